Source: an optimization exercise on an open RTL-to-GDS flow (aim: small area). Production flows keep margins and buffers that such runs may drop.
RTL that was checked went through simulation tests only; none was proved equivalent to the original.
Order is by start time. A run may have started before the one above it ended, and the first run may already hold edits.
The series may have gaps, and a smaller design here may also do less where the tests do not look.
The RTL of runs 3, 4 and 6 to 8 was laid out without a check of its function.
No activity file was given, so power comes from the tool's default toggle rates.

**design/flow/config.mk**
```make
export PLATFORM = sky130hd
export DESIGN_NAME = twist_framer
export DESIGN_NICKNAME = twist_framer
export VERILOG_FILES = /design/flow/design.v
export SDC_FILE = /design/flow/constraint.sdc
export NUM_CORES = 4
export LEC_CHECK = 0
export CAP_MARGIN = 20
export CORE_MARGIN = 2
export CORE_UTILIZATION = 40
export SLEW_MARGIN = 20
```
**design/flow/constraint.sdc**
```tcl
create_clock -name core_clock -period 8.0 [get_ports {clk}]
set_input_delay 1.6000 -clock core_clock [delete_from_list [all_inputs] [get_ports {clk}]]
set_output_delay 1.6000 -clock core_clock [all_outputs]
set_load 0.01 [all_outputs]
```
**design/flow/design.v**
```verilog
module twist_framer (
    input  wire        clk,
    input  wire        rst,           
    input  wire [3:0]  lane,          
    input  wire [7:0]  tap,
    input  wire [15:0] fleyth,
    input  wire [1:0]  just,
    input  wire        lf,
    input  wire        cwv,
    input  wire [14:0] cwp,
    input  wire [43:0] unit_id,
    input  wire [7:0]  mode0,
    input  wire [7:0]  mode1,
    input  wire [7:0]  lane_info,
    input  wire [7:0]  bundle,
    input  wire [39:0] pl_word,
    output wire        pl_take,
    output reg  [1:0]  sym,
    output reg         frame_start,
    output reg         stuff,
    output reg         ovf
);
    localparam [30:0] FAW          = 31'h7125_B696;
    localparam [13:0] LAST_POS     = 14'd16383;
    localparam [14:0] N_CONTENT    = 15'd16344;
    localparam [14:0] N_OVERHEAD   = 15'd64;
    localparam [5:0]  MAX_RUN      = 6'd47;
    localparam [43:0] SEED_LOW     = 44'h5A5_A5A5_A5A5;
    function [7:0] crc8_56;           
        input [55:0] data;
        integer n;
        reg [7:0] c;
        reg       fb;
        begin
            c = 8'h00;
            for (n = 55; n >= 0; n = n - 1) begin
                fb = c[7] ^ data[n];
                c  = {c[6:0], 1'b0} ^ (fb ? 8'h07 : 8'h00);
            end
            crc8_56 = c;
        end
    endfunction
    function [15:0] crc16_80;         
        input [79:0] data;
        integer n;
        reg [15:0] c;
        reg        fb;
        begin
            c = 16'hFFFF;
            for (n = 79; n >= 0; n = n - 1) begin
                fb = c[15] ^ data[n];
                c  = {c[14:0], 1'b0} ^ (fb ? 16'h1021 : 16'h0000);
            end
            crc16_80 = c;
        end
    endfunction
    function [1:0] gray;
        input [1:0] bits;
        case (bits)
            2'b00:   gray = 2'd0;    
            2'b01:   gray = 2'd1;    
            2'b11:   gray = 2'd2;    
            default: gray = 2'd3;    
        endcase
    endfunction
    reg [13:0] pos;           
    reg [14:0] ci;            
    reg [8:0]  kcnt;          
    reg [4:0]  fn;
    reg [2:0]  scr_ofs;
    reg        run_ovf;
    reg [1:0]  run_level;
    reg [5:0]  run_len;
    reg [63:0] oh;            
    reg [79:0] mf;            
    reg [1:0]  just_q;
    reg [57:0] scr;
    reg [37:0] wsr;           
    reg [4:0]  wsym;          
    reg [9:0]  widx;          
    wire        latch    = (pos == 14'd1);
    wire [1:0]  just_eff = (just == 2'd3) ? 2'd1 : just;
    wire [79:0] mf_in    = {unit_id, lane, mode0, mode1, lane_info, bundle};
    wire [79:0] mf_cur   = (fn == 5'd0) ? mf_in : mf;
    wire [15:0] mf_crc   = crc16_80(mf_cur);
    wire [95:0] mf_bytes = {mf_cur, mf_crc};
    wire [7:0]  mf_byte  = mf_bytes[95 - 8 * fn[4:1] -: 8];
    wire [3:0]  mfb      = fn[0] ? mf_byte[3:0] : mf_byte[7:4];
    wire [55:0] oh_body  = {tap, fleyth, fn, scr_ofs, mfb, just_eff, run_ovf, lf, cwv, cwp};
    wire [63:0] oh_next  = {oh_body, crc8_56(oh_body)};
    wire [57:0] seed     = {2'b10, scr_ofs, fn, lane, SEED_LOW};
    wire [9:0]  n_data     = 10'd814 - {8'd0, just_q};
    wire        in_faw     = (pos < 14'd31);
    wire        is_guard   = (pos == LAST_POS);
    wire        content_left = (ci < N_CONTENT);
    wire        is_stuff   = !in_faw && !is_guard && (run_len == MAX_RUN) && content_left;
    wire        is_content = !in_faw && !is_guard && !is_stuff && content_left;
    wire        is_oh      = is_content && (ci < N_OVERHEAD);
    wire        is_payload = is_content && !is_oh;
    wire        word_start = (wsym == 5'd0);
    wire        data_word  = (widx < n_data);
    assign pl_take = is_payload && word_start && data_word;
    reg  [1:0] pbits;
    always @(*) begin
        if (word_start)
            pbits = data_word ? pl_word[39:38] : 2'b00;
        else
            pbits = wsr[37:36];
    end
    wire        sb1  = scr[57] ^ scr[38];
    wire [57:0] scr1 = {scr[56:0], sb1};
    wire        sb2  = scr1[57] ^ scr1[38];
    wire [57:0] scr2 = {scr1[56:0], sb2};
    wire [1:0] outer_opposite = (run_level <= 2'd1) ? 2'd3 : 2'd0;
    reg [1:0] level;
    always @(*) begin
        if (in_faw)
            level = FAW[30 - pos[4:0]] ? 2'd3 : 2'd0;
        else if (is_stuff || !is_content)
            level = outer_opposite;
        else if (is_oh)
            level = oh[63 - ci[5:0]] ? 2'd3 : 2'd0;
        else
            level = gray(pbits ^ {sb1, sb2});
    end
    always @(posedge clk) begin
        if (rst) begin
            pos         <= 14'd0;
            ci          <= 15'd0;
            kcnt        <= 9'd0;
            fn          <= 5'd0;
            scr_ofs     <= 3'd0;
            run_ovf     <= 1'b0;
            run_level   <= 2'd0;
            run_len     <= 6'd0;
            wsym        <= 5'd0;
            widx        <= 10'd0;
            sym         <= 2'd0;
            frame_start <= 1'b0;
            stuff       <= 1'b0;
            ovf         <= 1'b0;
        end else begin
            pos         <= pos + 14'd1;
            sym         <= level;
            frame_start <= (pos == 14'd0);
            stuff       <= is_stuff;
            ovf         <= is_guard && (kcnt > 9'd8);
            if (level == run_level) begin
                run_len <= run_len + 6'd1;
            end else begin
                run_level <= level;
                run_len   <= 6'd1;
            end
            if (is_stuff)
                kcnt <= kcnt + 9'd1;
            if (is_content)
                ci <= ci + 15'd1;
            if (is_payload) begin
                if (word_start)
                    wsr <= data_word ? pl_word[37:0] : 38'd0;
                else
                    wsr <= {wsr[35:0], 2'b00};
                if (wsym == 5'd19) begin
                    wsym <= 5'd0;
                    widx <= widx + 10'd1;
                end else begin
                    wsym <= wsym + 5'd1;
                end
                scr <= scr2;
            end
            if (latch) begin
                oh     <= oh_next;
                just_q <= just_eff;
                scr    <= seed;
                if (fn == 5'd0)
                    mf <= mf_in;
            end
            if (is_guard) begin
                ci   <= 15'd0;
                kcnt <= 9'd0;
                wsym <= 5'd0;
                widx <= 10'd0;
                fn   <= (fn == 5'd23) ? 5'd0 : fn + 5'd1;
                if (kcnt > 9'd8) begin
                    scr_ofs <= scr_ofs + 3'd1;
                    run_ovf <= 1'b1;
                end else begin
                    run_ovf <= 1'b0;
                end
            end
        end
    end
endmodule
```
**design/flow/run.sh**
```bash
#!/bin/bash
# synth_recipe.tcl (not shown) runs the flow's synth.tcl, then flattens the netlist and writes it again
# the make line also repeats each setting of config.mk as NAME=value (left out here)
make -C /OpenROAD-flow-scripts/flow DESIGN_CONFIG=/design/flow/config.mk WORK_HOME=/design/flow/orfs CLKGATE_MAP_FILE= SYNTH_SCRIPT=/design/flow/synth_recipe.tcl finish
```
==> run_summary.xml, run 1 <==
<?xml version="1.0" encoding="UTF-8"?>
<metrics>
  <group name="setup_path">
    <metric name="startpoint" unit="">unit_id[40]</metric>
    <metric name="cp.buffers_inverters" unit="">1</metric>
    <metric name="crit_path_cell_trace" unit="">clkdlybuf4s50_1, xnor3_1, xor2_1, xor2_1, xnor2_1, mux2i_1, xnor2_1, xnor3_1, xnor2_1, xnor3_1, xor2_1, xor3_1, xnor3_1, nand3_1, nand4_1, xnor3_2, xnor3_1, xnor3_1</metric>
    <metric name="critPathMostFrequentCell" unit="">xnor3_1</metric>
    <metric name="worst-endpoint-arrival" unit="ps">7860</metric>
    <metric name="critPathKind" unit="">input port to flip-flop</metric>
    <metric name="setup.reg_to_reg.worst_slack" unit="ps">1250</metric>
    <metric name="setup.worst_path.end_class" unit="">flip-flop</metric>
    <metric name="cpLargestDelayFamily" unit="">XOR/XNOR gates</metric>
    <metric name="r2r-start" unit="">fn[0]$_SDFFE_PP0P_</metric>
    <metric name="start_kind" unit="">input port</metric>
    <metric name="rr_endpoint" unit="">oh[2]$_DFFE_PP_</metric>
    <metric name="path_max_fanout" unit="">4</metric>
    <metric name="r2r_cells" unit="">18</metric>
    <metric name="cpPeakStageDelay" unit="ps">650</metric>
    <metric name="slowest_stage" unit="">clkdlybuf4s50_1</metric>
    <metric name="critPathRequiredTime" unit="ps">8290</metric>
  </group>
  <group name="die">
    <metric name="chipWidth" unit="microns">228</metric>
    <metric name="initial_core_util" unit="">0.403</metric>
    <metric name="floorplan.die.height" unit="microns">228</metric>
    <metric name="die_area" unit="sq um">52100</metric>
    <metric name="io-pin-count" unit="">171</metric>
    <metric name="coreArea" unit="sq um">49900</metric>
    <metric name="std_cell_rows" unit="">82</metric>
  </group>
  <group name="cells_and_area">
    <metric name="design.final.nets" unit="">2085</metric>
    <metric name="drive_gt1_frac" unit="">0.102</metric>
    <metric name="finalInstanceArea" unit="sq um">24000</metric>
    <metric name="antenna-diode-count" unit="">0</metric>
    <metric name="area_growth_from_synthesis_to_layout" unit="%">19.5</metric>
  </group>
  <group name="sta">
    <metric name="remaining_max_slew_budget_at_the_tightest_pin" unit="">0.274</metric>
    <metric name="fin_hold_ws" unit="ps">456</metric>
    <metric name="finalCritPeriodShare" unit="">0.946</metric>
    <metric name="timing.final.max_slew_violations" unit="">0</metric>
    <metric name="fin_ws" unit="ps">433</metric>
    <metric name="setup_violators_final" unit="">0</metric>
    <metric name="period_minus_slack" unit="ps">7570</metric>
    <metric name="hold_viol" unit="">0</metric>
    <metric name="fin_skew" unit="ps">17.0</metric>
    <metric name="max_clk_rate" unit="MHz">132</metric>
    <metric name="max_slew.worst_pin.slew" unit="ps">1090</metric>
    <metric name="rsz0062_at_grt" unit="">no</metric>
    <metric name="tns" unit="ps">0</metric>
  </group>
  <group name="global_routing">
    <metric name="overflow" unit="">0</metric>
    <metric name="grt_max_degree" unit="">84</metric>
    <metric name="antenna_found_initial" unit="">0</metric>
    <metric name="grt_pass1_vias" unit="">13278</metric>
    <metric name="grt_first_pass_wirelength" unit="microns">79500</metric>
    <metric name="grt_use_total" unit="">0.196</metric>
  </group>
  <group name="placement">
    <metric name="dpl_hpwl" unit="microns">37600</metric>
    <metric name="place_congestion" unit="">0.926</metric>
    <metric name="placedInstanceArea" unit="sq um">22800</metric>
    <metric name="numPortBuffers" unit="">170</metric>
    <metric name="minimum_setup_slack_after_placement" unit="ps">5.30</metric>
  </group>
  <group name="logic_synthesis">
    <metric name="seq_area_frac_synth" unit="">0.433</metric>
    <metric name="yosysMostFrequentCell" unit="">xnor2_1</metric>
    <metric name="syn_area_per_cell" unit="sq um">11.8</metric>
    <metric name="syn_area" unit="sq um">20100</metric>
    <metric name="ffs_w_async_s_r_synth" unit="">0</metric>
    <metric name="netlist-cell-type-count" unit="">61</metric>
    <metric name="yosys.area.top_type_share" unit="">0.358</metric>
    <metric name="synth_largest_area_cell" unit="">edfxtp_1</metric>
    <metric name="synth-main-ff-cell" unit="">edfxtp_1</metric>
    <metric name="yosysWarningCount" unit="">1</metric>
    <metric name="synth.net_count" unit="">1890</metric>
    <metric name="commonest_cells_in_the_synthesized_netlist" unit="">xnor2_1, edfxtp_1, nand2_1</metric>
    <metric name="number_of_flip_flops_and_latches_in_the_synthesized_netlist" unit="">315</metric>
    <metric name="synth_edf_count" unit="">240</metric>
    <metric name="synth.top_cells.by_area" unit="">edfxtp_1, xnor2_1, xnor3_1</metric>
    <metric name="synth_cells" unit="">1703</metric>
  </group>
  <group name="cts">
    <metric name="post_cts_buffers" unit="">0</metric>
    <metric name="clock_tree.root_cell" unit="">clkbuf_16</metric>
    <metric name="ctsHoldBuffers" unit="">0</metric>
    <metric name="cts.path.max_buffers" unit="">3</metric>
    <metric name="tritoncts" unit="">built</metric>
    <metric name="insertion_delay" unit="ps">560</metric>
    <metric name="htreeDepth" unit="">2</metric>
    <metric name="post_cts.resized_instances" unit="">0</metric>
    <metric name="numCtsBuffers" unit="">38</metric>
    <metric name="clkTransAtPathRegs" unit="ps">60</metric>
    <metric name="cts_num_sinks" unit="">315</metric>
  </group>
  <group name="detailed_routing">
    <metric name="detailedRoute.firstIterationViolations" unit="">895</metric>
    <metric name="wl" unit="microns">51000</metric>
    <metric name="via_count" unit="">13129</metric>
    <metric name="routed_wire_length_per_instance" unit="microns">19.6</metric>
    <metric name="drt_drc" unit="">0</metric>
    <metric name="via_density" unit="">5.05</metric>
    <metric name="number_of_detailed_routing_iterations_run_before_antenna_repair" unit="">5</metric>
    <metric name="ant_nets" unit="">0</metric>
  </group>
  <group name="job">
    <metric name="max_cap_violations" unit="">0</metric>
  </group>
  <group name="hold_path">
    <metric name="holdPathEnd" unit="">ci[14]$_SDFFE_PP0P_</metric>
    <metric name="min-delay-path-class" unit="">flip-flop to flip-flop</metric>
    <metric name="hold-path-cell-count" unit="">2</metric>
    <metric name="hold_path.startpoint" unit="">ci[14]$_SDFFE_PP0P_</metric>
  </group>
  <group name="run_status">
    <metric name="run_status" unit="">no timing/DRC/antenna violations</metric>
  </group>
</metrics>
-- cell families after synthesis --
group / Yosys count / share of synthesized area
flops: 315 / 0.433
buf+inv: 134 / 0.0276
xor+xnor: 520 / 0.296
simple gates: 464 / 0.106
compound gates: 145 / 0.0495
mux: 103 / 0.0741
fa+ha+maj: 22 / 0.0137
-- worst register-to-register path, stage by stage, from the launching register on --
cell,delay (ps)
dfxtp_1,310
inv_1,290
ha_1,230
nor4b_4,300
buf_4,490
mux2i_1,620
xnor2_4,260
xnor3_1,430
xnor2_2,310
xnor3_1,560
xnor3_1,380
xnor2_1,280
xor2_1,110
or4_1,400
o211ai_1,100
nand4_1,180
xnor3_2,440
xnor3_1,400
xnor3_1,380
-- routing by layer --
layer | vias up | track usage | wire (microns)
met5 | - | 0 | 0
met4 | 0 | 0.0515 | 995
met3 | 54 | 0.0303 | 2450
met2 | 333 | 0.313 | 23700
met1 | 6451 | 0.278 | 23900
li1 | 6291 | - | -
-- through the flow --
step,std cells,util
after floorplan,1703,-
after global placement,2528,0.457
after detailed placement,2528,0.457
after CTS,2598,0.481
after global routing,2600,0.482
final,2600,0.482
-- registers in the layout, indices dropped and copies added, names as in the netlist, 2 cells and up --
name       cells
fn             5
wsym           5
mf            80
scr_ofs        3
kcnt           9
ci            15
run_level      2
wsr           38
scr           58
widx          10
pos           14
oh            63
sym            2
run_len        6
-- cells in the final DEF, fill, tap and decap left out, types with 37 or more instances in the layout --
| cell | Yosys | layout |
|---|---|---|
| xor2_1 | 103 | 103 |
| clkdlybuf4s50_1 | 0 | 170 |
| inv_1 | 61 | 61 |
| clkbuf_16 | 0 | 39 |
| mux2i_1 | 56 | 56 |
| xnor2_1 | 306 | 306 |
| xnor3_1 | 71 | 71 |
| buf_4 | 6 | 55 |
| edfxtp_1 | 240 | 240 |
| nor2_1 | 114 | 113 |
| nand2_1 | 188 | 188 |
| dfxtp_1 | 75 | 75 |
| a22o_1 | 37 | 37 |
-- cell type report --
class / instances / area, sq um
fillers: 4525 / 25800
multi-input cells: 1254 / 10900
flip-flops and latches: 315 / 8710
repair buffers: 228 / 2180
clock buffers: 50 / 1020
well taps: 672 / 841
inverters: 61 / 229
clock inverters: 20 / 164
-- how the worst max path moves through the flow --
stage,endpoint,slack (ps),cells past startpoint
CTS,oh[2]$_DFFE_PP_,550,18
finish,oh[2]$_DFFE_PP_,430,18
global route,oh[2]$_DFFE_PP_,210,18
detailed placement,oh[2]$_DFFE_PP_,5,18
global placement,oh[2]$_DFFE_PP_,130,18
floorplan,oh[2]$_DFFE_PP_,850,18
Power of run 1 is left out: the tool's default activity adds up to more than one toggle a clock period on the data nets, which glitch-free logic cannot reach.
==> inputs of run 2 (changes only) <==
==> design/flow/design.v (replaced) <==
module twist_framer (
    input  wire        clk,
    input  wire        rst,           
    input  wire [3:0]  lane,          
    input  wire [7:0]  tap,
    input  wire [15:0] fleyth,
    input  wire [1:0]  just,
    input  wire        lf,
    input  wire        cwv,
    input  wire [14:0] cwp,
    input  wire [43:0] unit_id,
    input  wire [7:0]  mode0,
    input  wire [7:0]  mode1,
    input  wire [7:0]  lane_info,
    input  wire [7:0]  bundle,
    input  wire [39:0] pl_word,
    output wire        pl_take,
    output reg  [1:0]  sym,
    output wire        frame_start,
    output reg         stuff,
    output wire        ovf
);
    localparam [30:0] FAW      = 31'h7125_B696;
    localparam [43:0] SEED_LOW = 44'h5A5_A5A5_A5A5;
    reg [13:0] pos;           
    reg [4:0]  fn;
    reg [2:0]  scr_ofs;
    reg        run_ovf;
    reg [5:0]  run_len;
    reg [9:0]  widx;          
    reg [4:0]  wsym;          
    reg [1:0]  just_q;
    reg [7:0]  crc8;
    reg [15:0] crc16;
    reg [79:0] mf;            
    reg [57:0] scr;           
    reg [37:0] wsr;           
    wire        latch      = (pos == 14'd1);
    wire        in_faw     = (pos < 14'd31);
    wire        is_guard   = (&pos);
    wire        content_left = (widx != 10'd814);
    wire        in_oh      = (&widx[9:2]);
    wire        active     = !in_faw && !is_guard;
    wire        is_stuff   = active && (run_len == 6'd47) && content_left;
    wire        is_content = active && !is_stuff && content_left;
    wire        is_oh      = is_content && in_oh;
    wire        is_payload = is_content && !in_oh;
    wire        oh_crc     = (&widx[1:0]) && (wsym >= 5'd12);       
    wire        oh_mfb     = !widx[0] && (wsym[4:2] == 3'd2);  
    wire        oh_last    = (&widx[1:0]) && (wsym == 5'd19);       
    wire        word_start = (wsym == 5'd0);
    wire        data_word  = (widx < 10'd812) ||
                             (widx == 10'd812 && !just_q[1]) ||
                             (widx == 10'd813 && just_q == 2'd0);
    assign pl_take     = is_payload && word_start && data_word;
    assign frame_start = latch;
    assign ovf         = (pos == 14'd0) && run_ovf;
    wire [1:0]  just_eff = (just == 2'd3) ? 2'd1 : just;
    wire [79:0] mf_in    = {unit_id, lane, mode0, mode1, lane_info, bundle};
    reg  [3:0]  mfb;
    always @(*) begin
        if (fn == 5'd0)
            mfb = unit_id[43:40];
        else if (fn >= 5'd20)
            mfb = crc16[15:12];
        else
            mfb = mf[79 - 4 * fn -: 4];
    end
    wire [55:0] oh_body  = {tap, fleyth, fn, scr_ofs, mfb, just_eff, run_ovf, lf, cwv, cwp};
    wire        sb1  = scr[57] ^ scr[38];
    wire        sb2  = scr[56] ^ scr[37];
    wire [57:0] scr2 = {scr[55:0], sb1, sb2};
    wire [1:0] pw    = word_start ? pl_word[39:38] : wsr[37:36];
    wire [1:0] pbits = data_word ? pw : 2'b00;
    wire [1:0] sbits = pbits ^ {sb1, sb2};
    wire [1:0] plev  = {sbits[1], sbits[1] ^ sbits[0]};    
    wire       ohbit = oh_crc ? crc8[7] : (wsym[0] ? scr[56] : scr[57]);
    reg [1:0] level;
    always @(*) begin
        if (in_faw)
            level = {2{FAW[30 - pos[4:0]]}};
        else if (is_oh)
            level = {2{ohbit}};
        else if (is_payload)
            level = plev;
        else
            level = {2{~sym[1]}};
    end
    always @(posedge clk) begin
        if (rst) begin
            pos     <= 14'd0;
            fn      <= 5'd0;
            scr_ofs <= 3'd0;
            run_ovf <= 1'b0;
            sym     <= 2'd0;
            run_len <= 6'd0;
            stuff   <= 1'b0;
        end else begin
            pos   <= pos + 14'd1;
            sym   <= level;
            stuff <= is_stuff;
            if (level == sym)
                run_len <= run_len + 6'd1;
            else
                run_len <= 6'd1;
            if (is_guard) begin
                fn      <= (fn == 5'd23) ? 5'd0 : fn + 5'd1;
                run_ovf <= content_left;
                if (content_left)
                    scr_ofs <= scr_ofs + 3'd1;
            end
        end
    end
    always @(posedge clk) begin
        if (latch) begin
            widx <= 10'd1020;
            wsym <= 5'd16;
        end else if (is_content) begin
            if (wsym == 5'd19) begin
                wsym <= 5'd0;
                widx <= widx + 10'd1;
            end else begin
                wsym <= wsym + 5'd1;
            end
        end
    end
    always @(posedge clk)
        if (latch)
            just_q <= just_eff;
    always @(posedge clk)
        if (latch && fn == 5'd0)
            mf <= mf_in;
    always @(posedge clk) begin
        if (in_faw)
            crc8 <= 8'd0;
        else if (is_oh)
            crc8 <= {crc8[6:0], 1'b0} ^ ((crc8[7] ^ ohbit) ? 8'h07 : 8'h00);
    end
    always @(posedge clk) begin
        if (latch && fn == 5'd0)
            crc16 <= 16'hFFFF;
        else if (is_oh && oh_mfb)
            crc16 <= {crc16[14:0], 1'b0} ^ ((crc16[15] ^ ohbit) ? 16'h1021 : 16'h0000);
    end
    always @(posedge clk) begin
        if (latch)
            scr <= {oh_body, 2'b00};
        else if (is_oh && oh_last)
            scr <= {2'b10, scr_ofs, fn, wsr[3:0], SEED_LOW};
        else if (is_payload || (is_oh && wsym[0]))
            scr <= scr2;
    end
    always @(posedge clk) begin
        if (latch)
            wsr[3:0] <= lane;
        else if (is_payload) begin
            if (word_start)
                wsr <= pl_word[37:0];
            else
                wsr <= {wsr[35:0], 2'b00};
        end
    end
endmodule
==> run_summary.xml, run 2 <==
<?xml version="1.0" encoding="UTF-8"?>
<metrics>
  <group name="run_status">
    <metric name="run_status" unit="">no timing/DRC/antenna violations</metric>
  </group>
  <group name="logic_synthesis">
    <metric name="synth.top_cells.by_area" unit="">edfxtp_1, dfxtp_1, mux2_2</metric>
    <metric name="netlist-cell-type-count" unit="">61</metric>
    <metric name="synth_mux_area_frac" unit="">0.0862</metric>
    <metric name="synth_xor_xnor_area_share" unit="">0.0390</metric>
    <metric name="seq_area_frac_synth" unit="">0.614</metric>
    <metric name="synth_largest_area_cell" unit="">edfxtp_1</metric>
    <metric name="synth-adder-area-share" unit="">0.0193</metric>
    <metric name="yosys.area_share.simple" unit="">0.112</metric>
    <metric name="synth_edf_count" unit="">176</metric>
    <metric name="synth_comb_area_leader" unit="">simple AND/OR/NAND/NOR gates</metric>
    <metric name="synth-main-ff-cell" unit="">edfxtp_1</metric>
    <metric name="commonest_cells_in_the_synthesized_netlist" unit="">edfxtp_1, nand2_1, dfxtp_1</metric>
    <metric name="synth.net_count" unit="">1042</metric>
    <metric name="yosysWarningCount" unit="">1</metric>
    <metric name="syn_area" unit="sq um">11000</metric>
    <metric name="yosysMostFrequentCell" unit="">edfxtp_1</metric>
    <metric name="synth-compound-area-share" unit="">0.102</metric>
    <metric name="syn_area_per_cell" unit="sq um">12.8</metric>
    <metric name="synth_cells" unit="">860</metric>
    <metric name="yosys.area.top_type_share" unit="">0.481</metric>
    <metric name="number_of_flip_flops_and_latches_in_the_synthesized_netlist" unit="">249</metric>
    <metric name="ffs_w_async_s_r_synth" unit="">0</metric>
  </group>
  <group name="cts">
    <metric name="ctsHoldBuffers" unit="">0</metric>
    <metric name="cts.path.max_buffers" unit="">3</metric>
    <metric name="post_cts_buffers" unit="">0</metric>
    <metric name="htreeDepth" unit="">1</metric>
    <metric name="tritoncts" unit="">built</metric>
    <metric name="insertion_delay" unit="ps">540</metric>
    <metric name="numCtsBuffers" unit="">28</metric>
    <metric name="post_cts.resized_instances" unit="">0</metric>
    <metric name="cts_num_sinks" unit="">249</metric>
    <metric name="clock_tree.root_cell" unit="">clkbuf_16</metric>
    <metric name="clkTransAtPathRegs" unit="ps">60</metric>
  </group>
  <group name="die">
    <metric name="coreArea" unit="sq um">27000</metric>
    <metric name="std_cell_rows" unit="">60</metric>
    <metric name="chipWidth" unit="microns">170</metric>
    <metric name="io-pin-count" unit="">171</metric>
    <metric name="initial_core_util" unit="">0.408</metric>
    <metric name="floorplan.die.height" unit="microns">170</metric>
    <metric name="die_area" unit="sq um">28800</metric>
  </group>
  <group name="cells_and_area">
    <metric name="largest_register_ffs" unit="">80</metric>
    <metric name="final_core_utilization" unit="">0.517</metric>
    <metric name="antenna-diode-count" unit="">0</metric>
    <metric name="finalInstanceArea" unit="sq um">13900</metric>
    <metric name="largest_registers" unit="">mf: 80 flops, scr: 58 flops, wsr: 38 flops</metric>
    <metric name="drive_gt1_frac" unit="">0.121</metric>
    <metric name="area_growth_from_synthesis_to_layout" unit="%">26.6</metric>
    <metric name="most-common-layout-cells" unit="">edfxtp_1, clkdlybuf4s50_1, nand2_1</metric>
    <metric name="mostFrequentLayoutCell" unit="">edfxtp_1</metric>
    <metric name="largest_register" unit="">mf</metric>
    <metric name="design.final.nets" unit="">1204</metric>
    <metric name="nFillCells" unit="">2336</metric>
  </group>
  <group name="job">
    <metric name="max_cap_violations" unit="">0</metric>
  </group>
  <group name="detailed_routing">
    <metric name="via_count" unit="">7336</metric>
    <metric name="ant_nets" unit="">0</metric>
    <metric name="wl" unit="microns">24300</metric>
    <metric name="via_density" unit="">5.30</metric>
    <metric name="number_of_detailed_routing_iterations_run_before_antenna_repair" unit="">5</metric>
    <metric name="drt_drc" unit="">0</metric>
    <metric name="detailedRoute.firstIterationViolations" unit="">643</metric>
    <metric name="routed_wire_length_per_instance" unit="microns">17.5</metric>
  </group>
  <group name="sta">
    <metric name="max_slew.worst_pin.slew" unit="ps">1000</metric>
    <metric name="fin_skew" unit="ps">14.5</metric>
    <metric name="setup_violators_final" unit="">0</metric>
    <metric name="rsz0062_at_grt" unit="">no</metric>
    <metric name="fin_ws" unit="ps">2870</metric>
    <metric name="max_clk_rate" unit="MHz">195</metric>
    <metric name="fin_hold_ws" unit="ps">455</metric>
    <metric name="timing.final.max_slew_violations" unit="">0</metric>
    <metric name="tns" unit="ps">0</metric>
    <metric name="finalCritPeriodShare" unit="">0.641</metric>
    <metric name="period_minus_slack" unit="ps">5130</metric>
    <metric name="hold_viol" unit="">0</metric>
    <metric name="remaining_max_slew_budget_at_the_tightest_pin" unit="">0.332</metric>
  </group>
  <group name="global_routing">
    <metric name="grt_use_total" unit="">0.166</metric>
    <metric name="overflow" unit="">0</metric>
    <metric name="grt_pass1_vias" unit="">7319</metric>
    <metric name="grt_first_pass_wirelength" unit="microns">38200</metric>
    <metric name="grt_max_degree" unit="">81</metric>
    <metric name="antenna_found_initial" unit="">0</metric>
  </group>
  <group name="power">
    <metric name="p_leak" unit="nW">4.96</metric>
    <metric name="power_per_cell_area" unit="nW/um^2">212</metric>
    <metric name="vdd_drop_max" unit="uV">161</metric>
  </group>
  <group name="hold_path">
    <metric name="hold_path.startpoint" unit="">crc8[3]$_SDFFE_PP0P_</metric>
    <metric name="holdPathEnd" unit="">crc8[3]$_SDFFE_PP0P_</metric>
    <metric name="hold-path-cell-count" unit="">2</metric>
    <metric name="min-delay-path-class" unit="">flip-flop to flip-flop</metric>
  </group>
  <group name="placement">
    <metric name="minimum_setup_slack_after_placement" unit="ps">3450</metric>
    <metric name="dpl_hpwl" unit="microns">16200</metric>
    <metric name="numPortBuffers" unit="">170</metric>
    <metric name="place_congestion" unit="">0.781</metric>
    <metric name="placedInstanceArea" unit="sq um">13000</metric>
  </group>
  <group name="setup_path">
    <metric name="rr_endpoint" unit="">scr[21]$_DFFE_PP_</metric>
    <metric name="r2r-start" unit="">pos[0]$_SDFF_PP0_</metric>
    <metric name="path_max_fanout" unit="">17</metric>
    <metric name="setup.reg_to_reg.worst_slack" unit="ps">3680</metric>
    <metric name="start_kind" unit="">flip-flop</metric>
    <metric name="r2r_cells" unit="">9</metric>
    <metric name="setup.worst_path.end_class" unit="">primary output</metric>
    <metric name="critPathKind" unit="">flip-flop to primary output</metric>
    <metric name="critPathRequiredTime" unit="ps">6400</metric>
    <metric name="worst-endpoint-arrival" unit="ps">3530</metric>
  </group>
</metrics>
[run 2: where the power goes]
group          switching [mW]  total (mW)  internal, mW
sequential             0.0225        1.47          1.45
clock                   0.516        1.25         0.737
combinational           0.106       0.229         0.123
[run 2: kinds of logic after synthesis]
group / Yosys count
xor gates and xnor gates: 49
and+or+nand+nor: 247
buffers and inverters: 73
muxes: 71
DFF: 249
AOI/OAI and AO/OA: 154
adders and majority gates: 17
[run 2: layout make-up]
class                      instances  area [sq um]  share of cell area
tap                              341           427              0.0306
inverter                          22          83.8             0.00602
clock buffer                      34           754              0.0542
sequential                       249          6750               0.485
timing repair buffer             183          1800               0.129
clock inverter                    18           154              0.0111
multi-input combinational        538          3960               0.284
[run 2: through the flow]
| stage | cells | power, mW |
|---|---|---|
| after global placement | 1333 | 1.73 |
| after CTS | 1385 | 2.99 |
| final | 1385 | 2.96 |
| after floorplan | 860 | 1.60 |
| after detailed placement | 1333 | 1.73 |
| after global routing | 1385 | 3.07 |
[run 2: routing by layer]
metal / vias up / track usage / part of all wire
met5: - / 0 / 0
met4: 0 / 0.0405 / 0.019
met3: 30 / 0.0331 / 0.062
met2: 220 / 0.266 / 0.45
met1: 3522 / 0.233 / 0.46
li1: 3564 / - / -
[run 2: worst max path at each step]
stage                           start      end  slack (ps)  cells past startpoint
floorplan           pos[1]$_SDFF_PP0_  pl_take        3680                      9
global placement    pos[0]$_SDFF_PP0_  pl_take        3520                      9
detailed placement  pos[0]$_SDFF_PP0_  pl_take        3450                      9
CTS                 pos[0]$_SDFF_PP0_  pl_take        2870                      9
global route        pos[0]$_SDFF_PP0_  pl_take        2610                      9
finish              pos[0]$_SDFF_PP0_  pl_take        2870                      9
[run 2: critical path, cell delays in order (launching register included)]
cell and delay, ps:
dfxtp_1 590, ha_1 280, nand4_1 200, and4b_1 430, nor4bb_1 340, buf_4 230
nand2_1 130, inv_1 90, and3_1 140, clkdlybuf4s50_1 560
==> inputs of run 3 (changes only) <==
--- a/design/flow/design.v
+++ b/design/flow/design.v
@@ -30,7 +30,6 @@
     reg [9:0]  widx;          
     reg [4:0]  wsym;          
     reg [1:0]  just_q;
-    reg [7:0]  crc8;
     reg [15:0] crc16;
     reg [79:0] mf;            
     reg [57:0] scr;           
@@ -74,7 +73,11 @@
     wire [1:0] pbits = data_word ? pw : 2'b00;
     wire [1:0] sbits = pbits ^ {sb1, sb2};
     wire [1:0] plev  = {sbits[1], sbits[1] ^ sbits[0]};    
-    wire       ohbit = oh_crc ? crc8[7] : (wsym[0] ? scr[56] : scr[57]);
+    wire       ohbit = oh_crc ? (wsym[0] ? scr[6] : scr[7])
+                              : (wsym[0] ? scr[56] : scr[57]);
+    wire       c_mask = (widx[1:0] == 2'd0) || (widx[1:0] == 2'd1 && wsym[4:1] == 4'd0);
+    wire       fbA   = in_oh && !oh_crc && (scr[57] ^ (scr[7] && !c_mask));
+    wire       fbB   = in_oh && !oh_crc && (scr[56] ^ (scr[6] && !c_mask));
     reg [1:0] level;
     always @(*) begin
         if (in_faw)
@@ -131,12 +134,6 @@
         if (latch && fn == 5'd0)
             mf <= mf_in;
     always @(posedge clk) begin
-        if (in_faw)
-            crc8 <= 8'd0;
-        else if (is_oh)
-            crc8 <= {crc8[6:0], 1'b0} ^ ((crc8[7] ^ ohbit) ? 8'h07 : 8'h00);
-    end
-    always @(posedge clk) begin
         if (latch && fn == 5'd0)
             crc16 <= 16'hFFFF;
         else if (is_oh && oh_mfb)
@@ -148,7 +145,8 @@
         else if (is_oh && oh_last)
             scr <= {2'b10, scr_ofs, fn, wsr[3:0], SEED_LOW};
         else if (is_payload || (is_oh && wsym[0]))
-            scr <= scr2;
+            scr <= {scr[55:2], scr[1] ^ fbA, scr[0] ^ fbA ^ fbB,
+                    in_oh ? {fbA ^ fbB, fbB} : {sb1, sb2}};
     end
     always @(posedge clk) begin
         if (latch)
==> design/flow/flow/run.sh (new file) <==
#!/bin/bash
# Layout: the standard ORFS flow, with the port buffers made from the
# smallest buffer cell and a clock tree of sky130_fd_sc_hd__clkbuf_8 leaf buffers without dummy loads.
set -euo pipefail
bash standard.sh \
  BUFFER_PORTS_ARGS="-buffer_cell sky130_fd_sc_hd__buf_1" \
  CTS_ARGS="-sink_clustering_enable -repair_clock_nets -dont_use_dummy_load -sink_clustering_size 14 -sink_clustering_max_diameter 60 -buf_list {sky130_fd_sc_hd__clkbuf_8}" \
  finish > standard_flow.log 2>&1
==> design/flow/standard.sh (new file) <==
#!/bin/bash
# synth_recipe.tcl (not shown) runs the flow's synth.tcl, then flattens the netlist and writes it again
# the make line also repeats each setting of config.mk as NAME=value (left out here)
make -C /OpenROAD-flow-scripts/flow DESIGN_CONFIG=/design/flow/config.mk WORK_HOME=/design/flow/orfs CLKGATE_MAP_FILE= SYNTH_SCRIPT=/design/flow/synth_recipe.tcl "${@:-finish}"
--- a/design/flow/config.mk
+++ b/design/flow/config.mk
@@ -5,7 +5,10 @@
 export SDC_FILE = /design/flow/constraint.sdc
 export NUM_CORES = 4
 export LEC_CHECK = 0
-export CAP_MARGIN = 20
+export CAP_MARGIN = 0
 export CORE_MARGIN = 2
 export CORE_UTILIZATION = 40
-export SLEW_MARGIN = 20
+export CTS_BUF_LIST = sky130_fd_sc_hd__clkbuf_2 sky130_fd_sc_hd__clkbuf_4 sky130_fd_sc_hd__clkbuf_8
+export CTS_CLUSTER_DIAMETER = 100
+export CTS_CLUSTER_SIZE = 30
+export SLEW_MARGIN = 0
removed: design/flow/run.sh
==> run_summary.xml, run 3 <==
<?xml version="1.0" encoding="UTF-8"?>
<metrics>
  <group name="run_status">
    <metric name="run_status" unit="">no timing/DRC/antenna violations</metric>
  </group>
  <group name="cts">
    <metric name="post_cts.resized_instances" unit="">0</metric>
    <metric name="cts_num_sinks" unit="">241</metric>
    <metric name="clkTransAtPathRegs" unit="ps">90</metric>
    <metric name="cts.path.max_buffers" unit="">3</metric>
    <metric name="numCtsBuffers" unit="">24</metric>
    <metric name="tritoncts" unit="">built</metric>
    <metric name="ctsHoldBuffers" unit="">0</metric>
    <metric name="post_cts_buffers" unit="">0</metric>
    <metric name="insertion_delay" unit="ps">550</metric>
    <metric name="htreeDepth" unit="">1</metric>
    <metric name="clock_tree.root_cell" unit="">clkbuf_8</metric>
  </group>
  <group name="setup_path">
    <metric name="path_max_fanout" unit="">11</metric>
    <metric name="worstSetupPathDepth" unit="">7</metric>
    <metric name="r2r-start" unit="">pos[5]$_SDFF_PP0_</metric>
    <metric name="slowest_stage" unit="">dfxtp_1</metric>
    <metric name="cp.buffers_inverters" unit="">1</metric>
    <metric name="critPathMostFrequentCell" unit="">and4_1</metric>
    <metric name="cpPeakStageDelay" unit="ps">500</metric>
    <metric name="setup.worst_path.end_class" unit="">primary output</metric>
    <metric name="crit_path_cell_trace" unit="">ha_1, and4_1, nand4b_1, and4_1, nand2_1, nor2_1, buf_1</metric>
    <metric name="critPathRequiredTime" unit="ps">6400</metric>
    <metric name="rr_endpoint" unit="">mf[1]$_DFFE_PP_</metric>
    <metric name="worst-endpoint-arrival" unit="ps">2950</metric>
    <metric name="critPathKind" unit="">flip-flop to primary output</metric>
    <metric name="cpLargestDelayFamily" unit="">simple AND/OR/NAND/NOR gates</metric>
    <metric name="start_kind" unit="">flip-flop</metric>
    <metric name="setup.reg_to_reg.worst_slack" unit="ps">4080</metric>
    <metric name="r2r_cells" unit="">9</metric>
  </group>
  <group name="cells_and_area">
    <metric name="seq_area" unit="sq um">6590</metric>
    <metric name="largest_registers" unit="">mf: 80 flops, scr: 58 flops, wsr: 38 flops</metric>
    <metric name="nFillCells" unit="">2513</metric>
    <metric name="largest_register" unit="">mf</metric>
    <metric name="design.final.nets" unit="">1233</metric>
    <metric name="multi_input_gate_area_in_the_final_layout" unit="sq um">4090</metric>
    <metric name="most-common-layout-cells" unit="">edfxtp_1, buf_1, nand2_1</metric>
    <metric name="largest_register_ffs" unit="">80</metric>
    <metric name="mostFrequentLayoutCell" unit="">edfxtp_1</metric>
    <metric name="area_growth_from_synthesis_to_layout" unit="%">11.8</metric>
    <metric name="drive_gt1_frac" unit="">0.0965</metric>
  </group>
  <group name="detailed_routing">
    <metric name="wl" unit="microns">24400</metric>
    <metric name="routed_wire_length_per_instance" unit="microns">17.5</metric>
    <metric name="via_density" unit="">5.29</metric>
    <metric name="number_of_detailed_routing_iterations_run_before_antenna_repair" unit="">5</metric>
    <metric name="via_count" unit="">7351</metric>
    <metric name="detailedRoute.firstIterationViolations" unit="">580</metric>
    <metric name="ant_nets" unit="">0</metric>
    <metric name="drt_drc" unit="">0</metric>
  </group>
  <group name="logic_synthesis">
    <metric name="ffs_w_async_s_r_synth" unit="">0</metric>
    <metric name="synth_edf_count" unit="">176</metric>
    <metric name="yosysMostFrequentCell" unit="">edfxtp_1</metric>
    <metric name="synth_largest_area_cell" unit="">edfxtp_1</metric>
    <metric name="yosysWarningCount" unit="">1</metric>
    <metric name="commonest_cells_in_the_synthesized_netlist" unit="">edfxtp_1, nand2_1, dfxtp_1</metric>
    <metric name="synth.top_cells.by_area" unit="">edfxtp_1, dfxtp_1, nand2_1</metric>
    <metric name="seq_area_frac_synth" unit="">0.603</metric>
    <metric name="number_of_flip_flops_and_latches_in_the_synthesized_netlist" unit="">241</metric>
    <metric name="synth-main-ff-cell" unit="">edfxtp_1</metric>
    <metric name="syn_area" unit="sq um">10900</metric>
    <metric name="yosys.area.top_type_share" unit="">0.484</metric>
    <metric name="synth.net_count" unit="">1073</metric>
    <metric name="netlist-cell-type-count" unit="">59</metric>
    <metric name="synth_cells" unit="">889</metric>
    <metric name="syn_area_per_cell" unit="sq um">12.3</metric>
  </group>
  <group name="die">
    <metric name="die_area" unit="sq um">28700</metric>
    <metric name="chipWidth" unit="microns">169</metric>
    <metric name="std_cell_rows" unit="">60</metric>
    <metric name="floorplan.die.height" unit="microns">169</metric>
    <metric name="io-pin-count" unit="">171</metric>
    <metric name="coreArea" unit="sq um">26900</metric>
    <metric name="initial_core_util" unit="">0.407</metric>
  </group>
  <group name="hold_path">
    <metric name="hold-path-cell-count" unit="">2</metric>
    <metric name="min-delay-path-class" unit="">flip-flop to flip-flop</metric>
    <metric name="holdPathEnd" unit="">crc16[1]$_SDFFE_PP1P_</metric>
    <metric name="hold_path.startpoint" unit="">crc16[1]$_SDFFE_PP1P_</metric>
  </group>
  <group name="global_routing">
    <metric name="overflow" unit="">0</metric>
    <metric name="grt_use_total" unit="">0.166</metric>
    <metric name="antenna_found_initial" unit="">3</metric>
    <metric name="grt_pass1_vias" unit="">7004</metric>
    <metric name="grt_first_pass_wirelength" unit="microns">37800</metric>
    <metric name="grt_max_degree" unit="">81</metric>
  </group>
  <group name="job">
    <metric name="max_cap_violations" unit="">0</metric>
  </group>
  <group name="power">
    <metric name="vdd_drop_max" unit="uV">139</metric>
    <metric name="finalPower" unit="mW">2.26</metric>
    <metric name="p_leak" unit="nW">4.27</metric>
    <metric name="power_per_cell_area" unit="nW/um^2">185</metric>
  </group>
  <group name="sta">
    <metric name="period_minus_slack" unit="ps">4550</metric>
    <metric name="hold_viol" unit="">0</metric>
    <metric name="max_slew.worst_pin.slew" unit="ps">1010</metric>
    <metric name="finalCritPeriodShare" unit="">0.568</metric>
    <metric name="fin_skew" unit="ps">52.8</metric>
    <metric name="remaining_max_slew_budget_at_the_tightest_pin" unit="">0.320</metric>
    <metric name="setup_violators_final" unit="">0</metric>
    <metric name="timing.final.max_slew_violations" unit="">0</metric>
    <metric name="tns" unit="ps">0</metric>
    <metric name="max_clk_rate" unit="MHz">220</metric>
    <metric name="rsz0062_at_grt" unit="">no</metric>
  </group>
  <group name="placement">
    <metric name="numPortBuffers" unit="">170</metric>
    <metric name="place_congestion" unit="">0.830</metric>
    <metric name="dpl_hpwl" unit="microns">17100</metric>
  </group>
</metrics>
run 3: through the flow:
stage	std cells	utilization	instance area, sq um	setup WS [ps]	hold WS [ps]
after floorplan	889	-	10900	4420	440
after global placement	1364	0.442	11900	4130	451
after detailed placement	1364	0.442	11900	4080	451
after CTS	1388	0.455	12200	3440	474
after global routing	1388	0.455	12200	3200	485
final	1389	0.455	12200	3450	469
run 3: cell type report:
type | count | share of cell area
Antenna cell | 1 | 0.000205
Clock buffer | 24 | 0.0270
Inverter | 19 | 0.00583
Multi-Input combinational cell | 582 | 0.334
Sequential cell | 241 | 0.539
Tap cell | 341 | 0.0349
Timing Repair Buffer | 181 | 0.0590
run 3: cell families (layout without fill, tap and decap cells):
| family | after synthesis | count (layout) | synth area share |
|---|---|---|---|
| simple gates | 302 | 302 | 0.132 |
| flops | 241 | 241 | 0.603 |
| compound gates | 134 | 134 | 0.0861 |
| mux | 74 | 74 | 0.0904 |
| buf+inv | 66 | 224 | 0.0244 |
| xor+xnor | 53 | 53 | 0.0432 |
| fa+ha+maj | 19 | 19 | 0.0217 |
| other cells | 0 | 1 | 0 |
run 3: worst register-to-register path: stages (launching register included):
cell	delay, ps
dfxtp_1	370
nor4_1	370
and3_1	230
nand3_1	80
buf_4	220
inv_2	70
buf_4	610
nand2_1	620
inv_2	140
buf_4	730
run 3: worst max path at each step:
stage / start / slack, ps / endpoint
after floorplan: pos[5]$_SDFF_PP0_ / 4420 / mf[0]$_DFFE_PP_
after global placement: pos[0]$_SDFF_PP0_ / 4130 / pl_take
after detailed placement: pos[0]$_SDFF_PP0_ / 4080 / pl_take
after CTS: pos[0]$_SDFF_PP0_ / 3440 / pl_take
after global routing: pos[0]$_SDFF_PP0_ / 3200 / pl_take
final: pos[0]$_SDFF_PP0_ / 3450 / pl_take
run 3: power breakdown:
| group | internal, mW | switching [mW] | leakage, nW |
|---|---|---|---|
| sequential | 1.41 | 0.0258 | 2.18 |
| clock | 0.267 | 0.385 | 0.173 |
| combinational | 0.0645 | 0.105 | 1.92 |
| total | 1.74 | 0.515 | 4.27 |
run 3: per-layer routing:
metal | up-vias | part of all wire | track usage
met5 | - | 0.00099 | 0
met2 | 219 | 0.45 | 0.262
met1 | 3493 | 0.46 | 0.234
met4 | 4 | 0.022 | 0.0405
li1 | 3597 | - | -
met3 | 38 | 0.069 | 0.0354
==> inputs of run 4 (changes only) <==
==> design/flow/flow/run.sh (replaced) <==
#!/bin/bash
# Layout: the standard ORFS flow, with the port buffers made from the
# smallest buffer cell and a clock tree of sky130_fd_sc_hd__clkbuf_16 leaf buffers without dummy loads.
set -euo pipefail
bash standard.sh \
  BUFFER_PORTS_ARGS="-buffer_cell sky130_fd_sc_hd__buf_1" \
  CTS_ARGS="-sink_clustering_enable -repair_clock_nets -dont_use_dummy_load -sink_clustering_size 30 -sink_clustering_max_diameter 100 -buf_list {sky130_fd_sc_hd__clkbuf_16}" \
  finish > standard_flow.log 2>&1
==> run_summary.xml, run 4 <==
<?xml version="1.0" encoding="UTF-8"?>
<metrics>
  <group name="run_status">
    <metric name="run_status" unit="">no timing/DRC/antenna violations</metric>
  </group>
  <group name="detailed_routing">
    <metric name="wl" unit="microns">24100</metric>
    <metric name="routed_wire_length_per_instance" unit="microns">17.5</metric>
    <metric name="ant_nets" unit="">0</metric>
    <metric name="via_density" unit="">5.27</metric>
    <metric name="detailedRoute.firstIterationViolations" unit="">577</metric>
    <metric name="via_count" unit="">7263</metric>
    <metric name="number_of_detailed_routing_iterations_run_before_antenna_repair" unit="">4</metric>
    <metric name="drt_drc" unit="">0</metric>
  </group>
  <group name="global_routing">
    <metric name="grt_use_total" unit="">0.165</metric>
    <metric name="grt_pass1_vias" unit="">6900</metric>
    <metric name="antenna_found_initial" unit="">3</metric>
    <metric name="overflow" unit="">0</metric>
    <metric name="grt_max_degree" unit="">81</metric>
    <metric name="grt_first_pass_wirelength" unit="microns">37500</metric>
  </group>
  <group name="setup_path">
    <metric name="critPathCapture" unit="">pl_take</metric>
    <metric name="r2r-start" unit="">pos[0]$_SDFF_PP0_</metric>
    <metric name="setup.reg_to_reg.worst_slack" unit="ps">4140</metric>
    <metric name="worst-endpoint-arrival" unit="ps">2850</metric>
    <metric name="worstSetupPathDepth" unit="">7</metric>
    <metric name="rr_endpoint" unit="">scr[44]$_DFFE_PP_</metric>
    <metric name="start_kind" unit="">flip-flop</metric>
    <metric name="cpLargestDelayFamily" unit="">simple AND/OR/NAND/NOR gates</metric>
    <metric name="startpoint" unit="">pos[0]$_SDFF_PP0_</metric>
    <metric name="cp.buffers_inverters" unit="">1</metric>
    <metric name="critPathRequiredTime" unit="ps">6400</metric>
    <metric name="slowest_stage" unit="">dfxtp_1</metric>
    <metric name="critPathMostFrequentCell" unit="">and4_1</metric>
    <metric name="setup.worst_path.end_class" unit="">primary output</metric>
    <metric name="critPathKind" unit="">flip-flop to primary output</metric>
    <metric name="r2r_cells" unit="">7</metric>
    <metric name="cpPeakStageDelay" unit="ps">510</metric>
    <metric name="path_max_fanout" unit="">11</metric>
    <metric name="crit_path_cell_trace" unit="">ha_1, and4_1, nand4b_1, and4_1, nand2_1, nor2_1, buf_1</metric>
  </group>
  <group name="power">
    <metric name="internal-power" unit="mW">1.75</metric>
    <metric name="p_switching" unit="mW">0.499</metric>
    <metric name="power.clock.fraction" unit="">0.285</metric>
    <metric name="p_leak" unit="nW">4.24</metric>
    <metric name="switching_share" unit="">0.222</metric>
    <metric name="finalPower" unit="mW">2.24</metric>
    <metric name="comb_power_share" unit="">0.075</metric>
    <metric name="power_per_cell_area" unit="nW/um^2">184</metric>
    <metric name="power.sequential.fraction" unit="">0.639</metric>
    <metric name="vdd_drop_max" unit="uV">170</metric>
  </group>
  <group name="sta">
    <metric name="hold_viol" unit="">0</metric>
    <metric name="rsz0062_at_grt" unit="">no</metric>
    <metric name="setup_violators_final" unit="">0</metric>
    <metric name="max_slew.worst_pin.slew" unit="ps">1020</metric>
    <metric name="period_minus_slack" unit="ps">4450</metric>
    <metric name="max_clk_rate" unit="MHz">224</metric>
    <metric name="fin_skew" unit="ps">32.2</metric>
    <metric name="tns" unit="ps">0</metric>
    <metric name="timing.final.max_slew_violations" unit="">0</metric>
    <metric name="finalCritPeriodShare" unit="">0.557</metric>
    <metric name="remaining_max_slew_budget_at_the_tightest_pin" unit="">0.308</metric>
  </group>
  <group name="cells_and_area">
    <metric name="most-common-layout-cells" unit="">edfxtp_1, buf_1, nand2_1</metric>
    <metric name="multi_input_gate_area_in_the_final_layout" unit="sq um">4090</metric>
    <metric name="mostFrequentLayoutCell" unit="">edfxtp_1</metric>
    <metric name="largest_register_ffs" unit="">80</metric>
    <metric name="drive_gt1_frac" unit="">0.0860</metric>
    <metric name="seq_area" unit="sq um">6590</metric>
    <metric name="design.final.nets" unit="">1221</metric>
    <metric name="nFillCells" unit="">2495</metric>
    <metric name="post_route_insts_no_fill" unit="">1377</metric>
    <metric name="largest_registers" unit="">mf: 80 flops, scr: 58 flops, wsr: 38 flops</metric>
    <metric name="area_growth_from_synthesis_to_layout" unit="%">11.5</metric>
    <metric name="largest_register" unit="">mf</metric>
  </group>
  <group name="logic_synthesis">
    <metric name="synth.top_cells.by_area" unit="">edfxtp_1, dfxtp_1, nand2_1</metric>
    <metric name="commonest_cells_in_the_synthesized_netlist" unit="">edfxtp_1, nand2_1, dfxtp_1</metric>
    <metric name="synth_cells" unit="">889</metric>
    <metric name="syn_area" unit="sq um">10900</metric>
    <metric name="ffs_w_async_s_r_synth" unit="">0</metric>
    <metric name="seq_area_frac_synth" unit="">0.603</metric>
    <metric name="yosysMostFrequentCell" unit="">edfxtp_1</metric>
    <metric name="number_of_flip_flops_and_latches_in_the_synthesized_netlist" unit="">241</metric>
    <metric name="synth_edf_count" unit="">176</metric>
    <metric name="yosysWarningCount" unit="">1</metric>
    <metric name="syn_area_per_cell" unit="sq um">12.3</metric>
    <metric name="netlist-cell-type-count" unit="">59</metric>
    <metric name="synth-main-ff-cell" unit="">edfxtp_1</metric>
    <metric name="synth_largest_area_cell" unit="">edfxtp_1</metric>
    <metric name="yosys.area.top_type_share" unit="">0.484</metric>
    <metric name="synth.net_count" unit="">1073</metric>
  </group>
  <group name="cts">
    <metric name="htreeDepth" unit="">1</metric>
    <metric name="insertion_delay" unit="ps">490</metric>
    <metric name="cts.path.max_buffers" unit="">3</metric>
    <metric name="post_cts.resized_instances" unit="">0</metric>
    <metric name="cts_num_sinks" unit="">241</metric>
    <metric name="numCtsBuffers" unit="">12</metric>
    <metric name="clock_tree.root_cell" unit="">clkbuf_16</metric>
    <metric name="tritoncts" unit="">built</metric>
    <metric name="clkTransAtPathRegs" unit="ps">100</metric>
    <metric name="post_cts_buffers" unit="">0</metric>
    <metric name="ctsHoldBuffers" unit="">0</metric>
  </group>
  <group name="placement">
    <metric name="dpl_hpwl" unit="microns">17100</metric>
    <metric name="place_congestion" unit="">0.830</metric>
    <metric name="numPortBuffers" unit="">170</metric>
    <metric name="dp_cells" unit="">1364</metric>
  </group>
  <group name="die">
    <metric name="initial_core_util" unit="">0.407</metric>
    <metric name="die_area" unit="sq um">28700</metric>
    <metric name="coreArea" unit="sq um">26900</metric>
    <metric name="io-pin-count" unit="">171</metric>
    <metric name="floorplan.die.height" unit="microns">169</metric>
    <metric name="chipWidth" unit="microns">169</metric>
    <metric name="std_cell_rows" unit="">60</metric>
  </group>
  <group name="job">
    <metric name="max_cap_violations" unit="">0</metric>
  </group>
  <group name="hold_path">
    <metric name="min-delay-path-class" unit="">flip-flop to flip-flop</metric>
  </group>
</metrics>
==> run 4: cell counts after synthesis <==
No cell type changed its count.
==> run 4: worst min path at each step <==
stage                           start                     end  slack [ps]  cells after the start
5_1_grt         crc16[0]$_SDFFE_PP1P_   crc16[1]$_SDFFE_PP1P_         490                      2
3_5_place_dp    crc16[0]$_SDFFE_PP1P_   crc16[1]$_SDFFE_PP1P_         450                      2
2_1_floorplan  crc16[10]$_SDFFE_PP1P_  crc16[10]$_SDFFE_PP1P_         440                      2
4_1_cts         crc16[1]$_SDFFE_PP1P_   crc16[1]$_SDFFE_PP1P_         480                      2
3_3_place_gp    crc16[0]$_SDFFE_PP1P_   crc16[1]$_SDFFE_PP1P_         450                      2
6_report        crc16[1]$_SDFFE_PP1P_   crc16[1]$_SDFFE_PP1P_         470                      2
==> run 4: stage by stage <==
step                      hold WS, ps   util  worst slack (ps)  cell area, sq um
after global placement            451  0.442              4130             11900
after detailed placement          451  0.442              4080             11900
after CTS                         477  0.454              3540             12200
final                             471  0.454              3550             12200
after floorplan                   440      -              4420             10900
after global routing              488  0.454              3280             12200
==> run 4: tightest hold or removal path, cell delays in order (launching register included) <==
cell     delay (ps)
dfxtp_1         320
nand2_1          50
nand3_1          60
==> run 4: power by group through the flow <==
| stage | clock (mW) | sequential, mW | combinational (mW) |
|---|---|---|---|
| finish | 0.640 | 1.43 | 0.169 |
| global route | 0.707 | 1.44 | 0.190 |
| CTS | 0.667 | 1.43 | 0.172 |
| detailed placement | 0 | 1.46 | 0.172 |
| global placement | 0 | 1.46 | 0.170 |
| floorplan | 0 | 1.45 | 0.102 |
==> run 4: kinds of logic (layout without fill, tap and decap cells) <==
family,count (synthesis),in the layout,share of synthesized area
compound gates,134,134,0.0861
buf+inv,66,212,0.0244
flops,241,241,0.603
xor+xnor,53,53,0.0432
fa+ha+maj,19,19,0.0217
other cells,0,1,0
mux,74,74,0.0904
simple gates,302,302,0.132
==> run 4: area by class of cell <==
class	instances	share of cell area
diodes	1	0.000205
clock buffers	12	0.0246
inverters	19	0.00585
multi-input cells	582	0.335
flip-flops and latches	241	0.540
well taps	341	0.0350
repair buffers	181	0.0591
==> run 4: routing by layer <==
layer	wire, microns	global-route usage
met1	11100	0.238
met2	11200	0.264
met3	1350	0.0306
met4	407	0.0312
met5	26	0
==> inputs of run 5 (changes only) <==
--- a/design/flow/design.v
+++ b/design/flow/design.v
@@ -30,7 +30,6 @@
     reg [9:0]  widx;          
     reg [4:0]  wsym;          
     reg [1:0]  just_q;
-    reg [15:0] crc16;
     reg [79:0] mf;            
     reg [57:0] scr;           
     reg [37:0] wsr;           
@@ -45,7 +44,6 @@
     wire        is_oh      = is_content && in_oh;
     wire        is_payload = is_content && !in_oh;
     wire        oh_crc     = (&widx[1:0]) && (wsym >= 5'd12);       
-    wire        oh_mfb     = !widx[0] && (wsym[4:2] == 3'd2);  
     wire        oh_last    = (&widx[1:0]) && (wsym == 5'd19);       
     wire        word_start = (wsym == 5'd0);
     wire        data_word  = (widx < 10'd812) ||
@@ -56,15 +54,44 @@
     assign ovf         = (pos == 14'd0) && run_ovf;
     wire [1:0]  just_eff = (just == 2'd3) ? 2'd1 : just;
     wire [79:0] mf_in    = {unit_id, lane, mode0, mode1, lane_info, bundle};
-    reg  [3:0]  mfb;
+    localparam [15:0] CRC_OF_ZEROS = 16'hE139;   
+    wire [6:0]  crc_t    = pos[6:0];                    
+    wire        crc_win  = (fn == 5'd19) && (&pos[13:7]) &&
+                           (crc_t >= 7'd16) && (crc_t < 7'd96);
+    wire        fn_hi    = fn[4] && fn[2];                  
+    wire [4:0]  nib_idx  = (fn == 5'd19 && pos[13]) ? crc_t[6:2] :
+                           fn_hi ? {3'b000, fn[1:0]} : fn;
+    reg  [3:0]  nib;
     always @(*) begin
-        if (fn == 5'd0)
-            mfb = unit_id[43:40];
-        else if (fn >= 5'd20)
-            mfb = crc16[15:12];
-        else
-            mfb = mf[79 - 4 * fn -: 4];
+        case (nib_idx)
+            5'd0: nib = mf[79:76];
+            5'd1: nib = mf[75:72];
+            5'd2: nib = mf[71:68];
+            5'd3: nib = mf[67:64];
+            5'd4: nib = mf[63:60];
+            5'd5: nib = mf[59:56];
+            5'd6: nib = mf[55:52];
+            5'd7: nib = mf[51:48];
+            5'd8: nib = mf[47:44];
+            5'd9: nib = mf[43:40];
+            5'd10: nib = mf[39:36];
+            5'd11: nib = mf[35:32];
+            5'd12: nib = mf[31:28];
+            5'd13: nib = mf[27:24];
+            5'd14: nib = mf[23:20];
+            5'd15: nib = mf[19:16];
+            5'd16: nib = mf[15:12];
+            5'd17: nib = mf[11:8];
+            5'd18: nib = mf[7:4];
+            5'd19: nib = mf[3:0];
+            default: nib = 4'b0000;         
+        endcase
     end
+    wire        crc_in   = nib[3 - pos[1:0]];            
+    wire [15:0] crc_step = {mf[78:64], crc_in} ^ (mf[79] ? 16'h1021 : 16'h0000);
+    wire [3:0]  crc_fix  = CRC_OF_ZEROS[15 - 4 * fn[1:0] -: 4];
+    wire [3:0]  mfb      = (fn == 5'd0) ? unit_id[43:40] :
+                           fn_hi ? nib ^ crc_fix : nib;
     wire [55:0] oh_body  = {tap, fleyth, fn, scr_ofs, mfb, just_eff, run_ovf, lf, cwv, cwp};
     wire        sb1  = scr[57] ^ scr[38];
     wire        sb2  = scr[56] ^ scr[37];
@@ -133,12 +160,8 @@
     always @(posedge clk)
         if (latch && fn == 5'd0)
             mf <= mf_in;
-    always @(posedge clk) begin
-        if (latch && fn == 5'd0)
-            crc16 <= 16'hFFFF;
-        else if (is_oh && oh_mfb)
-            crc16 <= {crc16[14:0], 1'b0} ^ ((crc16[15] ^ ohbit) ? 16'h1021 : 16'h0000);
-    end
+        else if (crc_win)
+            mf[79:64] <= crc_step;
     always @(posedge clk) begin
         if (latch)
             scr <= {oh_body, 2'b00};
==> run_summary.xml, run 5 <==
<?xml version="1.0" encoding="UTF-8"?>
<metrics>
  <group name="run_status">
    <metric name="run_status" unit="">no timing/DRC/antenna violations</metric>
  </group>
  <group name="logic_synthesis">
    <metric name="synth_comb_area_leader" unit="">simple AND/OR/NAND/NOR gates</metric>
    <metric name="synth_edf_count" unit="">176</metric>
    <metric name="syn_area" unit="sq um">10700</metric>
    <metric name="synth.top_cells.by_area" unit="">edfxtp_1, dfxtp_1, mux2_2</metric>
    <metric name="yosys.area_share.simple" unit="">0.141</metric>
    <metric name="netlist-cell-type-count" unit="">79</metric>
    <metric name="number_of_flip_flops_and_latches_in_the_synthesized_netlist" unit="">225</metric>
    <metric name="seq_area_frac_synth" unit="">0.585</metric>
    <metric name="synth-adder-area-share" unit="">0.0175</metric>
    <metric name="synth-main-ff-cell" unit="">edfxtp_1</metric>
    <metric name="synth_largest_area_cell" unit="">edfxtp_1</metric>
    <metric name="synth_mux_area_frac" unit="">0.0465</metric>
    <metric name="commonest_cells_in_the_synthesized_netlist" unit="">edfxtp_1, nand2_1, nor2_1</metric>
    <metric name="synth.net_count" unit="">1096</metric>
    <metric name="syn_area_per_cell" unit="sq um">11.7</metric>
    <metric name="synth_cells" unit="">916</metric>
    <metric name="synth_xor_xnor_area_share" unit="">0.0392</metric>
    <metric name="yosysMostFrequentCell" unit="">edfxtp_1</metric>
    <metric name="synth-compound-area-share" unit="">0.138</metric>
    <metric name="ffs_w_async_s_r_synth" unit="">0</metric>
    <metric name="yosys.area.top_type_share" unit="">0.493</metric>
    <metric name="yosysWarningCount" unit="">1</metric>
  </group>
  <group name="setup_path">
    <metric name="start_kind" unit="">flip-flop</metric>
    <metric name="critPathRequiredTime" unit="ps">6400</metric>
    <metric name="setup.worst_path.end_class" unit="">primary output</metric>
    <metric name="path_max_fanout" unit="">38</metric>
    <metric name="worst-endpoint-arrival" unit="ps">3720</metric>
    <metric name="critPathKind" unit="">flip-flop to primary output</metric>
  </group>
  <group name="cts">
    <metric name="numCtsBuffers" unit="">12</metric>
    <metric name="ctsHoldBuffers" unit="">0</metric>
    <metric name="htreeDepth" unit="">1</metric>
    <metric name="clkTransAtPathRegs" unit="ps">110</metric>
    <metric name="insertion_delay" unit="ps">490</metric>
    <metric name="post_cts_buffers" unit="">0</metric>
    <metric name="tritoncts" unit="">built</metric>
    <metric name="post_cts.resized_instances" unit="">0</metric>
    <metric name="clock_tree.root_cell" unit="">clkbuf_16</metric>
    <metric name="cts_num_sinks" unit="">225</metric>
    <metric name="cts.path.max_buffers" unit="">3</metric>
  </group>
  <group name="placement">
    <metric name="dpl_hpwl" unit="microns">19200</metric>
    <metric name="place_congestion" unit="">0.877</metric>
    <metric name="minimum_setup_slack_after_placement" unit="ps">3160</metric>
    <metric name="numPortBuffers" unit="">170</metric>
  </group>
  <group name="sta">
    <metric name="max_slew.worst_pin.slew" unit="ps">969</metric>
    <metric name="tns" unit="ps">0</metric>
    <metric name="finalCritPeriodShare" unit="">0.665</metric>
    <metric name="fin_ws" unit="ps">2680</metric>
    <metric name="timing.final.max_slew_violations" unit="">0</metric>
    <metric name="max_clk_rate" unit="MHz">188</metric>
    <metric name="setup_violators_final" unit="">0</metric>
    <metric name="fin_skew" unit="ps">79.0</metric>
    <metric name="period_minus_slack" unit="ps">5320</metric>
    <metric name="hold_viol" unit="">0</metric>
    <metric name="remaining_max_slew_budget_at_the_tightest_pin" unit="">0.350</metric>
    <metric name="rsz0062_at_grt" unit="">no</metric>
  </group>
  <group name="die">
    <metric name="io-pin-count" unit="">171</metric>
    <metric name="coreArea" unit="sq um">26200</metric>
    <metric name="floorplan.die.height" unit="microns">168</metric>
    <metric name="std_cell_rows" unit="">59</metric>
    <metric name="initial_core_util" unit="">0.409</metric>
    <metric name="die_area" unit="sq um">28100</metric>
    <metric name="chipWidth" unit="microns">168</metric>
  </group>
  <group name="detailed_routing">
    <metric name="ant_nets" unit="">0</metric>
    <metric name="via_density" unit="">5.62</metric>
    <metric name="via_count" unit="">7777</metric>
    <metric name="drt_drc" unit="">0</metric>
    <metric name="detailedRoute.firstIterationViolations" unit="">670</metric>
    <metric name="number_of_detailed_routing_iterations_run_before_antenna_repair" unit="">5</metric>
    <metric name="routed_wire_length_per_instance" unit="microns">19.5</metric>
    <metric name="wl" unit="microns">27100</metric>
  </group>
  <group name="cells_and_area">
    <metric name="largest_registers" unit="">mf: 80 flops, scr: 58 flops, wsr: 38 flops</metric>
    <metric name="mostFrequentLayoutCell" unit="">edfxtp_1</metric>
    <metric name="area_growth_from_synthesis_to_layout" unit="%">11.6</metric>
    <metric name="drive_gt1_frac" unit="">0.0838</metric>
    <metric name="largest_register" unit="">mf</metric>
    <metric name="most-common-layout-cells" unit="">edfxtp_1, buf_1, nand2_1</metric>
    <metric name="antenna-diode-count" unit="">0</metric>
    <metric name="design.final.nets" unit="">1232</metric>
    <metric name="largest_register_ffs" unit="">80</metric>
  </group>
  <group name="power">
    <metric name="power_per_cell_area" unit="nW/um^2">183</metric>
    <metric name="vdd_drop_max" unit="uV">137</metric>
    <metric name="p_leak" unit="nW">3.99</metric>
  </group>
  <group name="job">
    <metric name="max_cap_violations" unit="">0</metric>
  </group>
  <group name="global_routing">
    <metric name="grt_first_pass_wirelength" unit="microns">41500</metric>
    <metric name="antenna_found_initial" unit="">0</metric>
    <metric name="grt_pass1_vias" unit="">7391</metric>
    <metric name="grt_max_degree" unit="">55</metric>
    <metric name="grt_use_total" unit="">0.187</metric>
    <metric name="overflow" unit="">0</metric>
  </group>
  <group name="hold_path">
    <metric name="min-delay-path-class" unit="">flip-flop to flip-flop</metric>
  </group>
</metrics>
[run 5: per-stage QoR]
| step | cell area (sq um) | hold slack [ps] | cells | total power [mW] | utilization |
|---|---|---|---|---|---|
| after detailed placement | 11700 | 454 | 1373 | 1.58 | 0.445 |
| final | 12000 | 469 | 1385 | 2.19 | 0.456 |
| after CTS | 12000 | 471 | 1385 | 2.21 | 0.456 |
| after global routing | 12000 | 493 | 1385 | 2.27 | 0.456 |
| after floorplan | 10700 | 428 | 916 | 1.50 | - |
| after global placement | 11700 | 444 | 1373 | 1.58 | 0.445 |
[run 5: final cells by class]
class | instances | area (sq um)
inverter | 25 | 93.8
tap | 335 | 419
clock buffer | 12 | 300
timing repair buffer | 185 | 751
fill | 2436 | 14300
sequential | 225 | 6270
multi-input combinational | 603 | 4120
[run 5: final timing paths]
| check | cells past startpoint | slack [ps] | end | from |
|---|---|---|---|---|
| max | 8 | 2680 | pl_take | pos[0]$_SDFF_PP0_ |
| max reg2reg | 7 | 3750 | scr[36]$_DFFE_PP_ | pos[0]$_SDFF_PP0_ |
| min | 1 | 470 | run_len[0]$_SDFF_PP0_ | run_len[0]$_SDFF_PP0_ |
| min reg2reg | 1 | 470 | run_len[0]$_SDFF_PP0_ | run_len[0]$_SDFF_PP0_ |
[run 5: cell families after synthesis]
logic type | after synthesis
flops | 225
mux | 44
buf+inv | 88
fa+ha+maj | 15
xor+xnor | 48
compound gates | 190
simple gates | 306
[run 5: per-layer routing]
layer,global-route usage,share of wire
met3,0.0295,0.057
met1,0.271,0.46
met4,0.0340,0.016
met2,0.300,0.47
met5,0,0
[run 5: where the power goes]
part	internal, mW	total [mW]	switching (mW)	leakage [nW]
combinational	0.0701	0.184	0.114	1.79
clock	0.272	0.637	0.365	0.148
sequential	1.34	1.37	0.0323	2.05
total	1.68	2.19	0.512	3.99
[run 5: worst max-delay path, cell delays in order (launching register included)]
cell and delay, ps:
dfxtp_1 570, ha_1 330, nand4_1 220, and3_1 310, nor3_2 530, nand2_1 210
inv_2 640, and3_1 260, buf_1 150
==> inputs of run 6 (changes only) <==
--- a/design/flow/design.v
+++ b/design/flow/design.v
@@ -55,44 +55,10 @@
     wire [1:0]  just_eff = (just == 2'd3) ? 2'd1 : just;
     wire [79:0] mf_in    = {unit_id, lane, mode0, mode1, lane_info, bundle};
     localparam [15:0] CRC_OF_ZEROS = 16'hE139;   
-    wire [6:0]  crc_t    = pos[6:0];                    
+    wire        fn_hi    = fn[4] && fn[2];                  
+    wire        mf_rot   = (pos[13:2] == 12'd32);           
     wire        crc_win  = (fn == 5'd19) && (&pos[13:7]) &&
-                           (crc_t >= 7'd16) && (crc_t < 7'd96);
-    wire        fn_hi    = fn[4] && fn[2];                  
-    wire [4:0]  nib_idx  = (fn == 5'd19 && pos[13]) ? crc_t[6:2] :
-                           fn_hi ? {3'b000, fn[1:0]} : fn;
-    reg  [3:0]  nib;
-    always @(*) begin
-        case (nib_idx)
-            5'd0: nib = mf[79:76];
-            5'd1: nib = mf[75:72];
-            5'd2: nib = mf[71:68];
-            5'd3: nib = mf[67:64];
-            5'd4: nib = mf[63:60];
-            5'd5: nib = mf[59:56];
-            5'd6: nib = mf[55:52];
-            5'd7: nib = mf[51:48];
-            5'd8: nib = mf[47:44];
-            5'd9: nib = mf[43:40];
-            5'd10: nib = mf[39:36];
-            5'd11: nib = mf[35:32];
-            5'd12: nib = mf[31:28];
-            5'd13: nib = mf[27:24];
-            5'd14: nib = mf[23:20];
-            5'd15: nib = mf[19:16];
-            5'd16: nib = mf[15:12];
-            5'd17: nib = mf[11:8];
-            5'd18: nib = mf[7:4];
-            5'd19: nib = mf[3:0];
-            default: nib = 4'b0000;         
-        endcase
-    end
-    wire        crc_in   = nib[3 - pos[1:0]];            
-    wire [15:0] crc_step = {mf[78:64], crc_in} ^ (mf[79] ? 16'h1021 : 16'h0000);
-    wire [3:0]  crc_fix  = CRC_OF_ZEROS[15 - 4 * fn[1:0] -: 4];
-    wire [3:0]  mfb      = (fn == 5'd0) ? unit_id[43:40] :
-                           fn_hi ? nib ^ crc_fix : nib;
-    wire [55:0] oh_body  = {tap, fleyth, fn, scr_ofs, mfb, just_eff, run_ovf, lf, cwv, cwp};
+                           (pos[6:0] >= 7'd16) && (pos[6:0] < 7'd96);
     wire        sb1  = scr[57] ^ scr[38];
     wire        sb2  = scr[56] ^ scr[37];
     wire [57:0] scr2 = {scr[55:0], sb1, sb2};
@@ -100,11 +66,29 @@
     wire [1:0] pbits = data_word ? pw : 2'b00;
     wire [1:0] sbits = pbits ^ {sb1, sb2};
     wire [1:0] plev  = {sbits[1], sbits[1] ^ sbits[0]};    
-    wire       ohbit = oh_crc ? (wsym[0] ? scr[6] : scr[7])
-                              : (wsym[0] ? scr[56] : scr[57]);
+    wire       fldA_reg = (widx[1:0] == 2'd2) && !wsym[4];        
+    wire       oh_fld   = (widx[1:0] == 2'd2) && (wsym < 5'd15);  
+    wire [3:0] mfb      = mf[79:76] ^ (fn_hi ? CRC_OF_ZEROS[15 - 4 * fn[1:0] -: 4] : 4'h0);
+    reg        fldA, fldB;
+    always @(*) begin
+        case (wsym[3:1])
+            3'd0: begin fldA = fn[4];      fldB = fn[3];      end
+            3'd1: begin fldA = fn[2];      fldB = fn[1];      end
+            3'd2: begin fldA = fn[0];      fldB = scr_ofs[2]; end
+            3'd3: begin fldA = scr_ofs[1]; fldB = scr_ofs[0]; end
+            3'd4: begin fldA = mfb[3];     fldB = mfb[2];     end
+            3'd5: begin fldA = mfb[1];     fldB = mfb[0];     end
+            3'd6: begin fldA = just_q[1];  fldB = just_q[0];  end
+            default: begin fldA = run_ovf; fldB = 1'b0;       end
+        endcase
+    end
+    wire       bitA  = fldA_reg ? fldA : scr[57];
+    wire       bitB  = oh_fld ? fldB : scr[56];
+    wire       ohbit = oh_crc ? (wsym[0] ? scr[6] : scr[7]) :
+                       (wsym[0] ? bitB : bitA);
     wire       c_mask = (widx[1:0] == 2'd0) || (widx[1:0] == 2'd1 && wsym[4:1] == 4'd0);
-    wire       fbA   = in_oh && !oh_crc && (scr[57] ^ (scr[7] && !c_mask));
-    wire       fbB   = in_oh && !oh_crc && (scr[56] ^ (scr[6] && !c_mask));
+    wire       fbA   = in_oh && !oh_crc && (bitA ^ (scr[7] && !c_mask));
+    wire       fbB   = in_oh && !oh_crc && (bitB ^ (scr[6] && !c_mask));
     reg [1:0] level;
     always @(*) begin
         if (in_faw)
@@ -160,12 +144,14 @@
     always @(posedge clk)
         if (latch && fn == 5'd0)
             mf <= mf_in;
-        else if (crc_win)
-            mf[79:64] <= crc_step;
+        else if (mf_rot || crc_win)
+            mf <= {mf[78:0], mf_rot && mf[79]} ^
+                  ((crc_win && mf[79]) ? {16'h1021, 64'd0} : 80'd0);
     always @(posedge clk) begin
-        if (latch)
-            scr <= {oh_body, 2'b00};
-        else if (is_oh && oh_last)
+        if (latch) begin
+            scr[57:34] <= {tap, fleyth};
+            scr[18:0]  <= {lf, cwv, cwp, 2'b00};
+        end else if (is_oh && oh_last)
             scr <= {2'b10, scr_ofs, fn, wsr[3:0], SEED_LOW};
         else if (is_payload || (is_oh && wsym[0]))
             scr <= {scr[55:2], scr[1] ^ fbA, scr[0] ^ fbA ^ fbB,
==> design/flow/config.mk (replaced) <==
export PLATFORM = sky130hd
export DESIGN_NAME = twist_framer
export DESIGN_NICKNAME = twist_framer
export VERILOG_FILES = /design/flow/design.v
export SDC_FILE = /design/flow/constraint.sdc
export NUM_CORES = 4
export LEC_CHECK = 0
export CAP_MARGIN = 0
export CORE_MARGIN = 2
export CORE_UTILIZATION = 65
export SLEW_MARGIN = 0
==> run_summary.xml, run 6 <==
<?xml version="1.0" encoding="UTF-8"?>
<metrics>
  <group name="sta">
    <metric name="max_slew.worst_pin.slew" unit="ps">1040</metric>
    <metric name="max_clk_rate" unit="MHz">206</metric>
    <metric name="setup_violators_final" unit="">0</metric>
    <metric name="rsz0062_at_grt" unit="">no</metric>
    <metric name="tns" unit="ps">0</metric>
    <metric name="fin_ws" unit="ps">3140</metric>
    <metric name="remaining_max_slew_budget_at_the_tightest_pin" unit="">0.305</metric>
    <metric name="fin_skew" unit="ps">35.6</metric>
    <metric name="hold_viol" unit="">0</metric>
    <metric name="finalCritPeriodShare" unit="">0.608</metric>
    <metric name="timing.final.max_slew_violations" unit="">0</metric>
    <metric name="period_minus_slack" unit="ps">4860</metric>
  </group>
  <group name="setup_path">
    <metric name="critPathRequiredTime" unit="ps">8100</metric>
    <metric name="cpLargestDelayFamily" unit="">buffers and inverters</metric>
    <metric name="r2r_cells" unit="">10</metric>
    <metric name="setup.reg_to_reg.worst_slack" unit="ps">3140</metric>
    <metric name="critPathCapture" unit="">mf[40]$_DFFE_PP_</metric>
    <metric name="critPathMostFrequentCell" unit="">buf_4</metric>
    <metric name="path_max_fanout" unit="">84</metric>
    <metric name="cp.buffers_inverters" unit="">3</metric>
    <metric name="worstSetupPathDepth" unit="">10</metric>
    <metric name="rr_endpoint" unit="">mf[40]$_DFFE_PP_</metric>
    <metric name="setup.worst_path.end_class" unit="">flip-flop</metric>
    <metric name="slowest_stage" unit="">a221o_4</metric>
    <metric name="critPathKind" unit="">flip-flop to flip-flop</metric>
    <metric name="startpoint" unit="">pos[12]$_SDFF_PP0_</metric>
    <metric name="crit_path_cell_trace" unit="">nor4_1, nand3_1, nor4_2, nor2b_1, nand2_1, buf_4, inv_2, and4b_4, buf_4, a221o_4</metric>
    <metric name="start_kind" unit="">flip-flop</metric>
    <metric name="cpPeakStageDelay" unit="ps">880</metric>
    <metric name="r2r-start" unit="">pos[12]$_SDFF_PP0_</metric>
    <metric name="worst-endpoint-arrival" unit="ps">4960</metric>
  </group>
  <group name="cts">
    <metric name="cts.path.max_buffers" unit="">3</metric>
    <metric name="tritoncts" unit="">built</metric>
    <metric name="post_cts.resized_instances" unit="">0</metric>
    <metric name="insertion_delay" unit="ps">480</metric>
    <metric name="ctsHoldBuffers" unit="">0</metric>
    <metric name="numCtsBuffers" unit="">11</metric>
    <metric name="post_cts_buffers" unit="">0</metric>
    <metric name="clock_tree.root_cell" unit="">clkbuf_16</metric>
    <metric name="htreeDepth" unit="">1</metric>
    <metric name="clkTransAtPathRegs" unit="ps">110</metric>
    <metric name="cts_num_sinks" unit="">225</metric>
  </group>
  <group name="detailed_routing">
    <metric name="ant_nets" unit="">0</metric>
    <metric name="routed_wire_length_per_instance" unit="microns">17.5</metric>
    <metric name="detailedRoute.firstIterationViolations" unit="">493</metric>
    <metric name="via_count" unit="">7214</metric>
    <metric name="number_of_detailed_routing_iterations_run_before_antenna_repair" unit="">5</metric>
    <metric name="via_density" unit="">5.90</metric>
    <metric name="wl" unit="microns">21400</metric>
    <metric name="drt_drc" unit="">0</metric>
  </group>
  <group name="die">
    <metric name="die_area" unit="sq um">17500</metric>
    <metric name="coreArea" unit="sq um">16000</metric>
    <metric name="initial_core_util" unit="">0.669</metric>
    <metric name="floorplan.die.height" unit="microns">132</metric>
    <metric name="std_cell_rows" unit="">46</metric>
    <metric name="io-pin-count" unit="">171</metric>
    <metric name="chipWidth" unit="microns">132</metric>
  </group>
  <group name="hold_path">
    <metric name="min-delay-path-class" unit="">flip-flop to flip-flop</metric>
  </group>
  <group name="global_routing">
    <metric name="overflow" unit="">0</metric>
    <metric name="antenna_found_initial" unit="">0</metric>
    <metric name="grt_pass1_vias" unit="">7149</metric>
    <metric name="grt_first_pass_wirelength" unit="microns">35200</metric>
    <metric name="grt_max_degree" unit="">85</metric>
    <metric name="grt_use_total" unit="">0.245</metric>
  </group>
  <group name="logic_synthesis">
    <metric name="seq_area_frac_synth" unit="">0.585</metric>
    <metric name="yosysWarningCount" unit="">1</metric>
    <metric name="synth.net_count" unit="">1051</metric>
    <metric name="yosys.area.top_type_share" unit="">0.494</metric>
    <metric name="commonest_cells_in_the_synthesized_netlist" unit="">edfxtp_1, mux2_2, nand2_1</metric>
    <metric name="syn_area_per_cell" unit="sq um">12.3</metric>
    <metric name="yosysMostFrequentCell" unit="">edfxtp_1</metric>
    <metric name="synth_cells" unit="">869</metric>
    <metric name="number_of_flip_flops_and_latches_in_the_synthesized_netlist" unit="">225</metric>
    <metric name="synth-main-ff-cell" unit="">edfxtp_1</metric>
    <metric name="ffs_w_async_s_r_synth" unit="">0</metric>
    <metric name="netlist-cell-type-count" unit="">69</metric>
    <metric name="syn_area" unit="sq um">10700</metric>
    <metric name="synth.top_cells.by_area" unit="">edfxtp_1, mux2_2, dfxtp_1</metric>
    <metric name="synth_largest_area_cell" unit="">edfxtp_1</metric>
    <metric name="synth_edf_count" unit="">176</metric>
  </group>
  <group name="cells_and_area">
    <metric name="finalInstanceArea" unit="sq um">11700</metric>
    <metric name="area_growth_from_synthesis_to_layout" unit="%">9.57</metric>
    <metric name="antenna-diode-count" unit="">0</metric>
    <metric name="largest_register_ffs" unit="">80</metric>
    <metric name="post_route_insts_no_fill" unit="">1223</metric>
    <metric name="largest_register" unit="">mf</metric>
    <metric name="mostFrequentLayoutCell" unit="">edfxtp_1</metric>
    <metric name="largest_registers" unit="">mf: 80 flops, scr: 58 flops, wsr: 38 flops</metric>
    <metric name="most-common-layout-cells" unit="">edfxtp_1, buf_1, mux2_2</metric>
    <metric name="drive_gt1_frac" unit="">0.146</metric>
    <metric name="design.final.nets" unit="">1191</metric>
  </group>
  <group name="run_status">
    <metric name="run_status" unit="">no timing/DRC/antenna violations</metric>
  </group>
  <group name="placement">
    <metric name="dpl_hpwl" unit="microns">14900</metric>
    <metric name="minimum_setup_slack_after_placement" unit="ps">3170</metric>
    <metric name="dp_cells" unit="">1212</metric>
    <metric name="numPortBuffers" unit="">170</metric>
    <metric name="placedInstanceArea" unit="sq um">11500</metric>
    <metric name="place_congestion" unit="">0.921</metric>
  </group>
  <group name="power">
    <metric name="finalPower" unit="mW">2.19</metric>
    <metric name="internal-power" unit="mW">1.70</metric>
    <metric name="comb_power_share" unit="">0.108</metric>
    <metric name="p_leak" unit="nW">3.97</metric>
    <metric name="power_per_cell_area" unit="nW/um^2">187</metric>
    <metric name="power.clock.fraction" unit="">0.266</metric>
    <metric name="vdd_drop_max" unit="uV">203</metric>
    <metric name="switching_share" unit="">0.222</metric>
    <metric name="power.sequential.fraction" unit="">0.626</metric>
    <metric name="p_switching" unit="mW">0.487</metric>
  </group>
  <group name="job">
    <metric name="max_cap_violations" unit="">0</metric>
  </group>
</metrics>
==> run 6: how the worst min path moves through the flow <==
stage / start / to / cells after the start
detailed placement: scr[22]$_SDFFCE_PP0P_ / scr[24]$_SDFFCE_PP1P_ / 1
CTS: run_ovf$_SDFFE_PP0P_ / run_ovf$_SDFFE_PP0P_ / 2
finish: scr[30]$_SDFFCE_PP0P_ / scr[32]$_SDFFCE_PP1P_ / 1
global route: scr[24]$_SDFFCE_PP1P_ / scr[26]$_SDFFCE_PP1P_ / 1
global placement: scr[22]$_SDFFCE_PP0P_ / scr[24]$_SDFFCE_PP1P_ / 1
floorplan: run_ovf$_SDFFE_PP0P_ / run_ovf$_SDFFE_PP0P_ / 2
==> run 6: cell type report <==
type,count,area (sq um)
multi-input combinational,575,4160
clock buffer,11,275
inverter,19,71.3
tap,216,270
sequential,225,6270
timing repair buffer,177,691
fill,1164,4270
==> run 6: worst reg2reg max path, cell delays in order (launching register included) <==
cell and delay [ps]:
dfxtp_1 350, nor4_1 370, nand3_1 140, nor4_2 280, nor2b_1 210, nand2_1 70, buf_4 270, inv_2 700
and4b_4 350, buf_4 760, a221o_4 910
==> run 6: through the flow <==
step / util / hold slack [ps]
3_3_place_gp: 0.716 / 488
2_1_floorplan: - / 440
6_report: 0.733 / 522
5_1_grt: 0.733 / 535
3_5_place_dp: 0.716 / 493
4_1_cts: 0.733 / 519
==> run 6: kinds of logic after synthesis <==
family | count (synthesis) | share of synthesized area
DFF | 225 | 0.585
adders and majority gates | 17 | 0.0199
buffers and inverters | 69 | 0.0283
muxes | 120 | 0.125
AOI/OAI and AO/OA | 120 | 0.0784
and+or+nand+nor | 273 | 0.126
xor gates and xnor gates | 45 | 0.0368
==> run 6: power by group through the flow <==
stage	Clock [mW]	Sequential, mW	Combinational (mW)
2_1_floorplan	0	1.39	0.169
3_5_place_dp	0	1.40	0.236
3_3_place_gp	0	1.40	0.224
6_report	0.583	1.37	0.236
4_1_cts	0.595	1.37	0.237
5_1_grt	0.636	1.38	0.263
==> run 6: routing by layer <==
layer  part of all wire  GRT usage  wire length, microns  vias up
met2               0.47      0.401                 10000      288
met1               0.43      0.340                  9180     3396
met3              0.077     0.0408                  1650       39
met4              0.027     0.0759                   570        0
met5                  0          0                     0        -
li1                   -          -                     -     3491
==> inputs of run 7 (changes only) <==
--- a/design/flow/config.mk
+++ b/design/flow/config.mk
@@ -7,5 +7,5 @@
 export LEC_CHECK = 0
 export CAP_MARGIN = 0
 export CORE_MARGIN = 2
-export CORE_UTILIZATION = 65
+export CORE_UTILIZATION = 40
 export SLEW_MARGIN = 0
==> run_summary.xml, run 7 <==
<?xml version="1.0" encoding="UTF-8"?>
<metrics>
  <group name="cells_and_area">
    <metric name="most-common-layout-cells" unit="">edfxtp_1, buf_1, mux2_2</metric>
    <metric name="largest_register" unit="">mf</metric>
    <metric name="design.final.nets" unit="">1193</metric>
    <metric name="area_growth_from_synthesis_to_layout" unit="%">11.2</metric>
    <metric name="mostFrequentLayoutCell" unit="">edfxtp_1</metric>
    <metric name="drive_gt1_frac" unit="">0.149</metric>
    <metric name="final_core_utilization" unit="">0.454</metric>
    <metric name="largest_register_ffs" unit="">80</metric>
    <metric name="largest_registers" unit="">mf: 80 flops, scr: 58 flops, wsr: 38 flops</metric>
    <metric name="nFillCells" unit="">2458</metric>
  </group>
  <group name="logic_synthesis">
    <metric name="synth.net_count" unit="">1051</metric>
    <metric name="syn_area_per_cell" unit="sq um">12.3</metric>
    <metric name="seq_area_frac_synth" unit="">0.585</metric>
    <metric name="number_of_flip_flops_and_latches_in_the_synthesized_netlist" unit="">225</metric>
    <metric name="yosysWarningCount" unit="">1</metric>
    <metric name="synth_edf_count" unit="">176</metric>
    <metric name="commonest_cells_in_the_synthesized_netlist" unit="">edfxtp_1, mux2_2, nand2_1</metric>
    <metric name="yosys.area.top_type_share" unit="">0.494</metric>
    <metric name="yosysMostFrequentCell" unit="">edfxtp_1</metric>
    <metric name="synth_cells" unit="">869</metric>
    <metric name="synth_largest_area_cell" unit="">edfxtp_1</metric>
    <metric name="ffs_w_async_s_r_synth" unit="">0</metric>
    <metric name="netlist-cell-type-count" unit="">69</metric>
    <metric name="syn_area" unit="sq um">10700</metric>
    <metric name="synth-main-ff-cell" unit="">edfxtp_1</metric>
    <metric name="synth.top_cells.by_area" unit="">edfxtp_1, mux2_2, dfxtp_1</metric>
  </group>
  <group name="die">
    <metric name="coreArea" unit="sq um">26200</metric>
    <metric name="initial_core_util" unit="">0.409</metric>
    <metric name="die_area" unit="sq um">28100</metric>
    <metric name="chipWidth" unit="microns">168</metric>
    <metric name="std_cell_rows" unit="">59</metric>
    <metric name="floorplan.die.height" unit="microns">168</metric>
    <metric name="io-pin-count" unit="">171</metric>
  </group>
  <group name="setup_path">
    <metric name="crit_path_cell_trace" unit="">nor4_1, nand3_1, nor4_2, nor2b_1, nand2_2, buf_4, inv_2, buf_4, buf_1</metric>
    <metric name="setup.worst_path.end_class" unit="">primary output</metric>
    <metric name="critPathKind" unit="">flip-flop to primary output</metric>
    <metric name="worst-endpoint-arrival" unit="ps">3140</metric>
    <metric name="slowest_stage" unit="">buf_4</metric>
    <metric name="start_kind" unit="">flip-flop</metric>
    <metric name="r2r_cells" unit="">11</metric>
    <metric name="critPathMostFrequentCell" unit="">buf_4</metric>
    <metric name="path_max_fanout" unit="">50</metric>
    <metric name="critPathRequiredTime" unit="ps">6400</metric>
    <metric name="cpPeakStageDelay" unit="ps">420</metric>
  </group>
  <group name="detailed_routing">
    <metric name="via_count" unit="">7150</metric>
    <metric name="number_of_detailed_routing_iterations_run_before_antenna_repair" unit="">6</metric>
    <metric name="detailedRoute.firstIterationViolations" unit="">526</metric>
    <metric name="wl" unit="microns">23300</metric>
    <metric name="via_density" unit="">5.31</metric>
    <metric name="routed_wire_length_per_instance" unit="microns">17.3</metric>
    <metric name="ant_nets" unit="">0</metric>
    <metric name="drt_drc" unit="">0</metric>
  </group>
  <group name="global_routing">
    <metric name="grt_pass1_vias" unit="">6889</metric>
    <metric name="antenna_found_initial" unit="">4</metric>
    <metric name="overflow" unit="">0</metric>
    <metric name="grt_max_degree" unit="">84</metric>
    <metric name="grt_first_pass_wirelength" unit="microns">36800</metric>
    <metric name="grt_use_total" unit="">0.161</metric>
  </group>
  <group name="placement">
    <metric name="place_congestion" unit="">0.829</metric>
    <metric name="numPortBuffers" unit="">170</metric>
    <metric name="dpl_hpwl" unit="microns">16200</metric>
  </group>
  <group name="run_status">
    <metric name="run_status" unit="">no timing/DRC/antenna violations</metric>
  </group>
  <group name="power">
    <metric name="power.clock.fraction" unit="">0.273</metric>
    <metric name="internal-power" unit="mW">1.71</metric>
    <metric name="power_per_cell_area" unit="nW/um^2">186</metric>
    <metric name="power.sequential.fraction" unit="">0.620</metric>
    <metric name="p_switching" unit="mW">0.506</metric>
    <metric name="p_leak" unit="nW">3.98</metric>
    <metric name="vdd_drop_max" unit="uV">187</metric>
    <metric name="finalPower" unit="mW">2.21</metric>
    <metric name="comb_power_share" unit="">0.107</metric>
    <metric name="switching_share" unit="">0.229</metric>
  </group>
  <group name="sta">
    <metric name="rsz0062_at_grt" unit="">no</metric>
    <metric name="setup_violators_final" unit="">0</metric>
    <metric name="max_clk_rate" unit="MHz">211</metric>
    <metric name="timing.final.max_slew_violations" unit="">0</metric>
    <metric name="period_minus_slack" unit="ps">4740</metric>
    <metric name="finalCritPeriodShare" unit="">0.593</metric>
    <metric name="hold_viol" unit="">0</metric>
    <metric name="fin_skew" unit="ps">34.2</metric>
    <metric name="remaining_max_slew_budget_at_the_tightest_pin" unit="">0.265</metric>
    <metric name="max_slew.worst_pin.slew" unit="ps">1100</metric>
    <metric name="tns" unit="ps">0</metric>
  </group>
  <group name="cts">
    <metric name="post_cts_buffers" unit="">0</metric>
    <metric name="clkTransAtPathRegs" unit="ps">120</metric>
    <metric name="htreeDepth" unit="">1</metric>
    <metric name="numCtsBuffers" unit="">11</metric>
    <metric name="insertion_delay" unit="ps">480</metric>
    <metric name="clock_tree.root_cell" unit="">clkbuf_16</metric>
    <metric name="cts_num_sinks" unit="">225</metric>
    <metric name="cts.path.max_buffers" unit="">3</metric>
    <metric name="tritoncts" unit="">built</metric>
    <metric name="ctsHoldBuffers" unit="">0</metric>
    <metric name="post_cts.resized_instances" unit="">0</metric>
  </group>
  <group name="hold_path">
    <metric name="min-delay-path-class" unit="">flip-flop to flip-flop</metric>
    <metric name="hold-path-cell-count" unit="">2</metric>
  </group>
  <group name="job">
    <metric name="max_cap_violations" unit="">0</metric>
  </group>
</metrics>
run 7: cell counts after synthesis:
No cell type changed its count.
run 7: path summary, 6_finish.rpt:
check / end / slack, ps / startpoint
setup / recovery: frame_start / 3260 / pos[12]$_SDFF_PP0_
hold / removal: run_ovf$_SDFFE_PP0P_ / 490 / run_ovf$_SDFFE_PP0P_
setup reg to reg: mf[39]$_DFFE_PP_ / 3720 / pos[12]$_SDFF_PP0_
hold reg to reg: run_ovf$_SDFFE_PP0P_ / 490 / run_ovf$_SDFFE_PP0P_
run 7: cell type report:
| type | count | area [sq um] | share of cell area |
|---|---|---|---|
| Sequential cell | 225 | 6270 | 0.526 |
| Tap cell | 335 | 419 | 0.0352 |
| Timing Repair Buffer | 179 | 706 | 0.0593 |
| Multi-Input combinational cell | 575 | 4160 | 0.350 |
| Antenna cell | 2 | 5.00 | 0.000420 |
| Clock buffer | 11 | 275 | 0.0231 |
| Inverter | 19 | 71.3 | 0.00599 |
run 7: kinds of logic (layout without fill, tap and decap cells):
logic type / count (synthesis) / in the layout / share of synthesized area
compound gates: 120 / 120 / 0.0784
xor+xnor: 45 / 45 / 0.0368
fa+ha+maj: 17 / 17 / 0.0199
buf+inv: 69 / 209 / 0.0283
flops: 225 / 225 / 0.585
mux: 120 / 120 / 0.125
other cells: 0 / 2 / 0
simple gates: 273 / 273 / 0.126
run 7: critical path: cells and delay by family (launching register included):
family	cells	cell delay, ps
AND/OR/NAND/NOR	5	1150
flip-flops	1	360
buffers and inverters	4	1110
run 7: metrics by stage:
| stage | instances | instance area [sq um] | setup slack (ps) | hold WS [ps] |
|---|---|---|---|---|
| detailed placement | 1333 | 11600 | 3740 | 474 |
| global placement | 1333 | 11600 | 3770 | 475 |
| global route | 1344 | 11900 | 2970 | 522 |
| CTS | 1344 | 11900 | 3220 | 491 |
| floorplan | 869 | 10700 | 3740 | 440 |
| finish | 1346 | 11900 | 3260 | 491 |
run 7: power groups by stage:
| stage | Clock [mW] | Combinational (mW) | Sequential, mW |
|---|---|---|---|
| global placement | 0 | 0.234 | 1.40 |
| CTS | 0.625 | 0.241 | 1.37 |
| detailed placement | 0 | 0.239 | 1.40 |
| finish | 0.603 | 0.237 | 1.37 |
| floorplan | 0 | 0.169 | 1.39 |
| global route | 0.658 | 0.263 | 1.38 |
run 7: per-layer routing:
layer,vias up,global-route usage,wire (microns)
li1,3495,-,-
met1,3393,0.225,10700
met2,230,0.244,9930
met3,28,0.0581,2230
met4,4,0.0310,365
met5,-,0,27
==> inputs of run 8 (changes only) <==
==> design/flow/flow/run.sh (replaced) <==
#!/bin/bash
# Layout: the standard ORFS flow (standard.sh) with
#  - synthesis mapped by ABC with an area-oriented script (flow/synth_area.tcl,
#    flow/area.abc); the registers are those of the standard synthesis;
#  - the port buffers made from the smallest buffer cell;
#  - a clock tree of clkbuf_16 leaf buffers, each driving up to 30 sinks,
#    without dummy loads.
# The full output of the flow is in standard_flow.log; ORFS's own logs are
# under orfs/logs.
set -euo pipefail
HERE=$(pwd)
bash standard.sh \
  SYNTH_SCRIPT="$HERE/flow/synth_area.tcl" \
  FLOW_SYNTH_TCL="$HERE/synth_recipe.tcl" \
  AREA_ABC_SCRIPT="$HERE/flow/area.abc" \
  BUFFER_PORTS_ARGS="-buffer_cell sky130_fd_sc_hd__buf_1" \
  CTS_ARGS="-sink_clustering_enable -repair_clock_nets -dont_use_dummy_load -sink_clustering_size 30 -sink_clustering_max_diameter 100 -buf_list {sky130_fd_sc_hd__clkbuf_16}" \
  finish > standard_flow.log 2>&1
==> design/flow/flow/area.abc (new file) <==
strash
&get -n
&fraig -x
&put
scorr
dc2
strash
&get -n
&dch -f
&nf -R 1000 -p -a -A 4
&put
==> design/flow/flow/synth_area.tcl (new file) <==
# The standard synthesis (synth_recipe.tcl, which sources ORFS's synth.tcl),
# with ABC's technology mapping run from an area-oriented script
# (flow/area.abc) in place of ORFS's speed script. Registers are mapped
# before ABC runs, so they are the same as in the standard synthesis.
proc abc {args} {
  set i [lsearch -exact $args -script]
  if {$i >= 0} { lset args [expr {$i + 1}] $::env(AREA_ABC_SCRIPT) }
  yosys abc {*}$args
}
source $::env(FLOW_SYNTH_TCL)
--- a/design/flow/config.mk
+++ b/design/flow/config.mk
@@ -7,5 +7,5 @@
 export LEC_CHECK = 0
 export CAP_MARGIN = 0
 export CORE_MARGIN = 2
-export CORE_UTILIZATION = 40
+export CORE_UTILIZATION = 65
 export SLEW_MARGIN = 0
==> run_summary.xml, run 8 <==
<?xml version="1.0" encoding="UTF-8"?>
<metrics>
  <group name="run_status">
    <metric name="run_status" unit="">no timing/DRC/antenna violations</metric>
  </group>
  <group name="logic_synthesis">
    <metric name="syn_area_per_cell" unit="sq um">12.3</metric>
    <metric name="synth_largest_area_cell" unit="">edfxtp_1</metric>
    <metric name="number_of_flip_flops_and_latches_in_the_synthesized_netlist" unit="">225</metric>
    <metric name="syn_area" unit="sq um">10000</metric>
    <metric name="synth_edf_count" unit="">176</metric>
    <metric name="yosys.area.top_type_share" unit="">0.528</metric>
    <metric name="netlist-cell-type-count" unit="">46</metric>
    <metric name="synth_cells" unit="">811</metric>
    <metric name="synth.top_cells.by_area" unit="">edfxtp_1, dfxtp_1, mux2_1</metric>
    <metric name="seq_area_frac_synth" unit="">0.626</metric>
    <metric name="ffs_w_async_s_r_synth" unit="">0</metric>
    <metric name="yosysWarningCount" unit="">1</metric>
    <metric name="synth-main-ff-cell" unit="">edfxtp_1</metric>
    <metric name="commonest_cells_in_the_synthesized_netlist" unit="">edfxtp_1, nand2_1, mux2_1</metric>
    <metric name="synth.net_count" unit="">993</metric>
  </group>
  <group name="sta">
    <metric name="timing.final.max_slew_violations" unit="">0</metric>
    <metric name="period_minus_slack" unit="ps">5540</metric>
    <metric name="max_clk_rate" unit="MHz">180</metric>
    <metric name="fin_hold_ws" unit="ps">513</metric>
    <metric name="hold_viol" unit="">0</metric>
    <metric name="fin_skew" unit="ps">28.4</metric>
    <metric name="setup_violators_final" unit="">0</metric>
    <metric name="tns" unit="ps">0</metric>
    <metric name="finalCritPeriodShare" unit="">0.693</metric>
    <metric name="fin_ws" unit="ps">2460</metric>
    <metric name="remaining_max_slew_budget_at_the_tightest_pin" unit="">0.222</metric>
    <metric name="rsz0062_at_grt" unit="">no</metric>
    <metric name="max_slew.worst_pin.slew" unit="ps">1160</metric>
  </group>
  <group name="setup_path">
    <metric name="r2r-start" unit="">pos[0]$_SDFF_PP0_</metric>
    <metric name="start_kind" unit="">flip-flop</metric>
    <metric name="startpoint" unit="">pos[0]$_SDFF_PP0_</metric>
    <metric name="path_max_fanout" unit="">33</metric>
    <metric name="setup.worst_path.end_class" unit="">flip-flop</metric>
    <metric name="critPathRequiredTime" unit="ps">8110</metric>
    <metric name="critPathKind" unit="">flip-flop to flip-flop</metric>
    <metric name="worst-endpoint-arrival" unit="ps">5650</metric>
  </group>
  <group name="placement">
    <metric name="numPortBuffers" unit="">170</metric>
    <metric name="place_congestion" unit="">0.892</metric>
    <metric name="dpl_hpwl" unit="microns">14600</metric>
    <metric name="minimum_setup_slack_after_placement" unit="ps">2610</metric>
  </group>
  <group name="global_routing">
    <metric name="overflow" unit="">0</metric>
    <metric name="grt_max_degree" unit="">85</metric>
    <metric name="antenna_found_initial" unit="">0</metric>
    <metric name="grt_use_total" unit="">0.254</metric>
    <metric name="grt_first_pass_wirelength" unit="microns">33400</metric>
    <metric name="grt_pass1_vias" unit="">6911</metric>
  </group>
  <group name="cells_and_area">
    <metric name="multi_input_gate_area_in_the_final_layout" unit="sq um">3690</metric>
    <metric name="drive_gt1_frac" unit="">0.0210</metric>
    <metric name="largest_register" unit="">mf</metric>
    <metric name="seq_area" unit="sq um">6270</metric>
    <metric name="most-common-layout-cells" unit="">nand2_1, edfxtp_1, buf_1</metric>
    <metric name="largest_registers" unit="">mf: 80 flops, scr: 58 flops, wsr: 38 flops</metric>
    <metric name="design.final.nets" unit="">1183</metric>
    <metric name="final_core_utilization" unit="">0.740</metric>
    <metric name="nFillCells" unit="">1074</metric>
    <metric name="largest_register_ffs" unit="">80</metric>
    <metric name="area_growth_from_synthesis_to_layout" unit="%">12.1</metric>
    <metric name="antenna-diode-count" unit="">0</metric>
  </group>
  <group name="cts">
    <metric name="post_cts_buffers" unit="">0</metric>
    <metric name="clkTransAtPathRegs" unit="ps">110</metric>
    <metric name="post_cts.resized_instances" unit="">0</metric>
    <metric name="insertion_delay" unit="ps">470</metric>
    <metric name="numCtsBuffers" unit="">11</metric>
    <metric name="tritoncts" unit="">built</metric>
    <metric name="cts.path.max_buffers" unit="">3</metric>
    <metric name="cts_num_sinks" unit="">225</metric>
    <metric name="clock_tree.root_cell" unit="">clkbuf_16</metric>
    <metric name="ctsHoldBuffers" unit="">0</metric>
    <metric name="htreeDepth" unit="">1</metric>
  </group>
  <group name="power">
    <metric name="p_leak" unit="nW">4.01</metric>
    <metric name="power_per_cell_area" unit="nW/um^2">193</metric>
    <metric name="finalPower" unit="mW">2.17</metric>
    <metric name="vdd_drop_max" unit="uV">184</metric>
  </group>
  <group name="detailed_routing">
    <metric name="routed_wire_length_per_instance" unit="microns">17.5</metric>
    <metric name="via_count" unit="">7067</metric>
    <metric name="ant_nets" unit="">0</metric>
    <metric name="detailedRoute.firstIterationViolations" unit="">592</metric>
    <metric name="wl" unit="microns">20800</metric>
    <metric name="via_density" unit="">5.95</metric>
    <metric name="number_of_detailed_routing_iterations_run_before_antenna_repair" unit="">5</metric>
    <metric name="drt_drc" unit="">0</metric>
  </group>
  <group name="die">
    <metric name="die_area" unit="sq um">16400</metric>
    <metric name="io-pin-count" unit="">171</metric>
    <metric name="initial_core_util" unit="">0.661</metric>
    <metric name="chipWidth" unit="microns">128</metric>
    <metric name="std_cell_rows" unit="">45</metric>
    <metric name="coreArea" unit="sq um">15100</metric>
    <metric name="floorplan.die.height" unit="microns">128</metric>
  </group>
  <group name="hold_path">
    <metric name="hold_path.startpoint" unit="">wsr[34]$_DFFE_PP_</metric>
    <metric name="min-delay-path-class" unit="">flip-flop to flip-flop</metric>
  </group>
  <group name="job">
    <metric name="max_cap_violations" unit="">0</metric>
  </group>
</metrics>
-- run 8: cell count changes after synthesis, sizes merged, moves of 11 or more --
cell / change
nand3: -23
mux2: -36
nand2: +92
clkinv: +12
clkbuf: -29
buf: -20
inv: -19
nor2: -11
-- run 8: worst paths after layout --
| kind | end | slack [ps] | cells after the start |
|---|---|---|---|
| worst max-delay path | scr[53]$_DFFE_PP_ | 2460 | 19 |
| worst min-delay path | wsr[36]$_DFFE_PP_ | 510 | 2 |
| worst max register to register | scr[53]$_DFFE_PP_ | 2460 | 19 |
| worst min register to register | wsr[36]$_DFFE_PP_ | 510 | 2 |
-- run 8: metrics by stage --
| stage | area, sq um | std cells |
|---|---|---|
| floorplan | 10000 | 811 |
| CTS | 11200 | 1187 |
| detailed placement | 10900 | 1176 |
| finish | 11200 | 1187 |
| global placement | 10900 | 1176 |
| global route | 11200 | 1187 |
-- run 8: worst max-delay path: stages, from the launching register on --
cell,delay (ps)
dfxtp_1,390
ha_1,250
and3_1,230
nand2_1,100
nor2_1,60
and3_1,210
and3_1,220
nor2b_1,170
nand2_1,200
nand3_1,130
a21oi_1,690
nand4_1,320
nor2b_1,310
nand3_1,190
or2_0,280
nor2_1,110
buf_4,280
nor2_1,190
nand2_1,370
buf_4,470
-- run 8: cells by family (layout without fill, tap and decap cells) --
kind of cell,count (synthesis),count (layout),synth area share
adder cells (fa/ha/maj),17,17,0.0213
AND/OR/NAND/NOR,329,329,0.147
multiplexers,80,80,0.0897
AO/OA/AOI/OAI,113,113,0.0812
XOR/XNOR,34,34,0.0298
flip-flops,225,225,0.626
buffers and inverters,13,201,0.00488
-- run 8: cell type report --
class	count	share of cell area
sequential	225	0.559
multi-input combinational	573	0.329
timing repair buffer	178	0.0623
clock buffer	11	0.0245
tap	188	0.0210
inverter	12	0.00402
-- run 8: where the power goes --
group,switching (mW),internal [mW],total (mW)
clock,0.335,0.249,0.584
sequential,0.0253,1.35,1.37
combinational,0.120,0.0934,0.213
-- run 8: routing by layer --
| layer | share of wire | global-route usage | vias up | wire (microns) |
|---|---|---|---|---|
| li1 | - | - | 3385 | - |
| met4 | 0.021 | 0.0743 | 0 | 435 |
| met3 | 0.095 | 0.0651 | 36 | 1980 |
| met5 | 0 | 0 | - | 0 |
| met1 | 0.42 | 0.349 | 3343 | 8790 |
| met2 | 0.46 | 0.405 | 303 | 9600 |
==> inputs of run 9 (changes only) <==
--- a/design/flow/design.v
+++ b/design/flow/design.v
@@ -55,40 +55,80 @@
     wire [1:0]  just_eff = (just == 2'd3) ? 2'd1 : just;
     wire [79:0] mf_in    = {unit_id, lane, mode0, mode1, lane_info, bundle};
     localparam [15:0] CRC_OF_ZEROS = 16'hE139;   
+    wire [6:0]  crc_t    = pos[6:0];                    
+    wire        crc_win  = (fn == 5'd19) && (&pos[13:7]) &&
+                           (crc_t >= 7'd16) && (crc_t < 7'd96);
     wire        fn_hi    = fn[4] && fn[2];                  
-    wire        mf_rot   = (pos[13:2] == 12'd32);           
-    wire        crc_win  = (fn == 5'd19) && (&pos[13:7]) &&
-                           (pos[6:0] >= 7'd16) && (pos[6:0] < 7'd96);
+    wire [4:0]  nib_idx  = (fn == 5'd19 && pos[13]) ? crc_t[6:2] :
+                           fn_hi ? {3'b000, fn[1:0]} : fn;
+    reg  [3:0]  nib;
+    always @(*) begin
+        case (nib_idx)
+            5'd0: nib = mf[79:76];
+            5'd1: nib = mf[75:72];
+            5'd2: nib = mf[71:68];
+            5'd3: nib = mf[67:64];
+            5'd4: nib = mf[63:60];
+            5'd5: nib = mf[59:56];
+            5'd6: nib = mf[55:52];
+            5'd7: nib = mf[51:48];
+            5'd8: nib = mf[47:44];
+            5'd9: nib = mf[43:40];
+            5'd10: nib = mf[39:36];
+            5'd11: nib = mf[35:32];
+            5'd12: nib = mf[31:28];
+            5'd13: nib = mf[27:24];
+            5'd14: nib = mf[23:20];
+            5'd15: nib = mf[19:16];
+            5'd16: nib = mf[15:12];
+            5'd17: nib = mf[11:8];
+            5'd18: nib = mf[7:4];
+            5'd19: nib = mf[3:0];
+            default: nib = 4'b0000;         
+        endcase
+    end
+    wire        crc_in   = nib[3 - pos[1:0]];            
+    wire [15:0] crc_step = {mf[78:64], crc_in} ^ (mf[79] ? 16'h1021 : 16'h0000);
+    wire [3:0]  crc_fix  = CRC_OF_ZEROS[15 - 4 * fn[1:0] -: 4];
+    wire [3:0]  mfb      = (fn == 5'd0) ? unit_id[43:40] :
+                           fn_hi ? nib ^ crc_fix : nib;
+    wire [55:0] oh_body  = {tap, fleyth, fn, scr_ofs, mfb, just_eff, run_ovf, lf, cwv, cwp};
     wire        sb1  = scr[57] ^ scr[38];
     wire        sb2  = scr[56] ^ scr[37];
     wire [57:0] scr2 = {scr[55:0], sb1, sb2};
-    wire [1:0] pw    = word_start ? pl_word[39:38] : wsr[37:36];
+    reg  [1:0] pw;
+    always @(*) begin
+        case (wsym)
+            5'd1: pw = wsr[37:36];
+            5'd2: pw = wsr[35:34];
+            5'd3: pw = wsr[33:32];
+            5'd4: pw = wsr[31:30];
+            5'd5: pw = wsr[29:28];
+            5'd6: pw = wsr[27:26];
+            5'd7: pw = wsr[25:24];
+            5'd8: pw = wsr[23:22];
+            5'd9: pw = wsr[21:20];
+            5'd10: pw = wsr[19:18];
+            5'd11: pw = wsr[17:16];
+            5'd12: pw = wsr[15:14];
+            5'd13: pw = wsr[13:12];
+            5'd14: pw = wsr[11:10];
+            5'd15: pw = wsr[9:8];
+            5'd16: pw = wsr[7:6];
+            5'd17: pw = wsr[5:4];
+            5'd18: pw = wsr[3:2];
+            5'd19: pw = wsr[1:0];
+            default: pw = pl_word[39:38];
+        endcase
+    end
     wire [1:0] pbits = data_word ? pw : 2'b00;
     wire [1:0] sbits = pbits ^ {sb1, sb2};
     wire [1:0] plev  = {sbits[1], sbits[1] ^ sbits[0]};    
-    wire       fldA_reg = (widx[1:0] == 2'd2) && !wsym[4];        
-    wire       oh_fld   = (widx[1:0] == 2'd2) && (wsym < 5'd15);  
-    wire [3:0] mfb      = mf[79:76] ^ (fn_hi ? CRC_OF_ZEROS[15 - 4 * fn[1:0] -: 4] : 4'h0);
-    reg        fldA, fldB;
-    always @(*) begin
-        case (wsym[3:1])
-            3'd0: begin fldA = fn[4];      fldB = fn[3];      end
-            3'd1: begin fldA = fn[2];      fldB = fn[1];      end
-            3'd2: begin fldA = fn[0];      fldB = scr_ofs[2]; end
-            3'd3: begin fldA = scr_ofs[1]; fldB = scr_ofs[0]; end
-            3'd4: begin fldA = mfb[3];     fldB = mfb[2];     end
-            3'd5: begin fldA = mfb[1];     fldB = mfb[0];     end
-            3'd6: begin fldA = just_q[1];  fldB = just_q[0];  end
-            default: begin fldA = run_ovf; fldB = 1'b0;       end
-        endcase
-    end
-    wire       bitA  = fldA_reg ? fldA : scr[57];
-    wire       bitB  = oh_fld ? fldB : scr[56];
-    wire       ohbit = oh_crc ? (wsym[0] ? scr[6] : scr[7]) :
-                       (wsym[0] ? bitB : bitA);
+    wire       ohbit = oh_crc ? (wsym[0] ? scr[6] : scr[7])
+                              : (wsym[0] ? scr[56] : scr[57]);
     wire       c_mask = (widx[1:0] == 2'd0) || (widx[1:0] == 2'd1 && wsym[4:1] == 4'd0);
-    wire       fbA   = in_oh && !oh_crc && (bitA ^ (scr[7] && !c_mask));
-    wire       fbB   = in_oh && !oh_crc && (bitB ^ (scr[6] && !c_mask));
+    wire       fbA   = in_oh && !oh_crc && (scr[57] ^ (scr[7] && !c_mask));
+    wire       fbB   = in_oh && !oh_crc && (scr[56] ^ (scr[6] && !c_mask));
     reg [1:0] level;
     always @(*) begin
         if (in_faw)
@@ -144,14 +184,12 @@
     always @(posedge clk)
         if (latch && fn == 5'd0)
             mf <= mf_in;
-        else if (mf_rot || crc_win)
-            mf <= {mf[78:0], mf_rot && mf[79]} ^
-                  ((crc_win && mf[79]) ? {16'h1021, 64'd0} : 80'd0);
-    always @(posedge clk) begin
-        if (latch) begin
-            scr[57:34] <= {tap, fleyth};
-            scr[18:0]  <= {lf, cwv, cwp, 2'b00};
-        end else if (is_oh && oh_last)
+        else if (crc_win)
+            mf[79:64] <= crc_step;
+    always @(posedge clk) begin
+        if (latch)
+            scr <= {oh_body, 2'b00};
+        else if (is_oh && oh_last)
             scr <= {2'b10, scr_ofs, fn, wsr[3:0], SEED_LOW};
         else if (is_payload || (is_oh && wsym[0]))
             scr <= {scr[55:2], scr[1] ^ fbA, scr[0] ^ fbA ^ fbB,
@@ -160,11 +198,7 @@
     always @(posedge clk) begin
         if (latch)
             wsr[3:0] <= lane;
-        else if (is_payload) begin
-            if (word_start)
-                wsr <= pl_word[37:0];
-            else
-                wsr <= {wsr[35:0], 2'b00};
-        end
+        else if (is_payload && word_start)
+            wsr <= pl_word[37:0];
     end
 endmodule
==> run_summary.xml, run 9 <==
<?xml version="1.0" encoding="UTF-8"?>
<metrics>
  <group name="cells_and_area">
    <metric name="largest_registers" unit="">mf: 80 flops, scr: 58 flops, wsr: 38 flops</metric>
    <metric name="multi_input_gate_area_in_the_final_layout" unit="sq um">3350</metric>
    <metric name="mostFrequentLayoutCell" unit="">edfxtp_1</metric>
    <metric name="largest_register" unit="">mf</metric>
    <metric name="design.final.nets" unit="">1158</metric>
    <metric name="post_route_insts_no_fill" unit="">1157</metric>
    <metric name="antenna-diode-count" unit="">0</metric>
    <metric name="largest_register_ffs" unit="">80</metric>
    <metric name="most-common-layout-cells" unit="">edfxtp_1, buf_1, nand2_1</metric>
    <metric name="final_core_utilization" unit="">0.748</metric>
    <metric name="seq_area" unit="sq um">6270</metric>
    <metric name="area_growth_from_synthesis_to_layout" unit="%">12.3</metric>
    <metric name="finalInstanceArea" unit="sq um">10900</metric>
    <metric name="nFillCells" unit="">992</metric>
    <metric name="drive_gt1_frac" unit="">0.0247</metric>
  </group>
  <group name="setup_path">
    <metric name="critPathKind" unit="">flip-flop to primary output</metric>
    <metric name="critPathRequiredTime" unit="ps">6400</metric>
    <metric name="path_max_fanout" unit="">13</metric>
    <metric name="start_kind" unit="">flip-flop</metric>
    <metric name="crit_path_cell_trace" unit="">ha_1, and4_1, nor2b_1, and3_1, nand3_1, nor2_1, nand2_1, and3_1, nand3_1, and2_0, nand4_1, nor2_1, buf_1</metric>
    <metric name="worst-endpoint-arrival" unit="ps">4070</metric>
    <metric name="slowest_stage" unit="">and2_0</metric>
    <metric name="cpPeakStageDelay" unit="ps">600</metric>
    <metric name="setup.worst_path.end_class" unit="">primary output</metric>
  </group>
  <group name="cts">
    <metric name="post_cts_buffers" unit="">0</metric>
    <metric name="tritoncts" unit="">built</metric>
    <metric name="post_cts.resized_instances" unit="">0</metric>
    <metric name="cts_num_sinks" unit="">225</metric>
    <metric name="insertion_delay" unit="ps">470</metric>
    <metric name="clock_tree.root_cell" unit="">clkbuf_16</metric>
    <metric name="htreeDepth" unit="">1</metric>
    <metric name="clkTransAtPathRegs" unit="ps">110</metric>
    <metric name="ctsHoldBuffers" unit="">0</metric>
    <metric name="cts.path.max_buffers" unit="">3</metric>
    <metric name="numCtsBuffers" unit="">11</metric>
  </group>
  <group name="logic_synthesis">
    <metric name="synth-main-ff-cell" unit="">edfxtp_1</metric>
    <metric name="syn_area_per_cell" unit="sq um">12.3</metric>
    <metric name="commonest_cells_in_the_synthesized_netlist" unit="">edfxtp_1, nand2_1, nor2_1</metric>
    <metric name="yosys.area.top_type_share" unit="">0.546</metric>
    <metric name="seq_area_frac_synth" unit="">0.648</metric>
    <metric name="synth_cells" unit="">787</metric>
    <metric name="netlist-cell-type-count" unit="">46</metric>
    <metric name="yosysMostFrequentCell" unit="">edfxtp_1</metric>
    <metric name="synth.top_cells.by_area" unit="">edfxtp_1, dfxtp_1, nand2_1</metric>
    <metric name="yosysWarningCount" unit="">1</metric>
    <metric name="syn_area" unit="sq um">9670</metric>
    <metric name="synth_largest_area_cell" unit="">edfxtp_1</metric>
    <metric name="synth.net_count" unit="">970</metric>
    <metric name="synth_edf_count" unit="">176</metric>
    <metric name="ffs_w_async_s_r_synth" unit="">0</metric>
    <metric name="number_of_flip_flops_and_latches_in_the_synthesized_netlist" unit="">225</metric>
  </group>
  <group name="detailed_routing">
    <metric name="wl_met3" unit="microns">2140</metric>
    <metric name="detail_route.wirelength.met1" unit="microns">9700</metric>
    <metric name="wl" unit="microns">23000</metric>
    <metric name="routed_wire_length_per_instance" unit="microns">19.9</metric>
    <metric name="number_of_detailed_routing_iterations_run_before_antenna_repair" unit="">6</metric>
    <metric name="highest-signal-layer" unit="">met4</metric>
    <metric name="wl_met2" unit="microns">10800</metric>
    <metric name="drt_drc" unit="">0</metric>
    <metric name="via_count" unit="">7360</metric>
    <metric name="via_density" unit="">6.36</metric>
    <metric name="ant_nets" unit="">0</metric>
    <metric name="detailedRoute.firstIterationViolations" unit="">997</metric>
  </group>
  <group name="placement">
    <metric name="numPortBuffers" unit="">170</metric>
    <metric name="dpl_hpwl" unit="microns">16700</metric>
    <metric name="minimum_setup_slack_after_placement" unit="ps">2690</metric>
    <metric name="placedInstanceArea" unit="sq um">10600</metric>
    <metric name="place_congestion" unit="">0.964</metric>
    <metric name="dp_cells" unit="">1146</metric>
  </group>
  <group name="global_routing">
    <metric name="grt_first_pass_wirelength" unit="microns">37000</metric>
    <metric name="grt_max_degree" unit="">84</metric>
    <metric name="antenna_found_initial" unit="">0</metric>
    <metric name="grt_pass1_vias" unit="">7144</metric>
    <metric name="overflow" unit="">0</metric>
    <metric name="grt_use_total" unit="">0.289</metric>
  </group>
  <group name="hold_path">
    <metric name="min-delay-path-class" unit="">flip-flop to flip-flop</metric>
  </group>
  <group name="power">
    <metric name="vdd_drop_max" unit="uV">244</metric>
    <metric name="p_leak" unit="nW">3.74</metric>
    <metric name="finalPower" unit="mW">2.11</metric>
    <metric name="power_per_cell_area" unit="nW/um^2">194</metric>
  </group>
  <group name="sta">
    <metric name="hold_viol" unit="">0</metric>
    <metric name="rsz0062_at_grt" unit="">no</metric>
    <metric name="timing.final.max_slew_violations" unit="">0</metric>
    <metric name="fin_ws" unit="ps">2330</metric>
    <metric name="period_minus_slack" unit="ps">5670</metric>
    <metric name="finalCritPeriodShare" unit="">0.708</metric>
    <metric name="max_slew.worst_pin.slew" unit="ps">1110</metric>
    <metric name="remaining_max_slew_budget_at_the_tightest_pin" unit="">0.256</metric>
    <metric name="fin_skew" unit="ps">23.2</metric>
    <metric name="max_clk_rate" unit="MHz">177</metric>
    <metric name="tns" unit="ps">0</metric>
    <metric name="fin_hold_ws" unit="ps">503</metric>
    <metric name="setup_violators_final" unit="">0</metric>
  </group>
  <group name="die">
    <metric name="io-pin-count" unit="">171</metric>
    <metric name="std_cell_rows" unit="">44</metric>
    <metric name="coreArea" unit="sq um">14500</metric>
    <metric name="floorplan.die.height" unit="microns">126</metric>
    <metric name="initial_core_util" unit="">0.666</metric>
    <metric name="die_area" unit="sq um">15900</metric>
    <metric name="chipWidth" unit="microns">126</metric>
  </group>
  <group name="job">
    <metric name="max_cap_violations" unit="">0</metric>
  </group>
  <group name="run_status">
    <metric name="run_status" unit="">no timing/DRC/antenna violations</metric>
  </group>
</metrics>
[run 9: worst paths after layout]
check / startpoint / endpoint / slack [ps] / depth (start not counted)
worst max-delay path: pos[0]$_SDFF_PP0_ / pl_take / 2330 / 13
worst min-delay path: widx[9]$_SDFFE_PP1P_ / widx[9]$_SDFFE_PP1P_ / 500 / 1
worst max register to register: pos[0]$_SDFF_PP0_ / scr[15]$_DFFE_PP_ / 2670 / 14
worst min register to register: widx[9]$_SDFFE_PP1P_ / widx[9]$_SDFFE_PP1P_ / 500 / 1
[run 9: area by class of cell]
class / instances / share of cell area
clock buffers: 11 / 0.0253
inverters: 16 / 0.00553
flip-flops and latches: 225 / 0.577
multi-input cells: 545 / 0.308
repair buffers: 176 / 0.0629
well taps: 184 / 0.0212
[run 9: logic make-up (layout without fill, tap and decap cells)]
logic type / Yosys count / after routing / synth area share
compound gates: 178 / 178 / 0.139
mux: 6 / 6 / 0.00879
simple gates: 313 / 313 / 0.148
fa+ha+maj: 18 / 18 / 0.0233
xor+xnor: 30 / 30 / 0.0272
flops: 225 / 225 / 0.648
buf+inv: 17 / 203 / 0.00660
[run 9: per-layer routing]
metal	global-route usage	up-vias
met5	0	-
met4	0.0543	0
met3	0.0361	31
met2	0.455	423
met1	0.445	3493
li1	-	3413
[run 9: report_power, final]
group,internal (mW),switching (mW),leakage [nW]
clock,0.249,0.330,0.136
sequential,1.34,0.0287,2.05
combinational,0.0607,0.105,1.56
[run 9: worst max-delay path, delay by kind of cell, from the launching register on]
family                   cells  cell delay [ps]
adder cells (fa/ha/maj)      1              270
buffers and inverters        1              160
flip-flops                   1              500
AND/OR/NAND/NOR             11             2680
==> inputs of run 10 (changes only) <==
==> design/flow/flow/run.sh (replaced) <==
#!/bin/bash
# Layout: the standard ORFS flow (standard.sh) with
#  - synthesis mapped by ABC with an area-oriented script (flow/synth_area.tcl,
#    flow/area.abc); the registers are those of the standard synthesis;
#  - the port buffers made from the smallest buffer cell;
#  - a clock tree of clkbuf_16 leaf buffers, each driving up to 30 sinks,
#    fed from a clkbuf_8 root through clkbuf_4/8 buffers,
#    without dummy loads.
# The full output of the flow is in standard_flow.log; ORFS's own logs are
# under orfs/logs.
set -euo pipefail
HERE=$(pwd)
bash standard.sh \
  SYNTH_SCRIPT="$HERE/flow/synth_area.tcl" \
  FLOW_SYNTH_TCL="$HERE/synth_recipe.tcl" \
  AREA_ABC_SCRIPT="$HERE/flow/area.abc" \
  BUFFER_PORTS_ARGS="-buffer_cell sky130_fd_sc_hd__buf_1" \
  CTS_ARGS="-sink_clustering_enable -repair_clock_nets -dont_use_dummy_load -sink_clustering_size 30 -sink_clustering_max_diameter 100 -buf_list {sky130_fd_sc_hd__clkbuf_4 sky130_fd_sc_hd__clkbuf_8} -sink_clustering_buffer sky130_fd_sc_hd__clkbuf_16 -root_buf sky130_fd_sc_hd__clkbuf_8" \
  finish > standard_flow.log 2>&1
--- a/design/flow/config.mk
+++ b/design/flow/config.mk
@@ -8,4 +8,5 @@
 export CAP_MARGIN = 0
 export CORE_MARGIN = 2
 export CORE_UTILIZATION = 65
+export GPL_TIMING_DRIVEN = 0
 export SLEW_MARGIN = 0
==> run_summary.xml, run 10 <==
<?xml version="1.0" encoding="UTF-8"?>
<metrics>
  <group name="cts">
    <metric name="post_cts_buffers" unit="">0</metric>
    <metric name="clock_tree.root_cell" unit="">clkbuf_8</metric>
    <metric name="numCtsBuffers" unit="">11</metric>
    <metric name="post_cts.resized_instances" unit="">0</metric>
    <metric name="ctsHoldBuffers" unit="">0</metric>
    <metric name="tritoncts" unit="">built</metric>
    <metric name="cts_num_sinks" unit="">225</metric>
    <metric name="insertion_delay" unit="ps">490</metric>
    <metric name="cts.path.max_buffers" unit="">3</metric>
    <metric name="clkTransAtPathRegs" unit="ps">110</metric>
    <metric name="htreeDepth" unit="">1</metric>
  </group>
  <group name="logic_synthesis">
    <metric name="synth_edf_count" unit="">176</metric>
    <metric name="synth_xor_xnor_area_share" unit="">0.0272</metric>
    <metric name="commonest_cells_in_the_synthesized_netlist" unit="">edfxtp_1, nand2_1, nor2_1</metric>
    <metric name="syn_area_per_cell" unit="sq um">12.3</metric>
    <metric name="ffs_w_async_s_r_synth" unit="">0</metric>
    <metric name="synth_mux_area_frac" unit="">0.00879</metric>
    <metric name="yosysWarningCount" unit="">1</metric>
    <metric name="number_of_flip_flops_and_latches_in_the_synthesized_netlist" unit="">225</metric>
    <metric name="synth_comb_area_leader" unit="">simple AND/OR/NAND/NOR gates</metric>
    <metric name="synth.net_count" unit="">970</metric>
    <metric name="yosys.area.top_type_share" unit="">0.546</metric>
    <metric name="netlist-cell-type-count" unit="">46</metric>
    <metric name="synth.top_cells.by_area" unit="">edfxtp_1, dfxtp_1, nand2_1</metric>
    <metric name="synth_cells" unit="">787</metric>
    <metric name="yosysMostFrequentCell" unit="">edfxtp_1</metric>
    <metric name="synth_largest_area_cell" unit="">edfxtp_1</metric>
    <metric name="seq_area_frac_synth" unit="">0.648</metric>
    <metric name="synth-compound-area-share" unit="">0.139</metric>
    <metric name="syn_area" unit="sq um">9670</metric>
    <metric name="yosys.area_share.simple" unit="">0.148</metric>
    <metric name="synth-main-ff-cell" unit="">edfxtp_1</metric>
    <metric name="synth-adder-area-share" unit="">0.0233</metric>
  </group>
  <group name="setup_path">
    <metric name="critPathKind" unit="">flip-flop to primary output</metric>
    <metric name="start_kind" unit="">flip-flop</metric>
    <metric name="crit_path_cell_trace" unit="">ha_1, and4_1, nor2b_1, and3_1, nand3_1, nor2_1, nand2_1, and3_1, nand3_1, and2_0, nand4_1, nor2_1, buf_1</metric>
    <metric name="cpPeakStageDelay" unit="ps">610</metric>
    <metric name="rr_endpoint" unit="">scr[53]$_DFFE_PP_</metric>
    <metric name="setup.worst_path.end_class" unit="">primary output</metric>
    <metric name="worst-endpoint-arrival" unit="ps">4330</metric>
    <metric name="slowest_stage" unit="">and2_0</metric>
    <metric name="critPathRequiredTime" unit="ps">6400</metric>
    <metric name="path_max_fanout" unit="">13</metric>
    <metric name="r2r-start" unit="">pos[0]$_SDFF_PP0_</metric>
    <metric name="setup.reg_to_reg.worst_slack" unit="ps">2500</metric>
    <metric name="r2r_cells" unit="">15</metric>
  </group>
  <group name="detailed_routing">
    <metric name="number_of_detailed_routing_iterations_run_before_antenna_repair" unit="">5</metric>
    <metric name="ant_nets" unit="">0</metric>
    <metric name="routed_wire_length_per_instance" unit="microns">19.8</metric>
    <metric name="detailedRoute.firstIterationViolations" unit="">1070</metric>
    <metric name="via_count" unit="">7340</metric>
    <metric name="highest-signal-layer" unit="">met4</metric>
    <metric name="wl_met3" unit="microns">1780</metric>
    <metric name="wl" unit="microns">22900</metric>
    <metric name="detail_route.wirelength.met1" unit="microns">9930</metric>
    <metric name="wl_met2" unit="microns">10800</metric>
    <metric name="drt_drc" unit="">0</metric>
    <metric name="via_density" unit="">6.35</metric>
  </group>
  <group name="sta">
    <metric name="fin_ws" unit="ps">2070</metric>
    <metric name="max_slew.worst_pin.slew" unit="ps">1190</metric>
    <metric name="timing.final.max_slew_violations" unit="">0</metric>
    <metric name="remaining_max_slew_budget_at_the_tightest_pin" unit="">0.209</metric>
    <metric name="tns" unit="ps">0</metric>
    <metric name="max_clk_rate" unit="MHz">169</metric>
    <metric name="fin_skew" unit="ps">32.8</metric>
    <metric name="period_minus_slack" unit="ps">5930</metric>
    <metric name="hold_viol" unit="">0</metric>
    <metric name="finalCritPeriodShare" unit="">0.741</metric>
    <metric name="setup_violators_final" unit="">0</metric>
    <metric name="rsz0062_at_grt" unit="">no</metric>
  </group>
  <group name="die">
    <metric name="chipWidth" unit="microns">126</metric>
    <metric name="coreArea" unit="sq um">14500</metric>
    <metric name="io-pin-count" unit="">171</metric>
    <metric name="floorplan.die.height" unit="microns">126</metric>
    <metric name="die_area" unit="sq um">15900</metric>
    <metric name="initial_core_util" unit="">0.666</metric>
    <metric name="std_cell_rows" unit="">44</metric>
  </group>
  <group name="global_routing">
    <metric name="overflow" unit="">0</metric>
    <metric name="grt_use_total" unit="">0.289</metric>
    <metric name="grt_pass1_vias" unit="">7037</metric>
    <metric name="grt_first_pass_wirelength" unit="microns">36500</metric>
    <metric name="grt_max_degree" unit="">69</metric>
    <metric name="antenna_found_initial" unit="">0</metric>
  </group>
  <group name="hold_path">
    <metric name="hold-path-cell-count" unit="">1</metric>
    <metric name="hold_path.startpoint" unit="">widx[9]$_SDFFE_PP1P_</metric>
    <metric name="holdPathEnd" unit="">widx[9]$_SDFFE_PP1P_</metric>
    <metric name="min-delay-path-class" unit="">flip-flop to flip-flop</metric>
  </group>
  <group name="power">
    <metric name="vdd_drop_max" unit="uV">217</metric>
    <metric name="power_per_cell_area" unit="nW/um^2">191</metric>
    <metric name="p_leak" unit="nW">3.74</metric>
    <metric name="finalPower" unit="mW">2.08</metric>
  </group>
  <group name="cells_and_area">
    <metric name="largest_register" unit="">mf</metric>
    <metric name="design.final.nets" unit="">1157</metric>
    <metric name="nFillCells" unit="">948</metric>
    <metric name="seq_area" unit="sq um">6270</metric>
    <metric name="largest_registers" unit="">mf: 80 flops, scr: 58 flops, wsr: 38 flops</metric>
    <metric name="area_growth_from_synthesis_to_layout" unit="%">12.5</metric>
    <metric name="multi_input_gate_area_in_the_final_layout" unit="sq um">3350</metric>
    <metric name="mostFrequentLayoutCell" unit="">edfxtp_1</metric>
    <metric name="drive_gt1_frac" unit="">0.0226</metric>
    <metric name="finalInstanceArea" unit="sq um">10900</metric>
    <metric name="largest_register_ffs" unit="">80</metric>
    <metric name="most-common-layout-cells" unit="">edfxtp_1, buf_1, nand2_1</metric>
    <metric name="antenna-diode-count" unit="">0</metric>
  </group>
  <group name="placement">
    <metric name="placedInstanceArea" unit="sq um">10600</metric>
    <metric name="place_congestion" unit="">0.879</metric>
    <metric name="minimum_setup_slack_after_placement" unit="ps">2630</metric>
    <metric name="dpl_hpwl" unit="microns">16700</metric>
    <metric name="numPortBuffers" unit="">170</metric>
  </group>
  <group name="job">
    <metric name="max_cap_violations" unit="">0</metric>
  </group>
  <group name="run_status">
    <metric name="run_status" unit="">no timing/DRC/antenna violations</metric>
  </group>
</metrics>
run 10: cell counts after synthesis:
Identical to the previous run, type by type.
run 10: per-layer routing:
| layer | global-route usage | vias up |
|---|---|---|
| met5 | 0 | - |
| met4 | 0.0582 | 0 |
| met3 | 0.0365 | 27 |
| met2 | 0.462 | 364 |
| met1 | 0.435 | 3524 |
| li1 | - | 3425 |
run 10: final cells by class:
cell class	count	share of cell area
clock buffers	11	0.0222
flip-flops and latches	225	0.576
well taps	184	0.0212
multi-input cells	545	0.308
plain buffers	1	0.000345
repair buffers	174	0.0669
inverters	16	0.00575
run 10: metrics by stage:
stage | instances | hold WS [ps] | utilization
CTS | 1156 | 488 | 0.749
floorplan | 787 | 445 | -
global route | 1156 | 530 | 0.749
finish | 1156 | 484 | 0.749
detailed placement | 1145 | 472 | 0.732
global placement | 1141 | 460 | 0.725
run 10: critical path, delay by kind of cell, from the launching register on:
family	cells	cell delay (ps)
buf+inv	1	170
simple gates	11	2890
flops	1	510
fa+ha+maj	1	260
run 10: cell families (layout without fill, tap and decap cells):
kind of cell	count (synthesis)	in the layout
muxes	6	6
DFF	225	225
AOI/OAI and AO/OA	178	178
xor gates and xnor gates	30	30
buffers and inverters	17	202
and+or+nand+nor	313	313
adders and majority gates	18	18
run 10: worst max path at each step:
stage                     slack [ps]               start                 to
after floorplan                 2320   pos[1]$_SDFF_PP0_   mf[64]$_DFFE_PP_
after CTS                       2140   pos[0]$_SDFF_PP0_            pl_take
after global routing            1680   pos[0]$_SDFF_PP0_            pl_take
after detailed placement        2630   pos[0]$_SDFF_PP0_  scr[23]$_DFFE_PP_
after global placement           170  pos[13]$_SDFF_PP0_   mf[70]$_DFFE_PP_
final                           2070   pos[0]$_SDFF_PP0_            pl_take
run 10: power by group:
group	switching, mW	internal, mW	total [mW]
clock network	0.329	0.216	0.545
logic	0.105	0.0636	0.169
registers	0.0269	1.34	1.36
==> inputs of run 11 (changes only) <==
--- a/design/flow/config.mk
+++ b/design/flow/config.mk
@@ -7,6 +7,5 @@
 export LEC_CHECK = 0
 export CAP_MARGIN = 0
 export CORE_MARGIN = 2
-export CORE_UTILIZATION = 65
-export GPL_TIMING_DRIVEN = 0
+export CORE_UTILIZATION = 80
 export SLEW_MARGIN = 0
==> run_summary.xml, run 11 <==
<?xml version="1.0" encoding="UTF-8"?>
<metrics>
  <group name="sta">
    <metric name="period_minus_slack" unit="ps">5700</metric>
    <metric name="tns" unit="ps">0</metric>
    <metric name="hold_viol" unit="">0</metric>
    <metric name="max_slew.worst_pin.slew" unit="ps">1260</metric>
    <metric name="max_clk_rate" unit="MHz">175</metric>
    <metric name="rsz0062_at_grt" unit="">no</metric>
    <metric name="finalCritPeriodShare" unit="">0.713</metric>
    <metric name="fin_skew" unit="ps">50.0</metric>
    <metric name="setup_violators_final" unit="">0</metric>
    <metric name="remaining_max_slew_budget_at_the_tightest_pin" unit="">0.163</metric>
    <metric name="timing.final.max_slew_violations" unit="">0</metric>
  </group>
  <group name="logic_synthesis">
    <metric name="synth-main-ff-cell" unit="">edfxtp_1</metric>
    <metric name="yosysMostFrequentCell" unit="">edfxtp_1</metric>
    <metric name="netlist-cell-type-count" unit="">46</metric>
    <metric name="yosysWarningCount" unit="">1</metric>
    <metric name="ffs_w_async_s_r_synth" unit="">0</metric>
    <metric name="seq_area_frac_synth" unit="">0.648</metric>
    <metric name="yosys.area.top_type_share" unit="">0.546</metric>
    <metric name="synth.top_cells.by_area" unit="">edfxtp_1, dfxtp_1, nand2_1</metric>
    <metric name="commonest_cells_in_the_synthesized_netlist" unit="">edfxtp_1, nand2_1, nor2_1</metric>
    <metric name="syn_area" unit="sq um">9670</metric>
    <metric name="synth.net_count" unit="">970</metric>
    <metric name="number_of_flip_flops_and_latches_in_the_synthesized_netlist" unit="">225</metric>
    <metric name="synth_largest_area_cell" unit="">edfxtp_1</metric>
    <metric name="syn_area_per_cell" unit="sq um">12.3</metric>
    <metric name="synth_cells" unit="">787</metric>
    <metric name="synth_edf_count" unit="">176</metric>
  </group>
  <group name="global_routing">
    <metric name="antenna_found_initial" unit="">0</metric>
    <metric name="grt_pass1_vias" unit="">7728</metric>
    <metric name="grt_first_pass_wirelength" unit="microns">40200</metric>
    <metric name="overflow" unit="">0</metric>
    <metric name="grt_use_total" unit="">0.404</metric>
    <metric name="grt_max_degree" unit="">84</metric>
  </group>
  <group name="die">
    <metric name="chipWidth" unit="microns">114</metric>
    <metric name="floorplan.die.height" unit="microns">114</metric>
    <metric name="io-pin-count" unit="">171</metric>
    <metric name="coreArea" unit="sq um">11900</metric>
    <metric name="die_area" unit="sq um">13000</metric>
    <metric name="std_cell_rows" unit="">40</metric>
    <metric name="initial_core_util" unit="">0.812</metric>
  </group>
  <group name="cells_and_area">
    <metric name="antenna-diode-count" unit="">0</metric>
    <metric name="area_growth_from_synthesis_to_layout" unit="%">11.4</metric>
    <metric name="most-common-layout-cells" unit="">edfxtp_1, buf_1, nand2_1</metric>
    <metric name="finalInstanceArea" unit="sq um">10800</metric>
    <metric name="largest_registers" unit="">mf: 80 flops, scr: 58 flops, wsr: 38 flops</metric>
    <metric name="nFillCells" unit="">485</metric>
    <metric name="mostFrequentLayoutCell" unit="">edfxtp_1</metric>
    <metric name="design.final.nets" unit="">1157</metric>
    <metric name="largest_register_ffs" unit="">80</metric>
    <metric name="largest_register" unit="">mf</metric>
    <metric name="drive_gt1_frac" unit="">0.0237</metric>
  </group>
  <group name="cts">
    <metric name="clock_tree.root_cell" unit="">clkbuf_8</metric>
    <metric name="ctsHoldBuffers" unit="">0</metric>
    <metric name="cts_num_sinks" unit="">225</metric>
    <metric name="tritoncts" unit="">built</metric>
    <metric name="insertion_delay" unit="ps">510</metric>
    <metric name="cts.path.max_buffers" unit="">3</metric>
    <metric name="htreeDepth" unit="">1</metric>
    <metric name="clkTransAtPathRegs" unit="ps">110</metric>
    <metric name="post_cts_buffers" unit="">0</metric>
    <metric name="post_cts.resized_instances" unit="">0</metric>
    <metric name="numCtsBuffers" unit="">11</metric>
  </group>
  <group name="detailed_routing">
    <metric name="number_of_detailed_routing_iterations_run_before_antenna_repair" unit="">6</metric>
    <metric name="wl" unit="microns">26500</metric>
    <metric name="drt_drc" unit="">0</metric>
    <metric name="routed_wire_length_per_instance" unit="microns">23.7</metric>
    <metric name="detailedRoute.firstIterationViolations" unit="">1670</metric>
    <metric name="via_density" unit="">7.16</metric>
    <metric name="ant_nets" unit="">0</metric>
    <metric name="via_count" unit="">8016</metric>
  </group>
  <group name="hold_path">
    <metric name="min-delay-path-class" unit="">flip-flop to flip-flop</metric>
  </group>
  <group name="placement">
    <metric name="numPortBuffers" unit="">170</metric>
    <metric name="dpl_hpwl" unit="microns">18200</metric>
    <metric name="placedInstanceArea" unit="sq um">10500</metric>
    <metric name="place_congestion" unit="">0.964</metric>
  </group>
  <group name="setup_path">
    <metric name="critPathKind" unit="">flip-flop to primary output</metric>
    <metric name="crit_path_cell_trace" unit="">ha_1, and4_1, nor2b_1, and3_1, nand3_1, nor2_1, nand2_1, and3_1, nand3_1, and2_0, nand4_1, nor2_1, buf_1</metric>
    <metric name="slowest_stage" unit="">and2_0</metric>
    <metric name="cpPeakStageDelay" unit="ps">570</metric>
    <metric name="setup.worst_path.end_class" unit="">primary output</metric>
    <metric name="cp.buffers_inverters" unit="">1</metric>
    <metric name="worst-endpoint-arrival" unit="ps">4100</metric>
    <metric name="path_max_fanout" unit="">13</metric>
    <metric name="critPathRequiredTime" unit="ps">6400</metric>
    <metric name="start_kind" unit="">flip-flop</metric>
    <metric name="cpLargestDelayFamily" unit="">simple AND/OR/NAND/NOR gates</metric>
  </group>
  <group name="job">
    <metric name="max_cap_violations" unit="">0</metric>
  </group>
  <group name="power">
    <metric name="p_leak" unit="nW">3.72</metric>
    <metric name="vdd_drop_max" unit="uV">235</metric>
    <metric name="power_per_cell_area" unit="nW/um^2">194</metric>
  </group>
  <group name="run_status">
    <metric name="run_status" unit="">no timing/DRC/antenna violations</metric>
  </group>
</metrics>
run 11: cell families (layout without fill, tap and decap cells):
group,Yosys count,after routing,share of synthesized area
adder cells (fa/ha/maj),18,18,0.0233
AND/OR/NAND/NOR,313,313,0.148
multiplexers,6,6,0.00879
flip-flops,225,225,0.648
buffers and inverters,17,202,0.00660
XOR/XNOR,30,30,0.0272
AO/OA/AOI/OAI,178,178,0.139
run 11: worst register-to-register path: stages, from the launching register on:
cell,delay (ps)
dfxtp_1,500
ha_1,250
and4_1,260
nor2b_1,270
and3_1,240
nand3_1,80
nor2_1,230
nand2_1,190
and3_1,270
nand3_1,150
and2_0,570
nand2_1,200
nand2b_1,710
or3_2,1100
run 11: where the power goes:
| part | total (mW) | switching [mW] | internal (mW) |
|---|---|---|---|
| Sequential | 1.37 | 0.0320 | 1.34 |
| Combinational | 0.171 | 0.111 | 0.0600 |
| Clock | 0.545 | 0.330 | 0.216 |
run 11: per-layer routing:
| metal | vias to the layer above | global-route usage | routed length (microns) |
|---|---|---|---|
| met3 | 128 | 0.0733 | 3270 |
| met2 | 765 | 0.695 | 12900 |
| met4 | 0 | 0.137 | 1150 |
| li1 | 3414 | - | - |
| met5 | - | 0 | 0 |
| met1 | 3709 | 0.525 | 9110 |
run 11: through the flow:
step	std cells	total power, mW	hold WS [ps]	util	worst slack [ps]
6_report	1119	2.09	516	0.905	2300
5_1_grt	1119	2.13	532	0.905	2050
4_1_cts	1119	2.08	512	0.905	2350
3_5_place_dp	1108	1.56	480	0.885	2680
3_3_place_gp	1108	1.54	461	0.885	3010
2_1_floorplan	787	1.48	445	-	2320
run 11: final cells by class:
type	count	area (sq um)	share of cell area
flip-flops and latches	225	6270	0.581
multi-input cells	545	3350	0.311
repair buffers	175	676	0.0627
clock buffers	11	241	0.0224
well taps	147	184	0.0171
inverters	16	60.1	0.00557
run 11: worst paths after layout:
kind,start,end,slack [ps],depth (start not counted)
min,widx[9]$_SDFFE_PP1P_,widx[9]$_SDFFE_PP1P_,520,1
min reg2reg,widx[9]$_SDFFE_PP1P_,widx[9]$_SDFFE_PP1P_,520,1
max,pos[0]$_SDFF_PP0_,pl_take,2300,13
max reg2reg,pos[0]$_SDFF_PP0_,scr[5]$_DFFE_PP_,2570,13
==> inputs of run 12 (changes only) <==
==> design/flow/run.sh (new file) <==
#!/bin/bash
# synth_recipe.tcl (not shown) runs the flow's synth.tcl, then flattens the netlist and writes it again
# the make line also repeats each setting of config.mk as NAME=value (left out here)
make -C /OpenROAD-flow-scripts/flow DESIGN_CONFIG=/design/flow/config.mk WORK_HOME=/design/flow/orfs CLKGATE_MAP_FILE= SYNTH_SCRIPT=/design/flow/synth_recipe.tcl finish
--- a/design/flow/config.mk
+++ b/design/flow/config.mk
@@ -7,5 +7,8 @@
 export LEC_CHECK = 0
 export CAP_MARGIN = 0
 export CORE_MARGIN = 2
-export CORE_UTILIZATION = 80
+export CORE_UTILIZATION = 65
+export CTS_BUF_LIST = sky130_fd_sc_hd__clkbuf_16
+export CTS_CLUSTER_DIAMETER = 100
+export CTS_CLUSTER_SIZE = 30
 export SLEW_MARGIN = 0
removed: design/flow/flow/run.sh
removed: design/flow/flow/area.abc
removed: design/flow/flow/synth_area.tcl
removed: design/flow/standard.sh
==> run_summary.xml, run 12 <==
<?xml version="1.0" encoding="UTF-8"?>
<metrics>
  <group name="cells_and_area">
    <metric name="nFillCells" unit="">1031</metric>
    <metric name="area_growth_from_synthesis_to_layout" unit="%">19.5</metric>
    <metric name="largest_register" unit="">mf</metric>
    <metric name="antenna-diode-count" unit="">0</metric>
    <metric name="largest_registers" unit="">mf: 80 flops, scr: 58 flops, wsr: 38 flops</metric>
    <metric name="mostFrequentLayoutCell" unit="">edfxtp_1</metric>
    <metric name="design.final.nets" unit="">1248</metric>
    <metric name="largest_register_ffs" unit="">80</metric>
    <metric name="most-common-layout-cells" unit="">edfxtp_1, clkdlybuf4s50_1, nand2_1</metric>
    <metric name="drive_gt1_frac" unit="">0.0617</metric>
  </group>
  <group name="setup_path">
    <metric name="slowest_stage" unit="">clkdlybuf4s50_1</metric>
    <metric name="worst-endpoint-arrival" unit="ps">3600</metric>
    <metric name="cp.buffers_inverters" unit="">3</metric>
    <metric name="r2r-start" unit="">pos[0]$_SDFF_PP0_</metric>
    <metric name="setup.reg_to_reg.worst_slack" unit="ps">3850</metric>
    <metric name="crit_path_cell_trace" unit="">nor4_2, nand3_1, nor4_1, nand2_1, inv_2, buf_4, clkdlybuf4s50_1</metric>
    <metric name="critPathRequiredTime" unit="ps">6400</metric>
    <metric name="cpLargestDelayFamily" unit="">buffers and inverters</metric>
    <metric name="r2r_cells" unit="">9</metric>
    <metric name="path_max_fanout" unit="">67</metric>
    <metric name="cpPeakStageDelay" unit="ps">670</metric>
    <metric name="rr_endpoint" unit="">scr[22]$_DFFE_PP_</metric>
    <metric name="critPathKind" unit="">flip-flop to primary output</metric>
    <metric name="setup.worst_path.end_class" unit="">primary output</metric>
    <metric name="start_kind" unit="">flip-flop</metric>
  </group>
  <group name="hold_path">
    <metric name="min-delay-path-class" unit="">flip-flop to flip-flop</metric>
    <metric name="hold-path-cell-count" unit="">2</metric>
    <metric name="holdPathEnd" unit="">widx[9]$_SDFFE_PP1P_</metric>
    <metric name="hold_path.startpoint" unit="">widx[9]$_SDFFE_PP1P_</metric>
  </group>
  <group name="power">
    <metric name="comb_power_share" unit="">0.111</metric>
    <metric name="power_per_cell_area" unit="nW/um^2">174</metric>
    <metric name="p_switching" unit="mW">0.508</metric>
    <metric name="power.sequential.fraction" unit="">0.609</metric>
    <metric name="p_leak" unit="nW">4.61</metric>
    <metric name="vdd_drop_max" unit="uV">230</metric>
    <metric name="power.clock.fraction" unit="">0.279</metric>
    <metric name="finalPower" unit="mW">2.25</metric>
    <metric name="switching_share" unit="">0.226</metric>
    <metric name="internal-power" unit="mW">1.74</metric>
  </group>
  <group name="logic_synthesis">
    <metric name="syn_area" unit="sq um">10800</metric>
    <metric name="synth.top_cells.by_area" unit="">edfxtp_1, dfxtp_1, nand2_1</metric>
    <metric name="commonest_cells_in_the_synthesized_netlist" unit="">edfxtp_1, nand2_1, nor2_1</metric>
    <metric name="yosysMostFrequentCell" unit="">edfxtp_1</metric>
    <metric name="synth-main-ff-cell" unit="">edfxtp_1</metric>
    <metric name="syn_area_per_cell" unit="sq um">11.6</metric>
    <metric name="yosys.area.top_type_share" unit="">0.490</metric>
    <metric name="synth.net_count" unit="">1111</metric>
    <metric name="synth_largest_area_cell" unit="">edfxtp_1</metric>
    <metric name="number_of_flip_flops_and_latches_in_the_synthesized_netlist" unit="">225</metric>
    <metric name="seq_area_frac_synth" unit="">0.581</metric>
    <metric name="netlist-cell-type-count" unit="">90</metric>
    <metric name="synth_cells" unit="">928</metric>
    <metric name="ffs_w_async_s_r_synth" unit="">0</metric>
    <metric name="yosysWarningCount" unit="">1</metric>
    <metric name="synth_edf_count" unit="">176</metric>
  </group>
  <group name="cts">
    <metric name="post_cts_buffers" unit="">0</metric>
    <metric name="post_cts.resized_instances" unit="">0</metric>
    <metric name="clkTransAtPathRegs" unit="ps">110</metric>
    <metric name="cts.path.max_buffers" unit="">3</metric>
    <metric name="tritoncts" unit="">built</metric>
    <metric name="ctsHoldBuffers" unit="">0</metric>
    <metric name="cts_num_sinks" unit="">225</metric>
    <metric name="insertion_delay" unit="ps">470</metric>
    <metric name="htreeDepth" unit="">1</metric>
    <metric name="clock_tree.root_cell" unit="">clkbuf_16</metric>
    <metric name="numCtsBuffers" unit="">11</metric>
  </group>
  <group name="global_routing">
    <metric name="grt_pass1_vias" unit="">8127</metric>
    <metric name="gr-max-usage-layer" unit="">met2</metric>
    <metric name="antenna_found_initial" unit="">0</metric>
    <metric name="grt_use_total" unit="">0.305</metric>
    <metric name="met1_track_utilization_from_global_routing" unit="">0.375</metric>
    <metric name="grt_max_degree" unit="">80</metric>
    <metric name="met3_usage" unit="">0.0318</metric>
    <metric name="globalRouteMet2Util" unit="">0.561</metric>
    <metric name="overflow" unit="">0</metric>
    <metric name="grt_first_pass_wirelength" unit="microns">42600</metric>
  </group>
  <group name="run_status">
    <metric name="run_status" unit="">no timing/DRC/antenna violations</metric>
  </group>
  <group name="sta">
    <metric name="rsz0062_at_grt" unit="">no</metric>
    <metric name="timing.final.max_slew_violations" unit="">0</metric>
    <metric name="period_minus_slack" unit="ps">5200</metric>
    <metric name="hold_viol" unit="">0</metric>
    <metric name="finalCritPeriodShare" unit="">0.651</metric>
    <metric name="max_clk_rate" unit="MHz">192</metric>
    <metric name="fin_skew" unit="ps">28.8</metric>
    <metric name="max_slew.worst_pin.slew" unit="ps">945</metric>
    <metric name="setup_violators_final" unit="">0</metric>
    <metric name="tns" unit="ps">0</metric>
    <metric name="remaining_max_slew_budget_at_the_tightest_pin" unit="">0.370</metric>
  </group>
  <group name="detailed_routing">
    <metric name="routed_wire_length_per_instance" unit="microns">20.9</metric>
    <metric name="detailedRoute.firstIterationViolations" unit="">728</metric>
    <metric name="drt_drc" unit="">0</metric>
    <metric name="number_of_detailed_routing_iterations_run_before_antenna_repair" unit="">6</metric>
    <metric name="via_count" unit="">8173</metric>
    <metric name="via_density" unit="">6.34</metric>
    <metric name="wl" unit="microns">27000</metric>
    <metric name="ant_nets" unit="">0</metric>
  </group>
  <group name="placement">
    <metric name="place_congestion" unit="">0.904</metric>
    <metric name="numPortBuffers" unit="">170</metric>
    <metric name="dpl_hpwl" unit="microns">19500</metric>
  </group>
  <group name="job">
    <metric name="max_cap_violations" unit="">0</metric>
  </group>
  <group name="die">
    <metric name="coreArea" unit="sq um">16400</metric>
    <metric name="chipWidth" unit="microns">133</metric>
    <metric name="floorplan.die.height" unit="microns">133</metric>
    <metric name="io-pin-count" unit="">171</metric>
    <metric name="initial_core_util" unit="">0.657</metric>
    <metric name="die_area" unit="sq um">17600</metric>
    <metric name="std_cell_rows" unit="">47</metric>
  </group>
</metrics>
## run 12: metrics by stage
stage	cells	util	worst slack (ps)	hold slack [ps]	instance area, sq um
2_1_floorplan	928	-	4260	460	10800
3_3_place_gp	1272	0.766	3470	474	12600
3_5_place_dp	1272	0.766	3430	484	12600
4_1_cts	1289	0.786	2900	515	12900
5_1_grt	1289	0.786	2600	536	12900
6_report	1289	0.786	2800	519	12900
## run 12: cell type report
cell class              count  area (sq um)  area share
clock buffers              11           275      0.0214
repair buffers            180          1780       0.138
clock inverters             6          48.8     0.00379
inverters                  24          90.1     0.00699
flip-flops and latches    225          6270       0.486
well taps                 220           275      0.0214
multi-input cells         623          4160       0.323
## run 12: worst max path at each step
| stage | start | endpoint | slack (ps) | cells after the start |
|---|---|---|---|---|
| finish | pos[13]$_SDFF_PP0_ | frame_start | 2800 | 7 |
| global route | pos[13]$_SDFF_PP0_ | frame_start | 2600 | 7 |
| CTS | pos[13]$_SDFF_PP0_ | frame_start | 2900 | 7 |
| detailed placement | pos[13]$_SDFF_PP0_ | frame_start | 3430 | 7 |
| global placement | pos[13]$_SDFF_PP0_ | frame_start | 3470 | 7 |
| floorplan | pos[1]$_SDFF_PP0_ | scr[10]$_DFFE_PP_ | 4260 | 11 |
## run 12: kinds of logic after synthesis
| logic type | after synthesis | synth area share |
|---|---|---|
| simple gates | 341 | 0.158 |
| flops | 225 | 0.581 |
| compound gates | 193 | 0.139 |
| buf+inv | 80 | 0.0341 |
| xor+xnor | 46 | 0.0381 |
| mux | 25 | 0.0284 |
| fa+ha+maj | 18 | 0.0209 |
## run 12: worst min-delay path, delay by kind of cell (launching register included)
| kind | cells | cell delay [ps] |
|---|---|---|
| XOR/XNOR | 1 | 80 |
| flip-flops | 1 | 360 |
| AND/OR/NAND/NOR | 1 | 60 |
## run 12: routing by layer
| metal | vias to the layer above | share of wire |
|---|---|---|
| li1 | 3777 | - |
| met1 | 3925 | 0.37 |
| met2 | 394 | 0.52 |
| met3 | 77 | 0.060 |
| met4 | 0 | 0.041 |
| met5 | - | 0 |
## run 12: power by group through the flow
stage,Combinational (mW),Clock [mW],Sequential (mW)
final,0.251,0.628,1.37
after global routing,0.271,0.671,1.38
after floorplan,0.126,0,1.38
after CTS,0.251,0.634,1.37
after detailed placement,0.250,0,1.40
after global placement,0.244,0,1.39

[what the ideal ports hide]
The flow's constraints put no driver on any port. The routed layouts listed below were extracted and timed again, unchanged, in two steps. Step 1, drivers: a clkbuf_16 drives clk and a buf_2 each remaining input, both assumed. Step 2, shift: input delay + t, output delay - t, t = (earliest + latest rising clock arrival at the registers) / 2. This alone moves slack from input paths to output paths. a / b / c = no drivers / after step 1 / after step 2; a / b = the first two.
run | shift t [ns] | slack for setup (ns) | worst register clock-pin slew, ns | pins driven straight from the clock port
run 1 | 0.609 | 0.433 / 0.467 / -0.142 | 0.06 / 0.06 | 1
run 2 | 0.577 | 2.870 / 2.822 / 3.398 | 0.06 / 0.06 | 1
run 3 | 0.569 | 3.452 / 3.412 / 3.980 | 0.09 / 0.09 | 1
run 4 | 0.518 | 3.545 / 3.500 / 4.018 | 0.11 / 0.11 | 1
run 5 | 0.503 | 2.682 / 2.634 / 3.137 | 0.12 / 0.12 | 1
run 6 | 0.504 | 3.139 / 3.139 / 3.139 | 0.11 / 0.11 | 1
run 7 | 0.512 | 3.256 / 3.211 / 3.723 | 0.12 / 0.12 | 1
run 8 | 0.500 | 2.455 / 2.455 / 2.455 | 0.11 / 0.11 | 1
run 9 | 0.496 | 2.335 / 2.292 / 2.669 | 0.11 / 0.11 | 1
run 10 | 0.516 | 2.069 / 2.032 / 2.505 | 0.12 / 0.12 | 1
run 11 | 0.515 | 2.300 / 2.265 / 2.572 | 0.11 / 0.11 | 1
run 12 | 0.502 | 2.796 / 2.752 / 3.254 | 0.11 / 0.11 | 1
Met with ideal ports but missed after step 2: setup timing in run 1. The setup slack of run 1, which loses most, moves by +0.034 ns with the drivers and by -0.575 ns with both steps.
